This is an optimization exercise on Yosys and OpenROAD, whose aim is small area, a short achievable clock period and few clock cycles, not a production implementation.
Function was checked by simulation only, so behaviour that the tests miss may differ from the original.
The runs stand in the order in which they began. Some may have run side by side, so a run need not build on the results above it, and the first need not be the original design.
The series may have gaps, and a smaller design here may also do less where the tests do not look.

--- flow/config.mk ---
export PLATFORM = sky130hd
export DESIGN_NAME = d8_blend
export DESIGN_NICKNAME = d8_blend
export VERILOG_FILES = /design/flow/design.v
export SDC_FILE = /design/flow/constraint.sdc
export NUM_CORES = 4
export LEC_CHECK = 0
export CAP_MARGIN = 20
export CORE_MARGIN = 2
export CORE_UTILIZATION = 40
export SLEW_MARGIN = 20
--- flow/constraint.sdc ---
create_clock -name core_clock -period 25.0 [get_ports {clk}]
set_input_delay 5.0000 -clock core_clock [delete_from_list [all_inputs] [get_ports {clk}]]
set_output_delay 5.0000 -clock core_clock [all_outputs]
set_load 0.01 [all_outputs]
--- flow/design.v ---
module d8_mul12 (
    input  wire [11:0] p,
    input  wire [11:0] q,
    output wire [11:0] y
);
    wire [23:0] pq = p * q;
    wire [24:0] t  = {1'b0, pq} + 25'd2048;
    wire [24:0] s  = t + {12'd0, t[24:12]};
    assign y = s[23:12];
endmodule
module d8_expand (
    input  wire [2:0]  fmt,
    input  wire [31:0] pix,
    output reg  [11:0] a,
    output reg  [11:0] r,
    output reg  [11:0] g,
    output reg  [11:0] b
);
    always @(*) begin
        case (fmt)
            3'h0: begin  
                a = 12'hFFF;
                r = {pix[15:11], pix[15:11], pix[15:14]};
                g = {pix[10:5], pix[10:5]};
                b = {pix[4:0], pix[4:0], pix[4:3]};
            end
            3'h1: begin  
                a = {12{pix[15]}};
                r = {pix[14:10], pix[14:10], pix[14:13]};
                g = {pix[9:5], pix[9:5], pix[9:8]};
                b = {pix[4:0], pix[4:0], pix[4:3]};
            end
            3'h2: begin  
                a = {3{pix[15:12]}};
                r = {3{pix[11:8]}};
                g = {3{pix[7:4]}};
                b = {3{pix[3:0]}};
            end
            3'h3, 3'h4: begin  
                a = 12'hFFF;
                r = {pix[23:16], pix[23:20]};
                g = {pix[15:8], pix[15:12]};
                b = {pix[7:0], pix[7:4]};
            end
            3'h5: begin  
                a = {pix[31:24], pix[31:28]};
                r = {pix[23:16], pix[23:20]};
                g = {pix[15:8], pix[15:12]};
                b = {pix[7:0], pix[7:4]};
            end
            3'h6: begin  
                a = {6{pix[31:30]}};
                r = {pix[29:20], pix[29:28]};
                g = {pix[19:10], pix[19:18]};
                b = {pix[9:0], pix[9:8]};
            end
            default: begin  
                a = 12'hFFF;
                r = {pix[29:20], pix[29:28]};
                g = {pix[19:10], pix[19:18]};
                b = {pix[9:0], pix[9:8]};
            end
        endcase
    end
endmodule
module d8_blend (
    input  wire        clk,
    input  wire        rst,         
    input  wire        in_valid,
    output wire        in_ready,
    input  wire        in_first,    
    input  wire        in_last,     
    input  wire [29:0] in_bg,       
    input  wire        in_lay,      
    input  wire        in_solid,    
    input  wire [2:0]  in_fmt,      
    input  wire [1:0]  in_mode,     
    input  wire [11:0] in_pa,       
    input  wire [31:0] in_pix,      
    output reg         out_valid,
    input  wire        out_ready,
    output reg  [29:0] out_pix      
);
    localparam [1:0] MODE_OPAQUE  = 2'd0;
    localparam [1:0] MODE_PREMULT = 2'd1;
    assign in_ready = !out_valid || out_ready;
    wire take = in_valid && in_ready;
    reg  [11:0] dst_r, dst_g, dst_b;
    wire [11:0] bg_r = {in_bg[29:20], in_bg[29:28]};
    wire [11:0] bg_g = {in_bg[19:10], in_bg[19:18]};
    wire [11:0] bg_b = {in_bg[9:0],   in_bg[9:8]};
    wire [11:0] below_r = in_first ? bg_r : dst_r;
    wire [11:0] below_g = in_first ? bg_g : dst_g;
    wire [11:0] below_b = in_first ? bg_b : dst_b;
    wire [11:0] px_a, px_r, px_g, px_b;
    d8_expand u_expand (
        .fmt (in_solid ? 3'h6 : in_fmt),    
        .pix (in_pix),
        .a   (px_a),
        .r   (px_r),
        .g   (px_g),
        .b   (px_b)
    );
    wire [11:0] a_eff = (in_mode == MODE_OPAQUE) ? 12'hFFF : px_a;
    wire [11:0] ap;
    d8_mul12 u_ap (.p(a_eff), .q(in_pa), .y(ap));
    wire [11:0] f   = (in_mode == MODE_PREMULT) ? in_pa : ap;
    wire [11:0] inv = 12'hFFF - ap;
    wire [11:0] src_r, src_g, src_b;
    wire [11:0] keep_r, keep_g, keep_b;
    d8_mul12 u_src_r  (.p(px_r),    .q(f),   .y(src_r));
    d8_mul12 u_src_g  (.p(px_g),    .q(f),   .y(src_g));
    d8_mul12 u_src_b  (.p(px_b),    .q(f),   .y(src_b));
    d8_mul12 u_keep_r (.p(below_r), .q(inv), .y(keep_r));
    d8_mul12 u_keep_g (.p(below_g), .q(inv), .y(keep_g));
    d8_mul12 u_keep_b (.p(below_b), .q(inv), .y(keep_b));
    wire [12:0] sum_r = {1'b0, src_r} + {1'b0, keep_r};
    wire [12:0] sum_g = {1'b0, src_g} + {1'b0, keep_g};
    wire [12:0] sum_b = {1'b0, src_b} + {1'b0, keep_b};
    wire [11:0] bl_r = sum_r[12] ? 12'hFFF : sum_r[11:0];
    wire [11:0] bl_g = sum_g[12] ? 12'hFFF : sum_g[11:0];
    wire [11:0] bl_b = sum_b[12] ? 12'hFFF : sum_b[11:0];
    wire [11:0] next_r = in_lay ? bl_r : below_r;
    wire [11:0] next_g = in_lay ? bl_g : below_g;
    wire [11:0] next_b = in_lay ? bl_b : below_b;
    always @(posedge clk) begin
        if (take) begin
            dst_r <= next_r;
            dst_g <= next_g;
            dst_b <= next_b;
        end
    end
    always @(posedge clk) begin
        if (rst) begin
            out_valid <= 1'b0;
        end else if (take && in_last) begin
            out_valid <= 1'b1;
        end else if (out_ready) begin
            out_valid <= 1'b0;
        end
    end
    always @(posedge clk) begin
        if (take && in_last)
            out_pix <= {next_r[11:2], next_g[11:2], next_b[11:2]};
    end
endmodule
--- flow/run.sh ---
#!/bin/bash
# synth_recipe.tcl (not shown) runs the flow's synth.tcl, then flattens the netlist and writes it again
# the make line also repeats each setting of config.mk as NAME=value (left out here)
make -C /OpenROAD-flow-scripts/flow DESIGN_CONFIG=/design/flow/config.mk WORK_HOME=/design/flow/orfs CLKGATE_MAP_FILE= SYNTH_SCRIPT=/design/flow/synth_recipe.tcl finish
==> impl_results.md, run 1 <==
* Status: complete, no violations
* Die Ht at roughly 330 um
* Fin worst setup slack at a little over 1 ns
* Clock transition at the registers of the reported paths at roughly 0.070 ns
* Standard-cell rows at 120
* Routing usage on met1 at 0.321
* Met3 Track Usage GR at 0.0371
* Post-synth EDFFs at 66
* Hold Fails Final Rpt at 0
* Main area contributors after synthesis: fa_1, ha_1, inv_1
* Worst slack, placed at ~0.19 ns
* Die area at 110000 um^2
* Post-route DRC violation count at 0
* Met2 GRT Util at 0.385
* Synth Instances at 5106
* Syn_nets at 6542
* # clock sinks at 67
* Vias/cell at ~5.3
* Area delta synth->final at 8.96%
* Maximum number of pins on one net before global-route repair at 67
* Final setup fails at 0
* Core region area at 107000 um^2
* DR pass1 iterations at 7
* Initial cell density of the core at 0.402
* Critical path peak fanout at 15
* Design area at 46700 um^2
* Hold slack at 0.540 ns
* Crit-path slowest cell: clkdlybuf4s50_1
* Yosys reg bits at 67
* Fin crit period at between 20 and 25 ns
* # nets final at 6632
* Die X at 331 um
* Syn Std Cell Area at 42800 um^2
* Reg area at 2000 um^2
* CP endpoint kind: flop
* Top Usage Layer GRT: met2
* HPWL after DPL at 107000 um
* Non-filler cells, final at approximately 6.6k
* Syn Area/Cell at 8.39 um^2
* DRT Wirelength at 128000 um
* H-tree levels at 3
* Largest area contributor in the synthesized netlist: fa_1
* Worst Max-Slew Pin Slew at 1.15 ns
* N_diodes at 0
* Congestion Overflow GR at 0
* Clock Skew at 0.0141 ns
* GPL Wtd Cong at 0.941
* Max-slew violations at 0
* Slew HR at 0.227
* Hold Crit Depth at 2
* Worst Setup Path Type: in -> reg
* Most frequent cell on the critical path: fa_1
* First-pass GRT wire length at 203000 um
* Initial drt markers at around 2.3k
* Post-synthesis async set-or-reset flop share at 0
* Critical Path AT at 24.09 ns
* Antenna violations before repair at 3
* Worst reg-to-reg path cell count at 38
* Synth cell types at 95
* Placed cell count at 6577
* CP max stage delay at 0.69 ns
* Leading register cell type out of synthesis: edfxtp_1
* Port-buffer cells at 118
* Clk Latency, worst-skew pair at 0.37 ns
* Fmax at 41.7 MHz
* Num CTS Buffers at 9
* Vias in the first global route at 36.5k
* Req. time, crit path at 25.11 ns
* Aggregate global-route resource usage at 0.235
* Yosys warning count at 2
* CTS tree: done
* Placed inst area at 46100 um^2
* Drt wl/cell at between 15 and 20 um
* Yosys top cell area share at 0.332
* Longest Clk Path Bufs at 2
* Tcrit/Tclk final at 0.959
* Multi-input logic area at 36400 um^2
* Fill count at 10.6k
* Fraction of final layout cells with drive strength greater than 1 at 0.0490
* Post-route ant nets at 0
* Sequential fraction of the synthesis area at 0.0467
* Vias at approximately 35k
* Worst Hold Class: reg -> reg
* Max_cap viols at 0
* Root Buffer: clkbuf_16
* Startpoint Class: primary input
* Num ports at 119
-- critical path, delay by kind of cell --
family	cells	cell delay, ns
AOI/OAI and AO/OA	29	6.87
adders and majority gates	15	6.66
and+or+nand+nor	14	2.65
buffers and inverters	11	1.77
xor gates and xnor gates	4	1.10
-- layer usage --
layer / wire, um / part of all wire
met5: 34 / 0.00027
met4: 3950 / 0.031
met3: 9460 / 0.074
met2: 58200 / 0.46
met1: 56000 / 0.44
-- placed cells by master, fill, tap and decap left out, drive strengths merged, types with 116 or more instances in the layout --
cell,n
inv,1078
fa,710
clkdlybuf4s50,117
xnor2,153
nand2,695
o21ai,117
ha,639
nor2,374
and2,119
buf,116
a21oi,167
-- registers in the layout (all words and copies together), names as in the netlist --
register   flops
dst_g         12
out_pix       30
out_valid      1
dst_r         12
dst_b         12
-- final cells by class --
class	count	area share
inverter	1077	0.0866
tap	1403	0.0376
clock buffer	10	0.00491
multi-input combinational	3807	0.781
timing repair buffer	234	0.0462
clock inverter	6	0.000911
sequential	67	0.0429
-- what timing repair did --
action / 4_1_cts / 5_1_grt
hold buffers: 0 / 0
gates resized for setup: 0 / 43
endpoints found under the setup margin: 0 / 66
setup buffers: 0 / 11
-- kinds of logic after synthesis --
group                    after synthesis  synth area share
AO/OA/AOI/OAI                        704             0.114
XOR/XNOR                             197            0.0410
adder cells (fa/ha/maj)             1349             0.518
buffers and inverters               1232             0.109
flip-flops                            67            0.0467
multiplexers                          48            0.0120
AND/OR/NAND/NOR                     1509             0.158
-- synth_stat cells, types with 8 or more instances --
| master | number |
|---|---|
| o31ai_1 | 15 |
| nand4_1 | 34 |
| or3_1 | 15 |
| a311oi_1 | 8 |
| clkbuf_1 | 108 |
| mux2_2 | 21 |
| nor3_1 | 44 |
| a21oi_1 | 164 |
| inv_1 | 1077 |
| fa_1 | 710 |
| nor2_1 | 373 |
| a211o_1 | 13 |
| a211oi_1 | 29 |
| buf_1 | 13 |
| xnor2_1 | 151 |
| xor2_1 | 43 |
| ha_1 | 639 |
| mux2i_1 | 21 |
| buf_2 | 31 |
| o2111ai_1 | 8 |
| nor2b_1 | 30 |
| o21ai_1 | 8 |
| nand2_1 | 694 |
| o21bai_1 | 29 |
| o31a_1 | 9 |
| a221oi_1 | 11 |
| o211ai_1 | 14 |
| o21ai_0 | 106 |
| a21boi_0 | 16 |
| nand2b_1 | 48 |
| or2_2 | 20 |
| and3_1 | 21 |
| nand3_1 | 54 |
| nor4_1 | 12 |
| a2bb2oi_1 | 21 |
| o21a_1 | 60 |
| a31oi_1 | 17 |
| edfxtp_1 | 66 |
| and4_1 | 8 |
| a2111oi_0 | 9 |
| a21o_1 | 77 |
| and2_1 | 119 |
| o22a_1 | 16 |
| nand3b_1 | 8 |
-- path summary, 6_finish.rpt --
kind             start           to  slack (ns)
max           in_solid  out_pix[14]        1.01
min          out_valid    out_valid        0.54
max reg2reg   dst_r[1]  out_pix[27]       14.30
min reg2reg  out_valid    out_valid        0.54
-- stage by stage --
step / TNS, ns / util
CTS: 0 / 0.435
finish: 0 / 0.438
detailed placement: 0 / 0.433
floorplan: 0 / -
global placement: 0 / 0.432
global route: -0.214 / 0.438
Testbench counts, summed over its fixed seeds: cycles 74,838.
Power of run 1 is left out: the tool's default activity adds up to more than one toggle a clock period on the data nets, which glitch-free logic cannot reach.
==> inputs of run 2 (changes only) <==
--- a/flow/design.v
+++ b/flow/design.v
@@ -8,4 +8,35 @@
     wire [24:0] s  = t + {12'd0, t[24:12]};
     assign y = s[23:12];
+endmodule
+module d8_keep (
+    input  wire [11:0] d,
+    input  wire [11:0] inv,
+    input  wire [13:0] inv3,
+    input  wire [11:0] src,
+    output wire [11:0] y
+);
+    wire [13:0] m1 = {2'b00, inv};
+    wire [13:0] m2 = {1'b0, inv, 1'b0};
+    wire [13:0] pp [0:5];
+    genvar i;
+    generate
+        for (i = 0; i < 6; i = i + 1) begin : g_pp
+            wire [1:0] s = d[2*i+1:2*i];
+            assign pp[i] = ({14{s == 2'd1}} & m1) |
+                           ({14{s == 2'd2}} & m2) |
+                           ({14{s == 2'd3}} & inv3);
+        end
+    endgenerate
+    wire [23:0] t = {10'd0, pp[0]} + {8'd0, pp[1], 2'd0} + {6'd0, pp[2], 4'd0} +
+                    {4'd0, pp[3], 6'd0} + {2'd0, pp[4], 8'd0} + {pp[5], 10'd0} +
+                    24'd2048;
+    wire [11:0] h = t[23:12];
+    wire [11:0] l = t[11:0];
+    wire [12:0] hl = {1'b0, h} + {1'b0, l};
+    wire        c  = hl[12];
+    wire [12:0] s0 = {1'b0, src} + {1'b0, h};
+    wire [12:0] s1 = {1'b0, src} + {1'b0, h} + 13'd1;
+    wire [12:0] s  = c ? s1 : s0;
+    assign y = s[12] ? 12'hFFF : s[11:0];
 endmodule
 module d8_expand (
@@ -84,17 +115,36 @@
     localparam [1:0] MODE_OPAQUE  = 2'd0;
     localparam [1:0] MODE_PREMULT = 2'd1;
-    assign in_ready = !out_valid || out_ready;
-    wire take = in_valid && in_ready;
-    reg  [11:0] dst_r, dst_g, dst_b;
-    wire [11:0] bg_r = {in_bg[29:20], in_bg[29:28]};
-    wire [11:0] bg_g = {in_bg[19:10], in_bg[19:18]};
-    wire [11:0] bg_b = {in_bg[9:0],   in_bg[9:8]};
-    wire [11:0] below_r = in_first ? bg_r : dst_r;
-    wire [11:0] below_g = in_first ? bg_g : dst_g;
-    wire [11:0] below_b = in_first ? bg_b : dst_b;
+    reg  r1_v;           
+    reg  adv;            
+    assign in_ready = adv;
+    reg        s0_v, s0_first, s0_last, s0_lay, s0_solid;
+    reg [29:0] s0_bg;
+    reg [2:0]  s0_fmt;
+    reg [1:0]  s0_mode;
+    reg [11:0] s0_pa;
+    reg [31:0] s0_pix;
+    always @(posedge clk) begin
+        if (rst)
+            s0_v <= 1'b0;
+        else if (adv)
+            s0_v <= in_valid;
+    end
+    always @(posedge clk) begin
+        if (adv) begin
+            s0_first <= in_first;
+            s0_last  <= in_last;
+            s0_lay   <= in_lay;
+            s0_solid <= in_solid;
+            s0_bg    <= in_bg;
+            s0_fmt   <= in_fmt;
+            s0_mode  <= in_mode;
+            s0_pa    <= in_pa;
+            s0_pix   <= in_pix;
+        end
+    end
     wire [11:0] px_a, px_r, px_g, px_b;
     d8_expand u_expand (
-        .fmt (in_solid ? 3'h6 : in_fmt),    
-        .pix (in_pix),
+        .fmt (s0_solid ? 3'h6 : s0_fmt),    
+        .pix (s0_pix),
         .a   (px_a),
         .r   (px_r),
@@ -102,45 +152,106 @@
         .b   (px_b)
     );
-    wire [11:0] a_eff = (in_mode == MODE_OPAQUE) ? 12'hFFF : px_a;
+    wire [11:0] a_eff = (s0_mode == MODE_OPAQUE) ? 12'hFFF : px_a;
     wire [11:0] ap;
-    d8_mul12 u_ap (.p(a_eff), .q(in_pa), .y(ap));
-    wire [11:0] f   = (in_mode == MODE_PREMULT) ? in_pa : ap;
-    wire [11:0] inv = 12'hFFF - ap;
+    d8_mul12 u_ap (.p(a_eff), .q(s0_pa), .y(ap));
+    wire [11:0] f = (s0_mode == MODE_PREMULT) ? s0_pa : ap;
+    reg        s1_v, s1_first, s1_last, s1_lay;
+    reg [29:0] s1_bg;
+    reg [11:0] s1_r, s1_g, s1_b, s1_f, s1_ap;
+    always @(posedge clk) begin
+        if (rst)
+            s1_v <= 1'b0;
+        else if (adv)
+            s1_v <= s0_v;
+    end
+    always @(posedge clk) begin
+        if (adv) begin
+            s1_first <= s0_first;
+            s1_last  <= s0_last;
+            s1_lay   <= s0_lay;
+            s1_bg    <= s0_bg;
+            s1_r     <= px_r;
+            s1_g     <= px_g;
+            s1_b     <= px_b;
+            s1_f     <= f;
+            s1_ap    <= ap;
+        end
+    end
     wire [11:0] src_r, src_g, src_b;
-    wire [11:0] keep_r, keep_g, keep_b;
-    d8_mul12 u_src_r  (.p(px_r),    .q(f),   .y(src_r));
-    d8_mul12 u_src_g  (.p(px_g),    .q(f),   .y(src_g));
-    d8_mul12 u_src_b  (.p(px_b),    .q(f),   .y(src_b));
-    d8_mul12 u_keep_r (.p(below_r), .q(inv), .y(keep_r));
-    d8_mul12 u_keep_g (.p(below_g), .q(inv), .y(keep_g));
-    d8_mul12 u_keep_b (.p(below_b), .q(inv), .y(keep_b));
-    wire [12:0] sum_r = {1'b0, src_r} + {1'b0, keep_r};
-    wire [12:0] sum_g = {1'b0, src_g} + {1'b0, keep_g};
-    wire [12:0] sum_b = {1'b0, src_b} + {1'b0, keep_b};
-    wire [11:0] bl_r = sum_r[12] ? 12'hFFF : sum_r[11:0];
-    wire [11:0] bl_g = sum_g[12] ? 12'hFFF : sum_g[11:0];
-    wire [11:0] bl_b = sum_b[12] ? 12'hFFF : sum_b[11:0];
-    wire [11:0] next_r = in_lay ? bl_r : below_r;
-    wire [11:0] next_g = in_lay ? bl_g : below_g;
-    wire [11:0] next_b = in_lay ? bl_b : below_b;
-    always @(posedge clk) begin
-        if (take) begin
-            dst_r <= next_r;
-            dst_g <= next_g;
-            dst_b <= next_b;
-        end
+    d8_mul12 u_src_r (.p(s1_r), .q(s1_f), .y(src_r));
+    d8_mul12 u_src_g (.p(s1_g), .q(s1_f), .y(src_g));
+    d8_mul12 u_src_b (.p(s1_b), .q(s1_f), .y(src_b));
+    wire [11:0] inv  = 12'hFFF - s1_ap;
+    wire [13:0] inv3 = {2'b00, inv} + {1'b0, inv, 1'b0};
+    reg        s2_v, s2_first, s2_last, s2_lay;
+    reg [29:0] s2_bg;
+    reg [11:0] s2_src_r, s2_src_g, s2_src_b, s2_inv;
+    reg [13:0] s2_inv3;
+    always @(posedge clk) begin
+        if (rst)
+            s2_v <= 1'b0;
+        else if (adv)
+            s2_v <= s1_v;
+    end
+    always @(posedge clk) begin
+        if (adv) begin
+            s2_first <= s1_first;
+            s2_last  <= s1_last;
+            s2_lay   <= s1_lay;
+            s2_bg    <= s1_bg;
+            s2_src_r <= src_r;
+            s2_src_g <= src_g;
+            s2_src_b <= src_b;
+            s2_inv   <= inv;
+            s2_inv3  <= inv3;
+        end
+    end
+    reg  [11:0] dst_r, dst_g, dst_b;
+    wire [11:0] bg_r = {s2_bg[29:20], s2_bg[29:28]};
+    wire [11:0] bg_g = {s2_bg[19:10], s2_bg[19:18]};
+    wire [11:0] bg_b = {s2_bg[9:0],   s2_bg[9:8]};
+    wire [11:0] below_r = s2_first ? bg_r : dst_r;
+    wire [11:0] below_g = s2_first ? bg_g : dst_g;
+    wire [11:0] below_b = s2_first ? bg_b : dst_b;
+    wire [11:0] bl_r, bl_g, bl_b;
+    d8_keep u_keep_r (.d(below_r), .inv(s2_inv), .inv3(s2_inv3), .src(s2_src_r), .y(bl_r));
+    d8_keep u_keep_g (.d(below_g), .inv(s2_inv), .inv3(s2_inv3), .src(s2_src_g), .y(bl_g));
+    d8_keep u_keep_b (.d(below_b), .inv(s2_inv), .inv3(s2_inv3), .src(s2_src_b), .y(bl_b));
+    always @(posedge clk) begin
+        if (adv && s2_v) begin
+            dst_r <= s2_lay ? bl_r : below_r;
+            dst_g <= s2_lay ? bl_g : below_g;
+            dst_b <= s2_lay ? bl_b : below_b;
+        end
+    end
+    reg e_v;
+    always @(posedge clk) begin
+        if (rst)
+            e_v <= 1'b0;
+        else if (adv)
+            e_v <= s2_v && s2_last;
+    end
+    wire [29:0] res  = {dst_r[11:2], dst_g[11:2], dst_b[11:2]};
+    wire        emit = adv && e_v;
+    wire        hold = out_valid && !out_ready;
+    reg  [29:0] r1_pix;
+    always @(posedge clk) begin
+        if (emit && !r1_v)
+            r1_pix <= res;
+    end
+    always @(posedge clk) begin
+        if (!hold)
+            out_pix <= r1_v ? r1_pix : res;
     end
     always @(posedge clk) begin
         if (rst) begin
             out_valid <= 1'b0;
-        end else if (take && in_last) begin
-            out_valid <= 1'b1;
-        end else if (out_ready) begin
-            out_valid <= 1'b0;
-        end
-    end
-    always @(posedge clk) begin
-        if (take && in_last)
-            out_pix <= {next_r[11:2], next_g[11:2], next_b[11:2]};
-    end
-endmodule
+            r1_v      <= 1'b0;
+            adv       <= 1'b1;
+        end else begin
+            out_valid <= hold || r1_v || emit;
+            r1_v      <= r1_v ? hold : (emit && hold);
+            adv       <= !(r1_v ? hold : (emit && hold));
+        end
+    end
+endmodule
==> impl_results.md, run 2 <==
* Hold Fails Final Rpt at 0 (unchanged)
* Top Usage Layer GRT: met2 (unchanged)
* Most frequent cells in the layout: inv_1, nand2_1, ha_1 (was inv_1, fa_1, nand2_1)
* CP endpoint kind: flop (unchanged)
* Final setup fails at 0 (unchanged)
* Main area contributors after synthesis: edfxtp_1, fa_1, ha_1 (was fa_1, ha_1, inv_1)
* Cts repair resizes at 0 (unchanged)
* Worst Hold Class: reg -> reg (unchanged)
* Syn Std Cell Area at 49700 um^2 (was 42800 um^2)
* CP max stage delay at 0.92 ns (was 0.69 ns)
* Clock Skew at 0.0241 ns (was 0.0141 ns)
* Num CTS Buffers at 44 (was 9)
* # clock sinks at 373 (was 67)
* Aggregate global-route resource usage at 0.212 (was 0.235)
* Fmax at 87.9 MHz (was 41.7 MHz)
* H-tree levels at 2 (was 3)
* Yosys top cell area share at 0.221 (was 0.332)
* Sequential fraction of the synthesis area at 0.224 (was 0.0467)
* Status: complete, no violations (unchanged)
* First-pass GRT wire length at 214000 um (was 203000 um)
* Post-route ant nets at 0 (unchanged)
* Syn_nets at 6478 (was 6542)
* # nets final at 6460 (was 6632)
* Max_cap viols at 0 (unchanged)
* GPL Wtd Cong at 0.913 (was 0.941)
* Tcrit/Tclk final at 0.455 (was 0.959)
* DRT Wirelength at 134000 um (was 128000 um)
* Max FFs per register at 32 (was 30)
* Most common cell after layout, fill and taps aside: inv_1 (unchanged)
* Yosys warning count at 3 (was 2)
* Core region area at 123000 um^2 (was 107000 um^2)
* Worst Max-Slew Pin Slew at 1.10 ns (was 1.15 ns)
* Post-CTS Setup Bufs at 0 (unchanged)
* Die area at 127000 um^2 (was 110000 um^2)
* Largest area contributor in the synthesized netlist: edfxtp_1 (was fa_1)
* Fraction of final layout cells with drive strength greater than 1 at 0.0506 (was 0.0490)
* Vias at 37.5k (was 35.3k)
* Num ports at 119 (unchanged)
* DR pass1 iterations at 6 (was 7)
* Post-synth EDFFs at 366 (was 66)
* HPWL after DPL at 101000 um (was 107000 um)
* Synth top cells by count: inv_1, nand2_1, ha_1, fa_1, edfxtp_1 (was inv_1, fa_1, nand2_1, ha_1, nor2_1)
* Initial drt markers at 2429 (was 2256)
* Most frequent cell on the critical path: a21oi_1 (was fa_1)
* Leading register cell type out of synthesis: edfxtp_1 (unchanged)
* Die Ht at 357 um (was 331 um)
* Die X at 357 um (was 331 um)
* Congestion Overflow GR at 0 (unchanged)
* Crit-path slowest cell: edfxtp_1 (was clkdlybuf4s50_1)
* Critical path peak fanout at 24 (was 15)
* Clock transition at the registers of the reported paths at 0.06 ns (was 0.07 ns)
* CTS tree: done (unchanged)
* Req. time, crit path at 25.35 ns (was 25.11 ns)
* Synth cell types at 90 (was 95)
* Final core occ at 0.438 (about the same)
* Routing usage on met1 at 0.289 (was 0.321)
* Fill count at 12.0k (was 10.6k)
* Root Buffer: clkbuf_16 (unchanged)
* Port-buffer cells at 118 (unchanged)
* Yosys reg bits at 373 (was 67)
* Vias/cell at 5.40 (was 5.34)
* Maximum number of pins on one net before global-route repair at 67 (unchanged)
* Longest Clk Path Bufs at 3 (was 2)
* # hold bufs at CTS at 0 (unchanged)
* Post-route DRC violation count at 0 (unchanged)
* Most flop-heavy register: s0_pix (was out_pix)
* Drt wl/cell at 19.3 um (about the same)
* Met3 Track Usage GR at 0.0260 (was 0.0371)
* Post-synthesis async set-or-reset flop share at 0 (unchanged)
* Top-count cell post-synth: inv_1 (unchanged)
* Standard-cell rows at 129 (was 120)
* Vias in the first global route at 38.1k (was 36.5k)
* Antenna violations before repair at 2 (was 3)
* Setup TNS at 0 ns (unchanged)
* Setup repair after global routing missed its margin: no
* Slew HR at 0.266 (was 0.227)
* Area delta synth->final at 8.71% (was 8.96%)
* Met2 GRT Util at 0.354 (was 0.385)
* Max-slew violations at 0 (unchanged)
* Clk Latency, worst-skew pair at 0.63 ns (was 0.37 ns)
* Synth Instances at 5286 (was 5106)
* Fin crit period at 11.38 ns (was 23.99 ns)
* Critical Path AT at 11.73 ns (was 24.09 ns)
* Startpoint Class: flop (was primary input)
* Syn Area/Cell at 9.41 um^2 (was 8.39 um^2)
* Initial cell density of the core at 0.403 (was 0.402)
* Worst Setup Path Type: reg -> reg (was in -> reg)
-- run 2: area by class of cell --
type / instances / area, um^2 / share of cell area
timing repair buffer: 202 / 1810 / 0.0335
clock inverter: 26 / 214 / 0.00396
inverter: 721 / 2710 / 0.0501
tap: 1637 / 2050 / 0.0379
clock buffer: 53 / 1180 / 0.0218
antenna: 1 / 2.50 / 0.0000463
sequential: 373 / 11100 / 0.206
multi-input combinational: 3926 / 35000 / 0.647
-- run 2: critical path: cells and delay by family (launching register included) --
family                     cells  cell delay, ns
xor gates and xnor gates       3            0.56
and+or+nand+nor                6            1.48
DFF                            1            0.92
muxes                          1            0.81
AOI/OAI and AO/OA             19            4.09
buffers and inverters          3            0.69
adders and majority gates      6            2.53
-- run 2: logic make-up (layout without fill, tap and decap cells) --
family | Yosys count | in the layout | share of synthesized area
xor+xnor | 245 | 245 | 0.0436
buf+inv | 987 | 1002 | 0.0747
compound gates | 851 | 851 | 0.108
fa+ha+maj | 1105 | 1105 | 0.354
mux | 287 | 287 | 0.0590
other cells | 0 | 1 | 0
flops | 373 | 373 | 0.224
simple gates | 1438 | 1438 | 0.137
-- run 2: path summary, 6_finish.rpt --
check / cells after the start / slack [ns] / end / from
max reg2reg: 38 / 13.62 / dst_r[6] / s2_first
min: 0 / 0.41 / s2_bg[27] / s1_bg[27]
max: 38 / 13.62 / dst_r[6] / s2_first
min reg2reg: 0 / 0.41 / s2_bg[27] / s1_bg[27]
-- run 2: per-stage QoR --
stage	area (um^2)	std cells	hold WS [ns]	setup WS [ns]
floorplan	49700	5286	0.400	13.73
global placement	52700	6859	0.403	13.97
detailed placement	52700	6859	0.405	13.79
CTS	54100	6938	0.416	13.79
global route	54100	6938	0.420	12.87
finish	54100	6939	0.414	13.62
-- run 2: routing by layer --
| metal | vias to the layer above | routed length, um |
|---|---|---|
| met4 | 0 | 3960 |
| met3 | 218 | 7490 |
| met2 | 1051 | 62600 |
| li1 | 17700 | - |
| met1 | 18500 | 60100 |
| met5 | - | 0 |
Testbench counts for the RTL of run 2, summed over its fixed seeds: cycles 74,870.
Power of run 2 is left out for the same reason.
==> inputs of run 3 (changes only) <==
--- a/flow/design.v
+++ b/flow/design.v
@@ -1,41 +1,658 @@
 module d8_mul12 (
-    input  wire [11:0] p,
-    input  wire [11:0] q,
+    input  wire [11:0] d,
+    input  wire [11:0] m,
+    input  wire [13:0] m3,
     output wire [11:0] y
 );
-    wire [23:0] pq = p * q;
-    wire [24:0] t  = {1'b0, pq} + 25'd2048;
-    wire [24:0] s  = t + {12'd0, t[24:12]};
-    assign y = s[23:12];
+    wire ma_s1_0 = ~d[1] &  d[0];
+    wire ma_s2_0 =  d[1] & ~d[0];
+    wire ma_s3_0 =  d[1] &  d[0];
+    wire ma_q0_0 = (ma_s1_0 & m[0]) | (ma_s3_0 & m3[0]);
+    wire ma_q0_1 = (ma_s1_0 & m[1]) | (ma_s2_0 & m[0]) | (ma_s3_0 & m3[1]);
+    wire ma_q0_2 = (ma_s1_0 & m[2]) | (ma_s2_0 & m[1]) | (ma_s3_0 & m3[2]);
+    wire ma_q0_3 = (ma_s1_0 & m[3]) | (ma_s2_0 & m[2]) | (ma_s3_0 & m3[3]);
+    wire ma_q0_4 = (ma_s1_0 & m[4]) | (ma_s2_0 & m[3]) | (ma_s3_0 & m3[4]);
+    wire ma_q0_5 = (ma_s1_0 & m[5]) | (ma_s2_0 & m[4]) | (ma_s3_0 & m3[5]);
+    wire ma_q0_6 = (ma_s1_0 & m[6]) | (ma_s2_0 & m[5]) | (ma_s3_0 & m3[6]);
+    wire ma_q0_7 = (ma_s1_0 & m[7]) | (ma_s2_0 & m[6]) | (ma_s3_0 & m3[7]);
+    wire ma_q0_8 = (ma_s1_0 & m[8]) | (ma_s2_0 & m[7]) | (ma_s3_0 & m3[8]);
+    wire ma_q0_9 = (ma_s1_0 & m[9]) | (ma_s2_0 & m[8]) | (ma_s3_0 & m3[9]);
+    wire ma_q0_10 = (ma_s1_0 & m[10]) | (ma_s2_0 & m[9]) | (ma_s3_0 & m3[10]);
+    wire ma_q0_11 = (ma_s1_0 & m[11]) | (ma_s2_0 & m[10]) | (ma_s3_0 & m3[11]);
+    wire ma_q0_12 = (ma_s2_0 & m[11]) | (ma_s3_0 & m3[12]);
+    wire ma_q0_13 = (ma_s3_0 & m3[13]);
+    wire ma_s1_1 = ~d[3] &  d[2];
+    wire ma_s2_1 =  d[3] & ~d[2];
+    wire ma_s3_1 =  d[3] &  d[2];
+    wire ma_q1_0 = (ma_s1_1 & m[0]) | (ma_s3_1 & m3[0]);
+    wire ma_q1_1 = (ma_s1_1 & m[1]) | (ma_s2_1 & m[0]) | (ma_s3_1 & m3[1]);
+    wire ma_q1_2 = (ma_s1_1 & m[2]) | (ma_s2_1 & m[1]) | (ma_s3_1 & m3[2]);
+    wire ma_q1_3 = (ma_s1_1 & m[3]) | (ma_s2_1 & m[2]) | (ma_s3_1 & m3[3]);
+    wire ma_q1_4 = (ma_s1_1 & m[4]) | (ma_s2_1 & m[3]) | (ma_s3_1 & m3[4]);
+    wire ma_q1_5 = (ma_s1_1 & m[5]) | (ma_s2_1 & m[4]) | (ma_s3_1 & m3[5]);
+    wire ma_q1_6 = (ma_s1_1 & m[6]) | (ma_s2_1 & m[5]) | (ma_s3_1 & m3[6]);
+    wire ma_q1_7 = (ma_s1_1 & m[7]) | (ma_s2_1 & m[6]) | (ma_s3_1 & m3[7]);
+    wire ma_q1_8 = (ma_s1_1 & m[8]) | (ma_s2_1 & m[7]) | (ma_s3_1 & m3[8]);
+    wire ma_q1_9 = (ma_s1_1 & m[9]) | (ma_s2_1 & m[8]) | (ma_s3_1 & m3[9]);
+    wire ma_q1_10 = (ma_s1_1 & m[10]) | (ma_s2_1 & m[9]) | (ma_s3_1 & m3[10]);
+    wire ma_q1_11 = (ma_s1_1 & m[11]) | (ma_s2_1 & m[10]) | (ma_s3_1 & m3[11]);
+    wire ma_q1_12 = (ma_s2_1 & m[11]) | (ma_s3_1 & m3[12]);
+    wire ma_q1_13 = (ma_s3_1 & m3[13]);
+    wire ma_s1_2 = ~d[5] &  d[4];
+    wire ma_s2_2 =  d[5] & ~d[4];
+    wire ma_s3_2 =  d[5] &  d[4];
+    wire ma_q2_0 = (ma_s1_2 & m[0]) | (ma_s3_2 & m3[0]);
+    wire ma_q2_1 = (ma_s1_2 & m[1]) | (ma_s2_2 & m[0]) | (ma_s3_2 & m3[1]);
+    wire ma_q2_2 = (ma_s1_2 & m[2]) | (ma_s2_2 & m[1]) | (ma_s3_2 & m3[2]);
+    wire ma_q2_3 = (ma_s1_2 & m[3]) | (ma_s2_2 & m[2]) | (ma_s3_2 & m3[3]);
+    wire ma_q2_4 = (ma_s1_2 & m[4]) | (ma_s2_2 & m[3]) | (ma_s3_2 & m3[4]);
+    wire ma_q2_5 = (ma_s1_2 & m[5]) | (ma_s2_2 & m[4]) | (ma_s3_2 & m3[5]);
+    wire ma_q2_6 = (ma_s1_2 & m[6]) | (ma_s2_2 & m[5]) | (ma_s3_2 & m3[6]);
+    wire ma_q2_7 = (ma_s1_2 & m[7]) | (ma_s2_2 & m[6]) | (ma_s3_2 & m3[7]);
+    wire ma_q2_8 = (ma_s1_2 & m[8]) | (ma_s2_2 & m[7]) | (ma_s3_2 & m3[8]);
+    wire ma_q2_9 = (ma_s1_2 & m[9]) | (ma_s2_2 & m[8]) | (ma_s3_2 & m3[9]);
+    wire ma_q2_10 = (ma_s1_2 & m[10]) | (ma_s2_2 & m[9]) | (ma_s3_2 & m3[10]);
+    wire ma_q2_11 = (ma_s1_2 & m[11]) | (ma_s2_2 & m[10]) | (ma_s3_2 & m3[11]);
+    wire ma_q2_12 = (ma_s2_2 & m[11]) | (ma_s3_2 & m3[12]);
+    wire ma_q2_13 = (ma_s3_2 & m3[13]);
+    wire ma_s1_3 = ~d[7] &  d[6];
+    wire ma_s2_3 =  d[7] & ~d[6];
+    wire ma_s3_3 =  d[7] &  d[6];
+    wire ma_q3_0 = (ma_s1_3 & m[0]) | (ma_s3_3 & m3[0]);
+    wire ma_q3_1 = (ma_s1_3 & m[1]) | (ma_s2_3 & m[0]) | (ma_s3_3 & m3[1]);
+    wire ma_q3_2 = (ma_s1_3 & m[2]) | (ma_s2_3 & m[1]) | (ma_s3_3 & m3[2]);
+    wire ma_q3_3 = (ma_s1_3 & m[3]) | (ma_s2_3 & m[2]) | (ma_s3_3 & m3[3]);
+    wire ma_q3_4 = (ma_s1_3 & m[4]) | (ma_s2_3 & m[3]) | (ma_s3_3 & m3[4]);
+    wire ma_q3_5 = (ma_s1_3 & m[5]) | (ma_s2_3 & m[4]) | (ma_s3_3 & m3[5]);
+    wire ma_q3_6 = (ma_s1_3 & m[6]) | (ma_s2_3 & m[5]) | (ma_s3_3 & m3[6]);
+    wire ma_q3_7 = (ma_s1_3 & m[7]) | (ma_s2_3 & m[6]) | (ma_s3_3 & m3[7]);
+    wire ma_q3_8 = (ma_s1_3 & m[8]) | (ma_s2_3 & m[7]) | (ma_s3_3 & m3[8]);
+    wire ma_q3_9 = (ma_s1_3 & m[9]) | (ma_s2_3 & m[8]) | (ma_s3_3 & m3[9]);
+    wire ma_q3_10 = (ma_s1_3 & m[10]) | (ma_s2_3 & m[9]) | (ma_s3_3 & m3[10]);
+    wire ma_q3_11 = (ma_s1_3 & m[11]) | (ma_s2_3 & m[10]) | (ma_s3_3 & m3[11]);
+    wire ma_q3_12 = (ma_s2_3 & m[11]) | (ma_s3_3 & m3[12]);
+    wire ma_q3_13 = (ma_s3_3 & m3[13]);
+    wire ma_s1_4 = ~d[9] &  d[8];
+    wire ma_s2_4 =  d[9] & ~d[8];
+    wire ma_s3_4 =  d[9] &  d[8];
+    wire ma_q4_0 = (ma_s1_4 & m[0]) | (ma_s3_4 & m3[0]);
+    wire ma_q4_1 = (ma_s1_4 & m[1]) | (ma_s2_4 & m[0]) | (ma_s3_4 & m3[1]);
+    wire ma_q4_2 = (ma_s1_4 & m[2]) | (ma_s2_4 & m[1]) | (ma_s3_4 & m3[2]);
+    wire ma_q4_3 = (ma_s1_4 & m[3]) | (ma_s2_4 & m[2]) | (ma_s3_4 & m3[3]);
+    wire ma_q4_4 = (ma_s1_4 & m[4]) | (ma_s2_4 & m[3]) | (ma_s3_4 & m3[4]);
+    wire ma_q4_5 = (ma_s1_4 & m[5]) | (ma_s2_4 & m[4]) | (ma_s3_4 & m3[5]);
+    wire ma_q4_6 = (ma_s1_4 & m[6]) | (ma_s2_4 & m[5]) | (ma_s3_4 & m3[6]);
+    wire ma_q4_7 = (ma_s1_4 & m[7]) | (ma_s2_4 & m[6]) | (ma_s3_4 & m3[7]);
+    wire ma_q4_8 = (ma_s1_4 & m[8]) | (ma_s2_4 & m[7]) | (ma_s3_4 & m3[8]);
+    wire ma_q4_9 = (ma_s1_4 & m[9]) | (ma_s2_4 & m[8]) | (ma_s3_4 & m3[9]);
+    wire ma_q4_10 = (ma_s1_4 & m[10]) | (ma_s2_4 & m[9]) | (ma_s3_4 & m3[10]);
+    wire ma_q4_11 = (ma_s1_4 & m[11]) | (ma_s2_4 & m[10]) | (ma_s3_4 & m3[11]);
+    wire ma_q4_12 = (ma_s2_4 & m[11]) | (ma_s3_4 & m3[12]);
+    wire ma_q4_13 = (ma_s3_4 & m3[13]);
+    wire ma_s1_5 = ~d[11] &  d[10];
+    wire ma_s2_5 =  d[11] & ~d[10];
+    wire ma_s3_5 =  d[11] &  d[10];
+    wire ma_q5_0 = (ma_s1_5 & m[0]) | (ma_s3_5 & m3[0]);
+    wire ma_q5_1 = (ma_s1_5 & m[1]) | (ma_s2_5 & m[0]) | (ma_s3_5 & m3[1]);
+    wire ma_q5_2 = (ma_s1_5 & m[2]) | (ma_s2_5 & m[1]) | (ma_s3_5 & m3[2]);
+    wire ma_q5_3 = (ma_s1_5 & m[3]) | (ma_s2_5 & m[2]) | (ma_s3_5 & m3[3]);
+    wire ma_q5_4 = (ma_s1_5 & m[4]) | (ma_s2_5 & m[3]) | (ma_s3_5 & m3[4]);
+    wire ma_q5_5 = (ma_s1_5 & m[5]) | (ma_s2_5 & m[4]) | (ma_s3_5 & m3[5]);
+    wire ma_q5_6 = (ma_s1_5 & m[6]) | (ma_s2_5 & m[5]) | (ma_s3_5 & m3[6]);
+    wire ma_q5_7 = (ma_s1_5 & m[7]) | (ma_s2_5 & m[6]) | (ma_s3_5 & m3[7]);
+    wire ma_q5_8 = (ma_s1_5 & m[8]) | (ma_s2_5 & m[7]) | (ma_s3_5 & m3[8]);
+    wire ma_q5_9 = (ma_s1_5 & m[9]) | (ma_s2_5 & m[8]) | (ma_s3_5 & m3[9]);
+    wire ma_q5_10 = (ma_s1_5 & m[10]) | (ma_s2_5 & m[9]) | (ma_s3_5 & m3[10]);
+    wire ma_q5_11 = (ma_s1_5 & m[11]) | (ma_s2_5 & m[10]) | (ma_s3_5 & m3[11]);
+    wire ma_q5_12 = (ma_s2_5 & m[11]) | (ma_s3_5 & m3[12]);
+    wire ma_q5_13 = (ma_s3_5 & m3[13]);
+    wire ma1 = ma_q0_11 ^ ma_q1_9;
+    wire ma2 = ma_q0_11 & ma_q1_9;
+    wire ma3 = ma_q0_12 ^ ma_q1_10;
+    wire ma4 = ma_q0_12 & ma_q1_10;
+    wire ma5 = ma_q0_13 ^ ma_q1_11;
+    wire ma6 = ma_q0_13 & ma_q1_11;
+    wire ma7 = ma_q0_8 ^ ma_q1_6;
+    wire ma8 = ma_q0_8 & ma_q1_6;
+    wire ma9 = ma_q0_9 ^ ma_q1_7 ^ ma_q2_5;
+    wire ma10 = (ma_q0_9 & ma_q1_7) | (ma_q0_9 & ma_q2_5) | (ma_q1_7 & ma_q2_5);
+    wire ma11 = ma_q0_10 ^ ma_q1_8 ^ ma_q2_6;
+    wire ma12 = (ma_q0_10 & ma_q1_8) | (ma_q0_10 & ma_q2_6) | (ma_q1_8 & ma_q2_6);
+    wire ma13 = ma_q3_4 ^ ma_q4_2;
+    wire ma14 = ma_q3_4 & ma_q4_2;
+    wire ma15 = ma_q2_7 ^ ma_q3_5 ^ ma_q4_3;
+    wire ma16 = (ma_q2_7 & ma_q3_5) | (ma_q2_7 & ma_q4_3) | (ma_q3_5 & ma_q4_3);
+    wire ma17 = ma_q5_1 ^ 1'b1 ^ ma1;
+    wire ma18 = (ma_q5_1 & 1'b1) | (ma_q5_1 & ma1) | (1'b1 & ma1);
+    wire ma19 = ma_q2_8 ^ ma_q3_6 ^ ma_q4_4;
+    wire ma20 = (ma_q2_8 & ma_q3_6) | (ma_q2_8 & ma_q4_4) | (ma_q3_6 & ma_q4_4);
+    wire ma21 = ma_q5_2 ^ ma2 ^ ma3;
+    wire ma22 = (ma_q5_2 & ma2) | (ma_q5_2 & ma3) | (ma2 & ma3);
+    wire ma23 = ma_q2_9 ^ ma_q3_7 ^ ma_q4_5;
+    wire ma24 = (ma_q2_9 & ma_q3_7) | (ma_q2_9 & ma_q4_5) | (ma_q3_7 & ma_q4_5);
+    wire ma25 = ma_q5_3 ^ ma4 ^ ma5;
+    wire ma26 = (ma_q5_3 & ma4) | (ma_q5_3 & ma5) | (ma4 & ma5);
+    wire ma27 = ma_q1_12 ^ ma_q2_10 ^ ma_q3_8;
+    wire ma28 = (ma_q1_12 & ma_q2_10) | (ma_q1_12 & ma_q3_8) | (ma_q2_10 & ma_q3_8);
+    wire ma29 = ma_q4_6 ^ ma_q5_4 ^ ma6;
+    wire ma30 = (ma_q4_6 & ma_q5_4) | (ma_q4_6 & ma6) | (ma_q5_4 & ma6);
+    wire ma31 = ma_q1_13 ^ ma_q2_11 ^ ma_q3_9;
+    wire ma32 = (ma_q1_13 & ma_q2_11) | (ma_q1_13 & ma_q3_9) | (ma_q2_11 & ma_q3_9);
+    wire ma33 = ma_q4_7 ^ ma_q5_5;
+    wire ma34 = ma_q4_7 & ma_q5_5;
+    wire ma35 = ma_q2_12 ^ ma_q3_10 ^ ma_q4_8;
+    wire ma36 = (ma_q2_12 & ma_q3_10) | (ma_q2_12 & ma_q4_8) | (ma_q3_10 & ma_q4_8);
+    wire ma37 = ma_q2_13 ^ ma_q3_11;
+    wire ma38 = ma_q2_13 & ma_q3_11;
+    wire ma39 = ma_q0_6 ^ ma_q1_4;
+    wire ma40 = ma_q0_6 & ma_q1_4;
+    wire ma41 = ma_q0_7 ^ ma_q1_5 ^ ma_q2_3;
+    wire ma42 = (ma_q0_7 & ma_q1_5) | (ma_q0_7 & ma_q2_3) | (ma_q1_5 & ma_q2_3);
+    wire ma43 = ma_q2_4 ^ ma_q3_2 ^ ma_q4_0;
+    wire ma44 = (ma_q2_4 & ma_q3_2) | (ma_q2_4 & ma_q4_0) | (ma_q3_2 & ma_q4_0);
+    wire ma45 = ma_q3_3 ^ ma_q4_1 ^ ma8;
+    wire ma46 = (ma_q3_3 & ma_q4_1) | (ma_q3_3 & ma8) | (ma_q4_1 & ma8);
+    wire ma47 = ma_q5_0 ^ ma10 ^ ma11;
+    wire ma48 = (ma_q5_0 & ma10) | (ma_q5_0 & ma11) | (ma10 & ma11);
+    wire ma49 = ma12 ^ ma14 ^ ma15;
+    wire ma50 = (ma12 & ma14) | (ma12 & ma15) | (ma14 & ma15);
+    wire ma51 = ma16 ^ ma18 ^ ma19;
+    wire ma52 = (ma16 & ma18) | (ma16 & ma19) | (ma18 & ma19);
+    wire ma53 = ma20 ^ ma22 ^ ma23;
+    wire ma54 = (ma20 & ma22) | (ma20 & ma23) | (ma22 & ma23);
+    wire ma55 = ma24 ^ ma26 ^ ma27;
+    wire ma56 = (ma24 & ma26) | (ma24 & ma27) | (ma26 & ma27);
+    wire ma57 = ma28 ^ ma30 ^ ma31;
+    wire ma58 = (ma28 & ma30) | (ma28 & ma31) | (ma30 & ma31);
+    wire ma59 = ma_q5_6 ^ ma32 ^ ma34;
+    wire ma60 = (ma_q5_6 & ma32) | (ma_q5_6 & ma34) | (ma32 & ma34);
+    wire ma61 = ma_q4_9 ^ ma_q5_7 ^ ma36;
+    wire ma62 = (ma_q4_9 & ma_q5_7) | (ma_q4_9 & ma36) | (ma_q5_7 & ma36);
+    wire ma63 = ma_q3_12 ^ ma_q4_10 ^ ma_q5_8;
+    wire ma64 = (ma_q3_12 & ma_q4_10) | (ma_q3_12 & ma_q5_8) | (ma_q4_10 & ma_q5_8);
+    wire ma65 = ma_q3_13 ^ ma_q4_11;
+    wire ma66 = ma_q3_13 & ma_q4_11;
+    wire ma67 = ma_q0_4 ^ ma_q1_2;
+    wire ma68 = ma_q0_4 & ma_q1_2;
+    wire ma69 = ma_q0_5 ^ ma_q1_3 ^ ma_q2_1;
+    wire ma70 = (ma_q0_5 & ma_q1_3) | (ma_q0_5 & ma_q2_1) | (ma_q1_3 & ma_q2_1);
+    wire ma71 = ma_q2_2 ^ ma_q3_0 ^ ma39;
+    wire ma72 = (ma_q2_2 & ma_q3_0) | (ma_q2_2 & ma39) | (ma_q3_0 & ma39);
+    wire ma73 = ma_q3_1 ^ ma40 ^ ma41;
+    wire ma74 = (ma_q3_1 & ma40) | (ma_q3_1 & ma41) | (ma40 & ma41);
+    wire ma75 = ma7 ^ ma42 ^ ma43;
+    wire ma76 = (ma7 & ma42) | (ma7 & ma43) | (ma42 & ma43);
+    wire ma77 = ma9 ^ ma44 ^ ma45;
+    wire ma78 = (ma9 & ma44) | (ma9 & ma45) | (ma44 & ma45);
+    wire ma79 = ma13 ^ ma46 ^ ma47;
+    wire ma80 = (ma13 & ma46) | (ma13 & ma47) | (ma46 & ma47);
+    wire ma81 = ma17 ^ ma48 ^ ma49;
+    wire ma82 = (ma17 & ma48) | (ma17 & ma49) | (ma48 & ma49);
+    wire ma83 = ma21 ^ ma50 ^ ma51;
+    wire ma84 = (ma21 & ma50) | (ma21 & ma51) | (ma50 & ma51);
+    wire ma85 = ma25 ^ ma52 ^ ma53;
+    wire ma86 = (ma25 & ma52) | (ma25 & ma53) | (ma52 & ma53);
+    wire ma87 = ma29 ^ ma54 ^ ma55;
+    wire ma88 = (ma29 & ma54) | (ma29 & ma55) | (ma54 & ma55);
+    wire ma89 = ma33 ^ ma56 ^ ma57;
+    wire ma90 = (ma33 & ma56) | (ma33 & ma57) | (ma56 & ma57);
+    wire ma91 = ma35 ^ ma58 ^ ma59;
+    wire ma92 = (ma35 & ma58) | (ma35 & ma59) | (ma58 & ma59);
+    wire ma93 = ma37 ^ ma60 ^ ma61;
+    wire ma94 = (ma37 & ma60) | (ma37 & ma61) | (ma60 & ma61);
+    wire ma95 = ma38 ^ ma62 ^ ma63;
+    wire ma96 = (ma38 & ma62) | (ma38 & ma63) | (ma62 & ma63);
+    wire ma97 = ma_q5_9 ^ ma64 ^ ma65;
+    wire ma98 = (ma_q5_9 & ma64) | (ma_q5_9 & ma65) | (ma64 & ma65);
+    wire ma99 = ma_q4_12 ^ ma_q5_10 ^ ma66;
+    wire ma100 = (ma_q4_12 & ma_q5_10) | (ma_q4_12 & ma66) | (ma_q5_10 & ma66);
+    wire ma101 = ma_q4_13 ^ ma_q5_11;
+    wire ma102 = ma_q4_13 & ma_q5_11;
+    wire [23:0] ra = {ma_q5_13, ma_q5_12, ma100, ma98, ma96, ma94, ma92, ma90, ma88, ma86, ma84, ma82, ma80, ma78, ma76, ma74, ma72, ma70, ma68, ma_q2_0, ma_q0_3, ma_q0_2, ma_q0_1, ma_q0_0};
+    wire [23:0] rb = {1'b0, ma102, ma101, ma99, ma97, ma95, ma93, ma91, ma89, ma87, ma85, ma83, ma81, ma79, ma77, ma75, ma73, ma71, ma69, ma67, ma_q1_1, ma_q1_0, 1'b0, 1'b0};
+    wire [23:0] t  = ra + rb;
+    wire [11:0] h  = t[23:12];
+    wire [12:0] hl = {1'b0, h} + {1'b0, t[11:0]};
+    wire [11:0] h1 = h + 12'd1;
+    assign y = hl[12] ? h1 : h;
+endmodule
+module d8_mul12h (
+    input  wire [11:0] d,
+    input  wire [11:0] m,
+    input  wire [13:0] m3,
+    output wire [11:0] h,
+    output wire        c
+);
+    wire mh_s1_0 = ~d[1] &  d[0];
+    wire mh_s2_0 =  d[1] & ~d[0];
+    wire mh_s3_0 =  d[1] &  d[0];
+    wire mh_q0_0 = (mh_s1_0 & m[0]) | (mh_s3_0 & m3[0]);
+    wire mh_q0_1 = (mh_s1_0 & m[1]) | (mh_s2_0 & m[0]) | (mh_s3_0 & m3[1]);
+    wire mh_q0_2 = (mh_s1_0 & m[2]) | (mh_s2_0 & m[1]) | (mh_s3_0 & m3[2]);
+    wire mh_q0_3 = (mh_s1_0 & m[3]) | (mh_s2_0 & m[2]) | (mh_s3_0 & m3[3]);
+    wire mh_q0_4 = (mh_s1_0 & m[4]) | (mh_s2_0 & m[3]) | (mh_s3_0 & m3[4]);
+    wire mh_q0_5 = (mh_s1_0 & m[5]) | (mh_s2_0 & m[4]) | (mh_s3_0 & m3[5]);
+    wire mh_q0_6 = (mh_s1_0 & m[6]) | (mh_s2_0 & m[5]) | (mh_s3_0 & m3[6]);
+    wire mh_q0_7 = (mh_s1_0 & m[7]) | (mh_s2_0 & m[6]) | (mh_s3_0 & m3[7]);
+    wire mh_q0_8 = (mh_s1_0 & m[8]) | (mh_s2_0 & m[7]) | (mh_s3_0 & m3[8]);
+    wire mh_q0_9 = (mh_s1_0 & m[9]) | (mh_s2_0 & m[8]) | (mh_s3_0 & m3[9]);
+    wire mh_q0_10 = (mh_s1_0 & m[10]) | (mh_s2_0 & m[9]) | (mh_s3_0 & m3[10]);
+    wire mh_q0_11 = (mh_s1_0 & m[11]) | (mh_s2_0 & m[10]) | (mh_s3_0 & m3[11]);
+    wire mh_q0_12 = (mh_s2_0 & m[11]) | (mh_s3_0 & m3[12]);
+    wire mh_q0_13 = (mh_s3_0 & m3[13]);
+    wire mh_s1_1 = ~d[3] &  d[2];
+    wire mh_s2_1 =  d[3] & ~d[2];
+    wire mh_s3_1 =  d[3] &  d[2];
+    wire mh_q1_0 = (mh_s1_1 & m[0]) | (mh_s3_1 & m3[0]);
+    wire mh_q1_1 = (mh_s1_1 & m[1]) | (mh_s2_1 & m[0]) | (mh_s3_1 & m3[1]);
+    wire mh_q1_2 = (mh_s1_1 & m[2]) | (mh_s2_1 & m[1]) | (mh_s3_1 & m3[2]);
+    wire mh_q1_3 = (mh_s1_1 & m[3]) | (mh_s2_1 & m[2]) | (mh_s3_1 & m3[3]);
+    wire mh_q1_4 = (mh_s1_1 & m[4]) | (mh_s2_1 & m[3]) | (mh_s3_1 & m3[4]);
+    wire mh_q1_5 = (mh_s1_1 & m[5]) | (mh_s2_1 & m[4]) | (mh_s3_1 & m3[5]);
+    wire mh_q1_6 = (mh_s1_1 & m[6]) | (mh_s2_1 & m[5]) | (mh_s3_1 & m3[6]);
+    wire mh_q1_7 = (mh_s1_1 & m[7]) | (mh_s2_1 & m[6]) | (mh_s3_1 & m3[7]);
+    wire mh_q1_8 = (mh_s1_1 & m[8]) | (mh_s2_1 & m[7]) | (mh_s3_1 & m3[8]);
+    wire mh_q1_9 = (mh_s1_1 & m[9]) | (mh_s2_1 & m[8]) | (mh_s3_1 & m3[9]);
+    wire mh_q1_10 = (mh_s1_1 & m[10]) | (mh_s2_1 & m[9]) | (mh_s3_1 & m3[10]);
+    wire mh_q1_11 = (mh_s1_1 & m[11]) | (mh_s2_1 & m[10]) | (mh_s3_1 & m3[11]);
+    wire mh_q1_12 = (mh_s2_1 & m[11]) | (mh_s3_1 & m3[12]);
+    wire mh_q1_13 = (mh_s3_1 & m3[13]);
+    wire mh_s1_2 = ~d[5] &  d[4];
+    wire mh_s2_2 =  d[5] & ~d[4];
+    wire mh_s3_2 =  d[5] &  d[4];
+    wire mh_q2_0 = (mh_s1_2 & m[0]) | (mh_s3_2 & m3[0]);
+    wire mh_q2_1 = (mh_s1_2 & m[1]) | (mh_s2_2 & m[0]) | (mh_s3_2 & m3[1]);
+    wire mh_q2_2 = (mh_s1_2 & m[2]) | (mh_s2_2 & m[1]) | (mh_s3_2 & m3[2]);
+    wire mh_q2_3 = (mh_s1_2 & m[3]) | (mh_s2_2 & m[2]) | (mh_s3_2 & m3[3]);
+    wire mh_q2_4 = (mh_s1_2 & m[4]) | (mh_s2_2 & m[3]) | (mh_s3_2 & m3[4]);
+    wire mh_q2_5 = (mh_s1_2 & m[5]) | (mh_s2_2 & m[4]) | (mh_s3_2 & m3[5]);
+    wire mh_q2_6 = (mh_s1_2 & m[6]) | (mh_s2_2 & m[5]) | (mh_s3_2 & m3[6]);
+    wire mh_q2_7 = (mh_s1_2 & m[7]) | (mh_s2_2 & m[6]) | (mh_s3_2 & m3[7]);
+    wire mh_q2_8 = (mh_s1_2 & m[8]) | (mh_s2_2 & m[7]) | (mh_s3_2 & m3[8]);
+    wire mh_q2_9 = (mh_s1_2 & m[9]) | (mh_s2_2 & m[8]) | (mh_s3_2 & m3[9]);
+    wire mh_q2_10 = (mh_s1_2 & m[10]) | (mh_s2_2 & m[9]) | (mh_s3_2 & m3[10]);
+    wire mh_q2_11 = (mh_s1_2 & m[11]) | (mh_s2_2 & m[10]) | (mh_s3_2 & m3[11]);
+    wire mh_q2_12 = (mh_s2_2 & m[11]) | (mh_s3_2 & m3[12]);
+    wire mh_q2_13 = (mh_s3_2 & m3[13]);
+    wire mh_s1_3 = ~d[7] &  d[6];
+    wire mh_s2_3 =  d[7] & ~d[6];
+    wire mh_s3_3 =  d[7] &  d[6];
+    wire mh_q3_0 = (mh_s1_3 & m[0]) | (mh_s3_3 & m3[0]);
+    wire mh_q3_1 = (mh_s1_3 & m[1]) | (mh_s2_3 & m[0]) | (mh_s3_3 & m3[1]);
+    wire mh_q3_2 = (mh_s1_3 & m[2]) | (mh_s2_3 & m[1]) | (mh_s3_3 & m3[2]);
+    wire mh_q3_3 = (mh_s1_3 & m[3]) | (mh_s2_3 & m[2]) | (mh_s3_3 & m3[3]);
+    wire mh_q3_4 = (mh_s1_3 & m[4]) | (mh_s2_3 & m[3]) | (mh_s3_3 & m3[4]);
+    wire mh_q3_5 = (mh_s1_3 & m[5]) | (mh_s2_3 & m[4]) | (mh_s3_3 & m3[5]);
+    wire mh_q3_6 = (mh_s1_3 & m[6]) | (mh_s2_3 & m[5]) | (mh_s3_3 & m3[6]);
+    wire mh_q3_7 = (mh_s1_3 & m[7]) | (mh_s2_3 & m[6]) | (mh_s3_3 & m3[7]);
+    wire mh_q3_8 = (mh_s1_3 & m[8]) | (mh_s2_3 & m[7]) | (mh_s3_3 & m3[8]);
+    wire mh_q3_9 = (mh_s1_3 & m[9]) | (mh_s2_3 & m[8]) | (mh_s3_3 & m3[9]);
+    wire mh_q3_10 = (mh_s1_3 & m[10]) | (mh_s2_3 & m[9]) | (mh_s3_3 & m3[10]);
+    wire mh_q3_11 = (mh_s1_3 & m[11]) | (mh_s2_3 & m[10]) | (mh_s3_3 & m3[11]);
+    wire mh_q3_12 = (mh_s2_3 & m[11]) | (mh_s3_3 & m3[12]);
+    wire mh_q3_13 = (mh_s3_3 & m3[13]);
+    wire mh_s1_4 = ~d[9] &  d[8];
+    wire mh_s2_4 =  d[9] & ~d[8];
+    wire mh_s3_4 =  d[9] &  d[8];
+    wire mh_q4_0 = (mh_s1_4 & m[0]) | (mh_s3_4 & m3[0]);
+    wire mh_q4_1 = (mh_s1_4 & m[1]) | (mh_s2_4 & m[0]) | (mh_s3_4 & m3[1]);
+    wire mh_q4_2 = (mh_s1_4 & m[2]) | (mh_s2_4 & m[1]) | (mh_s3_4 & m3[2]);
+    wire mh_q4_3 = (mh_s1_4 & m[3]) | (mh_s2_4 & m[2]) | (mh_s3_4 & m3[3]);
+    wire mh_q4_4 = (mh_s1_4 & m[4]) | (mh_s2_4 & m[3]) | (mh_s3_4 & m3[4]);
+    wire mh_q4_5 = (mh_s1_4 & m[5]) | (mh_s2_4 & m[4]) | (mh_s3_4 & m3[5]);
+    wire mh_q4_6 = (mh_s1_4 & m[6]) | (mh_s2_4 & m[5]) | (mh_s3_4 & m3[6]);
+    wire mh_q4_7 = (mh_s1_4 & m[7]) | (mh_s2_4 & m[6]) | (mh_s3_4 & m3[7]);
+    wire mh_q4_8 = (mh_s1_4 & m[8]) | (mh_s2_4 & m[7]) | (mh_s3_4 & m3[8]);
+    wire mh_q4_9 = (mh_s1_4 & m[9]) | (mh_s2_4 & m[8]) | (mh_s3_4 & m3[9]);
+    wire mh_q4_10 = (mh_s1_4 & m[10]) | (mh_s2_4 & m[9]) | (mh_s3_4 & m3[10]);
+    wire mh_q4_11 = (mh_s1_4 & m[11]) | (mh_s2_4 & m[10]) | (mh_s3_4 & m3[11]);
+    wire mh_q4_12 = (mh_s2_4 & m[11]) | (mh_s3_4 & m3[12]);
+    wire mh_q4_13 = (mh_s3_4 & m3[13]);
+    wire mh_s1_5 = ~d[11] &  d[10];
+    wire mh_s2_5 =  d[11] & ~d[10];
+    wire mh_s3_5 =  d[11] &  d[10];
+    wire mh_q5_0 = (mh_s1_5 & m[0]) | (mh_s3_5 & m3[0]);
+    wire mh_q5_1 = (mh_s1_5 & m[1]) | (mh_s2_5 & m[0]) | (mh_s3_5 & m3[1]);
+    wire mh_q5_2 = (mh_s1_5 & m[2]) | (mh_s2_5 & m[1]) | (mh_s3_5 & m3[2]);
+    wire mh_q5_3 = (mh_s1_5 & m[3]) | (mh_s2_5 & m[2]) | (mh_s3_5 & m3[3]);
+    wire mh_q5_4 = (mh_s1_5 & m[4]) | (mh_s2_5 & m[3]) | (mh_s3_5 & m3[4]);
+    wire mh_q5_5 = (mh_s1_5 & m[5]) | (mh_s2_5 & m[4]) | (mh_s3_5 & m3[5]);
+    wire mh_q5_6 = (mh_s1_5 & m[6]) | (mh_s2_5 & m[5]) | (mh_s3_5 & m3[6]);
+    wire mh_q5_7 = (mh_s1_5 & m[7]) | (mh_s2_5 & m[6]) | (mh_s3_5 & m3[7]);
+    wire mh_q5_8 = (mh_s1_5 & m[8]) | (mh_s2_5 & m[7]) | (mh_s3_5 & m3[8]);
+    wire mh_q5_9 = (mh_s1_5 & m[9]) | (mh_s2_5 & m[8]) | (mh_s3_5 & m3[9]);
+    wire mh_q5_10 = (mh_s1_5 & m[10]) | (mh_s2_5 & m[9]) | (mh_s3_5 & m3[10]);
+    wire mh_q5_11 = (mh_s1_5 & m[11]) | (mh_s2_5 & m[10]) | (mh_s3_5 & m3[11]);
+    wire mh_q5_12 = (mh_s2_5 & m[11]) | (mh_s3_5 & m3[12]);
+    wire mh_q5_13 = (mh_s3_5 & m3[13]);
+    wire mh1 = mh_q0_11 ^ mh_q1_9;
+    wire mh2 = mh_q0_11 & mh_q1_9;
+    wire mh3 = mh_q0_12 ^ mh_q1_10;
+    wire mh4 = mh_q0_12 & mh_q1_10;
+    wire mh5 = mh_q0_13 ^ mh_q1_11;
+    wire mh6 = mh_q0_13 & mh_q1_11;
+    wire mh7 = mh_q0_8 ^ mh_q1_6;
+    wire mh8 = mh_q0_8 & mh_q1_6;
+    wire mh9 = mh_q0_9 ^ mh_q1_7 ^ mh_q2_5;
+    wire mh10 = (mh_q0_9 & mh_q1_7) | (mh_q0_9 & mh_q2_5) | (mh_q1_7 & mh_q2_5);
+    wire mh11 = mh_q0_10 ^ mh_q1_8 ^ mh_q2_6;
+    wire mh12 = (mh_q0_10 & mh_q1_8) | (mh_q0_10 & mh_q2_6) | (mh_q1_8 & mh_q2_6);
+    wire mh13 = mh_q3_4 ^ mh_q4_2;
+    wire mh14 = mh_q3_4 & mh_q4_2;
+    wire mh15 = mh_q2_7 ^ mh_q3_5 ^ mh_q4_3;
+    wire mh16 = (mh_q2_7 & mh_q3_5) | (mh_q2_7 & mh_q4_3) | (mh_q3_5 & mh_q4_3);
+    wire mh17 = mh_q5_1 ^ 1'b1 ^ mh1;
+    wire mh18 = (mh_q5_1 & 1'b1) | (mh_q5_1 & mh1) | (1'b1 & mh1);
+    wire mh19 = mh_q2_8 ^ mh_q3_6 ^ mh_q4_4;
+    wire mh20 = (mh_q2_8 & mh_q3_6) | (mh_q2_8 & mh_q4_4) | (mh_q3_6 & mh_q4_4);
+    wire mh21 = mh_q5_2 ^ mh2 ^ mh3;
+    wire mh22 = (mh_q5_2 & mh2) | (mh_q5_2 & mh3) | (mh2 & mh3);
+    wire mh23 = mh_q2_9 ^ mh_q3_7 ^ mh_q4_5;
+    wire mh24 = (mh_q2_9 & mh_q3_7) | (mh_q2_9 & mh_q4_5) | (mh_q3_7 & mh_q4_5);
+    wire mh25 = mh_q5_3 ^ mh4 ^ mh5;
+    wire mh26 = (mh_q5_3 & mh4) | (mh_q5_3 & mh5) | (mh4 & mh5);
+    wire mh27 = mh_q1_12 ^ mh_q2_10 ^ mh_q3_8;
+    wire mh28 = (mh_q1_12 & mh_q2_10) | (mh_q1_12 & mh_q3_8) | (mh_q2_10 & mh_q3_8);
+    wire mh29 = mh_q4_6 ^ mh_q5_4 ^ mh6;
+    wire mh30 = (mh_q4_6 & mh_q5_4) | (mh_q4_6 & mh6) | (mh_q5_4 & mh6);
+    wire mh31 = mh_q1_13 ^ mh_q2_11 ^ mh_q3_9;
+    wire mh32 = (mh_q1_13 & mh_q2_11) | (mh_q1_13 & mh_q3_9) | (mh_q2_11 & mh_q3_9);
+    wire mh33 = mh_q4_7 ^ mh_q5_5;
+    wire mh34 = mh_q4_7 & mh_q5_5;
+    wire mh35 = mh_q2_12 ^ mh_q3_10 ^ mh_q4_8;
+    wire mh36 = (mh_q2_12 & mh_q3_10) | (mh_q2_12 & mh_q4_8) | (mh_q3_10 & mh_q4_8);
+    wire mh37 = mh_q2_13 ^ mh_q3_11;
+    wire mh38 = mh_q2_13 & mh_q3_11;
+    wire mh39 = mh_q0_6 ^ mh_q1_4;
+    wire mh40 = mh_q0_6 & mh_q1_4;
+    wire mh41 = mh_q0_7 ^ mh_q1_5 ^ mh_q2_3;
+    wire mh42 = (mh_q0_7 & mh_q1_5) | (mh_q0_7 & mh_q2_3) | (mh_q1_5 & mh_q2_3);
+    wire mh43 = mh_q2_4 ^ mh_q3_2 ^ mh_q4_0;
+    wire mh44 = (mh_q2_4 & mh_q3_2) | (mh_q2_4 & mh_q4_0) | (mh_q3_2 & mh_q4_0);
+    wire mh45 = mh_q3_3 ^ mh_q4_1 ^ mh8;
+    wire mh46 = (mh_q3_3 & mh_q4_1) | (mh_q3_3 & mh8) | (mh_q4_1 & mh8);
+    wire mh47 = mh_q5_0 ^ mh10 ^ mh11;
+    wire mh48 = (mh_q5_0 & mh10) | (mh_q5_0 & mh11) | (mh10 & mh11);
+    wire mh49 = mh12 ^ mh14 ^ mh15;
+    wire mh50 = (mh12 & mh14) | (mh12 & mh15) | (mh14 & mh15);
+    wire mh51 = mh16 ^ mh18 ^ mh19;
+    wire mh52 = (mh16 & mh18) | (mh16 & mh19) | (mh18 & mh19);
+    wire mh53 = mh20 ^ mh22 ^ mh23;
+    wire mh54 = (mh20 & mh22) | (mh20 & mh23) | (mh22 & mh23);
+    wire mh55 = mh24 ^ mh26 ^ mh27;
+    wire mh56 = (mh24 & mh26) | (mh24 & mh27) | (mh26 & mh27);
+    wire mh57 = mh28 ^ mh30 ^ mh31;
+    wire mh58 = (mh28 & mh30) | (mh28 & mh31) | (mh30 & mh31);
+    wire mh59 = mh_q5_6 ^ mh32 ^ mh34;
+    wire mh60 = (mh_q5_6 & mh32) | (mh_q5_6 & mh34) | (mh32 & mh34);
+    wire mh61 = mh_q4_9 ^ mh_q5_7 ^ mh36;
+    wire mh62 = (mh_q4_9 & mh_q5_7) | (mh_q4_9 & mh36) | (mh_q5_7 & mh36);
+    wire mh63 = mh_q3_12 ^ mh_q4_10 ^ mh_q5_8;
+    wire mh64 = (mh_q3_12 & mh_q4_10) | (mh_q3_12 & mh_q5_8) | (mh_q4_10 & mh_q5_8);
+    wire mh65 = mh_q3_13 ^ mh_q4_11;
+    wire mh66 = mh_q3_13 & mh_q4_11;
+    wire mh67 = mh_q0_4 ^ mh_q1_2;
+    wire mh68 = mh_q0_4 & mh_q1_2;
+    wire mh69 = mh_q0_5 ^ mh_q1_3 ^ mh_q2_1;
+    wire mh70 = (mh_q0_5 & mh_q1_3) | (mh_q0_5 & mh_q2_1) | (mh_q1_3 & mh_q2_1);
+    wire mh71 = mh_q2_2 ^ mh_q3_0 ^ mh39;
+    wire mh72 = (mh_q2_2 & mh_q3_0) | (mh_q2_2 & mh39) | (mh_q3_0 & mh39);
+    wire mh73 = mh_q3_1 ^ mh40 ^ mh41;
+    wire mh74 = (mh_q3_1 & mh40) | (mh_q3_1 & mh41) | (mh40 & mh41);
+    wire mh75 = mh7 ^ mh42 ^ mh43;
+    wire mh76 = (mh7 & mh42) | (mh7 & mh43) | (mh42 & mh43);
+    wire mh77 = mh9 ^ mh44 ^ mh45;
+    wire mh78 = (mh9 & mh44) | (mh9 & mh45) | (mh44 & mh45);
+    wire mh79 = mh13 ^ mh46 ^ mh47;
+    wire mh80 = (mh13 & mh46) | (mh13 & mh47) | (mh46 & mh47);
+    wire mh81 = mh17 ^ mh48 ^ mh49;
+    wire mh82 = (mh17 & mh48) | (mh17 & mh49) | (mh48 & mh49);
+    wire mh83 = mh21 ^ mh50 ^ mh51;
+    wire mh84 = (mh21 & mh50) | (mh21 & mh51) | (mh50 & mh51);
+    wire mh85 = mh25 ^ mh52 ^ mh53;
+    wire mh86 = (mh25 & mh52) | (mh25 & mh53) | (mh52 & mh53);
+    wire mh87 = mh29 ^ mh54 ^ mh55;
+    wire mh88 = (mh29 & mh54) | (mh29 & mh55) | (mh54 & mh55);
+    wire mh89 = mh33 ^ mh56 ^ mh57;
+    wire mh90 = (mh33 & mh56) | (mh33 & mh57) | (mh56 & mh57);
+    wire mh91 = mh35 ^ mh58 ^ mh59;
+    wire mh92 = (mh35 & mh58) | (mh35 & mh59) | (mh58 & mh59);
+    wire mh93 = mh37 ^ mh60 ^ mh61;
+    wire mh94 = (mh37 & mh60) | (mh37 & mh61) | (mh60 & mh61);
+    wire mh95 = mh38 ^ mh62 ^ mh63;
+    wire mh96 = (mh38 & mh62) | (mh38 & mh63) | (mh62 & mh63);
+    wire mh97 = mh_q5_9 ^ mh64 ^ mh65;
+    wire mh98 = (mh_q5_9 & mh64) | (mh_q5_9 & mh65) | (mh64 & mh65);
+    wire mh99 = mh_q4_12 ^ mh_q5_10 ^ mh66;
+    wire mh100 = (mh_q4_12 & mh_q5_10) | (mh_q4_12 & mh66) | (mh_q5_10 & mh66);
+    wire mh101 = mh_q4_13 ^ mh_q5_11;
+    wire mh102 = mh_q4_13 & mh_q5_11;
+    wire [23:0] ra = {mh_q5_13, mh_q5_12, mh100, mh98, mh96, mh94, mh92, mh90, mh88, mh86, mh84, mh82, mh80, mh78, mh76, mh74, mh72, mh70, mh68, mh_q2_0, mh_q0_3, mh_q0_2, mh_q0_1, mh_q0_0};
+    wire [23:0] rb = {1'b0, mh102, mh101, mh99, mh97, mh95, mh93, mh91, mh89, mh87, mh85, mh83, mh81, mh79, mh77, mh75, mh73, mh71, mh69, mh67, mh_q1_1, mh_q1_0, 1'b0, 1'b0};
+    wire [23:0] t  = ra + rb;
+    wire [12:0] hl = {1'b0, t[23:12]} + {1'b0, t[11:0]};
+    assign h = t[23:12];
+    assign c = hl[12];
 endmodule
 module d8_keep (
     input  wire [11:0] d,
-    input  wire [11:0] inv,
-    input  wire [13:0] inv3,
+    input  wire [11:0] m,
+    input  wire [13:0] m3,
     input  wire [11:0] src,
+    input  wire        srcc,
     output wire [11:0] y
 );
-    wire [13:0] m1 = {2'b00, inv};
-    wire [13:0] m2 = {1'b0, inv, 1'b0};
-    wire [13:0] pp [0:5];
-    genvar i;
-    generate
-        for (i = 0; i < 6; i = i + 1) begin : g_pp
-            wire [1:0] s = d[2*i+1:2*i];
-            assign pp[i] = ({14{s == 2'd1}} & m1) |
-                           ({14{s == 2'd2}} & m2) |
-                           ({14{s == 2'd3}} & inv3);
-        end
-    endgenerate
-    wire [23:0] t = {10'd0, pp[0]} + {8'd0, pp[1], 2'd0} + {6'd0, pp[2], 4'd0} +
-                    {4'd0, pp[3], 6'd0} + {2'd0, pp[4], 8'd0} + {pp[5], 10'd0} +
-                    24'd2048;
-    wire [11:0] h = t[23:12];
-    wire [11:0] l = t[11:0];
-    wire [12:0] hl = {1'b0, h} + {1'b0, l};
-    wire        c  = hl[12];
-    wire [12:0] s0 = {1'b0, src} + {1'b0, h};
-    wire [12:0] s1 = {1'b0, src} + {1'b0, h} + 13'd1;
-    wire [12:0] s  = c ? s1 : s0;
+    wire ka_s1_0 = ~d[1] &  d[0];
+    wire ka_s2_0 =  d[1] & ~d[0];
+    wire ka_s3_0 =  d[1] &  d[0];
+    wire ka_q0_0 = (ka_s1_0 & m[0]) | (ka_s3_0 & m3[0]);
+    wire ka_q0_1 = (ka_s1_0 & m[1]) | (ka_s2_0 & m[0]) | (ka_s3_0 & m3[1]);
+    wire ka_q0_2 = (ka_s1_0 & m[2]) | (ka_s2_0 & m[1]) | (ka_s3_0 & m3[2]);
+    wire ka_q0_3 = (ka_s1_0 & m[3]) | (ka_s2_0 & m[2]) | (ka_s3_0 & m3[3]);
+    wire ka_q0_4 = (ka_s1_0 & m[4]) | (ka_s2_0 & m[3]) | (ka_s3_0 & m3[4]);
+    wire ka_q0_5 = (ka_s1_0 & m[5]) | (ka_s2_0 & m[4]) | (ka_s3_0 & m3[5]);
+    wire ka_q0_6 = (ka_s1_0 & m[6]) | (ka_s2_0 & m[5]) | (ka_s3_0 & m3[6]);
+    wire ka_q0_7 = (ka_s1_0 & m[7]) | (ka_s2_0 & m[6]) | (ka_s3_0 & m3[7]);
+    wire ka_q0_8 = (ka_s1_0 & m[8]) | (ka_s2_0 & m[7]) | (ka_s3_0 & m3[8]);
+    wire ka_q0_9 = (ka_s1_0 & m[9]) | (ka_s2_0 & m[8]) | (ka_s3_0 & m3[9]);
+    wire ka_q0_10 = (ka_s1_0 & m[10]) | (ka_s2_0 & m[9]) | (ka_s3_0 & m3[10]);
+    wire ka_q0_11 = (ka_s1_0 & m[11]) | (ka_s2_0 & m[10]) | (ka_s3_0 & m3[11]);
+    wire ka_q0_12 = (ka_s2_0 & m[11]) | (ka_s3_0 & m3[12]);
+    wire ka_q0_13 = (ka_s3_0 & m3[13]);
+    wire ka_s1_1 = ~d[3] &  d[2];
+    wire ka_s2_1 =  d[3] & ~d[2];
+    wire ka_s3_1 =  d[3] &  d[2];
+    wire ka_q1_0 = (ka_s1_1 & m[0]) | (ka_s3_1 & m3[0]);
+    wire ka_q1_1 = (ka_s1_1 & m[1]) | (ka_s2_1 & m[0]) | (ka_s3_1 & m3[1]);
+    wire ka_q1_2 = (ka_s1_1 & m[2]) | (ka_s2_1 & m[1]) | (ka_s3_1 & m3[2]);
+    wire ka_q1_3 = (ka_s1_1 & m[3]) | (ka_s2_1 & m[2]) | (ka_s3_1 & m3[3]);
+    wire ka_q1_4 = (ka_s1_1 & m[4]) | (ka_s2_1 & m[3]) | (ka_s3_1 & m3[4]);
+    wire ka_q1_5 = (ka_s1_1 & m[5]) | (ka_s2_1 & m[4]) | (ka_s3_1 & m3[5]);
+    wire ka_q1_6 = (ka_s1_1 & m[6]) | (ka_s2_1 & m[5]) | (ka_s3_1 & m3[6]);
+    wire ka_q1_7 = (ka_s1_1 & m[7]) | (ka_s2_1 & m[6]) | (ka_s3_1 & m3[7]);
+    wire ka_q1_8 = (ka_s1_1 & m[8]) | (ka_s2_1 & m[7]) | (ka_s3_1 & m3[8]);
+    wire ka_q1_9 = (ka_s1_1 & m[9]) | (ka_s2_1 & m[8]) | (ka_s3_1 & m3[9]);
+    wire ka_q1_10 = (ka_s1_1 & m[10]) | (ka_s2_1 & m[9]) | (ka_s3_1 & m3[10]);
+    wire ka_q1_11 = (ka_s1_1 & m[11]) | (ka_s2_1 & m[10]) | (ka_s3_1 & m3[11]);
+    wire ka_q1_12 = (ka_s2_1 & m[11]) | (ka_s3_1 & m3[12]);
+    wire ka_q1_13 = (ka_s3_1 & m3[13]);
+    wire ka_s1_2 = ~d[5] &  d[4];
+    wire ka_s2_2 =  d[5] & ~d[4];
+    wire ka_s3_2 =  d[5] &  d[4];
+    wire ka_q2_0 = (ka_s1_2 & m[0]) | (ka_s3_2 & m3[0]);
+    wire ka_q2_1 = (ka_s1_2 & m[1]) | (ka_s2_2 & m[0]) | (ka_s3_2 & m3[1]);
+    wire ka_q2_2 = (ka_s1_2 & m[2]) | (ka_s2_2 & m[1]) | (ka_s3_2 & m3[2]);
+    wire ka_q2_3 = (ka_s1_2 & m[3]) | (ka_s2_2 & m[2]) | (ka_s3_2 & m3[3]);
+    wire ka_q2_4 = (ka_s1_2 & m[4]) | (ka_s2_2 & m[3]) | (ka_s3_2 & m3[4]);
+    wire ka_q2_5 = (ka_s1_2 & m[5]) | (ka_s2_2 & m[4]) | (ka_s3_2 & m3[5]);
+    wire ka_q2_6 = (ka_s1_2 & m[6]) | (ka_s2_2 & m[5]) | (ka_s3_2 & m3[6]);
+    wire ka_q2_7 = (ka_s1_2 & m[7]) | (ka_s2_2 & m[6]) | (ka_s3_2 & m3[7]);
+    wire ka_q2_8 = (ka_s1_2 & m[8]) | (ka_s2_2 & m[7]) | (ka_s3_2 & m3[8]);
+    wire ka_q2_9 = (ka_s1_2 & m[9]) | (ka_s2_2 & m[8]) | (ka_s3_2 & m3[9]);
+    wire ka_q2_10 = (ka_s1_2 & m[10]) | (ka_s2_2 & m[9]) | (ka_s3_2 & m3[10]);
+    wire ka_q2_11 = (ka_s1_2 & m[11]) | (ka_s2_2 & m[10]) | (ka_s3_2 & m3[11]);
+    wire ka_q2_12 = (ka_s2_2 & m[11]) | (ka_s3_2 & m3[12]);
+    wire ka_q2_13 = (ka_s3_2 & m3[13]);
+    wire ka_s1_3 = ~d[7] &  d[6];
+    wire ka_s2_3 =  d[7] & ~d[6];
+    wire ka_s3_3 =  d[7] &  d[6];
+    wire ka_q3_0 = (ka_s1_3 & m[0]) | (ka_s3_3 & m3[0]);
+    wire ka_q3_1 = (ka_s1_3 & m[1]) | (ka_s2_3 & m[0]) | (ka_s3_3 & m3[1]);
+    wire ka_q3_2 = (ka_s1_3 & m[2]) | (ka_s2_3 & m[1]) | (ka_s3_3 & m3[2]);
+    wire ka_q3_3 = (ka_s1_3 & m[3]) | (ka_s2_3 & m[2]) | (ka_s3_3 & m3[3]);
+    wire ka_q3_4 = (ka_s1_3 & m[4]) | (ka_s2_3 & m[3]) | (ka_s3_3 & m3[4]);
+    wire ka_q3_5 = (ka_s1_3 & m[5]) | (ka_s2_3 & m[4]) | (ka_s3_3 & m3[5]);
+    wire ka_q3_6 = (ka_s1_3 & m[6]) | (ka_s2_3 & m[5]) | (ka_s3_3 & m3[6]);
+    wire ka_q3_7 = (ka_s1_3 & m[7]) | (ka_s2_3 & m[6]) | (ka_s3_3 & m3[7]);
+    wire ka_q3_8 = (ka_s1_3 & m[8]) | (ka_s2_3 & m[7]) | (ka_s3_3 & m3[8]);
+    wire ka_q3_9 = (ka_s1_3 & m[9]) | (ka_s2_3 & m[8]) | (ka_s3_3 & m3[9]);
+    wire ka_q3_10 = (ka_s1_3 & m[10]) | (ka_s2_3 & m[9]) | (ka_s3_3 & m3[10]);
+    wire ka_q3_11 = (ka_s1_3 & m[11]) | (ka_s2_3 & m[10]) | (ka_s3_3 & m3[11]);
+    wire ka_q3_12 = (ka_s2_3 & m[11]) | (ka_s3_3 & m3[12]);
+    wire ka_q3_13 = (ka_s3_3 & m3[13]);
+    wire ka_s1_4 = ~d[9] &  d[8];
+    wire ka_s2_4 =  d[9] & ~d[8];
+    wire ka_s3_4 =  d[9] &  d[8];
+    wire ka_q4_0 = (ka_s1_4 & m[0]) | (ka_s3_4 & m3[0]);
+    wire ka_q4_1 = (ka_s1_4 & m[1]) | (ka_s2_4 & m[0]) | (ka_s3_4 & m3[1]);
+    wire ka_q4_2 = (ka_s1_4 & m[2]) | (ka_s2_4 & m[1]) | (ka_s3_4 & m3[2]);
+    wire ka_q4_3 = (ka_s1_4 & m[3]) | (ka_s2_4 & m[2]) | (ka_s3_4 & m3[3]);
+    wire ka_q4_4 = (ka_s1_4 & m[4]) | (ka_s2_4 & m[3]) | (ka_s3_4 & m3[4]);
+    wire ka_q4_5 = (ka_s1_4 & m[5]) | (ka_s2_4 & m[4]) | (ka_s3_4 & m3[5]);
+    wire ka_q4_6 = (ka_s1_4 & m[6]) | (ka_s2_4 & m[5]) | (ka_s3_4 & m3[6]);
+    wire ka_q4_7 = (ka_s1_4 & m[7]) | (ka_s2_4 & m[6]) | (ka_s3_4 & m3[7]);
+    wire ka_q4_8 = (ka_s1_4 & m[8]) | (ka_s2_4 & m[7]) | (ka_s3_4 & m3[8]);
+    wire ka_q4_9 = (ka_s1_4 & m[9]) | (ka_s2_4 & m[8]) | (ka_s3_4 & m3[9]);
+    wire ka_q4_10 = (ka_s1_4 & m[10]) | (ka_s2_4 & m[9]) | (ka_s3_4 & m3[10]);
+    wire ka_q4_11 = (ka_s1_4 & m[11]) | (ka_s2_4 & m[10]) | (ka_s3_4 & m3[11]);
+    wire ka_q4_12 = (ka_s2_4 & m[11]) | (ka_s3_4 & m3[12]);
+    wire ka_q4_13 = (ka_s3_4 & m3[13]);
+    wire ka_s1_5 = ~d[11] &  d[10];
+    wire ka_s2_5 =  d[11] & ~d[10];
+    wire ka_s3_5 =  d[11] &  d[10];
+    wire ka_q5_0 = (ka_s1_5 & m[0]) | (ka_s3_5 & m3[0]);
+    wire ka_q5_1 = (ka_s1_5 & m[1]) | (ka_s2_5 & m[0]) | (ka_s3_5 & m3[1]);
+    wire ka_q5_2 = (ka_s1_5 & m[2]) | (ka_s2_5 & m[1]) | (ka_s3_5 & m3[2]);
+    wire ka_q5_3 = (ka_s1_5 & m[3]) | (ka_s2_5 & m[2]) | (ka_s3_5 & m3[3]);
+    wire ka_q5_4 = (ka_s1_5 & m[4]) | (ka_s2_5 & m[3]) | (ka_s3_5 & m3[4]);
+    wire ka_q5_5 = (ka_s1_5 & m[5]) | (ka_s2_5 & m[4]) | (ka_s3_5 & m3[5]);
+    wire ka_q5_6 = (ka_s1_5 & m[6]) | (ka_s2_5 & m[5]) | (ka_s3_5 & m3[6]);
+    wire ka_q5_7 = (ka_s1_5 & m[7]) | (ka_s2_5 & m[6]) | (ka_s3_5 & m3[7]);
+    wire ka_q5_8 = (ka_s1_5 & m[8]) | (ka_s2_5 & m[7]) | (ka_s3_5 & m3[8]);
+    wire ka_q5_9 = (ka_s1_5 & m[9]) | (ka_s2_5 & m[8]) | (ka_s3_5 & m3[9]);
+    wire ka_q5_10 = (ka_s1_5 & m[10]) | (ka_s2_5 & m[9]) | (ka_s3_5 & m3[10]);
+    wire ka_q5_11 = (ka_s1_5 & m[11]) | (ka_s2_5 & m[10]) | (ka_s3_5 & m3[11]);
+    wire ka_q5_12 = (ka_s2_5 & m[11]) | (ka_s3_5 & m3[12]);
+    wire ka_q5_13 = (ka_s3_5 & m3[13]);
+    wire ka1 = ka_q0_11 ^ ka_q1_9;
+    wire ka2 = ka_q0_11 & ka_q1_9;
+    wire ka3 = ka_q0_12 ^ ka_q1_10;
+    wire ka4 = ka_q0_12 & ka_q1_10;
+    wire ka5 = ka_q0_13 ^ ka_q1_11;
+    wire ka6 = ka_q0_13 & ka_q1_11;
+    wire ka7 = ka_q0_8 ^ ka_q1_6;
+    wire ka8 = ka_q0_8 & ka_q1_6;
+    wire ka9 = ka_q0_9 ^ ka_q1_7 ^ ka_q2_5;
+    wire ka10 = (ka_q0_9 & ka_q1_7) | (ka_q0_9 & ka_q2_5) | (ka_q1_7 & ka_q2_5);
+    wire ka11 = ka_q0_10 ^ ka_q1_8 ^ ka_q2_6;
+    wire ka12 = (ka_q0_10 & ka_q1_8) | (ka_q0_10 & ka_q2_6) | (ka_q1_8 & ka_q2_6);
+    wire ka13 = ka_q3_4 ^ ka_q4_2;
+    wire ka14 = ka_q3_4 & ka_q4_2;
+    wire ka15 = ka_q2_7 ^ ka_q3_5 ^ ka_q4_3;
+    wire ka16 = (ka_q2_7 & ka_q3_5) | (ka_q2_7 & ka_q4_3) | (ka_q3_5 & ka_q4_3);
+    wire ka17 = ka_q5_1 ^ 1'b1 ^ ka1;
+    wire ka18 = (ka_q5_1 & 1'b1) | (ka_q5_1 & ka1) | (1'b1 & ka1);
+    wire ka19 = ka_q2_8 ^ ka_q3_6 ^ ka_q4_4;
+    wire ka20 = (ka_q2_8 & ka_q3_6) | (ka_q2_8 & ka_q4_4) | (ka_q3_6 & ka_q4_4);
+    wire ka21 = ka_q5_2 ^ ka2 ^ ka3;
+    wire ka22 = (ka_q5_2 & ka2) | (ka_q5_2 & ka3) | (ka2 & ka3);
+    wire ka23 = ka_q2_9 ^ ka_q3_7 ^ ka_q4_5;
+    wire ka24 = (ka_q2_9 & ka_q3_7) | (ka_q2_9 & ka_q4_5) | (ka_q3_7 & ka_q4_5);
+    wire ka25 = ka_q5_3 ^ ka4 ^ ka5;
+    wire ka26 = (ka_q5_3 & ka4) | (ka_q5_3 & ka5) | (ka4 & ka5);
+    wire ka27 = ka_q1_12 ^ ka_q2_10 ^ ka_q3_8;
+    wire ka28 = (ka_q1_12 & ka_q2_10) | (ka_q1_12 & ka_q3_8) | (ka_q2_10 & ka_q3_8);
+    wire ka29 = ka_q4_6 ^ ka_q5_4 ^ ka6;
+    wire ka30 = (ka_q4_6 & ka_q5_4) | (ka_q4_6 & ka6) | (ka_q5_4 & ka6);
+    wire ka31 = ka_q1_13 ^ ka_q2_11 ^ ka_q3_9;
+    wire ka32 = (ka_q1_13 & ka_q2_11) | (ka_q1_13 & ka_q3_9) | (ka_q2_11 & ka_q3_9);
+    wire ka33 = ka_q4_7 ^ ka_q5_5;
+    wire ka34 = ka_q4_7 & ka_q5_5;
+    wire ka35 = ka_q2_12 ^ ka_q3_10 ^ ka_q4_8;
+    wire ka36 = (ka_q2_12 & ka_q3_10) | (ka_q2_12 & ka_q4_8) | (ka_q3_10 & ka_q4_8);
+    wire ka37 = ka_q2_13 ^ ka_q3_11;
+    wire ka38 = ka_q2_13 & ka_q3_11;
+    wire ka39 = ka_q0_6 ^ ka_q1_4;
+    wire ka40 = ka_q0_6 & ka_q1_4;
+    wire ka41 = ka_q0_7 ^ ka_q1_5 ^ ka_q2_3;
+    wire ka42 = (ka_q0_7 & ka_q1_5) | (ka_q0_7 & ka_q2_3) | (ka_q1_5 & ka_q2_3);
+    wire ka43 = ka_q2_4 ^ ka_q3_2 ^ ka_q4_0;
+    wire ka44 = (ka_q2_4 & ka_q3_2) | (ka_q2_4 & ka_q4_0) | (ka_q3_2 & ka_q4_0);
+    wire ka45 = ka_q3_3 ^ ka_q4_1 ^ ka8;
+    wire ka46 = (ka_q3_3 & ka_q4_1) | (ka_q3_3 & ka8) | (ka_q4_1 & ka8);
+    wire ka47 = ka_q5_0 ^ ka10 ^ ka11;
+    wire ka48 = (ka_q5_0 & ka10) | (ka_q5_0 & ka11) | (ka10 & ka11);
+    wire ka49 = ka12 ^ ka14 ^ ka15;
+    wire ka50 = (ka12 & ka14) | (ka12 & ka15) | (ka14 & ka15);
+    wire ka51 = ka16 ^ ka18 ^ ka19;
+    wire ka52 = (ka16 & ka18) | (ka16 & ka19) | (ka18 & ka19);
+    wire ka53 = ka20 ^ ka22 ^ ka23;
+    wire ka54 = (ka20 & ka22) | (ka20 & ka23) | (ka22 & ka23);
+    wire ka55 = ka24 ^ ka26 ^ ka27;
+    wire ka56 = (ka24 & ka26) | (ka24 & ka27) | (ka26 & ka27);
+    wire ka57 = ka28 ^ ka30 ^ ka31;
+    wire ka58 = (ka28 & ka30) | (ka28 & ka31) | (ka30 & ka31);
+    wire ka59 = ka_q5_6 ^ ka32 ^ ka34;
+    wire ka60 = (ka_q5_6 & ka32) | (ka_q5_6 & ka34) | (ka32 & ka34);
+    wire ka61 = ka_q4_9 ^ ka_q5_7 ^ ka36;
+    wire ka62 = (ka_q4_9 & ka_q5_7) | (ka_q4_9 & ka36) | (ka_q5_7 & ka36);
+    wire ka63 = ka_q3_12 ^ ka_q4_10 ^ ka_q5_8;
+    wire ka64 = (ka_q3_12 & ka_q4_10) | (ka_q3_12 & ka_q5_8) | (ka_q4_10 & ka_q5_8);
+    wire ka65 = ka_q3_13 ^ ka_q4_11;
+    wire ka66 = ka_q3_13 & ka_q4_11;
+    wire ka67 = ka_q0_4 ^ ka_q1_2;
+    wire ka68 = ka_q0_4 & ka_q1_2;
+    wire ka69 = ka_q0_5 ^ ka_q1_3 ^ ka_q2_1;
+    wire ka70 = (ka_q0_5 & ka_q1_3) | (ka_q0_5 & ka_q2_1) | (ka_q1_3 & ka_q2_1);
+    wire ka71 = ka_q2_2 ^ ka_q3_0 ^ ka39;
+    wire ka72 = (ka_q2_2 & ka_q3_0) | (ka_q2_2 & ka39) | (ka_q3_0 & ka39);
+    wire ka73 = ka_q3_1 ^ ka40 ^ ka41;
+    wire ka74 = (ka_q3_1 & ka40) | (ka_q3_1 & ka41) | (ka40 & ka41);
+    wire ka75 = ka7 ^ ka42 ^ ka43;
+    wire ka76 = (ka7 & ka42) | (ka7 & ka43) | (ka42 & ka43);
+    wire ka77 = ka9 ^ ka44 ^ ka45;
+    wire ka78 = (ka9 & ka44) | (ka9 & ka45) | (ka44 & ka45);
+    wire ka79 = ka13 ^ ka46 ^ ka47;
+    wire ka80 = (ka13 & ka46) | (ka13 & ka47) | (ka46 & ka47);
+    wire ka81 = ka17 ^ ka48 ^ ka49;
+    wire ka82 = (ka17 & ka48) | (ka17 & ka49) | (ka48 & ka49);
+    wire ka83 = ka21 ^ ka50 ^ ka51;
+    wire ka84 = (ka21 & ka50) | (ka21 & ka51) | (ka50 & ka51);
+    wire ka85 = ka25 ^ ka52 ^ ka53;
+    wire ka86 = (ka25 & ka52) | (ka25 & ka53) | (ka52 & ka53);
+    wire ka87 = ka29 ^ ka54 ^ ka55;
+    wire ka88 = (ka29 & ka54) | (ka29 & ka55) | (ka54 & ka55);
+    wire ka89 = ka33 ^ ka56 ^ ka57;
+    wire ka90 = (ka33 & ka56) | (ka33 & ka57) | (ka56 & ka57);
+    wire ka91 = ka35 ^ ka58 ^ ka59;
+    wire ka92 = (ka35 & ka58) | (ka35 & ka59) | (ka58 & ka59);
+    wire ka93 = ka37 ^ ka60 ^ ka61;
+    wire ka94 = (ka37 & ka60) | (ka37 & ka61) | (ka60 & ka61);
+    wire ka95 = ka38 ^ ka62 ^ ka63;
+    wire ka96 = (ka38 & ka62) | (ka38 & ka63) | (ka62 & ka63);
+    wire ka97 = ka_q5_9 ^ ka64 ^ ka65;
+    wire ka98 = (ka_q5_9 & ka64) | (ka_q5_9 & ka65) | (ka64 & ka65);
+    wire ka99 = ka_q4_12 ^ ka_q5_10 ^ ka66;
+    wire ka100 = (ka_q4_12 & ka_q5_10) | (ka_q4_12 & ka66) | (ka_q5_10 & ka66);
+    wire ka101 = ka_q4_13 ^ ka_q5_11;
+    wire ka102 = ka_q4_13 & ka_q5_11;
+    wire [23:0] ra = {ka_q5_13, ka_q5_12, ka100, ka98, ka96, ka94, ka92, ka90, ka88, ka86, ka84, ka82, ka80, ka78, ka76, ka74, ka72, ka70, ka68, ka_q2_0, ka_q0_3, ka_q0_2, ka_q0_1, ka_q0_0};
+    wire [23:0] rb = {1'b0, ka102, ka101, ka99, ka97, ka95, ka93, ka91, ka89, ka87, ka85, ka83, ka81, ka79, ka77, ka75, ka73, ka71, ka69, ka67, ka_q1_1, ka_q1_0, 1'b0, 1'b0};
+    wire [23:0] t  = ra + rb;
+    wire [11:0] h  = t[23:12];
+    wire [12:0] hl = {1'b0, h} + {1'b0, t[11:0]};
+    wire [12:0] s0 = {1'b0, src} + {1'b0, h} + {12'd0, srcc};
+    wire [12:0] s1 = {1'b0, src} + {1'b0, h} + {12'd0, srcc} + 13'd1;
+    wire [12:0] s  = hl[12] ? s1 : s0;
     assign y = s[12] ? 12'hFFF : s[11:0];
 endmodule
@@ -153,10 +770,15 @@
     );
     wire [11:0] a_eff = (s0_mode == MODE_OPAQUE) ? 12'hFFF : px_a;
+    wire [13:0] pa3   = {2'b00, s0_pa} + {1'b0, s0_pa, 1'b0};
     wire [11:0] ap;
-    d8_mul12 u_ap (.p(a_eff), .q(s0_pa), .y(ap));
+    d8_mul12 u_ap (.d(a_eff), .m(s0_pa), .m3(pa3), .y(ap));
     wire [11:0] f = (s0_mode == MODE_PREMULT) ? s0_pa : ap;
-    reg        s1_v, s1_first, s1_last, s1_lay;
+    wire [13:0] r3 = {2'b00, px_r} + {1'b0, px_r, 1'b0};
+    wire [13:0] g3 = {2'b00, px_g} + {1'b0, px_g, 1'b0};
+    wire [13:0] b3 = {2'b00, px_b} + {1'b0, px_b, 1'b0};
+    reg        s1_v, s1_first, s1_last;
     reg [29:0] s1_bg;
     reg [11:0] s1_r, s1_g, s1_b, s1_f, s1_ap;
+    reg [13:0] s1_r3, s1_g3, s1_b3;
     always @(posedge clk) begin
         if (rst)
@@ -169,22 +791,25 @@
             s1_first <= s0_first;
             s1_last  <= s0_last;
-            s1_lay   <= s0_lay;
             s1_bg    <= s0_bg;
             s1_r     <= px_r;
             s1_g     <= px_g;
             s1_b     <= px_b;
-            s1_f     <= f;
-            s1_ap    <= ap;
+            s1_r3    <= r3;
+            s1_g3    <= g3;
+            s1_b3    <= b3;
+            s1_f     <= s0_lay ? f  : 12'd0;
+            s1_ap    <= s0_lay ? ap : 12'd0;
         end
     end
     wire [11:0] src_r, src_g, src_b;
-    d8_mul12 u_src_r (.p(s1_r), .q(s1_f), .y(src_r));
-    d8_mul12 u_src_g (.p(s1_g), .q(s1_f), .y(src_g));
-    d8_mul12 u_src_b (.p(s1_b), .q(s1_f), .y(src_b));
+    wire        srcc_r, srcc_g, srcc_b;
+    d8_mul12h u_src_r (.d(s1_f), .m(s1_r), .m3(s1_r3), .h(src_r), .c(srcc_r));
+    d8_mul12h u_src_g (.d(s1_f), .m(s1_g), .m3(s1_g3), .h(src_g), .c(srcc_g));
+    d8_mul12h u_src_b (.d(s1_f), .m(s1_b), .m3(s1_b3), .h(src_b), .c(srcc_b));
     wire [11:0] inv  = 12'hFFF - s1_ap;
     wire [13:0] inv3 = {2'b00, inv} + {1'b0, inv, 1'b0};
-    reg        s2_v, s2_first, s2_last, s2_lay;
-    reg [29:0] s2_bg;
+    reg        s2_v, s2_last;
     reg [11:0] s2_src_r, s2_src_g, s2_src_b, s2_inv;
+    reg        s2_srcc_r, s2_srcc_g, s2_srcc_b;
     reg [13:0] s2_inv3;
     always @(posedge clk) begin
@@ -196,11 +821,11 @@
     always @(posedge clk) begin
         if (adv) begin
-            s2_first <= s1_first;
             s2_last  <= s1_last;
-            s2_lay   <= s1_lay;
-            s2_bg    <= s1_bg;
             s2_src_r <= src_r;
             s2_src_g <= src_g;
             s2_src_b <= src_b;
+            s2_srcc_r <= srcc_r;
+            s2_srcc_g <= srcc_g;
+            s2_srcc_b <= srcc_b;
             s2_inv   <= inv;
             s2_inv3  <= inv3;
@@ -208,30 +833,23 @@
     end
     reg  [11:0] dst_r, dst_g, dst_b;
-    wire [11:0] bg_r = {s2_bg[29:20], s2_bg[29:28]};
-    wire [11:0] bg_g = {s2_bg[19:10], s2_bg[19:18]};
-    wire [11:0] bg_b = {s2_bg[9:0],   s2_bg[9:8]};
-    wire [11:0] below_r = s2_first ? bg_r : dst_r;
-    wire [11:0] below_g = s2_first ? bg_g : dst_g;
-    wire [11:0] below_b = s2_first ? bg_b : dst_b;
     wire [11:0] bl_r, bl_g, bl_b;
-    d8_keep u_keep_r (.d(below_r), .inv(s2_inv), .inv3(s2_inv3), .src(s2_src_r), .y(bl_r));
-    d8_keep u_keep_g (.d(below_g), .inv(s2_inv), .inv3(s2_inv3), .src(s2_src_g), .y(bl_g));
-    d8_keep u_keep_b (.d(below_b), .inv(s2_inv), .inv3(s2_inv3), .src(s2_src_b), .y(bl_b));
-    always @(posedge clk) begin
-        if (adv && s2_v) begin
-            dst_r <= s2_lay ? bl_r : below_r;
-            dst_g <= s2_lay ? bl_g : below_g;
-            dst_b <= s2_lay ? bl_b : below_b;
-        end
-    end
-    reg e_v;
+    d8_keep u_keep_r (.d(dst_r), .m(s2_inv), .m3(s2_inv3), .src(s2_src_r), .srcc(s2_srcc_r), .y(bl_r));
+    d8_keep u_keep_g (.d(dst_g), .m(s2_inv), .m3(s2_inv3), .src(s2_src_g), .srcc(s2_srcc_g), .y(bl_g));
+    d8_keep u_keep_b (.d(dst_b), .m(s2_inv), .m3(s2_inv3), .src(s2_src_b), .srcc(s2_srcc_b), .y(bl_b));
     always @(posedge clk) begin
-        if (rst)
-            e_v <= 1'b0;
-        else if (adv)
-            e_v <= s2_v && s2_last;
+        if (adv) begin
+            if (s1_v && s1_first) begin
+                dst_r <= {s1_bg[29:20], s1_bg[29:28]};
+                dst_g <= {s1_bg[19:10], s1_bg[19:18]};
+                dst_b <= {s1_bg[9:0],   s1_bg[9:8]};
+            end else if (s2_v) begin
+                dst_r <= bl_r;
+                dst_g <= bl_g;
+                dst_b <= bl_b;
+            end
+        end
     end
-    wire [29:0] res  = {dst_r[11:2], dst_g[11:2], dst_b[11:2]};
-    wire        emit = adv && e_v;
+    wire [29:0] res  = {bl_r[11:2], bl_g[11:2], bl_b[11:2]};
+    wire        emit = adv && s2_v && s2_last;
     wire        hold = out_valid && !out_ready;
     reg  [29:0] r1_pix;
--- a/flow/config.mk
+++ b/flow/config.mk
@@ -6,6 +6,7 @@
 export NUM_CORES = 4
 export LEC_CHECK = 0
+export ABC_AREA = 1
 export CAP_MARGIN = 20
 export CORE_MARGIN = 2
-export CORE_UTILIZATION = 40
+export CORE_UTILIZATION = 55
 export SLEW_MARGIN = 20
==> impl_results.md, run 3 <==
* Post-route ant nets at 0 (unchanged)
* Yosys reg bits at 381 (was 373)
* Met3 wire length at 11300 um (was 7490 um)
* Clock transition at the registers of the reported paths at 0.06 ns (about the same)
* Worst Max-Slew Pin Slew at 1.07 ns (was 1.10 ns)
* Clock Skew at 0.0365 ns (was 0.0241 ns)
* Num CTS Buffers at 45 (was 44)
* Sequential fraction of the synthesis area at 0.256 (was 0.224)
* GPL Wtd Cong at 0.962 (was 0.913)
* Syn_nets at 6417 (was 6478)
* Standard-cell rows at 104 (was 129)
* Worst slack, placed at 16.59 ns (was 13.79 ns)
* Area delta synth->final at 7.78% (was 8.71%)
* R2r startpoint: s2_inv[10] (was s2_first)
* Crit-path slowest cell: edfxtp_1 (unchanged)
* Setup repair after global routing missed its margin: no (unchanged)
* Post-route DRC violation count at 0 (unchanged)
* Initial cell density of the core at 0.554 (was 0.403)
* Hold Fails Final Rpt at 0 (unchanged)
* Drt wl/cell at 20.7 um (was 19.3 um)
* Port-buffer cells at 118 (unchanged)
* Max-slew violations at 0 (unchanged)
* Fill count at 7434 (was 12.0k)
* # hold bufs at CTS at 0 (unchanged)
* # clock sinks at 381 (was 373)
* Num ports at 119 (unchanged)
* Critical path peak fanout at 23 (was 24)
* Initial drt markers at 4296 (was 2429)
* Longest Clk Path Bufs at 3 (unchanged)
* Routed metal-1 wirelength at 56100 um (was 60100 um)
* Die X at 288 um (was 357 um)
* Slew HR at 0.285 (was 0.266)
* Top-count cell post-synth: nand2_1 (was inv_1)
* DRT Wirelength at 139000 um (was 134000 um)
* Post-synth EDFFs at 375 (was 366)
* Placed inst area at 46400 um^2 (was 52700 um^2)
* Post-synthesis async set-or-reset flop share at 0 (unchanged)
* CTS tree: done (unchanged)
* Fin crit period at 8.75 ns (was 11.38 ns)
* Status: complete, no violations (unchanged)
* Main area contributors after synthesis: edfxtp_1, fa_1, ha_1 (unchanged)
* Root Buffer: clkbuf_16 (unchanged)
* Yosys warning count at 2 (was 3)
* Yosys top cell area share at 0.254 (was 0.221)
* Reg area at 11400 um^2 (was 11100 um^2)
* Most common cell after layout, fill and taps aside: nand2_1 (was inv_1)
* Met2 Wirelength at 64600 um (was 62600 um)
* Most frequent cell on the critical path: nand2_1 (was a21oi_1)
* Multi-input logic area at 28200 um^2 (was 35000 um^2)
* Startpoint Class: flop (unchanged)
* Hold Path Origin: s0_bg[12] (was s1_bg[27])
* CP endpoint kind: flop (unchanged)
* Congestion Overflow GR at 0 (unchanged)
* HPWL after DPL at 108000 um (was 101000 um)
* Aggregate global-route resource usage at 0.335 (was 0.212)
* R2R setup slack at 16.25 ns (was 13.62 ns)
* Design area at 47800 um^2 (was 54100 um^2)
* Leading register cell type out of synthesis: edfxtp_1 (unchanged)
* Syn Std Cell Area at 44400 um^2 (was 49700 um^2)
* Largest area contributor in the synthesized netlist: edfxtp_1 (unchanged)
* Max_cap viols at 0 (unchanged)
* First-pass GRT wire length at 218000 um (was 214000 um)
* Die Ht at 288 um (was 357 um)
* Post-CTS Setup Bufs at 0 (unchanged)
* Vias in the first global route at 38.8k (was 38.1k)
* Setup TNS at 0 ns (unchanged)
* H-tree levels at 2 (unchanged)
* Fin worst setup slack at 16.25 ns (was 13.62 ns)
* Synth top cells by count: nand2_1, inv_1, ha_1, a21oi_1, edfxtp_1 (was inv_1, nand2_1, ha_1, fa_1, edfxtp_1)
* Vias/cell at 5.94 (was 5.40)
* N_diodes at 0 (was 1)
* Synth cell types at 60 (was 90)
* Cts repair resizes at 0 (unchanged)
* Fraction of final layout cells with drive strength greater than 1 at 0.0322 (was 0.0506)
* Req. time, crit path at 25.37 ns (was 25.35 ns)
* Worst Hold Class: reg -> reg (unchanged)
* Final setup fails at 0 (unchanged)
* Worst Setup Path Type: reg -> reg (unchanged)
* Max FFs per register at 32 (unchanged)
* CP max stage delay at 0.94 ns (was 0.92 ns)
* Worst Setup SP: s2_inv[10] (was s2_first)
* Clk Latency, worst-skew pair at 0.62 ns (was 0.63 ns)
* Maximum number of pins on one net before global-route repair at 79 (was 67)
* Most flop-heavy register: s0_pix (unchanged)
* Synth Instances at 5634 (was 5286)
* Vias at 40.0k (was 37.5k)
* # nets final at 6423 (was 6460)
* Core region area at 80200 um^2 (was 123000 um^2)
* Syn Area/Cell at 7.88 um^2 (was 9.41 um^2)
* DR top layer: met4 (unchanged)
* Die area at 83000 um^2 (was 127000 um^2)
* Tcrit/Tclk final at 0.350 (was 0.455)
* DR pass1 iterations at 7 (was 6)
* Fmax at 114 MHz (was 87.9 MHz)
* Critical Path AT at 9.12 ns (was 11.73 ns)
* Antenna violations before repair at 0 (was 2)
* Most frequent cells in the layout: nand2_1, inv_1, ha_1 (was inv_1, nand2_1, ha_1)
[run 3: metal layers]
layer | track usage | vias to the layer above
met3 | 0.0480 | 456
li1 | - | 18900
met1 | 0.436 | 18600
met4 | 0.150 | 0
met5 | 0 | -
met2 | 0.555 | 2045
[run 3: through the flow]
| stage | std cells | hold WS (ns) | util |
|---|---|---|---|
| finish | 6735 | 0.416 | 0.597 |
| global route | 6735 | 0.426 | 0.597 |
| CTS | 6735 | 0.421 | 0.597 |
| detailed placement | 6653 | 0.405 | 0.579 |
| global placement | 6653 | 0.402 | 0.579 |
| floorplan | 5634 | 0.400 | - |
[run 3: final timing paths]
path	to	depth (start not counted)
setup / recovery	out_pix[0]	30
hold / removal	s1_bg[12]	0
setup reg to reg	out_pix[0]	30
hold reg to reg	s1_bg[12]	0
[run 3: critical path, delay by kind of cell, from the launching register on]
family / cells / cell delay [ns]
compound gates: 7 / 2.09
xor+xnor: 1 / 0.20
flops: 1 / 0.94
buf+inv: 6 / 1.41
fa+ha+maj: 6 / 2.13
simple gates: 10 / 1.71
[run 3: area by class of cell]
class	instances	area share
clock buffer	49	0.0239
clock inverter	33	0.00578
inverter	1083	0.0850
multi-input combinational	3972	0.589
sequential	381	0.238
tap	1060	0.0277
timing repair buffer	157	0.0308
[run 3: cells by family (layout without fill, tap and decap cells)]
| family | count (synthesis) | after routing | synth area share |
|---|---|---|---|
| AND/OR/NAND/NOR | 1926 | 1926 | 0.179 |
| adder cells (fa/ha/maj) | 696 | 696 | 0.245 |
| XOR/XNOR | 217 | 217 | 0.0430 |
| flip-flops | 381 | 381 | 0.256 |
| buffers and inverters | 1281 | 1322 | 0.110 |
| AO/OA/AOI/OAI | 1133 | 1133 | 0.166 |
Testbench counts for the RTL of run 3, summed over its fixed seeds: cycles 74,862.
Power of run 3 is left out for the same reason.
==> inputs of run 4 (changes only) <==
==> flow/flow/run.sh (new file) <==
#!/bin/bash
# Own layout flow: the standard flow, with the timing repair aiming for a
# tighter setup margin than the design's 25 ns clock asks for, so that the
# achieved period shrinks. Constraints (clock period, I/O delays) unchanged.
export SETUP_SLACK_MARGIN=18.3
bash standard.sh > standard.log 2>&1
==> flow/standard.sh (new file) <==
#!/bin/bash
# synth_recipe.tcl (not shown) runs the flow's synth.tcl, then flattens the netlist and writes it again
# the make line also repeats each setting of config.mk as NAME=value (left out here)
make -C /OpenROAD-flow-scripts/flow DESIGN_CONFIG=/design/flow/config.mk WORK_HOME=/design/flow/orfs CLKGATE_MAP_FILE= SYNTH_SCRIPT=/design/flow/synth_recipe.tcl "${@:-finish}"
removed: flow/run.sh
==> impl_results.md, run 4 <==
* Aggregate global-route resource usage at 0.347 (was 0.335)
* CP endpoint kind: flop (unchanged)
* Core region area at 80200 um^2 (unchanged)
* Die Ht at 288 um (unchanged)
* Clock Skew at 0.0568 ns (was 0.0365 ns)
* Startpoint Class: flop (unchanged)
* Antenna violations before repair at 2 (was 0)
* # clock sinks at 381 (unchanged)
* Fraction of final layout cells with drive strength greater than 1 at 0.147 (was 0.0322)
* Maximum number of pins on one net before global-route repair at 80 (was 79)
* Area share of fa/ha/maj cells after synthesis at 0.245 (unchanged)
* # nets final at 6643 (was 6423)
* Worst Max-Slew Pin Slew at 1.02 ns (was 1.07 ns)
* Yosys warning count at 2 (unchanged)
* Clk Latency, worst-skew pair at 0.63 ns (was 0.62 ns)
* Post-synthesis async set-or-reset flop share at 0 (unchanged)
* Compound-cell area share of the yosys netlist at 0.166 (unchanged)
* Setup TNS at 0 ns (unchanged)
* Num CTS Buffers at 45 (unchanged)
* Post-route DRC violation count at 0 (unchanged)
* Clock transition at the registers of the reported paths at 0.06 ns (about the same)
* Most common cell after layout, fill and taps aside: nand2_1 (unchanged)
* Max-slew violations at 0 (unchanged)
* Yosys top cell area share at 0.254 (unchanged)
* Vias at 41.8k (was 40.0k)
* Initial cell density of the core at 0.554 (unchanged)
* Die X at 288 um (unchanged)
* Fraction of the mapped netlist area in simple logic gates at 0.179 (unchanged)
* Num ports at 119 (unchanged)
* Area delta synth->final at 18.0% (was 7.78%)
* Drt wl/cell at 21.4 um (was 20.7 um)
* Synth cell types at 60 (unchanged)
* Vias in the first global route at 39.4k (was 38.8k)
* Leading register cell type out of synthesis: edfxtp_1 (unchanged)
* Critical path peak fanout at 7 (was 23)
* Top-count cell post-synth: nand2_1 (unchanged)
* Synth top cells by count: nand2_1, inv_1, ha_1, a21oi_1, edfxtp_1 (unchanged)
* Max_cap viols at 0 (unchanged)
* Syn Std Cell Area at 44400 um^2 (unchanged)
* R2r startpoint: s0_pa[1] (was s2_inv[10])
* Tcrit/Tclk final at 0.273 (was 0.350)
* CTS tree: done (unchanged)
* Post-synthesis mux area share at 0 (unchanged)
* Worst Setup SP: s0_pa[1] (was s2_inv[10])
* Slew HR at 0.317 (was 0.285)
* Vias/cell at 6.01 (was 5.94)
* Hold Path Origin: s0_bg[11] (was s0_bg[12])
* Setup repair after global routing missed its margin: yes (was no)
* Standard-cell rows at 104 (unchanged)
* Root Buffer: clkbuf_16 (unchanged)
* HPWL after DPL at 110000 um (was 108000 um)
* Final setup fails at 0 (unchanged)
* Hold Fails Final Rpt at 0 (unchanged)
* Most frequent cells in the layout: nand2_1, inv_1, edfxtp_1 (was nand2_1, inv_1, ha_1)
* GPL Wtd Cong at 0.973 (was 0.962)
* Yosys reg bits at 381 (unchanged)
* CP max stage delay at 0.56 ns (was 0.94 ns)
* DR pass1 iterations at 9 (was 7)
* Fin crit period at 6.83 ns (was 8.75 ns)
* Worst Hold Class: reg -> reg (unchanged)
* Longest Clk Path Bufs at 3 (unchanged)
* Crit-path slowest cell: edfxtp_1 (unchanged)
* Syn Area/Cell at 7.88 um^2 (unchanged)
* Combinational family with the most area after synthesis: adder cells (unchanged)
* H-tree levels at 2 (unchanged)
* Status: complete, no violations (unchanged)
* Post-route ant nets at 0 (unchanged)
* Xor-xnor portion of the synthesized cell area at 0.0430 (unchanged)
* Synth Instances at 5634 (unchanged)
* Worst Setup Path Type: reg -> reg (unchanged)
* Initial drt markers at 4321 (was 4296)
* Req. time, crit path at 25.34 ns (was 25.37 ns)
* Most flop-heavy register: s0_pix (unchanged)
* Sequential fraction of the synthesis area at 0.256 (unchanged)
* First-pass GRT wire length at 224000 um (was 218000 um)
* Largest area contributor in the synthesized netlist: edfxtp_1 (unchanged)
* Port-buffer cells at 118 (unchanged)
* Congestion Overflow GR at 0 (unchanged)
* Fmax at 146 MHz (was 114 MHz)
* Die area at 83000 um^2 (unchanged)
* Critical Path AT at 7.17 ns (was 9.12 ns)
* # hold bufs at CTS at 0 (unchanged)
* Max FFs per register at 32 (unchanged)
* Syn_nets at 6417 (unchanged)
* Post-synth EDFFs at 375 (unchanged)
* DRT Wirelength at 149000 um (was 139000 um)
* Main area contributors after synthesis: edfxtp_1, fa_1, ha_1 (unchanged)
run 4: cell types whose count changed in the layout (fill, tap and decap cells not counted), sizes merged, moves of 3 or more:
| cell | before | now |
|---|---|---|
| clkbuf | 49 | 55 |
| clkinvlp | 5 | 20 |
| inv | 1065 | 1054 |
| clkinv | 45 | 37 |
| bufinv | 1 | 6 |
| buf | 39 | 246 |
| nand2 | 1249 | 1252 |
run 4: worst paths after layout:
path	to	slack, ns	depth (start not counted)
worst max-delay path	s1_f[3]	18.17	35
worst min register to register	s1_bg[11]	0.42	0
worst min-delay path	s1_bg[11]	0.42	0
worst max register to register	s1_f[3]	18.17	35
run 4: per-stage QoR:
step            util  setup slack (ns)  cells  area (um^2)  hold WS (ns)
6_report       0.653             18.17   6958        52300         0.418
5_1_grt        0.653             17.91   6956        52300         0.424
4_1_cts        0.618             18.27   6829        49500         0.418
3_5_place_dp   0.579             16.67   6658        46400         0.405
3_3_place_gp   0.579             16.80   6658        46400         0.402
2_1_floorplan      -             17.82   5634        44400         0.400
run 4: kinds of logic (layout without fill, tap and decap cells):
| family | after synthesis | count (layout) |
|---|---|---|
| buffers and inverters | 1281 | 1536 |
| adders and majority gates | 696 | 696 |
| AOI/OAI and AO/OA | 1133 | 1133 |
| other | 0 | 2 |
| xor gates and xnor gates | 217 | 217 |
| and+or+nand+nor | 1926 | 1933 |
| DFF | 381 | 381 |
run 4: critical path: cells and delay by family, from the launching register on:
family	cells	cell delay, ns
xor+xnor	1	0.13
compound gates	4	0.53
simple gates	18	2.19
fa+ha+maj	7	2.81
buf+inv	5	0.30
flops	1	0.56
run 4: what timing repair did:
action,CTS,global route
setup buffers,80,121
setup endpoints to repair,124,123
cloned,8,6
pin swaps,53,181
gates resized for setup,216,428
run 4: layout make-up:
class                      instances  area [um^2]
inverter                        1083         4150
timing repair buffer             364         3160
timing repair inverter             6         43.8
tap                             1060         1330
clock buffer                      55         1170
antenna                            2         5.00
multi-input combinational       3979        30700
fill                            6967        27800
sequential                       381        11400
clock inverter                    28          398
run 4: metal layers:
layer | share of wire | vias to the layer above | wire, um | track usage
met5 | 0 | - | 0 | 0
met4 | 0.062 | 0 | 9260 | 0.174
met3 | 0.095 | 583 | 14200 | 0.0690
li1 | - | 19400 | - | -
met2 | 0.46 | 2334 | 67900 | 0.562
met1 | 0.39 | 19500 | 57500 | 0.443
Power of run 4 is left out for the same reason.
==> inputs of run 5 (changes only) <==
--- a/flow/design.v
+++ b/flow/design.v
@@ -209,11 +209,262 @@
     wire ma101 = ma_q4_13 ^ ma_q5_11;
     wire ma102 = ma_q4_13 & ma_q5_11;
-    wire [23:0] ra = {ma_q5_13, ma_q5_12, ma100, ma98, ma96, ma94, ma92, ma90, ma88, ma86, ma84, ma82, ma80, ma78, ma76, ma74, ma72, ma70, ma68, ma_q2_0, ma_q0_3, ma_q0_2, ma_q0_1, ma_q0_0};
-    wire [23:0] rb = {1'b0, ma102, ma101, ma99, ma97, ma95, ma93, ma91, ma89, ma87, ma85, ma83, ma81, ma79, ma77, ma75, ma73, ma71, ma69, ma67, ma_q1_1, ma_q1_0, 1'b0, 1'b0};
-    wire [23:0] t  = ra + rb;
-    wire [11:0] h  = t[23:12];
-    wire [12:0] hl = {1'b0, h} + {1'b0, t[11:0]};
-    wire [11:0] h1 = h + 12'd1;
-    assign y = hl[12] ? h1 : h;
+    wire ma103 = ma_q0_2 ^ ma_q1_0;
+    wire ma104 = ma_q0_2 & ma_q1_0;
+    wire ma105 = ma_q0_3 ^ ma_q1_1;
+    wire ma106 = ma_q0_3 & ma_q1_1;
+    wire ma107 = ma_q2_0 ^ ma67;
+    wire ma108 = ma_q2_0 & ma67;
+    wire ma109 = ma68 ^ ma69;
+    wire ma110 = ma68 & ma69;
+    wire ma111 = ma70 ^ ma71;
+    wire ma112 = ma70 & ma71;
+    wire ma113 = ma72 ^ ma73;
+    wire ma114 = ma72 & ma73;
+    wire ma115 = ma74 ^ ma75;
+    wire ma116 = ma74 & ma75;
+    wire ma117 = ma76 ^ ma77;
+    wire ma118 = ma76 & ma77;
+    wire ma119 = ma78 ^ ma79;
+    wire ma120 = ma78 & ma79;
+    wire ma121 = ma80 ^ ma81;
+    wire ma122 = ma80 & ma81;
+    wire ma123 = ma82 ^ ma83;
+    wire ma124 = ma82 & ma83;
+    wire ma125 = ma84 ^ ma85;
+    wire ma126 = ma84 & ma85;
+    wire ma127 = ma86 ^ ma87;
+    wire ma128 = ma86 & ma87;
+    wire ma129 = ma88 ^ ma89;
+    wire ma130 = ma88 & ma89;
+    wire ma131 = ma90 ^ ma91;
+    wire ma132 = ma90 & ma91;
+    wire ma133 = ma92 ^ ma93;
+    wire ma134 = ma92 & ma93;
+    wire ma135 = ma94 ^ ma95;
+    wire ma136 = ma94 & ma95;
+    wire ma137 = ma96 ^ ma97;
+    wire ma138 = ma96 & ma97;
+    wire ma139 = ma98 ^ ma99;
+    wire ma140 = ma98 & ma99;
+    wire ma141 = ma100 ^ ma101;
+    wire ma142 = ma100 & ma101;
+    wire ma143 = ma_q5_12 ^ ma102;
+    wire ma144 = ma_q5_12 & ma102;
+    wire ma145 = 1'b0 | (ma_q0_1 & 1'b0);
+    wire ma146 = ma_q0_1 & ma_q0_0;
+    wire ma147 = ma106 | (ma105 & ma104);
+    wire ma148 = ma105 & ma103;
+    wire ma149 = ma110 | (ma109 & ma108);
+    wire ma150 = ma109 & ma107;
+    wire ma151 = ma114 | (ma113 & ma112);
+    wire ma152 = ma113 & ma111;
+    wire ma153 = ma118 | (ma117 & ma116);
+    wire ma154 = ma117 & ma115;
+    wire ma155 = ma122 | (ma121 & ma120);
+    wire ma156 = ma121 & ma119;
+    wire ma157 = ma126 | (ma125 & ma124);
+    wire ma158 = ma125 & ma123;
+    wire ma159 = ma130 | (ma129 & ma128);
+    wire ma160 = ma129 & ma127;
+    wire ma161 = ma134 | (ma133 & ma132);
+    wire ma162 = ma133 & ma131;
+    wire ma163 = ma138 | (ma137 & ma136);
+    wire ma164 = ma137 & ma135;
+    wire ma165 = ma142 | (ma141 & ma140);
+    wire ma166 = ma141 & ma139;
+    wire ma167 = 1'b0 | (ma_q5_13 & ma144);
+    wire ma168 = ma_q5_13 & ma143;
+    wire ma169 = ma104 | (ma103 & ma145);
+    wire ma170 = ma103 & ma146;
+    wire ma171 = ma147 | (ma148 & ma145);
+    wire ma172 = ma148 & ma146;
+    wire ma173 = ma112 | (ma111 & ma149);
+    wire ma174 = ma111 & ma150;
+    wire ma175 = ma151 | (ma152 & ma149);
+    wire ma176 = ma152 & ma150;
+    wire ma177 = ma120 | (ma119 & ma153);
+    wire ma178 = ma119 & ma154;
+    wire ma179 = ma155 | (ma156 & ma153);
+    wire ma180 = ma156 & ma154;
+    wire ma181 = ma128 | (ma127 & ma157);
+    wire ma182 = ma127 & ma158;
+    wire ma183 = ma159 | (ma160 & ma157);
+    wire ma184 = ma160 & ma158;
+    wire ma185 = ma136 | (ma135 & ma161);
+    wire ma186 = ma135 & ma162;
+    wire ma187 = ma163 | (ma164 & ma161);
+    wire ma188 = ma164 & ma162;
+    wire ma189 = ma144 | (ma143 & ma165);
+    wire ma190 = ma143 & ma166;
+    wire ma191 = ma167 | (ma168 & ma165);
+    wire ma192 = ma168 & ma166;
+    wire ma193 = ma108 | (ma107 & ma171);
+    wire ma194 = ma107 & ma172;
+    wire ma195 = ma149 | (ma150 & ma171);
+    wire ma196 = ma150 & ma172;
+    wire ma197 = ma173 | (ma174 & ma171);
+    wire ma198 = ma174 & ma172;
+    wire ma199 = ma175 | (ma176 & ma171);
+    wire ma200 = ma176 & ma172;
+    wire ma201 = ma124 | (ma123 & ma179);
+    wire ma202 = ma123 & ma180;
+    wire ma203 = ma157 | (ma158 & ma179);
+    wire ma204 = ma158 & ma180;
+    wire ma205 = ma181 | (ma182 & ma179);
+    wire ma206 = ma182 & ma180;
+    wire ma207 = ma183 | (ma184 & ma179);
+    wire ma208 = ma184 & ma180;
+    wire ma209 = ma140 | (ma139 & ma187);
+    wire ma210 = ma139 & ma188;
+    wire ma211 = ma165 | (ma166 & ma187);
+    wire ma212 = ma166 & ma188;
+    wire ma213 = ma189 | (ma190 & ma187);
+    wire ma214 = ma190 & ma188;
+    wire ma215 = ma191 | (ma192 & ma187);
+    wire ma216 = ma192 & ma188;
+    wire ma217 = ma116 | (ma115 & ma199);
+    wire ma218 = ma115 & ma200;
+    wire ma219 = ma153 | (ma154 & ma199);
+    wire ma220 = ma154 & ma200;
+    wire ma221 = ma177 | (ma178 & ma199);
+    wire ma222 = ma178 & ma200;
+    wire ma223 = ma179 | (ma180 & ma199);
+    wire ma224 = ma180 & ma200;
+    wire ma225 = ma201 | (ma202 & ma199);
+    wire ma226 = ma202 & ma200;
+    wire ma227 = ma203 | (ma204 & ma199);
+    wire ma228 = ma204 & ma200;
+    wire ma229 = ma205 | (ma206 & ma199);
+    wire ma230 = ma206 & ma200;
+    wire ma231 = ma207 | (ma208 & ma199);
+    wire ma232 = ma208 & ma200;
+    wire ma233 = ma132 | (ma131 & ma231);
+    wire ma234 = ma131 & ma232;
+    wire ma235 = ma161 | (ma162 & ma231);
+    wire ma236 = ma162 & ma232;
+    wire ma237 = ma185 | (ma186 & ma231);
+    wire ma238 = ma186 & ma232;
+    wire ma239 = ma187 | (ma188 & ma231);
+    wire ma240 = ma188 & ma232;
+    wire ma241 = ma209 | (ma210 & ma231);
+    wire ma242 = ma210 & ma232;
+    wire ma243 = ma211 | (ma212 & ma231);
+    wire ma244 = ma212 & ma232;
+    wire ma245 = ma213 | (ma214 & ma231);
+    wire ma246 = ma214 & ma232;
+    wire ma247 = ma215 | (ma216 & ma231);
+    wire ma248 = ma216 & ma232;
+    wire ma249 = ma_q0_1 ^ 1'b0;
+    wire ma250 = ma103 ^ ma145;
+    wire ma251 = ma105 ^ ma169;
+    wire ma252 = ma107 ^ ma171;
+    wire ma253 = ma109 ^ ma193;
+    wire ma254 = ma111 ^ ma195;
+    wire ma255 = ma113 ^ ma197;
+    wire ma256 = ma115 ^ ma199;
+    wire ma257 = ma117 ^ ma217;
+    wire ma258 = ma119 ^ ma219;
+    wire ma259 = ma121 ^ ma221;
+    wire ma260 = ma123 ^ ma223;
+    wire ma261 = ma125 ^ ma225;
+    wire ma262 = ma127 ^ ma227;
+    wire ma263 = ma129 ^ ma229;
+    wire ma264 = ma131 ^ ma231;
+    wire ma265 = ma133 ^ ma233;
+    wire ma266 = ma135 ^ ma235;
+    wire ma267 = ma137 ^ ma237;
+    wire ma268 = ma139 ^ ma239;
+    wire ma269 = ma141 ^ ma241;
+    wire ma270 = ma143 ^ ma243;
+    wire ma271 = ma_q5_13 ^ ma245;
+    wire ma272 = ma260 & ma_q0_0;
+    wire ma273 = ma260 | ma_q0_0;
+    wire ma274 = ma261 & ma249;
+    wire ma275 = ma261 | ma249;
+    wire ma276 = ma262 & ma250;
+    wire ma277 = ma262 | ma250;
+    wire ma278 = ma263 & ma251;
+    wire ma279 = ma263 | ma251;
+    wire ma280 = ma264 & ma252;
+    wire ma281 = ma264 | ma252;
+    wire ma282 = ma265 & ma253;
+    wire ma283 = ma265 | ma253;
+    wire ma284 = ma266 & ma254;
+    wire ma285 = ma266 | ma254;
+    wire ma286 = ma267 & ma255;
+    wire ma287 = ma267 | ma255;
+    wire ma288 = ma268 & ma256;
+    wire ma289 = ma268 | ma256;
+    wire ma290 = ma269 & ma257;
+    wire ma291 = ma269 | ma257;
+    wire ma292 = ma270 & ma258;
+    wire ma293 = ma270 | ma258;
+    wire ma294 = ma271 & ma259;
+    wire ma295 = ma271 | ma259;
+    wire ma296 = ma274 | (ma275 & ma272);
+    wire ma297 = ma275 & ma273;
+    wire ma298 = ma278 | (ma279 & ma276);
+    wire ma299 = ma279 & ma277;
+    wire ma300 = ma282 | (ma283 & ma280);
+    wire ma301 = ma283 & ma281;
+    wire ma302 = ma286 | (ma287 & ma284);
+    wire ma303 = ma287 & ma285;
+    wire ma304 = ma290 | (ma291 & ma288);
+    wire ma305 = ma291 & ma289;
+    wire ma306 = ma294 | (ma295 & ma292);
+    wire ma307 = ma295 & ma293;
+    wire ma308 = ma276 | (ma277 & ma296);
+    wire ma309 = ma277 & ma297;
+    wire ma310 = ma298 | (ma299 & ma296);
+    wire ma311 = ma299 & ma297;
+    wire ma312 = ma284 | (ma285 & ma300);
+    wire ma313 = ma285 & ma301;
+    wire ma314 = ma302 | (ma303 & ma300);
+    wire ma315 = ma303 & ma301;
+    wire ma316 = ma292 | (ma293 & ma304);
+    wire ma317 = ma293 & ma305;
+    wire ma318 = ma306 | (ma307 & ma304);
+    wire ma319 = ma307 & ma305;
+    wire ma320 = ma280 | (ma281 & ma310);
+    wire ma321 = ma281 & ma311;
+    wire ma322 = ma300 | (ma301 & ma310);
+    wire ma323 = ma301 & ma311;
+    wire ma324 = ma312 | (ma313 & ma310);
+    wire ma325 = ma313 & ma311;
+    wire ma326 = ma314 | (ma315 & ma310);
+    wire ma327 = ma315 & ma311;
+    wire ma328 = ma288 | (ma289 & ma326);
+    wire ma329 = ma289 & ma327;
+    wire ma330 = ma304 | (ma305 & ma326);
+    wire ma331 = ma305 & ma327;
+    wire ma332 = ma316 | (ma317 & ma326);
+    wire ma333 = ma317 & ma327;
+    wire ma334 = ma318 | (ma319 & ma326);
+    wire ma335 = ma319 & ma327;
+    wire ma336 = ma260 ^ (ma334 & 1'b1);
+    wire ma337 = 1'b1 & ma260;
+    wire ma338 = ma261 ^ (ma334 & ma337);
+    wire ma339 = ma337 & ma261;
+    wire ma340 = ma262 ^ (ma334 & ma339);
+    wire ma341 = ma339 & ma262;
+    wire ma342 = ma263 ^ (ma334 & ma341);
+    wire ma343 = ma341 & ma263;
+    wire ma344 = ma264 ^ (ma334 & ma343);
+    wire ma345 = ma343 & ma264;
+    wire ma346 = ma265 ^ (ma334 & ma345);
+    wire ma347 = ma345 & ma265;
+    wire ma348 = ma266 ^ (ma334 & ma347);
+    wire ma349 = ma347 & ma266;
+    wire ma350 = ma267 ^ (ma334 & ma349);
+    wire ma351 = ma349 & ma267;
+    wire ma352 = ma268 ^ (ma334 & ma351);
+    wire ma353 = ma351 & ma268;
+    wire ma354 = ma269 ^ (ma334 & ma353);
+    wire ma355 = ma353 & ma269;
+    wire ma356 = ma270 ^ (ma334 & ma355);
+    wire ma357 = ma355 & ma270;
+    wire ma358 = ma271 ^ (ma334 & ma357);
+    wire ma359 = ma357 & ma271;
+    assign y = {ma358, ma356, ma354, ma352, ma350, ma348, ma346, ma344, ma342, ma340, ma338, ma336};
 endmodule
 module d8_mul12h (
@@ -428,10 +679,239 @@
     wire mh101 = mh_q4_13 ^ mh_q5_11;
     wire mh102 = mh_q4_13 & mh_q5_11;
-    wire [23:0] ra = {mh_q5_13, mh_q5_12, mh100, mh98, mh96, mh94, mh92, mh90, mh88, mh86, mh84, mh82, mh80, mh78, mh76, mh74, mh72, mh70, mh68, mh_q2_0, mh_q0_3, mh_q0_2, mh_q0_1, mh_q0_0};
-    wire [23:0] rb = {1'b0, mh102, mh101, mh99, mh97, mh95, mh93, mh91, mh89, mh87, mh85, mh83, mh81, mh79, mh77, mh75, mh73, mh71, mh69, mh67, mh_q1_1, mh_q1_0, 1'b0, 1'b0};
-    wire [23:0] t  = ra + rb;
-    wire [12:0] hl = {1'b0, t[23:12]} + {1'b0, t[11:0]};
-    assign h = t[23:12];
-    assign c = hl[12];
+    wire mh103 = mh_q0_2 ^ mh_q1_0;
+    wire mh104 = mh_q0_2 & mh_q1_0;
+    wire mh105 = mh_q0_3 ^ mh_q1_1;
+    wire mh106 = mh_q0_3 & mh_q1_1;
+    wire mh107 = mh_q2_0 ^ mh67;
+    wire mh108 = mh_q2_0 & mh67;
+    wire mh109 = mh68 ^ mh69;
+    wire mh110 = mh68 & mh69;
+    wire mh111 = mh70 ^ mh71;
+    wire mh112 = mh70 & mh71;
+    wire mh113 = mh72 ^ mh73;
+    wire mh114 = mh72 & mh73;
+    wire mh115 = mh74 ^ mh75;
+    wire mh116 = mh74 & mh75;
+    wire mh117 = mh76 ^ mh77;
+    wire mh118 = mh76 & mh77;
+    wire mh119 = mh78 ^ mh79;
+    wire mh120 = mh78 & mh79;
+    wire mh121 = mh80 ^ mh81;
+    wire mh122 = mh80 & mh81;
+    wire mh123 = mh82 ^ mh83;
+    wire mh124 = mh82 & mh83;
+    wire mh125 = mh84 ^ mh85;
+    wire mh126 = mh84 & mh85;
+    wire mh127 = mh86 ^ mh87;
+    wire mh128 = mh86 & mh87;
+    wire mh129 = mh88 ^ mh89;
+    wire mh130 = mh88 & mh89;
+    wire mh131 = mh90 ^ mh91;
+    wire mh132 = mh90 & mh91;
+    wire mh133 = mh92 ^ mh93;
+    wire mh134 = mh92 & mh93;
+    wire mh135 = mh94 ^ mh95;
+    wire mh136 = mh94 & mh95;
+    wire mh137 = mh96 ^ mh97;
+    wire mh138 = mh96 & mh97;
+    wire mh139 = mh98 ^ mh99;
+    wire mh140 = mh98 & mh99;
+    wire mh141 = mh100 ^ mh101;
+    wire mh142 = mh100 & mh101;
+    wire mh143 = mh_q5_12 ^ mh102;
+    wire mh144 = mh_q5_12 & mh102;
+    wire mh145 = 1'b0 | (mh_q0_1 & 1'b0);
+    wire mh146 = mh_q0_1 & mh_q0_0;
+    wire mh147 = mh106 | (mh105 & mh104);
+    wire mh148 = mh105 & mh103;
+    wire mh149 = mh110 | (mh109 & mh108);
+    wire mh150 = mh109 & mh107;
+    wire mh151 = mh114 | (mh113 & mh112);
+    wire mh152 = mh113 & mh111;
+    wire mh153 = mh118 | (mh117 & mh116);
+    wire mh154 = mh117 & mh115;
+    wire mh155 = mh122 | (mh121 & mh120);
+    wire mh156 = mh121 & mh119;
+    wire mh157 = mh126 | (mh125 & mh124);
+    wire mh158 = mh125 & mh123;
+    wire mh159 = mh130 | (mh129 & mh128);
+    wire mh160 = mh129 & mh127;
+    wire mh161 = mh134 | (mh133 & mh132);
+    wire mh162 = mh133 & mh131;
+    wire mh163 = mh138 | (mh137 & mh136);
+    wire mh164 = mh137 & mh135;
+    wire mh165 = mh142 | (mh141 & mh140);
+    wire mh166 = mh141 & mh139;
+    wire mh167 = 1'b0 | (mh_q5_13 & mh144);
+    wire mh168 = mh_q5_13 & mh143;
+    wire mh169 = mh104 | (mh103 & mh145);
+    wire mh170 = mh103 & mh146;
+    wire mh171 = mh147 | (mh148 & mh145);
+    wire mh172 = mh148 & mh146;
+    wire mh173 = mh112 | (mh111 & mh149);
+    wire mh174 = mh111 & mh150;
+    wire mh175 = mh151 | (mh152 & mh149);
+    wire mh176 = mh152 & mh150;
+    wire mh177 = mh120 | (mh119 & mh153);
+    wire mh178 = mh119 & mh154;
+    wire mh179 = mh155 | (mh156 & mh153);
+    wire mh180 = mh156 & mh154;
+    wire mh181 = mh128 | (mh127 & mh157);
+    wire mh182 = mh127 & mh158;
+    wire mh183 = mh159 | (mh160 & mh157);
+    wire mh184 = mh160 & mh158;
+    wire mh185 = mh136 | (mh135 & mh161);
+    wire mh186 = mh135 & mh162;
+    wire mh187 = mh163 | (mh164 & mh161);
+    wire mh188 = mh164 & mh162;
+    wire mh189 = mh144 | (mh143 & mh165);
+    wire mh190 = mh143 & mh166;
+    wire mh191 = mh167 | (mh168 & mh165);
+    wire mh192 = mh168 & mh166;
+    wire mh193 = mh108 | (mh107 & mh171);
+    wire mh194 = mh107 & mh172;
+    wire mh195 = mh149 | (mh150 & mh171);
+    wire mh196 = mh150 & mh172;
+    wire mh197 = mh173 | (mh174 & mh171);
+    wire mh198 = mh174 & mh172;
+    wire mh199 = mh175 | (mh176 & mh171);
+    wire mh200 = mh176 & mh172;
+    wire mh201 = mh124 | (mh123 & mh179);
+    wire mh202 = mh123 & mh180;
+    wire mh203 = mh157 | (mh158 & mh179);
+    wire mh204 = mh158 & mh180;
+    wire mh205 = mh181 | (mh182 & mh179);
+    wire mh206 = mh182 & mh180;
+    wire mh207 = mh183 | (mh184 & mh179);
+    wire mh208 = mh184 & mh180;
+    wire mh209 = mh140 | (mh139 & mh187);
+    wire mh210 = mh139 & mh188;
+    wire mh211 = mh165 | (mh166 & mh187);
+    wire mh212 = mh166 & mh188;
+    wire mh213 = mh189 | (mh190 & mh187);
+    wire mh214 = mh190 & mh188;
+    wire mh215 = mh191 | (mh192 & mh187);
+    wire mh216 = mh192 & mh188;
+    wire mh217 = mh116 | (mh115 & mh199);
+    wire mh218 = mh115 & mh200;
+    wire mh219 = mh153 | (mh154 & mh199);
+    wire mh220 = mh154 & mh200;
+    wire mh221 = mh177 | (mh178 & mh199);
+    wire mh222 = mh178 & mh200;
+    wire mh223 = mh179 | (mh180 & mh199);
+    wire mh224 = mh180 & mh200;
+    wire mh225 = mh201 | (mh202 & mh199);
+    wire mh226 = mh202 & mh200;
+    wire mh227 = mh203 | (mh204 & mh199);
+    wire mh228 = mh204 & mh200;
+    wire mh229 = mh205 | (mh206 & mh199);
+    wire mh230 = mh206 & mh200;
+    wire mh231 = mh207 | (mh208 & mh199);
+    wire mh232 = mh208 & mh200;
+    wire mh233 = mh132 | (mh131 & mh231);
+    wire mh234 = mh131 & mh232;
+    wire mh235 = mh161 | (mh162 & mh231);
+    wire mh236 = mh162 & mh232;
+    wire mh237 = mh185 | (mh186 & mh231);
+    wire mh238 = mh186 & mh232;
+    wire mh239 = mh187 | (mh188 & mh231);
+    wire mh240 = mh188 & mh232;
+    wire mh241 = mh209 | (mh210 & mh231);
+    wire mh242 = mh210 & mh232;
+    wire mh243 = mh211 | (mh212 & mh231);
+    wire mh244 = mh212 & mh232;
+    wire mh245 = mh213 | (mh214 & mh231);
+    wire mh246 = mh214 & mh232;
+    wire mh247 = mh215 | (mh216 & mh231);
+    wire mh248 = mh216 & mh232;
+    wire mh249 = mh_q0_1 ^ 1'b0;
+    wire mh250 = mh103 ^ mh145;
+    wire mh251 = mh105 ^ mh169;
+    wire mh252 = mh107 ^ mh171;
+    wire mh253 = mh109 ^ mh193;
+    wire mh254 = mh111 ^ mh195;
+    wire mh255 = mh113 ^ mh197;
+    wire mh256 = mh115 ^ mh199;
+    wire mh257 = mh117 ^ mh217;
+    wire mh258 = mh119 ^ mh219;
+    wire mh259 = mh121 ^ mh221;
+    wire mh260 = mh123 ^ mh223;
+    wire mh261 = mh125 ^ mh225;
+    wire mh262 = mh127 ^ mh227;
+    wire mh263 = mh129 ^ mh229;
+    wire mh264 = mh131 ^ mh231;
+    wire mh265 = mh133 ^ mh233;
+    wire mh266 = mh135 ^ mh235;
+    wire mh267 = mh137 ^ mh237;
+    wire mh268 = mh139 ^ mh239;
+    wire mh269 = mh141 ^ mh241;
+    wire mh270 = mh143 ^ mh243;
+    wire mh271 = mh_q5_13 ^ mh245;
+    wire mh272 = mh260 & mh_q0_0;
+    wire mh273 = mh260 | mh_q0_0;
+    wire mh274 = mh261 & mh249;
+    wire mh275 = mh261 | mh249;
+    wire mh276 = mh262 & mh250;
+    wire mh277 = mh262 | mh250;
+    wire mh278 = mh263 & mh251;
+    wire mh279 = mh263 | mh251;
+    wire mh280 = mh264 & mh252;
+    wire mh281 = mh264 | mh252;
+    wire mh282 = mh265 & mh253;
+    wire mh283 = mh265 | mh253;
+    wire mh284 = mh266 & mh254;
+    wire mh285 = mh266 | mh254;
+    wire mh286 = mh267 & mh255;
+    wire mh287 = mh267 | mh255;
+    wire mh288 = mh268 & mh256;
+    wire mh289 = mh268 | mh256;
+    wire mh290 = mh269 & mh257;
+    wire mh291 = mh269 | mh257;
+    wire mh292 = mh270 & mh258;
+    wire mh293 = mh270 | mh258;
+    wire mh294 = mh271 & mh259;
+    wire mh295 = mh271 | mh259;
+    wire mh296 = mh274 | (mh275 & mh272);
+    wire mh297 = mh275 & mh273;
+    wire mh298 = mh278 | (mh279 & mh276);
+    wire mh299 = mh279 & mh277;
+    wire mh300 = mh282 | (mh283 & mh280);
+    wire mh301 = mh283 & mh281;
+    wire mh302 = mh286 | (mh287 & mh284);
+    wire mh303 = mh287 & mh285;
+    wire mh304 = mh290 | (mh291 & mh288);
+    wire mh305 = mh291 & mh289;
+    wire mh306 = mh294 | (mh295 & mh292);
+    wire mh307 = mh295 & mh293;
+    wire mh308 = mh276 | (mh277 & mh296);
+    wire mh309 = mh277 & mh297;
+    wire mh310 = mh298 | (mh299 & mh296);
+    wire mh311 = mh299 & mh297;
+    wire mh312 = mh284 | (mh285 & mh300);
+    wire mh313 = mh285 & mh301;
+    wire mh314 = mh302 | (mh303 & mh300);
+    wire mh315 = mh303 & mh301;
+    wire mh316 = mh292 | (mh293 & mh304);
+    wire mh317 = mh293 & mh305;
+    wire mh318 = mh306 | (mh307 & mh304);
+    wire mh319 = mh307 & mh305;
+    wire mh320 = mh280 | (mh281 & mh310);
+    wire mh321 = mh281 & mh311;
+    wire mh322 = mh300 | (mh301 & mh310);
+    wire mh323 = mh301 & mh311;
+    wire mh324 = mh312 | (mh313 & mh310);
+    wire mh325 = mh313 & mh311;
+    wire mh326 = mh314 | (mh315 & mh310);
+    wire mh327 = mh315 & mh311;
+    wire mh328 = mh288 | (mh289 & mh326);
+    wire mh329 = mh289 & mh327;
+    wire mh330 = mh304 | (mh305 & mh326);
+    wire mh331 = mh305 & mh327;
+    wire mh332 = mh316 | (mh317 & mh326);
+    wire mh333 = mh317 & mh327;
+    wire mh334 = mh318 | (mh319 & mh326);
+    wire mh335 = mh319 & mh327;
+    assign h = {mh271, mh270, mh269, mh268, mh267, mh266, mh265, mh264, mh263, mh262, mh261, mh260};
+    assign c = mh334;
 endmodule
 module d8_keep (
@@ -647,68 +1127,340 @@
     wire ka101 = ka_q4_13 ^ ka_q5_11;
     wire ka102 = ka_q4_13 & ka_q5_11;
-    wire [23:0] ra = {ka_q5_13, ka_q5_12, ka100, ka98, ka96, ka94, ka92, ka90, ka88, ka86, ka84, ka82, ka80, ka78, ka76, ka74, ka72, ka70, ka68, ka_q2_0, ka_q0_3, ka_q0_2, ka_q0_1, ka_q0_0};
-    wire [23:0] rb = {1'b0, ka102, ka101, ka99, ka97, ka95, ka93, ka91, ka89, ka87, ka85, ka83, ka81, ka79, ka77, ka75, ka73, ka71, ka69, ka67, ka_q1_1, ka_q1_0, 1'b0, 1'b0};
-    wire [23:0] t  = ra + rb;
-    wire [11:0] h  = t[23:12];
-    wire [12:0] hl = {1'b0, h} + {1'b0, t[11:0]};
+    wire ka103 = ka_q0_2 ^ ka_q1_0;
+    wire ka104 = ka_q0_2 & ka_q1_0;
+    wire ka105 = ka_q0_3 ^ ka_q1_1;
+    wire ka106 = ka_q0_3 & ka_q1_1;
+    wire ka107 = ka_q2_0 ^ ka67;
+    wire ka108 = ka_q2_0 & ka67;
+    wire ka109 = ka68 ^ ka69;
+    wire ka110 = ka68 & ka69;
+    wire ka111 = ka70 ^ ka71;
+    wire ka112 = ka70 & ka71;
+    wire ka113 = ka72 ^ ka73;
+    wire ka114 = ka72 & ka73;
+    wire ka115 = ka74 ^ ka75;
+    wire ka116 = ka74 & ka75;
+    wire ka117 = ka76 ^ ka77;
+    wire ka118 = ka76 & ka77;
+    wire ka119 = ka78 ^ ka79;
+    wire ka120 = ka78 & ka79;
+    wire ka121 = ka80 ^ ka81;
+    wire ka122 = ka80 & ka81;
+    wire ka123 = ka82 ^ ka83;
+    wire ka124 = ka82 & ka83;
+    wire ka125 = ka84 ^ ka85;
+    wire ka126 = ka84 & ka85;
+    wire ka127 = ka86 ^ ka87;
+    wire ka128 = ka86 & ka87;
+    wire ka129 = ka88 ^ ka89;
+    wire ka130 = ka88 & ka89;
+    wire ka131 = ka90 ^ ka91;
+    wire ka132 = ka90 & ka91;
+    wire ka133 = ka92 ^ ka93;
+    wire ka134 = ka92 & ka93;
+    wire ka135 = ka94 ^ ka95;
+    wire ka136 = ka94 & ka95;
+    wire ka137 = ka96 ^ ka97;
+    wire ka138 = ka96 & ka97;
+    wire ka139 = ka98 ^ ka99;
+    wire ka140 = ka98 & ka99;
+    wire ka141 = ka100 ^ ka101;
+    wire ka142 = ka100 & ka101;
+    wire ka143 = ka_q5_12 ^ ka102;
+    wire ka144 = ka_q5_12 & ka102;
+    wire ka145 = 1'b0 | (ka_q0_1 & 1'b0);
+    wire ka146 = ka104 | (ka103 & 1'b0);
+    wire ka147 = ka103 & ka_q0_1;
+    wire ka148 = ka106 | (ka105 & ka104);
+    wire ka149 = ka105 & ka103;
+    wire ka150 = ka108 | (ka107 & ka106);
+    wire ka151 = ka107 & ka105;
+    wire ka152 = ka110 | (ka109 & ka108);
+    wire ka153 = ka109 & ka107;
+    wire ka154 = ka112 | (ka111 & ka110);
+    wire ka155 = ka111 & ka109;
+    wire ka156 = ka114 | (ka113 & ka112);
+    wire ka157 = ka113 & ka111;
+    wire ka158 = ka116 | (ka115 & ka114);
+    wire ka159 = ka115 & ka113;
+    wire ka160 = ka118 | (ka117 & ka116);
+    wire ka161 = ka117 & ka115;
+    wire ka162 = ka120 | (ka119 & ka118);
+    wire ka163 = ka119 & ka117;
+    wire ka164 = ka122 | (ka121 & ka120);
+    wire ka165 = ka121 & ka119;
+    wire ka166 = ka124 | (ka123 & ka122);
+    wire ka167 = ka123 & ka121;
+    wire ka168 = ka126 | (ka125 & ka124);
+    wire ka169 = ka125 & ka123;
+    wire ka170 = ka128 | (ka127 & ka126);
+    wire ka171 = ka127 & ka125;
+    wire ka172 = ka130 | (ka129 & ka128);
+    wire ka173 = ka129 & ka127;
+    wire ka174 = ka132 | (ka131 & ka130);
+    wire ka175 = ka131 & ka129;
+    wire ka176 = ka134 | (ka133 & ka132);
+    wire ka177 = ka133 & ka131;
+    wire ka178 = ka136 | (ka135 & ka134);
+    wire ka179 = ka135 & ka133;
+    wire ka180 = ka138 | (ka137 & ka136);
+    wire ka181 = ka137 & ka135;
+    wire ka182 = ka140 | (ka139 & ka138);
+    wire ka183 = ka139 & ka137;
+    wire ka184 = ka142 | (ka141 & ka140);
+    wire ka185 = ka141 & ka139;
+    wire ka186 = ka144 | (ka143 & ka142);
+    wire ka187 = ka143 & ka141;
+    wire ka188 = 1'b0 | (ka_q5_13 & ka144);
+    wire ka189 = ka_q5_13 & ka143;
+    wire ka190 = ka146 | (ka147 & 1'b0);
+    wire ka191 = ka148 | (ka149 & ka145);
+    wire ka192 = ka150 | (ka151 & ka146);
+    wire ka193 = ka151 & ka147;
+    wire ka194 = ka152 | (ka153 & ka148);
+    wire ka195 = ka153 & ka149;
+    wire ka196 = ka154 | (ka155 & ka150);
+    wire ka197 = ka155 & ka151;
+    wire ka198 = ka156 | (ka157 & ka152);
+    wire ka199 = ka157 & ka153;
+    wire ka200 = ka158 | (ka159 & ka154);
+    wire ka201 = ka159 & ka155;
+    wire ka202 = ka160 | (ka161 & ka156);
+    wire ka203 = ka161 & ka157;
+    wire ka204 = ka162 | (ka163 & ka158);
+    wire ka205 = ka163 & ka159;
+    wire ka206 = ka164 | (ka165 & ka160);
+    wire ka207 = ka165 & ka161;
+    wire ka208 = ka166 | (ka167 & ka162);
+    wire ka209 = ka167 & ka163;
+    wire ka210 = ka168 | (ka169 & ka164);
+    wire ka211 = ka169 & ka165;
+    wire ka212 = ka170 | (ka171 & ka166);
+    wire ka213 = ka171 & ka167;
+    wire ka214 = ka172 | (ka173 & ka168);
+    wire ka215 = ka173 & ka169;
+    wire ka216 = ka174 | (ka175 & ka170);
+    wire ka217 = ka175 & ka171;
+    wire ka218 = ka176 | (ka177 & ka172);
+    wire ka219 = ka177 & ka173;
+    wire ka220 = ka178 | (ka179 & ka174);
+    wire ka221 = ka179 & ka175;
+    wire ka222 = ka180 | (ka181 & ka176);
+    wire ka223 = ka181 & ka177;
+    wire ka224 = ka182 | (ka183 & ka178);
+    wire ka225 = ka183 & ka179;
+    wire ka226 = ka184 | (ka185 & ka180);
+    wire ka227 = ka185 & ka181;
+    wire ka228 = ka186 | (ka187 & ka182);
+    wire ka229 = ka187 & ka183;
+    wire ka230 = ka188 | (ka189 & ka184);
+    wire ka231 = ka189 & ka185;
+    wire ka232 = ka192 | (ka193 & 1'b0);
+    wire ka233 = ka194 | (ka195 & ka145);
+    wire ka234 = ka196 | (ka197 & ka190);
+    wire ka235 = ka198 | (ka199 & ka191);
+    wire ka236 = ka200 | (ka201 & ka192);
+    wire ka237 = ka201 & ka193;
+    wire ka238 = ka202 | (ka203 & ka194);
+    wire ka239 = ka203 & ka195;
+    wire ka240 = ka204 | (ka205 & ka196);
+    wire ka241 = ka205 & ka197;
+    wire ka242 = ka206 | (ka207 & ka198);
+    wire ka243 = ka207 & ka199;
+    wire ka244 = ka208 | (ka209 & ka200);
+    wire ka245 = ka209 & ka201;
+    wire ka246 = ka210 | (ka211 & ka202);
+    wire ka247 = ka211 & ka203;
+    wire ka248 = ka212 | (ka213 & ka204);
+    wire ka249 = ka213 & ka205;
+    wire ka250 = ka214 | (ka215 & ka206);
+    wire ka251 = ka215 & ka207;
+    wire ka252 = ka216 | (ka217 & ka208);
+    wire ka253 = ka217 & ka209;
+    wire ka254 = ka218 | (ka219 & ka210);
+    wire ka255 = ka219 & ka211;
+    wire ka256 = ka220 | (ka221 & ka212);
+    wire ka257 = ka221 & ka213;
+    wire ka258 = ka222 | (ka223 & ka214);
+    wire ka259 = ka223 & ka215;
+    wire ka260 = ka224 | (ka225 & ka216);
+    wire ka261 = ka225 & ka217;
+    wire ka262 = ka226 | (ka227 & ka218);
+    wire ka263 = ka227 & ka219;
+    wire ka264 = ka228 | (ka229 & ka220);
+    wire ka265 = ka229 & ka221;
+    wire ka266 = ka230 | (ka231 & ka222);
+    wire ka267 = ka231 & ka223;
+    wire ka268 = ka236 | (ka237 & 1'b0);
+    wire ka269 = ka238 | (ka239 & ka145);
+    wire ka270 = ka240 | (ka241 & ka190);
+    wire ka271 = ka242 | (ka243 & ka191);
+    wire ka272 = ka244 | (ka245 & ka232);
+    wire ka273 = ka246 | (ka247 & ka233);
+    wire ka274 = ka248 | (ka249 & ka234);
+    wire ka275 = ka250 | (ka251 & ka235);
+    wire ka276 = ka252 | (ka253 & ka236);
+    wire ka277 = ka253 & ka237;
+    wire ka278 = ka254 | (ka255 & ka238);
+    wire ka279 = ka255 & ka239;
+    wire ka280 = ka256 | (ka257 & ka240);
+    wire ka281 = ka257 & ka241;
+    wire ka282 = ka258 | (ka259 & ka242);
+    wire ka283 = ka259 & ka243;
+    wire ka284 = ka260 | (ka261 & ka244);
+    wire ka285 = ka261 & ka245;
+    wire ka286 = ka262 | (ka263 & ka246);
+    wire ka287 = ka263 & ka247;
+    wire ka288 = ka264 | (ka265 & ka248);
+    wire ka289 = ka265 & ka249;
+    wire ka290 = ka266 | (ka267 & ka250);
+    wire ka291 = ka267 & ka251;
+    wire ka292 = ka276 | (ka277 & 1'b0);
+    wire ka293 = ka278 | (ka279 & ka145);
+    wire ka294 = ka280 | (ka281 & ka190);
+    wire ka295 = ka282 | (ka283 & ka191);
+    wire ka296 = ka284 | (ka285 & ka232);
+    wire ka297 = ka286 | (ka287 & ka233);
+    wire ka298 = ka288 | (ka289 & ka234);
+    wire ka299 = ka290 | (ka291 & ka235);
+    wire ka300 = ka_q0_1 ^ 1'b0;
+    wire ka301 = ka103 ^ ka145;
+    wire ka302 = ka105 ^ ka190;
+    wire ka303 = ka107 ^ ka191;
+    wire ka304 = ka109 ^ ka232;
+    wire ka305 = ka111 ^ ka233;
+    wire ka306 = ka113 ^ ka234;
+    wire ka307 = ka115 ^ ka235;
+    wire ka308 = ka117 ^ ka268;
+    wire ka309 = ka119 ^ ka269;
+    wire ka310 = ka121 ^ ka270;
+    wire ka311 = ka123 ^ ka271;
+    wire ka312 = ka125 ^ ka272;
+    wire ka313 = ka127 ^ ka273;
+    wire ka314 = ka129 ^ ka274;
+    wire ka315 = ka131 ^ ka275;
+    wire ka316 = ka133 ^ ka292;
+    wire ka317 = ka135 ^ ka293;
+    wire ka318 = ka137 ^ ka294;
+    wire ka319 = ka139 ^ ka295;
+    wire ka320 = ka141 ^ ka296;
+    wire ka321 = ka143 ^ ka297;
+    wire ka322 = ka_q5_13 ^ ka298;
+    wire ka323 = ka311 & ka_q0_0;
+    wire ka324 = ka311 | ka_q0_0;
+    wire ka325 = ka312 & ka300;
+    wire ka326 = ka312 | ka300;
+    wire ka327 = ka313 & ka301;
+    wire ka328 = ka313 | ka301;
+    wire ka329 = ka314 & ka302;
+    wire ka330 = ka314 | ka302;
+    wire ka331 = ka315 & ka303;
+    wire ka332 = ka315 | ka303;
+    wire ka333 = ka316 & ka304;
+    wire ka334 = ka316 | ka304;
+    wire ka335 = ka317 & ka305;
+    wire ka336 = ka317 | ka305;
+    wire ka337 = ka318 & ka306;
+    wire ka338 = ka318 | ka306;
+    wire ka339 = ka319 & ka307;
+    wire ka340 = ka319 | ka307;
+    wire ka341 = ka320 & ka308;
+    wire ka342 = ka320 | ka308;
+    wire ka343 = ka321 & ka309;
+    wire ka344 = ka321 | ka309;
+    wire ka345 = ka322 & ka310;
+    wire ka346 = ka322 | ka310;
+    wire ka347 = ka325 | (ka326 & ka323);
+    wire ka348 = ka327 | (ka328 & ka325);
+    wire ka349 = ka328 & ka326;
+    wire ka350 = ka329 | (ka330 & ka327);
+    wire ka351 = ka330 & ka328;
+    wire ka352 = ka331 | (ka332 & ka329);
+    wire ka353 = ka332 & ka330;
+    wire ka354 = ka333 | (ka334 & ka331);
+    wire ka355 = ka334 & ka332;
+    wire ka356 = ka335 | (ka336 & ka333);
+    wire ka357 = ka336 & ka334;
+    wire ka358 = ka337 | (ka338 & ka335);
+    wire ka359 = ka338 & ka336;
+    wire ka360 = ka339 | (ka340 & ka337);
+    wire ka361 = ka340 & ka338;
+    wire ka362 = ka341 | (ka342 & ka339);
+    wire ka363 = ka342 & ka340;
+    wire ka364 = ka343 | (ka344 & ka341);
+    wire ka365 = ka344 & ka342;
+    wire ka366 = ka345 | (ka346 & ka343);
+    wire ka367 = ka346 & ka344;
+    wire ka368 = ka348 | (ka349 & ka323);
+    wire ka369 = ka350 | (ka351 & ka347);
+    wire ka370 = ka352 | (ka353 & ka348);
+    wire ka371 = ka353 & ka349;
+    wire ka372 = ka354 | (ka355 & ka350);
+    wire ka373 = ka355 & ka351;
+    wire ka374 = ka356 | (ka357 & ka352);
+    wire ka375 = ka357 & ka353;
+    wire ka376 = ka358 | (ka359 & ka354);
+    wire ka377 = ka359 & ka355;
+    wire ka378 = ka360 | (ka361 & ka356);
+    wire ka379 = ka361 & ka357;
+    wire ka380 = ka362 | (ka363 & ka358);
+    wire ka381 = ka363 & ka359;
+    wire ka382 = ka364 | (ka365 & ka360);
+    wire ka383 = ka365 & ka361;
+    wire ka384 = ka366 | (ka367 & ka362);
+    wire ka385 = ka367 & ka363;
+    wire ka386 = ka370 | (ka371 & ka323);
+    wire ka387 = ka372 | (ka373 & ka347);
+    wire ka388 = ka374 | (ka375 & ka368);
+    wire ka389 = ka376 | (ka377 & ka369);
+    wire ka390 = ka378 | (ka379 & ka370);
+    wire ka391 = ka379 & ka371;
+    wire ka392 = ka380 | (ka381 & ka372);
+    wire ka393 = ka381 & ka373;
+    wire ka394 = ka382 | (ka383 & ka374);
+    wire ka395 = ka383 & ka375;
+    wire ka396 = ka384 | (ka385 & ka376);
+    wire ka397 = ka385 & ka377;
+    wire ka398 = ka390 | (ka391 & ka323);
+    wire ka399 = ka392 | (ka393 & ka347);
+    wire ka400 = ka394 | (ka395 & ka368);
+    wire ka401 = ka396 | (ka397 & ka369);
+    wire [11:0] h = {ka322, ka321, ka320, ka319, ka318, ka317, ka316, ka315, ka314, ka313, ka312, ka311};
+    wire        c = ka401;
     wire [12:0] s0 = {1'b0, src} + {1'b0, h} + {12'd0, srcc};
     wire [12:0] s1 = {1'b0, src} + {1'b0, h} + {12'd0, srcc} + 13'd1;
-    wire [12:0] s  = hl[12] ? s1 : s0;
-    assign y = s[12] ? 12'hFFF : s[11:0];
+    wire [11:0] y0 = s0[12] ? 12'hFFF : s0[11:0];
+    wire [11:0] y1 = s1[12] ? 12'hFFF : s1[11:0];
+    assign y = c ? y1 : y0;
 endmodule
 module d8_expand (
-    input  wire [2:0]  fmt,
+    input  wire [4:0]  ca,
+    input  wire [4:0]  cc,
     input  wire [31:0] pix,
-    output reg  [11:0] a,
-    output reg  [11:0] r,
-    output reg  [11:0] g,
-    output reg  [11:0] b
+    output wire [11:0] a,
+    output wire [11:0] r,
+    output wire [11:0] g,
+    output wire [11:0] b
 );
-    always @(*) begin
-        case (fmt)
-            3'h0: begin  
-                a = 12'hFFF;
-                r = {pix[15:11], pix[15:11], pix[15:14]};
-                g = {pix[10:5], pix[10:5]};
-                b = {pix[4:0], pix[4:0], pix[4:3]};
-            end
-            3'h1: begin  
-                a = {12{pix[15]}};
-                r = {pix[14:10], pix[14:10], pix[14:13]};
-                g = {pix[9:5], pix[9:5], pix[9:8]};
-                b = {pix[4:0], pix[4:0], pix[4:3]};
-            end
-            3'h2: begin  
-                a = {3{pix[15:12]}};
-                r = {3{pix[11:8]}};
-                g = {3{pix[7:4]}};
-                b = {3{pix[3:0]}};
-            end
-            3'h3, 3'h4: begin  
-                a = 12'hFFF;
-                r = {pix[23:16], pix[23:20]};
-                g = {pix[15:8], pix[15:12]};
-                b = {pix[7:0], pix[7:4]};
-            end
-            3'h5: begin  
-                a = {pix[31:24], pix[31:28]};
-                r = {pix[23:16], pix[23:20]};
-                g = {pix[15:8], pix[15:12]};
-                b = {pix[7:0], pix[7:4]};
-            end
-            3'h6: begin  
-                a = {6{pix[31:30]}};
-                r = {pix[29:20], pix[29:28]};
-                g = {pix[19:10], pix[19:18]};
-                b = {pix[9:0], pix[9:8]};
-            end
-            default: begin  
-                a = 12'hFFF;
-                r = {pix[29:20], pix[29:28]};
-                g = {pix[19:10], pix[19:18]};
-                b = {pix[9:0], pix[9:8]};
-            end
-        endcase
-    end
+    assign a = ({12{ca[0]}} & 12'hFFF)
+             | ({12{ca[1]}} & {12{pix[15]}})
+             | ({12{ca[2]}} & {6{pix[31:30]}})
+             | ({12{ca[3]}} & {3{pix[15:12]}})
+             | ({12{ca[4]}} & {pix[31:24], pix[31:28]});
+    assign r = ({12{cc[0]}} & {pix[15:11], pix[15:11], pix[15:14]})
+             | ({12{cc[1]}} & {pix[14:10], pix[14:10], pix[14:13]})
+             | ({12{cc[2]}} & {3{pix[11:8]}})
+             | ({12{cc[3]}} & {pix[23:16], pix[23:20]})
+             | ({12{cc[4]}} & {pix[29:20], pix[29:28]});
+    assign g = ({12{cc[0]}} & {pix[10:5], pix[10:5]})
+             | ({12{cc[1]}} & {pix[9:5], pix[9:5], pix[9:8]})
+             | ({12{cc[2]}} & {3{pix[7:4]}})
+             | ({12{cc[3]}} & {pix[15:8], pix[15:12]})
+             | ({12{cc[4]}} & {pix[19:10], pix[19:18]});
+    assign b = ({12{cc[0]}} & {pix[4:0], pix[4:0], pix[4:3]})
+             | ({12{cc[1]}} & {pix[4:0], pix[4:0], pix[4:3]})
+             | ({12{cc[2]}} & {3{pix[3:0]}})
+             | ({12{cc[3]}} & {pix[7:0], pix[7:4]})
+             | ({12{cc[4]}} & {pix[9:0], pix[9:8]});
 endmodule
 module d8_blend (
@@ -735,9 +1487,23 @@
     reg  adv;            
     assign in_ready = adv;
-    reg        s0_v, s0_first, s0_last, s0_lay, s0_solid;
+    wire [2:0] fmt_in = in_solid ? 3'h6 : in_fmt;    
+    wire       opq_in = (in_mode == MODE_OPAQUE);
+    wire [4:0] ca_in, cc_in;
+    assign ca_in[0] = in_valid && in_lay && (opq_in || fmt_in == 3'h0 || fmt_in == 3'h3 ||
+                                 fmt_in == 3'h4 || fmt_in == 3'h7);
+    assign ca_in[1] = in_valid && in_lay && !opq_in && fmt_in == 3'h1;
+    assign ca_in[2] = in_valid && in_lay && !opq_in && fmt_in == 3'h6;
+    assign ca_in[3] = in_valid && in_lay && !opq_in && fmt_in == 3'h2;
+    assign ca_in[4] = in_valid && in_lay && !opq_in && fmt_in == 3'h5;
+    assign cc_in[0] = fmt_in == 3'h0;
+    assign cc_in[1] = fmt_in == 3'h1;
+    assign cc_in[2] = fmt_in == 3'h2;
+    assign cc_in[3] = fmt_in == 3'h3 || fmt_in == 3'h4 || fmt_in == 3'h5;
+    assign cc_in[4] = fmt_in == 3'h6 || fmt_in == 3'h7;
+    reg        s0_v, s0_first, s0_last, s0_pm;
+    reg [4:0]  s0_ca, s0_cc;
     reg [29:0] s0_bg;
-    reg [2:0]  s0_fmt;
-    reg [1:0]  s0_mode;
     reg [11:0] s0_pa;
+    reg [13:0] s0_pa3;       
     reg [31:0] s0_pix;
     always @(posedge clk) begin
@@ -751,10 +1517,10 @@
             s0_first <= in_first;
             s0_last  <= in_last;
-            s0_lay   <= in_lay;
-            s0_solid <= in_solid;
+            s0_pm    <= in_valid && in_lay && in_mode == MODE_PREMULT;
+            s0_ca    <= ca_in;
+            s0_cc    <= cc_in;
             s0_bg    <= in_bg;
-            s0_fmt   <= in_fmt;
-            s0_mode  <= in_mode;
             s0_pa    <= in_pa;
+            s0_pa3   <= {2'b00, in_pa} + {1'b0, in_pa, 1'b0};
             s0_pix   <= in_pix;
         end
@@ -762,5 +1528,6 @@
     wire [11:0] px_a, px_r, px_g, px_b;
     d8_expand u_expand (
-        .fmt (s0_solid ? 3'h6 : s0_fmt),    
+        .ca  (s0_ca),
+        .cc  (s0_cc),
         .pix (s0_pix),
         .a   (px_a),
@@ -769,9 +1536,7 @@
         .b   (px_b)
     );
-    wire [11:0] a_eff = (s0_mode == MODE_OPAQUE) ? 12'hFFF : px_a;
-    wire [13:0] pa3   = {2'b00, s0_pa} + {1'b0, s0_pa, 1'b0};
     wire [11:0] ap;
-    d8_mul12 u_ap (.d(a_eff), .m(s0_pa), .m3(pa3), .y(ap));
-    wire [11:0] f = (s0_mode == MODE_PREMULT) ? s0_pa : ap;
+    d8_mul12 u_ap (.d(px_a), .m(s0_pa), .m3(s0_pa3), .y(ap));
+    wire [11:0] f = s0_pm ? s0_pa : ap;
     wire [13:0] r3 = {2'b00, px_r} + {1'b0, px_r, 1'b0};
     wire [13:0] g3 = {2'b00, px_g} + {1'b0, px_g, 1'b0};
@@ -798,6 +1563,6 @@
             s1_g3    <= g3;
             s1_b3    <= b3;
-            s1_f     <= s0_lay ? f  : 12'd0;
-            s1_ap    <= s0_lay ? ap : 12'd0;
+            s1_f     <= f;
+            s1_ap    <= ap;
         end
     end
@@ -843,5 +1608,5 @@
                 dst_g <= {s1_bg[19:10], s1_bg[19:18]};
                 dst_b <= {s1_bg[9:0],   s1_bg[9:8]};
-            end else if (s2_v) begin
+            end else begin
                 dst_r <= bl_r;
                 dst_g <= bl_g;
==> flow/flow/run.sh (replaced) <==
#!/bin/bash
# Own layout flow: the standard flow, with the timing repair aiming for a
# tighter setup margin than the design's 25 ns clock asks for, so that the
# achieved period shrinks. Constraints (clock period, I/O delays) unchanged.
export SETUP_SLACK_MARGIN=18.6
bash standard.sh > standard.log 2>&1
==> impl_results.md, run 5 <==
* Status: complete, no violations (unchanged)
* # nets final at 6671 (was 6643)
* Max-slew violations at 0 (unchanged)
* Vias at 42.4k (was 41.8k)
* Initial cell density of the core at 0.554 (about the same)
* Num CTS Buffers at 47 (was 45)
* Post-synthesis async set-or-reset flop share at 0 (unchanged)
* Critical path depth in cells at 31 (was 35)
* Main area contributors after synthesis: edfxtp_1, fa_1, nand2_1 (was edfxtp_1, fa_1, ha_1)
* Die Ht at 288 um (about the same)
* Syn_nets at 6438 (was 6417)
* Area delta synth->final at 20.1% (was 18.0%)
* Startpoint Class: flop (unchanged)
* Num ports at 119 (unchanged)
* Post-synth EDFFs at 392 (was 375)
* Most flop-heavy register: s0_pix (unchanged)
* Final setup fails at 0 (unchanged)
* N_diodes at 0 (was 2)
* Tcrit/Tclk final at 0.261 (was 0.273)
* GPL Wtd Cong at 1.00 (was 0.973)
* Syn Std Cell Area at 44400 um^2 (about the same)
* Worst Setup Path Type: reg -> reg (unchanged)
* Met3 Track Usage GR at 0.0646 (was 0.0690)
* Buf+Inv Stages, Crit Path at 4 (was 5)
* Initial drt markers at 4762 (was 4321)
* Routing usage on met1 at 0.463 (was 0.443)
* Post-route DRC violation count at 0 (unchanged)
* CP Capture Point: dst_r[9] (was s1_f[3])
* Vias in the first global route at 39.4k (about the same)
* Fmax at 153 MHz (was 146 MHz)
* Most frequent cells in the layout: nand2_1, inv_1, edfxtp_1 (unchanged)
* Worst Max-Slew Pin Slew at 1.09 ns (was 1.02 ns)
* Post-route ant nets at 0 (unchanged)
* CTS tree: done (unchanged)
* Most common cell after layout, fill and taps aside: nand2_1 (unchanged)
* Synth Instances at 5720 (was 5634)
* First-pass GRT wire length at 224000 um (about the same)
* Yosys warning count at 1 (was 2)
* Most frequent cell on the critical path: nand2_1
* Worst Setup SP: s2_inv3[8] (was s0_pa[1])
* Crit-path slowest cell: fa_1 (was edfxtp_1)
* Hold Fails Final Rpt at 0 (unchanged)
* Clock Skew at 0.0677 ns (was 0.0568 ns)
* Longest Clk Path Bufs at 3 (unchanged)
* Maximum number of pins on one net before global-route repair at 171 (was 80)
* DR pass1 iterations at 7 (was 9)
* Setup repair after global routing missed its margin: yes (unchanged)
* Synth cell types at 62 (was 60)
* R2R setup slack at 18.47 ns (was 18.17 ns)
* Yosys top cell area share at 0.265 (was 0.254)
* Die X at 288 um (about the same)
* Critical Path AT at 6.91 ns (was 7.17 ns)
* R2r startpoint: s2_inv3[8] (was s0_pa[1])
* Standard-cell rows at 104 (unchanged)
* DRT Wirelength at 149000 um (about the same)
* Antenna violations before repair at 1 (was 2)
* # clock sinks at 398 (was 381)
* Top delay family on crit path: adder cells (unchanged)
* H-tree levels at 2 (unchanged)
* Syn Area/Cell at 7.76 um^2 (was 7.88 um^2)
* Sequential fraction of the synthesis area at 0.268 (was 0.256)
* CP max stage delay at 0.57 ns (was 0.56 ns)
* Fill count at 6857 (was 6967)
* Fin crit period at 6.53 ns (was 6.83 ns)
* Synth top cells by count: nand2_1, inv_1, nor2_1, edfxtp_1, a21oi_1 (was nand2_1, inv_1, ha_1, a21oi_1, edfxtp_1)
* Root Buffer: clkbuf_16 (unchanged)
* Port-buffer cells at 118 (unchanged)
* Clock transition at the registers of the reported paths at 0.07 ns (was 0.06 ns)
* Worst Hold Class: reg -> reg (unchanged)
* Fraction of final layout cells with drive strength greater than 1 at 0.174 (was 0.147)
* Drt wl/cell at 21.2 um (was 21.4 um)
* Vias/cell at 6.02 (was 6.01)
* Largest area contributor in the synthesized netlist: edfxtp_1 (unchanged)
* Multi-input logic area at 31200 um^2 (was 30700 um^2)
* R2R Path End: dst_r[9] (was s1_f[3])
* Aggregate global-route resource usage at 0.346 (was 0.347)
* # hold bufs at CTS at 0 (unchanged)
* Congestion Overflow GR at 0 (unchanged)
* Max_cap viols at 0 (unchanged)
* Slew HR at 0.268 (was 0.317)
* Met2 GRT Util at 0.546 (was 0.562)
* Req. time, crit path at 25.37 ns (was 25.34 ns)
* Yosys reg bits at 398 (was 381)
* HPWL after DPL at 108000 um (was 110000 um)
* Top-count cell post-synth: nand2_1 (unchanged)
* Die area at 83000 um^2 (about the same)
* Clk Latency, worst-skew pair at 0.64 ns (was 0.63 ns)
* Max FFs per register at 32 (unchanged)
* Critical path peak fanout at 6 (was 7)
* Reg area at 11900 um^2 (was 11400 um^2)
* Hold Crit Depth at 0 (unchanged)
* Worst reg-to-reg path cell count at 31 (was 35)
* Core region area at 80200 um^2 (unchanged)
* Leading register cell type out of synthesis: edfxtp_1 (unchanged)
* Top Usage Layer GRT: met2 (unchanged)
* CP endpoint kind: flop (unchanged)
* Setup TNS at 0 ns (unchanged)
run 5: cell types whose count changed after synthesis, moves of 22 or more:
cell      before   now
xnor2_1       64    42
inv_1       1046   949
o22ai_1      163   203
o221ai_1     287   240
xor2_1       152    92
nor3_1        29    52
ha_1         405   328
nand2_1     1239  1312
clkbuf_1     153   177
and2_1         8    43
o21ai_0      125    98
nor2_1       327   432
nand3_1      188   308
run 5: kinds of logic (layout without fill, tap and decap cells):
logic type	count (synthesis)	in the layout	share of synthesized area
compound gates	1033	1033	0.149
xor+xnor	139	139	0.0285
fa+ha+maj	631	631	0.229
buf+inv	1197	1462	0.103
flops	398	398	0.268
simple gates	2322	2325	0.222
run 5: metal layers:
layer  wire length (um)  vias up
met1              60200    19800
met2              67200     2417
li1                   -    19700
met3              14100      579
met5                  7        -
met4               7980        2
run 5: what timing repair did:
item                                    in CTS  in global routing
gates resized for setup                    307                596
pin swaps                                   39                240
setup buffers                               93                138
endpoints found under the setup margin     156                132
gates cloned                                 3                  4
run 5: how the worst min path moves through the flow:
stage	from	endpoint	slack (ns)
floorplan	s0_bg[0]	s1_bg[0]	0.40
global placement	s0_bg[1]	s1_bg[1]	0.40
detailed placement	s0_bg[10]	s1_bg[10]	0.41
CTS	s0_bg[10]	s1_bg[10]	0.41
global route	s0_bg[13]	s1_bg[13]	0.42
finish	s0_bg[10]	s1_bg[10]	0.41
run 5: layout make-up:
cell class | count | area share
Multi-Input combinational cell | 4128 | 0.586
Sequential cell | 398 | 0.223
Timing Repair inverter | 3 | 0.000423
Clock buffer | 60 | 0.0237
Timing Repair Buffer | 388 | 0.0631
Inverter | 987 | 0.0722
Tap cell | 1060 | 0.0249
Clock inverter | 24 | 0.00671
run 5: stage by stage:
stage          hold slack (ns)  instance area [um^2]  setup WS, ns  cells   util
3_5_place_dp             0.405                 46400         17.27   6726  0.579
3_3_place_gp             0.401                 46400         17.35   6725  0.579
2_1_floorplan            0.400                 44400         17.47   5720      -
4_1_cts                  0.410                 49700         18.58   6906  0.620
6_report                 0.410                 53300         18.47   7048  0.665
5_1_grt                  0.424                 53300         18.20   7048  0.665
Testbench counts for the RTL of run 5, summed over its fixed seeds: cycles 74,862.
Power of run 5 is left out for the same reason.
==> inputs of run 6 (changes only) <==
==> flow/flow/run.sh (replaced) <==
#!/bin/bash
# Own layout flow: the standard flow, with the timing repair aiming for a
# tighter setup margin than the design's 25 ns clock asks for, so that the
# achieved period shrinks. Constraints (clock period, I/O delays) unchanged.
export SETUP_SLACK_MARGIN=18.8
bash standard.sh > standard.log 2>&1
==> impl_results.md, run 6 <==
* CTS tree: done (unchanged)
* Initial drt markers at 5608 (was 4762)
* Max FFs per register at 32 (unchanged)
* Syn Area/Cell at 7.76 um^2 (unchanged)
* Clk Latency, worst-skew pair at 0.61 ns (was 0.64 ns)
* Post-synth EDFFs at 392 (unchanged)
* Yosys warning count at 1 (unchanged)
* Num ports at 119 (unchanged)
* Synth Instances at 5720 (unchanged)
* Tcrit/Tclk final at 0.257 (was 0.261)
* Startpoint Class: flop (unchanged)
* Maximum number of pins on one net before global-route repair at 80 (was 171)
* Syn_nets at 6438 (unchanged)
* Most frequent cell on the critical path: nand2_1 (unchanged)
* Most common cell after layout, fill and taps aside: nand2_1 (unchanged)
* Leading register cell type out of synthesis: edfxtp_1 (unchanged)
* Fill count at 6549 (was 6857)
* Post-synthesis async set-or-reset flop share at 0 (unchanged)
* Die X at 288 um (unchanged)
* Aggregate global-route resource usage at 0.348 (was 0.346)
* # nets final at 6763 (was 6671)
* Largest area contributor in the synthesized netlist: edfxtp_1 (unchanged)
* DRT Wirelength at 154000 um (was 149000 um)
* Max-slew violations at 0 (unchanged)
* Final core occ at 0.689 (was 0.665)
* Final setup fails at 0 (unchanged)
* Synth top cells by count: nand2_1, inv_1, nor2_1, edfxtp_1, a21oi_1 (unchanged)
* Antenna violations before repair at 2 (was 1)
* Status: complete, no violations (unchanged)
* Vias in the first global route at 40.5k (was 39.4k)
* Num CTS Buffers at 46 (was 47)
* Most frequent cells in the layout: nand2_1, inv_1, edfxtp_1 (unchanged)
* Core region area at 80200 um^2 (unchanged)
* Vias/cell at 6.06 (was 6.02)
* # clock sinks at 398 (unchanged)
* Critical path peak fanout at 11 (was 6)
* Main area contributors after synthesis: edfxtp_1, fa_1, nand2_1 (unchanged)
* Syn Std Cell Area at 44400 um^2 (unchanged)
* Worst slack, placed at 17.04 ns (was 17.27 ns)
* Setup TNS at 0 ns (unchanged)
* Die area at 83000 um^2 (unchanged)
* GPL Wtd Cong at 0.974 (was 1.00)
* Yosys reg bits at 398 (unchanged)
* Most flop-heavy register: s0_pix (unchanged)
* Critical Path AT at 6.79 ns (was 6.91 ns)
* Fin crit period at 6.43 ns (was 6.53 ns)
* Worst Setup Path Type: reg -> reg (unchanged)
* Port-buffer cells at 118 (unchanged)
* Fin worst setup slack at 18.57 ns (was 18.47 ns)
* CP endpoint kind: flop (unchanged)
* Sequential fraction of the synthesis area at 0.268 (unchanged)
* DR pass1 iterations at 9 (was 7)
* Vias at 43.3k (was 42.4k)
* Clock transition at the registers of the reported paths at 0.06 ns (was 0.07 ns)
* Longest Clk Path Bufs at 3 (unchanged)
* Worst Max-Slew Pin Slew at 1.05 ns (was 1.09 ns)
* Root Buffer: clkbuf_16 (unchanged)
* CP max stage delay at 0.61 ns (was 0.57 ns)
* Hold Fails Final Rpt at 0 (unchanged)
* Congestion Overflow GR at 0 (unchanged)
* Worst Hold Class: reg -> reg (unchanged)
* Synth cell types at 62 (unchanged)
* Area delta synth->final at 24.3% (was 20.1%)
* Slew HR at 0.301 (was 0.268)
* Setup repair after global routing missed its margin: yes (unchanged)
* Post-route ant nets at 0 (unchanged)
* Standard-cell rows at 104 (unchanged)
* Clock Skew at 0.0317 ns (was 0.0677 ns)
* H-tree levels at 2 (unchanged)
* First-pass GRT wire length at 226000 um (was 224000 um)
* Initial cell density of the core at 0.554 (unchanged)
* Yosys top cell area share at 0.265 (unchanged)
* Fraction of final layout cells with drive strength greater than 1 at 0.223 (was 0.174)
* Die Ht at 288 um (unchanged)
* Fmax at 155 MHz (was 153 MHz)
* Req. time, crit path at 25.36 ns (was 25.37 ns)
* HPWL after DPL at 107000 um (was 108000 um)
* Drt wl/cell at 21.5 um (was 21.2 um)
* Post-route DRC violation count at 0 (unchanged)
* Top-count cell post-synth: nand2_1 (unchanged)
* Crit-path slowest cell: fa_1 (unchanged)
* Max_cap viols at 0 (unchanged)
## run 6: per-stage QoR
step | cell area (um^2) | cells | hold slack, ns
finish | 55200 | 7143 | 0.410
global route | 55200 | 7141 | 0.424
CTS | 50700 | 6948 | 0.417
detailed placement | 46400 | 6722 | 0.405
global placement | 46300 | 6721 | 0.400
floorplan | 44400 | 5720 | 0.400
## run 6: cell families after synthesis
| group | share of synthesized area |
|---|---|
| AO/OA/AOI/OAI | 0.149 |
| XOR/XNOR | 0.0285 |
| adder cells (fa/ha/maj) | 0.229 |
| buffers and inverters | 0.103 |
| flip-flops | 0.268 |
| AND/OR/NAND/NOR | 0.222 |
## run 6: path summary, 6_finish.rpt
kind / depth (start not counted) / slack, ns / to / from
worst max-delay path: 33 / 18.57 / r1_pix[29] / dst_r[6]
worst min-delay path: 0 / 0.41 / s1_bg[29] / s0_bg[29]
worst max register to register: 33 / 18.57 / r1_pix[29] / dst_r[6]
worst min register to register: 0 / 0.41 / s1_bg[29] / s0_bg[29]
## run 6: cell type report
| type | instances | area [um^2] | share of cell area |
|---|---|---|---|
| timing repair buffer | 477 | 4210 | 0.0763 |
| tap | 1060 | 1330 | 0.0240 |
| antenna | 2 | 5.00 | 0.0000907 |
| clock inverter | 32 | 303 | 0.00549 |
| multi-input combinational | 4131 | 32400 | 0.587 |
| clock buffer | 52 | 1170 | 0.0213 |
| sequential | 398 | 11900 | 0.216 |
| inverter | 987 | 3850 | 0.0698 |
| timing repair inverter | 4 | 30.0 | 0.000544 |
## run 6: repair_timing
item	4_1_cts	5_1_grt
cloned	7	7
pin swaps	122	314
hold buffers	0	0
endpoints found under the setup margin	161	140
setup buffers	135	186
resized for setup	606	707
## run 6: per-layer routing
layer  vias to the layer above  track usage  routed length [um]
met1                     20100        0.469               61300
met4                         0        0.176                9070
met2                      2580        0.542               69200
li1                      19900            -                   -
met3                       700       0.0600               14100
met5                         -            0                   0
## run 6: worst max-delay path, delay by kind of cell, from the launching register on
family	cells	cell delay (ns)
flip-flops	1	0.60
adder cells (fa/ha/maj)	6	2.51
buffers and inverters	6	0.61
AND/OR/NAND/NOR	16	1.83
AO/OA/AOI/OAI	5	0.66
Power of run 6 is left out for the same reason.
==> inputs of run 7 (changes only) <==
--- a/flow/design.v
+++ b/flow/design.v
@@ -1430,7 +1430,6 @@
     wire [12:0] s0 = {1'b0, src} + {1'b0, h} + {12'd0, srcc};
     wire [12:0] s1 = {1'b0, src} + {1'b0, h} + {12'd0, srcc} + 13'd1;
-    wire [11:0] y0 = s0[12] ? 12'hFFF : s0[11:0];
-    wire [11:0] y1 = s1[12] ? 12'hFFF : s1[11:0];
-    assign y = c ? y1 : y0;
+    wire [12:0] s  = c ? s1 : s0;
+    assign y = s[12] ? 12'hFFF : s[11:0];
 endmodule
 module d8_expand (
@@ -1490,10 +1489,10 @@
     wire       opq_in = (in_mode == MODE_OPAQUE);
     wire [4:0] ca_in, cc_in;
-    assign ca_in[0] = in_valid && in_lay && (opq_in || fmt_in == 3'h0 || fmt_in == 3'h3 ||
+    assign ca_in[0] = in_lay && (opq_in || fmt_in == 3'h0 || fmt_in == 3'h3 ||
                                  fmt_in == 3'h4 || fmt_in == 3'h7);
-    assign ca_in[1] = in_valid && in_lay && !opq_in && fmt_in == 3'h1;
-    assign ca_in[2] = in_valid && in_lay && !opq_in && fmt_in == 3'h6;
-    assign ca_in[3] = in_valid && in_lay && !opq_in && fmt_in == 3'h2;
-    assign ca_in[4] = in_valid && in_lay && !opq_in && fmt_in == 3'h5;
+    assign ca_in[1] = in_lay && !opq_in && fmt_in == 3'h1;
+    assign ca_in[2] = in_lay && !opq_in && fmt_in == 3'h6;
+    assign ca_in[3] = in_lay && !opq_in && fmt_in == 3'h2;
+    assign ca_in[4] = in_lay && !opq_in && fmt_in == 3'h5;
     assign cc_in[0] = fmt_in == 3'h0;
     assign cc_in[1] = fmt_in == 3'h1;
@@ -1517,5 +1516,5 @@
             s0_first <= in_first;
             s0_last  <= in_last;
-            s0_pm    <= in_valid && in_lay && in_mode == MODE_PREMULT;
+            s0_pm    <= in_lay && in_mode == MODE_PREMULT;
             s0_ca    <= ca_in;
             s0_cc    <= cc_in;
@@ -1608,5 +1607,5 @@
                 dst_g <= {s1_bg[19:10], s1_bg[19:18]};
                 dst_b <= {s1_bg[9:0],   s1_bg[9:8]};
-            end else begin
+            end else if (s2_v) begin
                 dst_r <= bl_r;
                 dst_g <= bl_g;
==> flow/flow/run.sh (replaced) <==
#!/bin/bash
# Own layout flow: the standard flow, with the timing repair aiming for a
# tighter setup margin than the design's 25 ns clock asks for, so that the
# achieved period shrinks. Constraints (clock period, I/O delays) unchanged.
export SETUP_SLACK_MARGIN=18.4
bash standard.sh > standard.log 2>&1
==> impl_results.md, run 7 <==
* Vias at 42.6k (was 43.3k)
* Syn Area/Cell at 7.58 um^2 (was 7.76 um^2)
* CP max stage delay at 0.62 ns (was 0.61 ns)
* Longest Clk Path Bufs at 3 (unchanged)
* Synth cell types at 62 (unchanged)
* Congestion Overflow GR at 0 (unchanged)
* Syn_nets at 6713 (was 6438)
* Core region area at 82000 um^2 (was 80200 um^2)
* Port-buffer cells at 118 (unchanged)
* Post-synthesis async set-or-reset flop share at 0 (unchanged)
* Yosys reg bits at 398 (unchanged)
* Fraction of final layout cells with drive strength greater than 1 at 0.119 (was 0.223)
* H-tree levels at 2 (unchanged)
* Hold Fails Final Rpt at 0 (unchanged)
* Clk Latency, worst-skew pair at 0.63 ns (was 0.61 ns)
* Worst Max-Slew Pin Slew at 1.05 ns (about the same)
* Req. time, crit path at 20.00 ns (was 25.36 ns)
* Max_cap viols at 0 (unchanged)
* Drt wl/cell at 20.4 um (was 21.5 um)
* Syn Std Cell Area at 45500 um^2 (was 44400 um^2)
* Buf+Inv Stages, Crit Path at 1 (was 6)
* Fmax at 152 MHz (was 155 MHz)
* Post-synth EDFFs at 392 (unchanged)
* Critical path peak fanout at 1 (was 11)
* Max-slew violations at 0 (unchanged)
* Worst Setup Path Type: reg -> out (was reg -> reg)
* Clock transition at the registers of the reported paths at 0.06 ns (about the same)
* Main area contributors after synthesis: edfxtp_1, fa_1, nand2_1 (unchanged)
* Worst Setup SP: out_pix[12] (was dst_r[6])
* Num ports at 119 (unchanged)
* GPL Wtd Cong at 0.972 (was 0.974)
* Standard-cell rows at 105 (was 104)
* Worst reg-to-reg path cell count at 35 (was 33)
* Post-route ant nets at 0 (unchanged)
* Worst Hold Class: reg -> reg (unchanged)
* # hold bufs at CTS at 0 (unchanged)
* Met3 wire length at 13000 um (was 14100 um)
* Post-route DRC violation count at 0 (unchanged)
* Clock Skew at 0.0314 ns (was 0.0317 ns)
* Antenna violations before repair at 1 (was 2)
* Initial drt markers at 4985 (was 5608)
* Die area at 85000 um^2 (was 83000 um^2)
* Top delay family on crit path: buffers and inverters (was adder cells)
* Max FFs per register at 32 (unchanged)
* Area delta synth->final at 15.1% (was 24.3%)
* Die X at 291 um (was 288 um)
* Status: complete, no violations (unchanged)
* Root Buffer: clkbuf_16 (unchanged)
* # clock sinks at 398 (unchanged)
* Crit-path slowest cell: clkdlybuf4s50_1 (was fa_1)
* Vias in the first global route at 40.3k (was 40.5k)
* Initial cell density of the core at 0.555 (was 0.554)
* Maximum number of pins on one net before global-route repair at 87 (was 80)
* Sequential fraction of the synthesis area at 0.262 (was 0.268)
* Setup TNS at 0 ns (unchanged)
* Vias/cell at 5.87 (was 6.06)
* First-pass GRT wire length at 226000 um (about the same)
* Leading register cell type out of synthesis: edfxtp_1 (unchanged)
* Synth top cells by count: nand2_1, inv_1, edfxtp_1, nor2_1 (was nand2_1, inv_1, nor2_1, edfxtp_1, a21oi_1)
* Largest area contributor in the synthesized netlist: edfxtp_1 (unchanged)
* Setup repair after global routing missed its margin: yes (unchanged)
* DRT Wirelength at 148000 um (was 154000 um)
* CP endpoint kind: primary output (was flop)
* Num CTS Buffers at 48 (was 46)
* CTS tree: done (unchanged)
* Yosys top cell area share at 0.259 (was 0.265)
* R2R Path End: out_pix[27] (was r1_pix[29])
* Aggregate global-route resource usage at 0.337 (was 0.348)
* Critical path depth in cells at 1 (was 33)
* Startpoint Class: flop (unchanged)
* DR pass1 iterations at 9 (unchanged)
* R2R setup slack at 18.61 ns (was 18.57 ns)
* Slew HR at 0.300 (was 0.301)
* DR top layer: met4 (unchanged)
* Die Ht at 291 um (was 288 um)
* Yosys warning count at 1 (unchanged)
* R2r startpoint: dst_r[8] (was dst_r[6])
* # nets final at 6854 (was 6763)
* Most frequent cells in the layout: nand2_1, inv_1, edfxtp_1 (unchanged)
* Routed metal-1 wirelength at 61400 um (was 61300 um)
* Top-count cell post-synth: nand2_1 (unchanged)
* Worst path cell trace: clkdlybuf4s50_1
* Met2 Wirelength at 66200 um (was 69200 um)
* HPWL after DPL at 110000 um (was 107000 um)
* Synth Instances at 5995 (was 5720)
* Most common cell after layout, fill and taps aside: nand2_1 (unchanged)
* Tcrit/Tclk final at 0.263 (was 0.257)
* Fin crit period at 6.57 ns (was 6.43 ns)
* Final setup fails at 0 (unchanged)
* Most flop-heavy register: s0_pix (unchanged)
* Critical Path AT at 1.57 ns (was 6.79 ns)
* CP Capture Point: out_pix[12] (was r1_pix[29])
run 7: cell count changes in the layout (fill, tap and decap cells not counted), moves of 36 or more:
cell,change
nand2_1,+386
inv_1,+231
buf_6,-36
nor2_4,-56
nand3_2,-59
nand2_2,-80
inv_2,-42
buf_4,-139
run 7: repair_timing:
item | CTS | global route
pin swaps | 7 | 79
setup buffers | 38 | 97
gates resized for setup | 150 | 348
gates cloned | 1 | 7
setup endpoints to repair | 129 | 127
run 7: logic make-up after synthesis:
family / Yosys count / synth area share
flip-flops: 398 / 0.262
buffers and inverters: 1369 / 0.115
XOR/XNOR: 142 / 0.0283
AO/OA/AOI/OAI: 992 / 0.141
AND/OR/NAND/NOR: 2463 / 0.230
adder cells (fa/ha/maj): 631 / 0.224
run 7: area by class of cell:
type                            instances  area, um^2
Multi-Input combinational cell       4232       30400
Fill cell                            7392       29600
Sequential cell                       398       11900
Inverter                             1162        4510
Timing Repair Buffer                  290        2600
Tap cell                             1070        1340
Clock buffer                           57        1310
Clock inverter                         32         295
Timing Repair inverter                  4        33.8
Antenna cell                            1        2.50
run 7: layer usage:
layer | GRT usage | vias to the layer above
li1 | - | 20100
met1 | 0.461 | 19800
met2 | 0.535 | 2231
met3 | 0.0476 | 489
met4 | 0.147 | 0
met5 | 0 | -
run 7: stage by stage:
stage / hold slack, ns / instance area (um^2) / setup slack [ns] / cells / utilization
after floorplan: 0.400 / 45500 / 17.71 / 5995 / -
after global placement: 0.402 / 47400 / 17.46 / 7012 / 0.579
after detailed placement: 0.405 / 47500 / 17.28 / 7013 / 0.579
after CTS: 0.408 / 49900 / 18.39 / 7141 / 0.608
after global routing: 0.406 / 52300 / 18.32 / 7245 / 0.638
final: 0.416 / 52300 / 18.43 / 7246 / 0.638
run 7: worst min-delay path by stage:
stage                  start  endpoint  cells after the start
finish              s0_bg[8]  s1_bg[8]                      0
global route         s0_last   s1_last                      0
CTS                  s0_last   s1_last                      0
detailed placement  s0_bg[8]  s1_bg[8]                      0
global placement    s0_bg[1]  s1_bg[1]                      0
floorplan           s0_bg[0]  s1_bg[0]                      0
Testbench counts for the RTL of run 7, summed over its fixed seeds: cycles 74,862.
Power of run 7 is left out for the same reason.
==> inputs of run 8 (changes only) <==
--- a/flow/design.v
+++ b/flow/design.v
@@ -1430,6 +1430,7 @@
     wire [12:0] s0 = {1'b0, src} + {1'b0, h} + {12'd0, srcc};
     wire [12:0] s1 = {1'b0, src} + {1'b0, h} + {12'd0, srcc} + 13'd1;
-    wire [12:0] s  = c ? s1 : s0;
-    assign y = s[12] ? 12'hFFF : s[11:0];
+    wire [11:0] y0 = s0[12] ? 12'hFFF : s0[11:0];
+    wire [11:0] y1 = s1[12] ? 12'hFFF : s1[11:0];
+    assign y = c ? y1 : y0;
 endmodule
 module d8_expand (
@@ -1489,10 +1490,10 @@
     wire       opq_in = (in_mode == MODE_OPAQUE);
     wire [4:0] ca_in, cc_in;
-    assign ca_in[0] = in_lay && (opq_in || fmt_in == 3'h0 || fmt_in == 3'h3 ||
+    assign ca_in[0] = in_valid && in_lay && (opq_in || fmt_in == 3'h0 || fmt_in == 3'h3 ||
                                  fmt_in == 3'h4 || fmt_in == 3'h7);
-    assign ca_in[1] = in_lay && !opq_in && fmt_in == 3'h1;
-    assign ca_in[2] = in_lay && !opq_in && fmt_in == 3'h6;
-    assign ca_in[3] = in_lay && !opq_in && fmt_in == 3'h2;
-    assign ca_in[4] = in_lay && !opq_in && fmt_in == 3'h5;
+    assign ca_in[1] = in_valid && in_lay && !opq_in && fmt_in == 3'h1;
+    assign ca_in[2] = in_valid && in_lay && !opq_in && fmt_in == 3'h6;
+    assign ca_in[3] = in_valid && in_lay && !opq_in && fmt_in == 3'h2;
+    assign ca_in[4] = in_valid && in_lay && !opq_in && fmt_in == 3'h5;
     assign cc_in[0] = fmt_in == 3'h0;
     assign cc_in[1] = fmt_in == 3'h1;
@@ -1516,5 +1517,5 @@
             s0_first <= in_first;
             s0_last  <= in_last;
-            s0_pm    <= in_lay && in_mode == MODE_PREMULT;
+            s0_pm    <= in_valid && in_lay && in_mode == MODE_PREMULT;
             s0_ca    <= ca_in;
             s0_cc    <= cc_in;
@@ -1607,5 +1608,5 @@
                 dst_g <= {s1_bg[19:10], s1_bg[19:18]};
                 dst_b <= {s1_bg[9:0],   s1_bg[9:8]};
-            end else if (s2_v) begin
+            end else begin
                 dst_r <= bl_r;
                 dst_g <= bl_g;
==> flow/flow/run.sh (replaced) <==
#!/bin/bash
# Own layout flow: the standard flow, with the timing repair aiming for a
# tighter setup margin than the design's 25 ns clock asks for, so that the
# achieved period shrinks. Constraints (clock period, I/O delays) unchanged.
export SETUP_SLACK_MARGIN=18.3
bash standard.sh > standard.log 2>&1
==> impl_results.md, run 8 <==
* Status: complete, no violations (unchanged)
* Startpoint Class: flop (unchanged)
* Clk Latency, worst-skew pair at 0.62 ns (was 0.63 ns)
* Req. time, crit path at 20.00 ns (about the same)
* Critical path peak fanout at 1 (unchanged)
* Syn Std Cell Area at 44400 um^2 (was 45500 um^2)
* Top delay family on crit path: buffers and inverters (unchanged)
* Post-route DRC violation count at 0 (unchanged)
* Yosys warning count at 1 (unchanged)
* N_diodes at 0 (was 1)
* Hold endpoint: s1_bg[17] (was s1_bg[8])
* Setup repair after global routing missed its margin: yes (unchanged)
* CP endpoint kind: primary output (unchanged)
* Final setup fails at 0 (unchanged)
* Hold Crit Depth at 0 (unchanged)
* Most common cell after layout, fill and taps aside: nand2_1 (unchanged)
* Port-buffer cells at 118 (unchanged)
* Die Ht at 288 um (was 291 um)
* Vias/cell at 5.96 (was 5.87)
* Max_cap viols at 0 (unchanged)
* R2R Path End: r1_pix[20] (was out_pix[27])
* Worst reg-to-reg path cell count at 34 (was 35)
* Most flop-heavy register: s0_pix (unchanged)
* Hold Path Origin: s0_bg[17] (was s0_bg[8])
* Worst Max-Slew Pin Slew at 1.00 ns (was 1.05 ns)
* Worst path cell trace: clkdlybuf4s50_1 (unchanged)
* Fraction of final layout cells with drive strength greater than 1 at 0.109 (was 0.119)
* Fill count at 7114 (was 7392)
* Num CTS Buffers at 47 (was 48)
* Initial drt markers at 4881 (was 4985)
* Syn Area/Cell at 7.76 um^2 (was 7.58 um^2)
* Longest Clk Path Bufs at 3 (unchanged)
* Worst Hold Class: reg -> reg (unchanged)
* Post-synth EDFFs at 392 (unchanged)
* # hold bufs at CTS at 0 (unchanged)
* Max-slew violations at 0 (unchanged)
* Setup TNS at 0 ns (unchanged)
* Vias at 41.5k (was 42.6k)
* Area delta synth->final at 14.2% (was 15.1%)
* Yosys reg bits at 398 (unchanged)
* Worst Setup Path Type: reg -> out (unchanged)
* H-tree levels at 2 (unchanged)
* Hold Fails Final Rpt at 0 (unchanged)
* Critical Path AT at 1.68 ns (was 1.57 ns)
* Slew HR at 0.331 (was 0.300)
* # nets final at 6577 (was 6854)
* Hold slack at 0.407 ns (was 0.416 ns)
* Root Buffer: clkbuf_16 (unchanged)
* Max FFs per register at 32 (unchanged)
* Syn_nets at 6438 (was 6713)
* Congestion Overflow GR at 0 (unchanged)
* DRT Wirelength at 144000 um (was 148000 um)
* Antenna violations before repair at 1 (unchanged)
* Top-count cell post-synth: nand2_1 (unchanged)
* Main area contributors after synthesis: edfxtp_1, fa_1, nand2_1 (unchanged)
* Vias in the first global route at 39.1k (was 40.3k)
* Crit-path slowest cell: clkdlybuf4s50_1 (unchanged)
* Fmax at 150 MHz (was 152 MHz)
* CP max stage delay at 0.58 ns (was 0.62 ns)
* Tcrit/Tclk final at 0.267 (was 0.263)
* Maximum number of pins on one net before global-route repair at 176 (was 87)
* Aggregate global-route resource usage at 0.337 (about the same)
* Fin crit period at 6.68 ns (was 6.57 ns)
* HPWL after DPL at 107000 um (was 110000 um)
* Synth Instances at 5720 (was 5995)
* Standard-cell rows at 104 (was 105)
* Synth top cells by count: nand2_1, inv_1, nor2_1, edfxtp_1, a21oi_1 (was nand2_1, inv_1, edfxtp_1, nor2_1)
* Drt wl/cell at 20.6 um (was 20.4 um)
* DR pass1 iterations at 10 (was 9)
* Die X at 288 um (was 291 um)
* Sequential fraction of the synthesis area at 0.268 (was 0.262)
* Leading register cell type out of synthesis: edfxtp_1 (unchanged)
* Clock Skew at 0.0430 ns (was 0.0314 ns)
* Clock transition at the registers of the reported paths at 0.07 ns (was 0.06 ns)
* Post-synthesis async set-or-reset flop share at 0 (unchanged)
* Largest area contributor in the synthesized netlist: edfxtp_1 (unchanged)
* Die area at 83000 um^2 (was 85000 um^2)
* Yosys top cell area share at 0.265 (was 0.259)
* Most frequent cells in the layout: nand2_1, inv_1, edfxtp_1 (unchanged)
* GPL Wtd Cong at 0.987 (was 0.972)
* Synth cell types at 62 (unchanged)
* Initial cell density of the core at 0.554 (was 0.555)
* Buf+Inv Stages, Crit Path at 1 (unchanged)
* Num ports at 119 (unchanged)
* R2r startpoint: s2_inv3[8] (was dst_r[8])
* Critical path depth in cells at 1 (unchanged)
* Worst Setup SP: out_pix[8] (was out_pix[12])
* Core region area at 80200 um^2 (was 82000 um^2)
* First-pass GRT wire length at 219000 um (was 226000 um)
* R2R setup slack at 18.45 ns (was 18.61 ns)
* # clock sinks at 398 (unchanged)
* Post-route ant nets at 0 (unchanged)
* CTS tree: done (unchanged)
[run 8: cell count changes after synthesis, sizes merged, moves of 8 or more]
| cell | delta |
|---|---|
| xor2 | +10 |
| a31oi | -8 |
| and2 | +24 |
| nor2 | +68 |
| a221oi | -8 |
| xnor2 | -13 |
| o21ai | -17 |
| nand3 | +35 |
| inv | -183 |
| clkinv | +8 |
| a21o | +9 |
| a21oi | +52 |
| nand2 | -276 |
[run 8: layer usage]
| layer | vias to the layer above | track usage | routed length [um] |
|---|---|---|---|
| met2 | 2314 | 0.536 | 63900 |
| met1 | 19200 | 0.458 | 59300 |
| li1 | 19500 | - | - |
| met3 | 534 | 0.0535 | 13000 |
| met4 | 2 | 0.142 | 7510 |
| met5 | - | 0 | 13 |
[run 8: worst max path at each step]
| stage | endpoint |
|---|---|
| final | out_pix[8] |
| after global routing | out_pix[24] |
| after CTS | r1_pix[0] |
| after detailed placement | dst_g[10] |
| after global placement | out_pix[0] |
| after floorplan | in_ready |
[run 8: stage by stage]
step	cell area [um^2]	util	instances	setup slack, ns
after detailed placement	46400	0.578	6726	17.23
after CTS	48800	0.608	6853	18.29
final	50700	0.632	6958	18.32
after floorplan	44400	-	5720	17.47
after global routing	50700	0.632	6958	18.16
after global placement	46400	0.578	6726	17.25
[run 8: final cells by class]
type	instances	area, um^2	area share
repair buffers	294	2610	0.0515
multi-input cells	4129	29400	0.580
flip-flops and latches	398	11900	0.235
inverters	987	3810	0.0752
well taps	1060	1330	0.0262
clock inverters	37	448	0.00884
clock buffers	51	1190	0.0235
repair inverters	2	15.0	0.000296
[run 8: cells by family (layout without fill, tap and decap cells)]
family / Yosys count / count (layout) / synth area share
and+or+nand+nor: 2322 / 2326 / 0.222
buffers and inverters: 1197 / 1371 / 0.103
AOI/OAI and AO/OA: 1033 / 1033 / 0.149
adders and majority gates: 631 / 631 / 0.229
DFF: 398 / 398 / 0.268
xor gates and xnor gates: 139 / 139 / 0.0285
[run 8: what timing repair did]
item,CTS,global route
pin swaps,5,45
gates cloned,2,5
gates resized for setup,128,270
setup buffers,37,100
setup endpoints to repair,124,125
Testbench counts for the RTL of run 8, summed over its fixed seeds: cycles 74,862.
Power of run 8 is left out for the same reason.
==> inputs of run 9 (changes only) <==
==> flow/flow/run.sh (replaced) <==
#!/bin/bash
# Own layout flow: the standard flow, with the timing repair aiming for a
# tighter setup margin than the design's 25 ns clock asks for, so that the
# achieved period shrinks. Constraints (clock period, I/O delays) unchanged.
export SETUP_SLACK_MARGIN=18.0
bash standard.sh > standard.log 2>&1
==> impl_results.md, run 9 <==
* Status: complete, no violations (unchanged)
* Clock transition at the registers of the reported paths at 0.06 ns (was 0.07 ns)
* Routing usage on met1 at 0.462 (was 0.458)
* # clock sinks at 398 (unchanged)
* Area delta synth->final at 11.9% (was 14.2%)
* Syn Area/Cell at 7.76 um^2 (unchanged)
* First-pass GRT wire length at 221000 um (was 219000 um)
* Initial cell density of the core at 0.554 (unchanged)
* # nets final at 6533 (was 6577)
* Met3 Track Usage GR at 0.0604 (was 0.0535)
* Syn_nets at 6438 (unchanged)
* Initial drt markers at 4584 (was 4881)
* Post-route ant nets at 0 (unchanged)
* Syn Std Cell Area at 44400 um^2 (unchanged)
* Yosys warning count at 1 (unchanged)
* Vias at 41.1k (was 41.5k)
* Antenna violations before repair at 1 (unchanged)
* Main area contributors after synthesis: edfxtp_1, fa_1, nand2_1 (unchanged)
* Yosys reg bits at 398 (unchanged)
* Root Buffer: clkbuf_16 (unchanged)
* Worst path cell trace: clkdlybuf4s50_1 (unchanged)
* Synth Instances at 5720 (unchanged)
* GPL Wtd Cong at 0.993 (was 0.987)
* Num ports at 119 (unchanged)
* Most flop-heavy register: s0_pix (unchanged)
* Worst Max-Slew Pin Slew at 1.04 ns (was 1.00 ns)
* Fill count at 7337 (was 7114)
* Die Ht at 288 um (unchanged)
* Most frequent cells in the layout: nand2_1, inv_1, nor2_1 (was nand2_1, inv_1, edfxtp_1)
* Top-count cell post-synth: nand2_1 (unchanged)
* Maximum number of pins on one net before global-route repair at 154 (was 176)
* # hold bufs at CTS at 0 (unchanged)
* Most common cell after layout, fill and taps aside: nand2_1 (unchanged)
* Buf+Inv Stages, Crit Path at 1 (unchanged)
* Fin worst setup slack at 18.18 ns (was 18.32 ns)
* Synth cell types at 62 (unchanged)
* Setup repair after global routing missed its margin: yes (unchanged)
* Req. time, crit path at 20.00 ns (about the same)
* Crit-path slowest cell: clkdlybuf4s50_1 (unchanged)
* Setup TNS at 0 ns (unchanged)
* Clock Skew at 0.0220 ns (was 0.0430 ns)
* HPWL after DPL at 109000 um (was 107000 um)
* Worst slack, placed at 17.21 ns (was 17.23 ns)
* Critical Path AT at 1.82 ns (was 1.68 ns)
* Post-synth EDFFs at 392 (unchanged)
* CTS tree: done (unchanged)
* Post-synthesis async set-or-reset flop share at 0 (unchanged)
* DR pass1 iterations at 9 (was 10)
* Port-buffer cells at 118 (unchanged)
* Longest Clk Path Bufs at 3 (unchanged)
* Fraction of final layout cells with drive strength greater than 1 at 0.0825 (was 0.109)
* Top Usage Layer GRT: met2 (unchanged)
* Hold Fails Final Rpt at 0 (unchanged)
* Sequential fraction of the synthesis area at 0.268 (unchanged)
* H-tree levels at 2 (unchanged)
* Max_cap viols at 0 (unchanged)
* Fmax at 147 MHz (was 150 MHz)
* Final setup fails at 0 (unchanged)
* Max-slew violations at 0 (unchanged)
* Worst Setup Path Type: reg -> out (unchanged)
* Startpoint Class: flop (unchanged)
* Max FFs per register at 32 (unchanged)
* Vias/cell at 5.95 (was 5.96)
* Tcrit/Tclk final at 0.273 (was 0.267)
* Worst Hold Class: reg -> reg (unchanged)
* Yosys top cell area share at 0.265 (unchanged)
* Leading register cell type out of synthesis: edfxtp_1 (unchanged)
* Clk Latency, worst-skew pair at 0.61 ns (was 0.62 ns)
* Non-filler cells, final at 6913 (was 6958)
* Congestion Overflow GR at 0 (unchanged)
* Core region area at 80200 um^2 (unchanged)
* Die X at 288 um (unchanged)
* Critical path peak fanout at 25 (was 1)
* Synth top cells by count: nand2_1, inv_1, nor2_1, edfxtp_1, a21oi_1 (unchanged)
* Met2 GRT Util at 0.540 (was 0.536)
* DRT Wirelength at 144000 um (about the same)
* Slew HR at 0.306 (was 0.331)
* Post-route DRC violation count at 0 (unchanged)
* Fin crit period at 6.82 ns (was 6.68 ns)
* Largest area contributor in the synthesized netlist: edfxtp_1 (unchanged)
* Standard-cell rows at 104 (unchanged)
* Drt wl/cell at 20.9 um (was 20.6 um)
* Top delay family on crit path: buffers and inverters (unchanged)
* CP endpoint kind: primary output (unchanged)
* Vias in the first global route at 39.1k (about the same)
* Num CTS Buffers at 48 (was 47)
* Placed cell count at 6727 (was 6726)
* Die area at 83000 um^2 (unchanged)
* Aggregate global-route resource usage at 0.341 (was 0.337)
* CP max stage delay at 0.61 ns (was 0.58 ns)
* N_diodes at 0 (unchanged)
[run 9: cell counts after synthesis]
Identical to the previous run, type by type.
[run 9: layout make-up]
cell class	instances	area, um^2	area share
multi-input combinational	4126	28700	0.578
sequential	398	11900	0.239
inverter	987	3780	0.0760
timing repair buffer	252	2290	0.0461
clock buffer	66	1350	0.0271
tap	1060	1330	0.0267
clock inverter	22	303	0.00609
timing repair inverter	2	12.5	0.000252
[run 9: cell families after synthesis]
group | after synthesis | share of synthesized area
buf+inv | 1197 | 0.103
compound gates | 1033 | 0.149
fa+ha+maj | 631 | 0.229
simple gates | 2322 | 0.222
flops | 398 | 0.268
xor+xnor | 139 | 0.0285
[run 9: final timing paths]
| check | slack [ns] | start | end | cells after the start |
|---|---|---|---|---|
| min reg2reg | 0.41 | s0_bg[18] | s1_bg[18] | 0 |
| max reg2reg | 18.36 | s0_ca[4] | s1_f[1] | 32 |
| max | 18.18 | adv | in_ready | 1 |
| min | 0.41 | s0_bg[18] | s1_bg[18] | 0 |
[run 9: per-stage QoR]
stage | hold WS, ns | area, um^2 | util
2_1_floorplan | 0.400 | 44400 | -
3_3_place_gp | 0.401 | 46400 | 0.578
3_5_place_dp | 0.405 | 46400 | 0.578
4_1_cts | 0.411 | 48300 | 0.603
5_1_grt | 0.422 | 49700 | 0.620
6_report | 0.413 | 49700 | 0.620
[run 9: timing repair]
item                                    in CTS  in global routing
resized for setup                           47                195
gates cloned                                 1                  2
endpoints found under the setup margin     110                123
setup buffers                               17                 78
hold endpoints to repair                     0                  0
pin swaps                                    0                 25
[run 9: routing by layer]
layer | vias to the layer above | routed length [um]
li1 | 19400 | -
met1 | 19000 | 59900
met2 | 2217 | 64100
met3 | 509 | 13100
met4 | 2 | 7010
met5 | - | 17
Power of run 9 is left out for the same reason.
==> inputs of run 10 (changes only) <==
==> flow/flow/run.sh (replaced) <==
#!/bin/bash
# Own layout flow: the standard flow, with the timing repair aiming for a
# tighter setup margin than the design's 25 ns clock asks for, so that the
# achieved period shrinks. Constraints (clock period, I/O delays) unchanged.
export SETUP_SLACK_MARGIN=18.3
bash standard.sh > standard.log 2>&1
--- a/flow/config.mk
+++ b/flow/config.mk
@@ -10,3 +10,5 @@
 export CORE_MARGIN = 2
 export CORE_UTILIZATION = 55
+export CTS_CLUSTER_DIAMETER = 100
+export CTS_CLUSTER_SIZE = 30
 export SLEW_MARGIN = 20
==> impl_results.md, run 10 <==
* Critical Path AT at 1.70 ns (was 1.82 ns)
* GPL Wtd Cong at 0.987 (was 0.993)
* Worst reg-to-reg path cell count at 33 (was 32)
* Clock Skew at 0.0221 ns (was 0.0220 ns)
* CTS tree: done (unchanged)
* Most frequent cells in the layout: nand2_1, inv_1, edfxtp_1 (was nand2_1, inv_1, nor2_1)
* Status: complete, no violations (unchanged)
* Initial drt markers at 4926 (was 4584)
* Hold Crit Depth at 0 (unchanged)
* Worst Hold Class: reg -> reg (unchanged)
* Final setup fails at 0 (unchanged)
* # nets final at 6555 (was 6533)
* HPWL after DPL at 107000 um (was 109000 um)
* Reg area at 11900 um^2 (unchanged)
* Most flop-heavy register: s0_pix (unchanged)
* Die X at 288 um (unchanged)
* Root Buffer: clkbuf_16 (unchanged)
* CP Capture Point: out_pix[8] (was in_ready)
* Buf+Inv Stages, Crit Path at 1 (unchanged)
* Fraction of final layout cells with drive strength greater than 1 at 0.105 (was 0.0825)
* Clk Latency, worst-skew pair at 0.61 ns (about the same)
* Vias at 41.4k (was 41.1k)
* Num CTS Buffers at 24 (was 48)
* Syn Std Cell Area at 44400 um^2 (unchanged)
* Yosys top cell area share at 0.265 (unchanged)
* Sequential fraction of the synthesis area at 0.268 (unchanged)
* Port-buffer cells at 118 (unchanged)
* # hold bufs at CTS at 0 (unchanged)
* Post-synth EDFFs at 392 (unchanged)
* Compound-cell area share of the yosys netlist at 0.149 (unchanged)
* Maximum number of pins on one net before global-route repair at 176 (was 154)
* Antenna violations before repair at 1 (unchanged)
* Worst Setup Path Type: reg -> out (unchanged)
* Top Usage Layer GRT: met2 (unchanged)
* Yosys reg bits at 398 (unchanged)
* Worst Max-Slew Pin Slew at 1.02 ns (was 1.04 ns)
* Critical path depth in cells at 1 (unchanged)
* Req. time, crit path at 20.00 ns (about the same)
* DRT Wirelength at 143000 um (was 144000 um)
* Max-slew violations at 0 (unchanged)
* Yosys warning count at 1 (unchanged)
* Synth Instances at 5720 (unchanged)
* Setup repair after global routing missed its margin: yes (unchanged)
* Routing usage on met1 at 0.455 (was 0.462)
* Core region area at 80200 um^2 (unchanged)
* Hold Fails Final Rpt at 0 (unchanged)
* Max FFs per register at 32 (unchanged)
* Die area at 83000 um^2 (unchanged)
* Synth cell types at 62 (unchanged)
* Largest area contributor in the synthesized netlist: edfxtp_1 (unchanged)
* Top-count cell post-synth: nand2_1 (unchanged)
* CP endpoint kind: primary output (unchanged)
* Top delay family on crit path: buffers and inverters (unchanged)
* H-tree levels at 1 (was 2)
* Leading register cell type out of synthesis: edfxtp_1 (unchanged)
* Most common cell after layout, fill and taps aside: nand2_1 (unchanged)
* Drt wl/cell at 20.6 um (was 20.9 um)
* Vias in the first global route at 38.8k (was 39.1k)
* Congestion Overflow GR at 0 (unchanged)
* Initial cell density of the core at 0.554 (unchanged)
* Vias/cell at 5.99 (was 5.95)
* Max_cap viols at 0 (unchanged)
* Critical path peak fanout at 1 (was 25)
* Clock transition at the registers of the reported paths at 0.10 ns (was 0.06 ns)
* # clock sinks at 398 (unchanged)
* Syn Area/Cell at 7.76 um^2 (unchanged)
* Xor-xnor portion of the synthesized cell area at 0.0285 (unchanged)
* Final core occ at 0.625 (was 0.620)
* Synth top cells by count: nand2_1, inv_1, nor2_1, edfxtp_1, a21oi_1 (unchanged)
* R2R Path End: r1_pix[20] (was s1_f[1])
* Fmax at 149 MHz (was 147 MHz)
* Fraction of the mapped netlist area in simple logic gates at 0.222 (unchanged)
* R2R setup slack at 18.59 ns (was 18.36 ns)
* Post-synthesis async set-or-reset flop share at 0 (unchanged)
* Setup TNS at 0 ns (unchanged)
* Area share of fa/ha/maj cells after synthesis at 0.229 (unchanged)
* Aggregate global-route resource usage at 0.333 (was 0.341)
* Design area at 50100 um^2 (was 49700 um^2)
* Startpoint Class: flop (unchanged)
* Met2 GRT Util at 0.535 (was 0.540)
* Crit-path slowest cell: clkdlybuf4s50_1 (unchanged)
* Tcrit/Tclk final at 0.268 (was 0.273)
* Fill count at 7176 (was 7337)
* DR pass1 iterations at 7 (was 9)
* Longest Clk Path Bufs at 3 (unchanged)
* Fin crit period at 6.70 ns (was 6.82 ns)
* Slew HR at 0.318 (was 0.306)
* Num ports at 119 (unchanged)
* Syn_nets at 6438 (unchanged)
* Multi-input logic area at 29400 um^2 (was 28700 um^2)
* Combinational family with the most area after synthesis: adder cells (unchanged)
* Area delta synth->final at 12.8% (was 11.9%)
* Post-synthesis mux area share at 0 (unchanged)
* Met3 Track Usage GR at 0.0476 (was 0.0604)
* First-pass GRT wire length at 217000 um (was 221000 um)
* Standard-cell rows at 104 (unchanged)
* Worst path cell trace: clkdlybuf4s50_1 (unchanged)
* R2r startpoint: s2_inv[3] (was s0_ca[4])
* Main area contributors after synthesis: edfxtp_1, fa_1, nand2_1 (unchanged)
* N_diodes at 0 (unchanged)
* Placed inst area at 46400 um^2 (about the same)
* Post-route DRC violation count at 0 (unchanged)
* Worst Setup SP: out_pix[8] (was adv)
* Hold slack at 0.423 ns (was 0.413 ns)
* Die Ht at 288 um (unchanged)
* CP max stage delay at 0.59 ns (was 0.61 ns)
* Post-route ant nets at 0 (unchanged)
run 10: cell count changes in the layout (fill, tap and decap cells not counted), sizes merged, moves of 3 or more:
cell,before,now
bufinv,5,1
buf,134,177
inv,961,966
dlygate4sd2,0,3
clkinv,32,29
dlymetal6s2s,3,0
clkbuf,66,26
run 10: area by class of cell:
cell class	instances	share of cell area
repair inverters	2	0.000250
multi-input cells	4128	0.588
repair buffers	296	0.0529
clock buffers	24	0.0120
inverters	987	0.0762
well taps	1060	0.0265
clock inverters	19	0.00657
flip-flops and latches	398	0.238
run 10: kinds of logic after synthesis:
logic type | count (synthesis)
adder cells (fa/ha/maj) | 631
flip-flops | 398
XOR/XNOR | 139
buffers and inverters | 1197
AO/OA/AOI/OAI | 1033
AND/OR/NAND/NOR | 2322
run 10: per-stage QoR:
step / setup WS [ns] / cells
floorplan: 17.47 / 5720
global placement: 17.25 / 6726
detailed placement: 17.23 / 6726
CTS: 18.28 / 6805
global route: 18.10 / 6914
finish: 18.30 / 6914
run 10: metal layers:
metal  share of wire  vias to the layer above
met1            0.41                    19200
met5         0.00011                        -
met2            0.45                     2329
met3           0.090                      526
met4           0.051                        2
li1                -                    19400
run 10: worst min-delay path by stage:
stage,from,endpoint,slack (ns)
2_1_floorplan,s0_bg[0],s1_bg[0],0.40
3_3_place_gp,s0_bg[3],s1_bg[3],0.40
3_5_place_dp,s0_bg[11],s1_bg[11],0.40
4_1_cts,s0_bg[11],s1_bg[11],0.42
5_1_grt,s0_bg[28],s1_bg[28],0.43
6_report,s0_bg[28],s1_bg[28],0.42
run 10: what timing repair did:
item                                    CTS  global route
cloned                                    2             4
resized for setup                       130           275
setup buffers                            34           105
endpoints found under the setup margin  124           125
hold endpoints to repair                  0             0
pin swaps                                 6            54
Power of run 10 is left out for the same reason.
==> inputs of run 11 (changes only) <==
==> flow/flow/run.sh (replaced) <==
#!/bin/bash
# Own layout flow: the standard flow, with the timing repair aiming for a
# tighter setup margin than the design's 25 ns clock asks for, so that the
# achieved period shrinks. Constraints (clock period, I/O delays) unchanged.
export SETUP_SLACK_MARGIN=18.0
bash standard.sh > standard.log 2>&1
==> impl_results.md, run 11 <==
* Top delay family on crit path: flip-flops (was buffers and inverters)
* Status: complete, no violations (unchanged)
* Vias/cell at 5.95 (was 5.99)
* # hold bufs at CTS at 0 (unchanged)
* Syn Std Cell Area at 44400 um^2 (unchanged)
* Fill count at 7369 (was 7176)
* Clk Latency, worst-skew pair at 0.62 ns (was 0.61 ns)
* Num ports at 119 (unchanged)
* Worst Setup Path Type: reg -> out (unchanged)
* Most frequent cells in the layout: nand2_1, inv_1, nor2_1 (was nand2_1, inv_1, edfxtp_1)
* Area delta synth->final at 10.2% (was 12.8%)
* Fin crit period at 6.87 ns (was 6.70 ns)
* Initial drt markers at 4769 (was 4926)
* Post-synth EDFFs at 392 (unchanged)
* Most flop-heavy register: s0_pix (unchanged)
* HPWL after DPL at 109000 um (was 107000 um)
* Aggregate global-route resource usage at 0.339 (was 0.333)
* Maximum number of pins on one net before global-route repair at 154 (was 176)
* Hold slack at 0.426 ns (was 0.423 ns)
* Die area at 83000 um^2 (unchanged)
* Most common cell after layout, fill and taps aside: nand2_1 (unchanged)
* Syn_nets at 6438 (unchanged)
* Setup TNS at 0 ns (unchanged)
* CP max stage delay at 0.63 ns (was 0.59 ns)
* Final setup fails at 0 (unchanged)
* Root Buffer: clkbuf_16 (unchanged)
* N_diodes at 0 (unchanged)
* Critical path peak fanout at 25 (was 1)
* Largest area contributor in the synthesized netlist: edfxtp_1 (unchanged)
* Standard-cell rows at 104 (unchanged)
* Critical Path AT at 1.87 ns (was 1.70 ns)
* Synth top cells by count: nand2_1, inv_1, nor2_1, edfxtp_1, a21oi_1 (unchanged)
* DRT Wirelength at 143000 um (about the same)
* Worst path cell trace: clkdlybuf4s50_1 (unchanged)
* Yosys reg bits at 398 (unchanged)
* Synth Instances at 5720 (unchanged)
* Core region area at 80200 um^2 (unchanged)
* Port-buffer cells at 118 (unchanged)
* # clock sinks at 398 (unchanged)
* Synth cell types at 62 (unchanged)
* Num CTS Buffers at 24 (unchanged)
* Fraction of final layout cells with drive strength greater than 1 at 0.0765 (was 0.105)
* Congestion Overflow GR at 0 (unchanged)
* Vias in the first global route at 38.8k (about the same)
* Fmax at 146 MHz (was 149 MHz)
* Worst Hold Class: reg -> reg (unchanged)
* Longest Clk Path Bufs at 3 (unchanged)
* Syn Area/Cell at 7.76 um^2 (unchanged)
* Sequential fraction of the synthesis area at 0.268 (unchanged)
* Slew HR at 0.310 (was 0.318)
* Clock Skew at 0.0311 ns (was 0.0221 ns)
* Worst Max-Slew Pin Slew at 1.03 ns (was 1.02 ns)
* CTS tree: done (unchanged)
* Top-count cell post-synth: nand2_1 (unchanged)
* Post-route DRC violation count at 0 (unchanged)
* Buf+Inv Stages, Crit Path at 1 (unchanged)
* Main area contributors after synthesis: edfxtp_1, fa_1, nand2_1 (unchanged)
* H-tree levels at 1 (unchanged)
* Design area at 48900 um^2 (was 50100 um^2)
* First-pass GRT wire length at 220000 um (was 217000 um)
* Max-slew violations at 0 (unchanged)
* Post-synthesis async set-or-reset flop share at 0 (unchanged)
* Max_cap viols at 0 (unchanged)
* DR pass1 iterations at 9 (was 7)
* Placed inst area at 46400 um^2 (about the same)
* Req. time, crit path at 20.00 ns (about the same)
* Yosys warning count at 1 (unchanged)
* Setup repair after global routing missed its margin: no (was yes)
* Drt wl/cell at 20.9 um (was 20.6 um)
* GPL Wtd Cong at 0.993 (was 0.987)
* Die X at 288 um (unchanged)
* Initial cell density of the core at 0.554 (unchanged)
* Hold Fails Final Rpt at 0 (unchanged)
* Clock transition at the registers of the reported paths at 0.11 ns (was 0.10 ns)
* # nets final at 6497 (was 6555)
* Antenna violations before repair at 1 (unchanged)
* Max FFs per register at 32 (unchanged)
* Vias at 40.8k (was 41.4k)
* Yosys top cell area share at 0.265 (unchanged)
* CP endpoint kind: primary output (unchanged)
* Crit-path slowest cell: dfxtp_4 (was clkdlybuf4s50_1)
* Leading register cell type out of synthesis: edfxtp_1 (unchanged)
* Post-route ant nets at 0 (unchanged)
* Startpoint Class: flop (unchanged)
* Die Ht at 288 um (unchanged)
* Tcrit/Tclk final at 0.275 (was 0.268)
## run 11: cells by family after synthesis
logic type,count (synthesis),synth area share
buffers and inverters,1197,0.103
adder cells (fa/ha/maj),631,0.229
XOR/XNOR,139,0.0285
AO/OA/AOI/OAI,1033,0.149
AND/OR/NAND/NOR,2322,0.222
flip-flops,398,0.268
## run 11: metrics by stage
stage	cells	utilization	setup slack (ns)
global placement	6727	0.578	17.33
finish	6854	0.610	18.13
CTS	6786	0.594	18.00
detailed placement	6727	0.578	17.21
global route	6854	0.610	17.97
floorplan	5720	-	17.47
## run 11: final cells by class
type / instances / area, um^2 / area share
Tap cell: 1060 / 1330 / 0.0271
Clock buffer: 24 / 601 / 0.0123
Inverter: 987 / 3780 / 0.0773
Timing Repair inverter: 2 / 12.5 / 0.000256
Timing Repair Buffer: 240 / 2230 / 0.0456
Sequential cell: 398 / 11900 / 0.243
Clock inverter: 17 / 328 / 0.00670
Multi-Input combinational cell: 4126 / 28700 / 0.588
## run 11: timing repair
item,in CTS,in global routing
gates cloned,1,2
setup endpoints to repair,114,122
setup buffers,17,66
resized for setup,49,192
pin swaps,0,23
## run 11: routing by layer
metal	routed length [um]	vias up	part of all wire	GRT usage
li1	-	19300	-	-
met1	59600	18900	0.42	0.462
met2	63900	2134	0.45	0.538
met3	13000	490	0.091	0.0542
met4	6770	2	0.047	0.138
met5	20	-	0.00014	0
## run 11: path summary, 6_finish.rpt
path              cells past startpoint  startpoint         end  slack (ns)
hold reg to reg                       0   s0_bg[22]   s1_bg[22]        0.43
setup reg to reg                     31    dst_g[8]  r1_pix[15]       18.34
hold / removal                        0   s0_bg[22]   s1_bg[22]        0.43
setup / recovery                      1         adv    in_ready       18.13
Power of run 11 is left out for the same reason.
==> inputs of run 12 (changes only) <==
==> flow/flow/run.sh (replaced) <==
#!/bin/bash
# Own layout flow: the standard flow, with the timing repair aiming for a
# tighter setup margin than the design's 25 ns clock asks for, so that the
# achieved period shrinks. Constraints (clock period, I/O delays) unchanged.
export SETUP_SLACK_MARGIN=18.15
bash standard.sh > standard.log 2>&1
==> impl_results.md, run 12 <==
* Synth Instances at 5720 (unchanged)
* Worst reg-to-reg path cell count at 38 (was 31)
* Most flop-heavy register: s0_pix (unchanged)
* Area delta synth->final at 11.2% (was 10.2%)
* Initial drt markers at 4890 (was 4769)
* Yosys top cell area share at 0.265 (unchanged)
* Num ports at 119 (unchanged)
* Req. time, crit path at 20.00 ns (about the same)
* Die X at 288 um (unchanged)
* Hold Crit Depth at 0 (unchanged)
* Routing usage on met1 at 0.460 (was 0.462)
* Hold Fails Final Rpt at 0 (unchanged)
* Critical path depth in cells at 1 (unchanged)
* DR pass1 iterations at 7 (was 9)
* H-tree levels at 1 (unchanged)
* Post-synthesis async set-or-reset flop share at 0 (unchanged)
* Critical path peak fanout at 12 (was 25)
* Aggregate global-route resource usage at 0.336 (was 0.339)
* Post-synth EDFFs at 392 (unchanged)
* Worst Max-Slew Pin Slew at 1.03 ns (about the same)
* DRT Wirelength at 143000 um (about the same)
* Fraction of final layout cells with drive strength greater than 1 at 0.0888 (was 0.0765)
* Max FFs per register at 32 (unchanged)
* First-pass GRT wire length at 218000 um (was 220000 um)
* Worst Hold Class: reg -> reg (unchanged)
* Clock transition at the registers of the reported paths at 0.11 ns (about the same)
* R2r startpoint: s2_inv[11] (was dst_g[8])
* Status: complete, no violations (unchanged)
* Final setup fails at 0 (unchanged)
* N_diodes at 0 (unchanged)
* Critical Path AT at 1.73 ns (was 1.87 ns)
* Drt wl/cell at 20.8 um (was 20.9 um)
* Leading register cell type out of synthesis: edfxtp_1 (unchanged)
* Startpoint Class: flop (unchanged)
* Syn_nets at 6438 (unchanged)
* Top delay family on crit path: buffers and inverters (was flip-flops)
* Fill count at 7368 (was 7369)
* Top-count cell post-synth: nand2_1 (unchanged)
* CP max stage delay at 0.59 ns (was 0.63 ns)
* Most frequent cells in the layout: nand2_1, inv_1, nor2_1 (unchanged)
* Yosys warning count at 1 (unchanged)
* Buf+Inv Stages, Crit Path at 1 (unchanged)
* Maximum number of pins on one net before global-route repair at 76 (was 154)
* Met2 GRT Util at 0.536 (was 0.538)
* HPWL after DPL at 108000 um (was 109000 um)
* R2R Path End: dst_r[11] (was r1_pix[15])
* Vias at 41.1k (was 40.8k)
* Top Usage Layer GRT: met2 (unchanged)
* Max_cap viols at 0 (unchanged)
* Slew HR at 0.312 (was 0.310)
* Max-slew violations at 0 (unchanged)
* Yosys reg bits at 398 (unchanged)
* Synth cell types at 62 (unchanged)
* CP endpoint kind: primary output (unchanged)
* Met3 Track Usage GR at 0.0554 (was 0.0542)
* Hold endpoint: s1_bg[10] (was s1_bg[22])
* Syn Area/Cell at 7.76 um^2 (unchanged)
* Clock Skew at 0.0257 ns (was 0.0311 ns)
* Core region area at 80200 um^2 (unchanged)
* Post-route ant nets at 0 (unchanged)
* Hold Path Origin: s0_bg[10] (was s0_bg[22])
* Longest Clk Path Bufs at 3 (unchanged)
* # hold bufs at CTS at 0 (unchanged)
* Vias/cell at 5.99 (was 5.95)
* # clock sinks at 398 (unchanged)
* Worst Setup Path Type: reg -> out (unchanged)
* Tcrit/Tclk final at 0.269 (was 0.275)
* Sequential fraction of the synthesis area at 0.268 (unchanged)
* Syn Std Cell Area at 44400 um^2 (unchanged)
* Vias in the first global route at 38.5k (was 38.8k)
* Congestion Overflow GR at 0 (unchanged)
* Worst path cell trace: clkdlybuf4s50_1 (unchanged)
* Main area contributors after synthesis: edfxtp_1, fa_1, nand2_1 (unchanged)
* CTS tree: done (unchanged)
* Clk Latency, worst-skew pair at 0.60 ns (was 0.62 ns)
* Die area at 83000 um^2 (unchanged)
* Standard-cell rows at 104 (unchanged)
* Most common cell after layout, fill and taps aside: nand2_1 (unchanged)
* Largest area contributor in the synthesized netlist: edfxtp_1 (unchanged)
* Num CTS Buffers at 23 (was 24)
* GPL Wtd Cong at 0.984 (was 0.993)
* Fin crit period at 6.73 ns (was 6.87 ns)
* # nets final at 6515 (was 6497)
* Initial cell density of the core at 0.554 (unchanged)
* Post-route DRC violation count at 0 (unchanged)
* R2R setup slack at 18.28 ns (was 18.34 ns)
* Synth top cells by count: nand2_1, inv_1, nor2_1, edfxtp_1, a21oi_1 (unchanged)
* Port-buffer cells at 118 (unchanged)
* Fmax at 149 MHz (was 146 MHz)
* Setup TNS at 0 ns (unchanged)
* Die Ht at 288 um (unchanged)
* Root Buffer: clkbuf_16 (unchanged)
* Setup repair after global routing missed its margin: yes (was no)
* Antenna violations before repair at 0 (was 1)
* Crit-path slowest cell: clkdlybuf4s50_1 (was dfxtp_4)
run 12: cell types whose count changed in the layout (fill, tap and decap cells not counted), sizes merged:
cell | before | now
buf | 122 | 139
clkdlybuf4s50 | 116 | 114
clkinv | 29 | 27
bufinv | 1 | 2
clkbuf | 24 | 25
dlygate4sd2 | 0 | 1
dlymetal6s2s | 2 | 3
inv | 964 | 965
run 12: layer usage:
layer / vias to the layer above / wire, um
met5: - / 0
met4: 0 / 6430
met3: 463 / 12900
met2: 2173 / 64400
met1: 19200 / 59300
li1: 19300 / -
run 12: final cells by class:
cell class,count,area [um^2],area share
flip-flops and latches,398,11900,0.241
clock inverters,17,290,0.00588
inverters,987,3800,0.0770
multi-input cells,4126,29200,0.591
well taps,1060,1330,0.0269
repair buffers,259,2300,0.0465
clock buffers,23,576,0.0117
repair inverters,2,12.5,0.000254
run 12: worst max path at each step:
stage,from,endpoint,slack (ns)
6_report,adv,in_ready,18.27
5_1_grt,s2_inv[11],dst_r[6],18.05
4_1_cts,dst_r[0],dst_r[11],18.15
3_5_place_dp,s2_inv[8],r1_pix[6],17.20
3_3_place_gp,s2_inv[8],r1_pix[6],17.31
2_1_floorplan,adv,in_ready,17.47
run 12: through the flow:
step	setup slack (ns)	hold WS [ns]	cell area (um^2)	utilization	std cells
finish	18.27	0.426	49400	0.616	6872
global route	18.05	0.434	49400	0.616	6872
CTS	18.15	0.429	47600	0.594	6786
detailed placement	17.20	0.405	46400	0.579	6730
global placement	17.31	0.401	46400	0.579	6730
floorplan	17.47	0.400	44400	-	5720
run 12: repair_timing:
action / 4_1_cts / 5_1_grt
setup buffers: 15 / 84
endpoints found under the setup margin: 122 / 128
pin swaps: 1 / 31
gates resized for setup: 87 / 231
cloned: 1 / 2
run 12: cells by family after synthesis:
group / Yosys count / share of synthesized area
AOI/OAI and AO/OA: 1033 / 0.149
xor gates and xnor gates: 139 / 0.0285
adders and majority gates: 631 / 0.229
buffers and inverters: 1197 / 0.103
DFF: 398 / 0.268
and+or+nand+nor: 2322 / 0.222
Power of run 12 is left out for the same reason.

==> afterwards: timing with drivers on the ports <==
Ports are ideal in the flow. The routed layouts listed here were re-timed in OpenROAD.
Step 1 assumes that a clkbuf_16 drives the clock port and a buf_2 every other input.
Step 2 times the ports against the registers' clock, not the clock port: input delays grow and output delays shrink by t, the midpoint of the rising clock arrivals with the driver on.
a / b / c = ideal ports / drivers / drivers and shift; a / b = the first two.
run | shift t [ns] | slack for setup (ns) | hold slack, ns
run 1 | 0.403 | 1.013 / 1.032 / 0.629 | 0.540 / 0.540 / 0.540
run 2 | 0.691 | 13.622 / 13.622 / 13.622 | 0.414 / 0.414 / 0.414
run 3 | 0.666 | 16.249 / 16.249 / 16.249 | 0.416 / 0.416 / 0.416
run 4 | 0.671 | 18.169 / 18.169 / 18.169 | 0.418 / 0.418 / 0.418
run 5 | 0.678 | 18.466 / 18.466 / 18.032 | 0.410 / 0.410 / 0.410
run 6 | 0.666 | 18.566 / 18.566 / 18.003 | 0.410 / 0.410 / 0.410
run 7 | 0.682 | 18.429 / 18.358 / 17.901 | 0.416 / 0.416 / 0.416
run 8 | 0.672 | 18.316 / 18.245 / 17.830 | 0.407 / 0.407 / 0.407
run 9 | 0.671 | 18.184 / 18.115 / 17.623 | 0.413 / 0.413 / 0.413
run 10 | 0.675 | 18.302 / 18.229 / 17.832 | 0.423 / 0.423 / 0.423
run 11 | 0.666 | 18.133 / 18.063 / 17.595 | 0.426 / 0.426 / 0.426
run 12 | 0.651 | 18.267 / 18.199 / 17.799 | 0.426 / 0.426 / 0.426
After both steps every run listed still meets setup and hold. For run 6, which loses most, drivers alone change the setup slack by 0.000 ns; drivers and shift together by -0.563 ns.
